Background: an optimization exercise with open tools, aiming at small area, a short achievable clock period and few clock cycles. Do not read the settings as production practice.
At most, simulation tests tie the RTL to the original design; equivalence was not proved.
Order is by start time. A run may have started before the one above it ended, and the first run may already hold edits.
Not every run is shown, and edits may drop behaviour that the tests do not exercise.
The RTL of runs 2, 3, 5 to 7, 9 to 12, 14 and 15 was laid out without a check of its function.
Power and IR drop assume default switching activity.

==> design/flow/run.sh <==
#!/bin/bash
# synth_recipe.tcl (not shown) runs the flow's synth.tcl, then flattens the netlist and writes it again
# the make line also repeats each setting of config.mk as NAME=value (left out here)
make -C /OpenROAD-flow-scripts/flow DESIGN_CONFIG=/design/flow/config.mk WORK_HOME=/design/flow/orfs CLKGATE_MAP_FILE= SYNTH_SCRIPT=/design/flow/synth_recipe.tcl finish
==> design/flow/config.mk <==
export PLATFORM = sky130hd
export DESIGN_NAME = real48_divsqrt
export DESIGN_NICKNAME = real48_divsqrt
export VERILOG_FILES = /design/flow/design.v
export SDC_FILE = /design/flow/constraint.sdc
export NUM_CORES = 4
export LEC_CHECK = 0
export CAP_MARGIN = 20
export CORE_MARGIN = 2
export CORE_UTILIZATION = 40
export SLEW_MARGIN = 20
==> design/flow/constraint.sdc <==
create_clock -name core_clock -period 10.0 [get_ports {clk}]
set_input_delay 2.0000 -clock core_clock [delete_from_list [all_inputs] [get_ports {clk}]]
set_output_delay 2.0000 -clock core_clock [all_outputs]
set_load 0.01 [all_outputs]
==> design/flow/design.v <==
module r48_round (
    input  wire               sign,
    input  wire signed [13:0] exp,      
    input  wire        [36:0] mant,     
    input  wire               guard,
    input  wire               sticky,
    output reg         [47:0] result,
    output reg                ovf
);
    wire        round_up = guard & (sticky | mant[0]);
    wire [37:0] sum      = {1'b0, mant} + {37'd0, round_up};
    wire signed [13:0] exp_r = sum[37] ? exp + 14'sd1 : exp;
    wire [35:0] frac     = sum[37] ? 36'd0 : sum[35:0];
    wire signed [13:0] biased = exp_r + 14'sd1023;
    always @* begin
        ovf = 1'b0;
        if (exp_r < -14'sd1022) begin
            result = {sign, 47'd0};
        end else if (exp_r > 14'sd1023) begin
            result = {sign, 11'h7FF, 36'd0};
            ovf    = 1'b1;
        end else begin
            result = {sign, biased[10:0], frac};
        end
    end
endmodule
module r48_div_core (
    input  wire        clk,
    input  wire        start,
    input  wire [36:0] ma,
    input  wire [36:0] mb,
    output wire        busy,
    output reg  [38:0] q,
    output wire        rem_nz
);
    reg [37:0] rem;
    reg [36:0] div;
    reg [5:0]  count;
    wire [38:0] trial = {rem, 1'b0};
    wire        fits  = trial >= {2'b00, div};
    always @(posedge clk) begin
        if (start) begin
            div   <= mb;
            q     <= {38'd0, ma >= mb};
            rem   <= (ma >= mb) ? {1'b0, ma - mb} : {1'b0, ma};
            count <= 6'd38;
        end else if (count != 6'd0) begin
            rem   <= fits ? trial[37:0] - {1'b0, div} : trial[37:0];
            q     <= {q[37:0], fits};
            count <= count - 6'd1;
        end
    end
    assign busy   = (count != 6'd0);
    assign rem_nz = (rem != 38'd0);
endmodule
module r48_sqrt_core (
    input  wire        clk,
    input  wire        start,
    input  wire [75:0] x,
    output wire        busy,
    output reg  [37:0] root,
    output wire        rem_nz
);
    reg [75:0] rad;
    reg [39:0] rem;
    reg [5:0]  count;
    wire [41:0] r2    = {rem, rad[75:74]};
    wire [41:0] trial = {2'b00, root, 2'b01};
    wire        fits  = r2 >= trial;
    always @(posedge clk) begin
        if (start) begin
            rad   <= x;
            rem   <= 40'd0;
            root  <= 38'd0;
            count <= 6'd38;
        end else if (count != 6'd0) begin
            rad   <= {rad[73:0], 2'b00};
            rem   <= fits ? (r2 - trial) : r2[39:0];
            root  <= {root[36:0], fits};
            count <= count - 6'd1;
        end
    end
    assign busy   = (count != 6'd0);
    assign rem_nz = (rem != 40'd0);
endmodule
module real48_divsqrt (
    input  wire        clk,
    input  wire        rst,
    input  wire        in_valid,
    output wire        in_ready,
    input  wire        in_op,        
    input  wire [47:0] in_a,
    input  wire [47:0] in_b,
    output reg         out_valid,
    output reg  [47:0] out_result,
    output reg         out_ovf,
    output reg         out_finv,
    output reg         out_fdz
);
    localparam S_IDLE = 2'd0, S_START = 2'd1, S_BUSY = 2'd2;
    localparam [47:0] NAN = 48'h7FF8_0000_0000;
    reg [1:0] state;
    assign in_ready = (state == S_IDLE);
    wire accept = in_valid && in_ready;
    wire        sa = in_a[47];
    wire        sb = in_b[47];
    wire [10:0] ea = in_a[46:36];
    wire [10:0] eb = in_b[46:36];
    wire        a_nan  = (ea == 11'h7FF) && (in_a[35:0] != 36'd0);
    wire        b_nan  = (eb == 11'h7FF) && (in_b[35:0] != 36'd0);
    wire        a_inf  = (ea == 11'h7FF) && (in_a[35:0] == 36'd0);
    wire        b_inf  = (eb == 11'h7FF) && (in_b[35:0] == 36'd0);
    wire        a_zero = (ea == 11'd0);
    wire        b_zero = (eb == 11'd0);
    wire        sq     = sa ^ sb;
    reg         spec;
    reg  [47:0] spec_res;
    reg         spec_finv, spec_fdz;
    always @* begin
        spec      = 1'b1;
        spec_res  = 48'd0;
        spec_finv = 1'b0;
        spec_fdz  = 1'b0;
        if (!in_op) begin
            if (a_nan || b_nan || (a_zero && b_zero) || (a_inf && b_inf)) begin
                spec_res = NAN; spec_finv = 1'b1;
            end else if (a_inf)  spec_res = {sq, 11'h7FF, 36'd0};
            else if (b_inf)      spec_res = {sq, 47'd0};
            else if (b_zero) begin
                spec_res = {sq, 11'h7FF, 36'd0}; spec_fdz = 1'b1;
            end else if (a_zero) spec_res = {sq, 47'd0};
            else                 spec = 1'b0;
        end else begin
            if (a_nan || (sa && !a_zero)) begin
                spec_res = NAN; spec_finv = 1'b1;
            end else if (a_zero) spec_res = {sa, 47'd0};
            else if (a_inf)      spec_res = {1'b0, 11'h7FF, 36'd0};
            else                 spec = 1'b0;
        end
    end
    reg        op_q;
    reg        sign_q;
    reg signed [13:0] exp_q;
    reg [36:0] ma_q, mb_q;
    reg [75:0] rad_q;
    wire signed [13:0] p     = $signed({3'b000, ea}) - 14'sd1059;
    wire signed [13:0] p_ev  = p - {13'd0, p[0]};
    wire [36:0]        m_a   = {1'b1, in_a[35:0]};
    wire [36:0]        m_b   = {1'b1, in_b[35:0]};
    wire        div_busy, sqrt_busy, div_rem_nz, sqrt_rem_nz;
    wire [38:0] q;
    wire [37:0] root;
    r48_div_core u_div (
        .clk(clk), .start(state == S_START && !op_q),
        .ma(ma_q), .mb(mb_q),
        .busy(div_busy), .q(q), .rem_nz(div_rem_nz)
    );
    r48_sqrt_core u_sqrt (
        .clk(clk), .start(state == S_START && op_q),
        .x(rad_q),
        .busy(sqrt_busy), .root(root), .rem_nz(sqrt_rem_nz)
    );
    reg         [36:0] r_mant;
    reg                r_guard, r_sticky;
    reg  signed [13:0] r_exp;
    always @* begin
        if (op_q) begin
            r_mant   = root[37:1];
            r_guard  = root[0];
            r_sticky = sqrt_rem_nz;
            r_exp    = exp_q;
        end else if (q[38]) begin
            r_mant   = q[38:2];
            r_guard  = q[1];
            r_sticky = q[0] | div_rem_nz;
            r_exp    = exp_q;
        end else begin
            r_mant   = q[37:1];
            r_guard  = q[0];
            r_sticky = div_rem_nz;
            r_exp    = exp_q - 14'sd1;
        end
    end
    wire [47:0] rnd_res;
    wire        rnd_ovf;
    r48_round u_round (
        .sign(sign_q), .exp(r_exp), .mant(r_mant),
        .guard(r_guard), .sticky(r_sticky),
        .result(rnd_res), .ovf(rnd_ovf)
    );
    always @(posedge clk) begin
        if (rst) begin
            state     <= S_IDLE;
            out_valid <= 1'b0;
        end else begin
            out_valid <= 1'b0;
            case (state)
                S_IDLE: if (accept) begin
                    if (spec) begin
                        out_valid  <= 1'b1;
                        out_result <= spec_res;
                        out_ovf    <= 1'b0;
                        out_finv   <= spec_finv;
                        out_fdz    <= spec_fdz;
                    end else begin
                        state <= S_START;
                    end
                end
                S_START: state <= S_BUSY;
                S_BUSY: if (!(op_q ? sqrt_busy : div_busy)) begin
                    state      <= S_IDLE;
                    out_valid  <= 1'b1;
                    out_result <= rnd_res;
                    out_ovf    <= rnd_ovf;
                    out_finv   <= 1'b0;
                    out_fdz    <= 1'b0;
                end
                default: state <= S_IDLE;
            endcase
        end
        if (accept) begin
            op_q   <= in_op;
            sign_q <= in_op ? 1'b0 : sq;
            exp_q  <= in_op ? 14'sd18 + (p_ev >>> 1)
                            : $signed({3'b000, ea}) - $signed({3'b000, eb});
            ma_q   <= m_a;
            mb_q   <= m_b;
            rad_q  <= p[0] ? {m_a, 39'd0} : {1'b0, m_a, 38'd0};
        end
    end
endmodule
==> run_results.csv, run 1 <==
group,metric,value,unit
detailed_routing,vias,21930,
clock_tree,clock_sinks,420,
die,row_count,94,
yosys,synthXorXnorAreaFrac,5.799,%
placed_design,gp_congestion,0.8645,
critical_path,crit_family,"simple AND/OR/NAND/NOR gates",
sta,period_needed,5.979,ns
clock_tree,cts_setup_buffers,0,
yosys,synth-simple-area-share,19.63,%
sta,rsz0062_at_grt,"false",
sta,finalSetupTns,0,ns
power,p_leak,11.61,nW
sta,fmax,167.3,MHz
yosys,synthCells,2916,
clock_tree,post_cts_resized,0,
min_path,whs_path_depth,0,
grt,grt_pass1_wl,115600,µm
yosys,muxShareOfSynthArea,4.197,%
die,ios,153,
finish,area_delta_synth_final,13.89,%
detailed_routing,ant_nets,0,
detailed_routing,drt-vias-per-instance,5.598,
yosys,synth_compound_area_share,16.33,%
sta,drv_slew,0,
sta,hold_viol_final,0,
critical_path,r2r_cells,12,
critical_path,worst_path_most_repeated_cell,"buf_4",
critical_path,slowest_delay,0.71,ns
power,p_per_area,301.1,nW/µm²
critical_path,worst_ep_required_time,10.26,ns
yosys,ys_async_sr_fraction,0,%
yosys,synth_area,26560,µm²
critical_path,crit_buf_inv,2,
yosys,synthAdderAreaFrac,6.539,%
yosys,syn_area_per_cell,9.108,µm²
clock_tree,cts-root-buf,"clkbuf_16",
detailed_routing,wl_per_cell,18.81,µm
die,initial_utilization,40.40,%
sta,setup_viol,0,
grt,grt_max_degree,81,
power,irDropWorstVdd,170.0,µV
detailed_routing,drc,0,
critical_path,cp_slowest_cell,"edfxtp_1",
yosys,syn-num-nets,3153,
finish,final_cell_mix,"nand2_1, edfxtp_1, a21oi_1",
critical_path,arrival,6.24,ns
placed_design,numPortBuffers,152,
yosys,synth_cell_type_count,99,
die,die_area,68480,µm²
sta,holdWs,0.4594,ns
yosys,synth_enable_flop_cells,289,
detailed_routing,dr.pass1.iters,5,
sta,tightest_slew,1.119,ns
min_path,holdCritPathClass,"register to register",
yosys,ys.flop_type,"edfxtp_1",
min_path,hold-path-endpoint,"u_div.div[16]",
critical_path,timing.rr.start,"op_q",
min_path,worstHoldStart,"mb_q[16]",
grt,grt_pass1_vias,21000,
grt,antenna_found_initial,0,
clock_tree,cts_tree,"done",
placed_design,dp_hpwl,54560,µm
clock_tree,clockBufferDepth,3,
yosys,yosysWarningCount,4,
yosys,synth-seq-area-share,42.55,%
yosys,synth_seq_cells,420,
clock_tree,cts_buffers,47,
finish,diodes,0,
critical_path,crit_fanout,50,
clock_tree,clk_latency,0.64,ns
grt,grt_usage,21.19,%
clock_tree,clk_pin_slew,0.06,ns
critical_path,worst_setup_path_end_kind,"register",
sta,relSlewSlack,24.42,%
critical_path,r2r_end,"out_result[2]",
die,die_w,261.7,µm
critical_path,crit_path_start_kind,"register",
critical_path,worst-path-stages,12,
sta,clock_skew,0.08277,ns
die,core,65750,µm²
grt,grt_overflow_total,0,
detailed_routing,drt_iter0_markers,1718,
clock_tree,h-tree-depth,2,
run_status,status,"complete, no violations",
yosys,synth_comb_area_leader,"simple AND/OR/NAND/NOR gates",
detailed_routing,wl,73670,µm
critical_path,cp_cell_sequence,"buf_4, mux2i_1, or4_4, nor3_4, nand4_1, or3_1, a22oi_2, and4_4, o32a_1, or3_4, buf_4, nor2_1",
finish,drive_gt1_share,7.075,%
die,dieHeight,261.7,µm
flow_run,max_cap_violations,0,
critical_path,worstSetupPathType,"register to register",
finish,final_nets,3251,
sta,period_share,59.79,%
critical_path,reg2reg_slack,4.02,ns
clock_tree,ctsHoldBuffers,0,
finish,final_common_cell,"nand2_1",
[flip-flops by register name (all words and copies together) (netlist names)]
signal and count:
u_sqrt.rad 38, out_fdz 1, u_div.count 6, op_q 1
u_div.div 36, u_div.q 39, rad_q 38, out_ovf 1
u_sqrt.root 38, out_valid 1, exp_q 13, out_result 48
out_finv 1, mb_q 36, state 2, u_sqrt.count 6
u_div.rem 38, ma_q 36, sign_q 1, u_sqrt.rem 40
[synthesized netlist by cell type (6+ instances only)]
master	instances	area, µm²
nand2_1	478	1794
edfxtp_1	289	8678
a21oi_1	270	1351
nor2_1	188	705.7
inv_1	175	656.9
o21ai_0	149	745.7
ha_1	134	1677
dfxtp_1	131	2623
xnor2_1	106	928.4
clkbuf_1	91	341.6
xor2_1	68	595.6
nor3_1	56	280.3
nor4_1	55	344.1
a21o_1	53	397.9
mux2i_1	53	530.5
nand3_1	45	225.2
mux2_2	44	495.5
nand4_1	42	262.8
a211oi_1	37	277.8
o21a_1	32	240.2
nor2b_1	31	193.9
nor2_4	30	337.8
nand2b_1	28	175.2
or3_1	23	143.9
o211ai_1	20	150.1
a311oi_1	17	148.9
and2_1	17	106.4
and3_1	17	106.4
a31oi_1	16	100.1
a21boi_0	15	112.6
buf_1	15	56.30
o21bai_1	13	97.59
o21ai_1	12	60.06
o31ai_1	12	90.09
nor3b_1	10	75.07
buf_12	7	140.1
o22ai_1	7	43.79
and4_1	6	52.55
buf_6	6	67.56
or2_2	6	37.54
[how the worst max path moves through the flow]
stage	startpoint	endpoint
after floorplan	in_a[36]	out_fdz
after global routing	op_q	out_result[2]
after global placement	op_q	out_result[0]
after detailed placement	op_q	out_result[2]
final	op_q	out_result[2]
after CTS	op_q	out_result[2]
[per-stage QoR]
step / worst slack [ns] / power (mW) / utilization, % / area (µm²) / std cells
2_1_floorplan: 2.267 / 6.317 / - / 26560 / 2916
3_3_place_gp: 4.415 / 7.284 / 43.66 / 28710 / 3829
3_5_place_dp: 4.150 / 7.377 / 43.66 / 28710 / 3829
4_1_cts: 4.093 / 9.130 / 46.01 / 30250 / 3917
5_1_grt: 3.712 / 9.809 / 46.01 / 30250 / 3917
6_report: 4.021 / 9.107 / 46.01 / 30250 / 3917
[kinds of logic after synthesis]
logic type,Yosys count
simple gates,1067
compound gates,710
flops,420
buf+inv,303
xor+xnor,175
fa+ha+maj,137
mux,104
[metal layers]
metal	up-vias	GRT usage [%]	share of wire (%)	routed length [µm]
li1	10640	-	-	-
met1	10570	29.81	47	34300
met2	634	34.79	46	34030
met3	89	2.498	5.2	3847
met4	0	5.145	2.0	1494
met5	-	0	0	0
[report_power, final]
part,internal [mW],total (mW),leakage (nW),switching [mW]
combinational,1.90,4.42,6.92,2.52
sequential,2.49,2.97,3.95,0.476
clock,0.973,1.72,0.739,0.745
total,5.36,9.11,11.6,3.74
[area by class of cell]
cell class              count  area, µm²
inverters                 177      665.6
fillers                  6171      35500
well taps                 864       1081
multi-input cells        2193      13970
clock inverters            26      287.8
repair buffers            175       1689
flip-flops and latches    420      11300
clock buffers              62       1252
Testbench counts, summed over its fixed seeds: cycles 125,328.
==> run 2: changes to the inputs <==
==> design/flow/design.v (replaced) <==
module r48_round (
    input  wire               sign,
    input  wire signed [13:0] exp,      
    input  wire        [36:0] mant,     
    input  wire               guard,
    input  wire               sticky,
    output reg         [47:0] result,
    output reg                ovf
);
    wire        round_up = guard & (sticky | mant[0]);
    wire [37:0] sum      = {1'b0, mant} + {37'd0, round_up};
    wire signed [13:0] exp_r = sum[37] ? exp + 14'sd1 : exp;
    wire [35:0] frac     = sum[37] ? 36'd0 : sum[35:0];
    wire signed [13:0] biased = exp_r + 14'sd1023;
    always @* begin
        ovf = 1'b0;
        if (exp_r < -14'sd1022) begin
            result = {sign, 47'd0};
        end else if (exp_r > 14'sd1023) begin
            result = {sign, 11'h7FF, 36'd0};
            ovf    = 1'b1;
        end else begin
            result = {sign, biased[10:0], frac};
        end
    end
endmodule
module r48_divsqrt_core #(
    parameter integer K  = 3,
    parameter integer S  = 39,
    parameter integer CW = 4
) (
    input  wire          sqrt,
    input  wire [CW-1:0] cnt,
    input  wire [S:0]    rem,
    input  wire [S-1:0]  quo,
    input  wire [36:0]   dvs,
    output wire [S:0]    rem_nx,
    output wire [S-1:0]  quo_nx
);
    wire [S:0] dvs_u = {1'b0, dvs, {(S-37){1'b0}}};
    wire [S:0]   r [0:K];
    wire [S-1:0] q [0:K];
    assign r[0] = rem;
    assign q[0] = quo;
    genvar t, b;
    generate
        for (t = 0; t < K; t = t + 1) begin : g_step
            wire [S-1:0] m;
            for (b = 0; b < S; b = b + 1) begin : g_m
                if ((S - 1 - b) % K == t)
                    assign m[b] = (cnt == (S - 1 - b) / K);
                else
                    assign m[b] = 1'b0;
            end
            r48_step #(.S(S)) u_step (
                .sqrt(sqrt), .m(m), .dvs(dvs_u),
                .rem(r[t]), .quo(q[t]),
                .rem_nx(r[t+1]), .quo_nx(q[t+1])
            );
        end
    endgenerate
    assign rem_nx = r[K];
    assign quo_nx = q[K];
endmodule
module r48_step #(
    parameter integer S = 39
) (
    input  wire         sqrt,
    input  wire [S-1:0] m,         
    input  wire [S:0]   dvs,       
    input  wire [S:0]   rem,
    input  wire [S-1:0] quo,
    output wire [S:0]   rem_nx,
    output wire [S-1:0] quo_nx
);
    wire [S:0]   trial = sqrt ? ({quo, 1'b0} | {1'b0, m}) : dvs;
    wire [S+2:0] diff  = {1'b0, rem, 1'b0} - {2'b00, trial};
    wire         fits  = !diff[S+2];
    assign rem_nx = fits ? diff[S:0] : {rem[S-1:0], 1'b0};
    assign quo_nx = fits ? (quo | m) : quo;
endmodule
module real48_divsqrt (
    input  wire        clk,
    input  wire        rst,
    input  wire        in_valid,
    output wire        in_ready,
    input  wire        in_op,        
    input  wire [47:0] in_a,
    input  wire [47:0] in_b,
    output reg         out_valid,
    output reg  [47:0] out_result,
    output reg         out_ovf,
    output reg         out_finv,
    output reg         out_fdz
);
    localparam integer K  = 3;           
    localparam integer S  = 39;          
    localparam integer NC = S / K;       
    localparam integer CW = 4;           
    reg busy;                            
    reg fin;                             
    assign in_ready = !busy;
    wire accept = in_valid && !busy && !rst;
    wire        sa = in_a[47];
    wire        sb = in_b[47];
    wire [10:0] ea = in_a[46:36];
    wire [10:0] eb = in_b[46:36];
    wire        fa_nz  = (in_a[35:0] != 36'd0);
    wire        fb_nz  = (in_b[35:0] != 36'd0);
    wire        a_max  = (ea == 11'h7FF);
    wire        b_max  = (eb == 11'h7FF);
    wire        a_nan  = a_max && fa_nz;
    wire        b_nan  = b_max && fb_nz;
    wire        a_inf  = a_max && !fa_nz;
    wire        b_inf  = b_max && !fb_nz;
    wire        a_zero = (ea == 11'd0);
    wire        b_zero = (eb == 11'd0);
    wire        sq     = sa ^ sb;
    reg       spec;
    reg [1:0] spec_kind;
    reg       spec_sign, spec_fdz;
    always @* begin
        spec      = 1'b1;
        spec_kind = 2'd0;
        spec_sign = sq;
        spec_fdz  = 1'b0;
        if (!in_op) begin
            if (a_nan || b_nan || (a_zero && b_zero) || (a_inf && b_inf))
                spec_kind = 2'd2;
            else if (a_inf)  spec_kind = 2'd1;
            else if (b_inf)  spec_kind = 2'd0;
            else if (b_zero) begin spec_kind = 2'd1; spec_fdz = 1'b1; end
            else if (a_zero) spec_kind = 2'd0;
            else             spec = 1'b0;
        end else begin
            spec_sign = sa;
            if (a_nan || (sa && !a_zero)) spec_kind = 2'd2;
            else if (a_zero)              spec_kind = 2'd0;
            else if (a_inf)               spec_kind = 2'd1;
            else                          spec = 1'b0;
        end
    end
    reg       spec_q;
    reg [1:0] kind_q;
    reg       ssign_q, sfdz_q;
    reg               op_q;
    reg               sign_q;
    reg signed [13:0] exp_q;
    reg        [S:0]  rem_q;
    reg      [S-1:0]  quo_q;
    reg       [36:0]  div_q;
    reg     [CW-1:0]  cnt;
    wire signed [12:0] p    = $signed({2'b00, ea}) - 13'sd1059;
    wire signed [12:0] p_ev = p - {12'd0, p[0]};
    wire        [36:0] m_a  = {1'b1, in_a[35:0]};
    wire [S:0] rem_init = (in_op && p[0]) ? ({{(S-37){1'b0}}, m_a} << (S-37))
                                          : ({{(S-37){1'b0}}, m_a} << (S-38));
    wire [S:0]   rem_nx;
    wire [S-1:0] quo_nx;
    r48_divsqrt_core #(.K(K), .S(S), .CW(CW)) u_core (
        .sqrt(op_q), .cnt(cnt), .rem(rem_q), .quo(quo_q), .dvs(div_q),
        .rem_nx(rem_nx), .quo_nx(quo_nx)
    );
    wire        sel = quo_q[S-1];
    wire [36:0] r_mant  = sel ? quo_q[S-1:S-37] : quo_q[S-2:S-38];
    wire        r_guard = sel ? quo_q[S-38] : quo_q[S-39];
    wire        r_sticky = (rem_q != {(S+1){1'b0}}) | (sel & quo_q[S-39]);
    wire signed [13:0] r_exp = sel ? exp_q : exp_q - 14'sd1;
    wire [47:0] rnd_res;
    wire        rnd_ovf;
    r48_round u_round (
        .sign(sign_q), .exp(r_exp), .mant(r_mant),
        .guard(r_guard), .sticky(r_sticky),
        .result(rnd_res), .ovf(rnd_ovf)
    );
    always @(posedge clk) begin
        if (rst) begin
            busy      <= 1'b0;
            fin       <= 1'b0;
            spec_q    <= 1'b0;
            out_valid <= 1'b0;
        end else begin
            out_valid <= fin | spec_q;
            fin       <= busy && (cnt == NC - 1);
            spec_q    <= accept && spec;
            if (accept && !spec) busy <= 1'b1;
            else if (cnt == NC - 1) busy <= 1'b0;
        end
        if (fin) begin
            out_result <= rnd_res;
            out_ovf    <= rnd_ovf;
            out_finv   <= 1'b0;
            out_fdz    <= 1'b0;
        end else begin
            out_result <= (kind_q == 2'd2) ? 48'h7FF8_0000_0000 :
                          {ssign_q, {11{kind_q[0]}}, 36'd0};
            out_ovf    <= 1'b0;
            out_finv   <= kind_q[1];
            out_fdz    <= sfdz_q;
        end
        if (accept) begin
            kind_q  <= spec_kind;
            ssign_q <= spec_sign;
            sfdz_q  <= spec_fdz;
            op_q    <= in_op;
            sign_q  <= in_op ? 1'b0 : sq;
            exp_q   <= in_op ? 14'sd18 + (p_ev >>> 1)
                             : $signed({3'b000, ea}) - $signed({3'b000, eb});
            rem_q   <= rem_init;
            quo_q   <= {S{1'b0}};
            div_q   <= {1'b1, in_b[35:0]};
            cnt     <= {CW{1'b0}};
        end else if (busy) begin
            rem_q   <= rem_nx;
            quo_q   <= quo_nx;
            cnt     <= cnt + 1'b1;
        end
    end
endmodule
==> run 2 against run 1 <==
Net effect: critical path depth increased by 29; sequential share of layout area fell by 17 points; register-to-register slack got worse by 3.6 ns; fmax down 37%; final cell count decreased by 17%; area after synthesis down 28%; clock-buffer cell count shrank 45; critical endpoint is now rem_q[38]; largest cell class unchanged; routed wire length is 1.2% lower.
==> run_results.csv, run 2 <==
group,metric,value,unit
yosys,synth_enable_flop_cells,95,
clock_tree,clk_latency,0.51,ns
yosys,ys.flop_type,"dfxtp_1",
detailed_routing,wl,72780,µm
yosys,yosys.cell_count.top_type,"nand2_1",
sta,drv_slew,0,
sta,hold_viol_final,0,
sta,period_share,95.61,%
grt,antenna_found_initial,2,
sta,setup_viol,0,
detailed_routing,ant_nets,0,
clock_tree,clock_sinks,193,
yosys,syn_area_per_cell,8.064,µm²
finish,final_nets,2866,
critical_path,crit_path_start_kind,"register",
finish,area_delta_synth_final,22.91,%
sta,fmax,104.6,MHz
detailed_routing,vias,19060,
finish,regMostFlops,"out_result",
finish,layout_top_registers,"out_result x48, rem_q x40, quo_q x39",
yosys,yosys.area.top_type,"edfxtp_1",
finish,diodes,0,
die,die_w,222.2,µm
finish,final_cell_mix,"nand2_1, buf_4, nor2_1",
yosys,yosysWarningCount,3,
grt,grt_usage,29.14,%
sta,finalSetupTns,0,ns
clock_tree,cts_buffers,17,
yosys,synth_top_cell_area_share,14.98,%
yosys,synth_cell_type_count,84,
finish,multi_input_area,13630,µm²
sta,relSlewSlack,31.48,%
min_path,holdCritPathClass,"register to register",
finish,final_core_util,50.05,%
clock_tree,clockBufferDepth,2,
clock_tree,h-tree-depth,4,
yosys,synth-seq-area-share,25.29,%
finish,drive_gt1_share,14.94,%
detailed_routing,drc,0,
critical_path,arrival,9.79,ns
yosys,synthTopCellsByArea,"edfxtp_1, dfxtp_1, ha_1",
die,row_count,79,
finish,seq_area,4818,µm²
die,initial_utilization,40.72,%
grt,grt_overflow_total,0,
finish,final_common_cell,"nand2_1",
critical_path,worstSetupPathType,"register to register",
sta,period_needed,9.561,ns
run_status,status,"complete, no violations",
die,core,46750,µm²
die,die_area,49360,µm²
placed_design,gp_congestion,1.005,
sta,tightest_slew,1.018,ns
clock_tree,ctsHoldBuffers,0,
critical_path,worst_ep_required_time,10.23,ns
clock_tree,cts-root-buf,"clkbuf_16",
critical_path,cp_slowest_cell,"or4_1",
detailed_routing,wl_per_cell,22.43,µm
critical_path,crit_fanout,10,
die,dieHeight,222.2,µm
finish,fillers,4546,
detailed_routing,drt-vias-per-instance,5.876,
yosys,synthCells,2361,
clock_tree,clk_pin_slew,0.09,ns
detailed_routing,dr.pass1.iters,6,
finish,largest_reg_flops,48,
flow_run,max_cap_violations,0,
yosys,ys_async_sr_fraction,0,%
sta,clock_skew,0.01837,ns
placed_design,numPortBuffers,152,
placed_design,dp_hpwl,59610,µm
yosys,synth.cells.most_frequent,"nand2_1, nor2_1, a21oi_1, o21ai_0, ha_1",
clock_tree,cts_tree,"done",
die,ios,153,
detailed_routing,drt_iter0_markers,1516,
critical_path,slowest_delay,0.55,ns
yosys,synth_area,19040,µm²
grt,grt_pass1_vias,18530,
yosys,syn-num-nets,2603,
yosys,synth_seq_cells,193,
grt,grt_max_degree,83,
critical_path,worst_setup_path_end_kind,"register",
grt,grt_pass1_wl,110000,µm
[run 2: changes by cell type after synthesis, sizes merged, moves of 17 or more]
cell    delta
inv       -99
nand2    -251
edfxtp   -194
nor2      -29
mux2i     +40
a21oi     -86
dfxtp     -33
o211ai    +17
[run 2: cell type report]
class                   instances  share of cell area [%]
flip-flops and latches        193                   20.59
inverters                      77                   1.241
repair buffers                372                   13.93
well taps                     607                   3.246
clock buffers                  17                   1.818
clock inverters                15                  0.9090
multi-input cells            1963                   58.27
[run 2: cells by family after synthesis]
group | count (synthesis) | synth area share [%]
fa+ha+maj | 142 | 9.451
mux | 158 | 8.728
compound gates | 697 | 23.59
xor+xnor | 171 | 7.867
flops | 193 | 25.29
simple gates | 795 | 20.84
buf+inv | 205 | 4.232
[run 2: repair_timing]
action	CTS	global route
pin swaps	0	12
gates resized for setup	7	43
gates cloned	0	0
setup endpoints to repair	51	53
setup buffers	0	0
[run 2: path summary, 6_finish.rpt]
kind,start,end,cells after the start,slack [ns]
max reg2reg,cnt[0],rem_q[38],41,0.44
min,sign_q,out_result[47],2,0.45
min reg2reg,sign_q,out_result[47],2,0.45
max,cnt[0],rem_q[38],41,0.44
[run 2: per-layer routing]
layer | part of all wire [%] | global-route usage [%] | vias to the layer above
met4 | 5.3 | 14.91 | 0
met3 | 4.0 | 3.260 | 142
met2 | 47 | 49.01 | 544
met5 | 0 | 0 | -
met1 | 44 | 36.88 | 9113
li1 | - | - | 9264
[run 2: worst max-delay path, delay by kind of cell (launching register included)]
family                     cells  cell delay [ns]
adders and majority gates      4             1.13
DFF                            1             0.35
and+or+nand+nor                9             2.56
AOI/OAI and AO/OA             20             3.83
muxes                          2             0.38
buffers and inverters          6             1.02
[run 2: through the flow]
stage                     worst slack [ns]  cells  area [µm²]  hold slack [ns]
after global routing              -0.03531   3244       23400           0.4887
after detailed placement           -0.1764   3212       22550           0.4446
final                               0.4388   3244       23400           0.4549
after global placement            0.009543   3212       22550           0.4320
after CTS                          0.01127   3244       23230           0.4575
after floorplan                    0.01248   2361       19050           0.4114
Power of run 2 is not shown: default switching activity piles up to over one toggle a cycle in this logic, so the estimate is an artifact.
==> run 3: changes to the inputs <==
--- a/design/flow/design.v
+++ b/design/flow/design.v
@@ -94,8 +94,8 @@
     output reg         out_fdz
 );
-    localparam integer K  = 3;           
-    localparam integer S  = 39;          
+    localparam integer K  = 2;           
+    localparam integer S  = 40;          
     localparam integer NC = S / K;       
-    localparam integer CW = 4;           
+    localparam integer CW = 5;           
     reg busy;                            
     reg fin;                             
==> run 3 against run 2 <==
Net effect: final cell count is 17% lower; core utilization is 3.7 points lower; routed wire length is 22% lower; worst setup slack better by 0.97 ns; synthesized cell count is 12% lower; register-to-register slack better by 0.97 ns; fmax is 11% higher; non-clock buffer count is 199 lower; highest routed layer unchanged.
==> run_results.csv, run 3 <==
group,metric,value,unit
run_status,status,"complete, no violations",
yosys,synth_top_cell_area_share,16.93,%
critical_path,cp_slowest_cell,"edfxtp_1",
die,initial_utilization,40.59,%
sta,relSlewSlack,34.19,%
clock_tree,h-tree-depth,4,
critical_path,timing.rr.start,"op_q",
sta,tightest_slew,0.9838,ns
yosys,ys_async_sr_fraction,0,%
finish,final_nets,2357,
yosys,synth_enable_flop_cells,96,
finish,largest_reg_flops,48,
critical_path,slowest_delay,0.79,ns
critical_path,worst_path_most_repeated_cell,"a211oi_1",
grt,grt_pass1_wl,87270,µm
finish,fin_cells,2703,
critical_path,reg2reg_slack,1.41,ns
min_path,whs_path_depth,2,
grt,grt_pass1_vias,15100,
min_path,holdCritPathClass,"register to register",
critical_path,arrival,8.77,ns
die,core,41950,µm²
detailed_routing,drc,0,
die,ios,153,
critical_path,r2r_end,"rem_q[8]",
finish,diodes,0,
yosys,synthTopCellsByArea,"edfxtp_1, dfxtp_1, ha_1",
sta,hold_viol_final,0,
grt,antenna_found_initial,2,
clock_tree,cts_tree,"done",
yosys,ys.flop_type,"dfxtp_1",
finish,seq_area,4888,µm²
yosys,yosysWarningCount,3,
min_path,worstHoldStart,"spec_q",
yosys,synth-seq-area-share,28.69,%
yosys,syn_area_per_cell,8.150,µm²
sta,rsz0062_at_grt,"false",
die,row_count,75,
clock_tree,clk_pin_slew,0.08,ns
finish,regMostFlops,"out_result",
yosys,yosys.cell_count.top_type,"nand2_1",
critical_path,crit_family,"compound AO/OA/AOI/OAI gates",
clock_tree,clk_latency,0.46,ns
sta,drv_slew,0,
grt,grt_overflow_total,0,
yosys,synth.cells.most_frequent,"nand2_1, nor2_1, a21oi_1, o21ai_0, xnor2_1",
critical_path,crit_buf_inv,3,
critical_path,crit_fanout,73,
die,die_area,44230,µm²
sta,period_needed,8.593,ns
clock_tree,cts-root-buf,"clkbuf_16",
finish,fillers,4145,
finish,drive_gt1_share,5.453,%
critical_path,crit_path_start_kind,"register",
yosys,yosys.area.top_type,"edfxtp_1",
detailed_routing,drt-vias-per-instance,5.982,
detailed_routing,wl_per_cell,21.11,µm
placed_design,numPortBuffers,152,
flow_run,max_cap_violations,0,
finish,area_delta_synth_final,14.23,%
yosys,synth_cell_type_count,96,
detailed_routing,dr.pass1.iters,5,
clock_tree,cts_setup_buffers,0,
grt,grt_usage,25.51,%
clock_tree,post_cts_resized,0,
detailed_routing,ant_nets,0,
placed_design,dp_hpwl,45160,µm
detailed_routing,drt_iter0_markers,1466,
grt,grt_max_degree,74,
clock_tree,cts_buffers,17,
critical_path,worstSetupPathType,"register to register",
critical_path,r2r_cells,26,
yosys,syn-num-nets,2295,
finish,final_cell_mix,"nand2_1, nor2_1, clkdlybuf4s50_1",
finish,final_common_cell,"nand2_1",
critical_path,worst_setup_path_end_kind,"register",
placed_design,place_ws,1.563,ns
sta,fmax,116.4,MHz
clock_tree,clockBufferDepth,2,
placed_design,dp_cells,2671,
critical_path,worst_ep_required_time,10.17,ns
detailed_routing,vias,16170,
min_path,hold-path-endpoint,"out_valid",
yosys,synth_area,17030,µm²
yosys,synth_seq_cells,196,
sta,clock_skew,0.01560,ns
die,die_w,210.3,µm
clock_tree,clock_sinks,196,
finish,layout_top_registers,"out_result x48, rem_q x41, quo_q x40",
sta,setup_viol,0,
clock_tree,ctsHoldBuffers,0,
sta,finalSetupTns,0,ns
sta,period_share,85.93,%
finish,multi_input_area,11390,µm²
die,dieHeight,210.3,µm
detailed_routing,wl,57060,µm
sta,setup_slack,1.407,ns
placed_design,gp_congestion,0.9542,
yosys,synthCells,2089,
-- run 3: per-stage QoR --
step	util, %	hold WS (ns)	instance area (µm²)
after floorplan	-	0.4114	17030
after global placement	44.98	0.4906	18870
after detailed placement	45.02	0.4823	18880
after CTS	46.36	0.5020	19450
after global routing	46.36	0.5225	19450
final	46.36	0.4953	19450
-- run 3: cells by family after synthesis --
logic type / count (synthesis) / share of synthesized area (%)
compound gates: 576 / 22.33
simple gates: 759 / 22.02
buf+inv: 191 / 4.542
mux: 106 / 6.453
fa+ha+maj: 106 / 7.878
flops: 196 / 28.69
xor+xnor: 155 / 8.084
-- run 3: metal layers --
metal	global-route usage [%]	part of all wire, %
met4	8.437	3.0
met2	42.89	47
met5	0	0
met3	2.652	5.1
met1	34.28	45
-- run 3: worst register-to-register path: stages (launching register included) --
cell      delay [ns]
edfxtp_1        0.79
buf_12          0.39
mux2i_1         0.39
and2_1          0.21
ha_1            0.21
o211ai_1        0.12
a21oi_1         0.35
o21ai_0         0.39
a211oi_1        0.48
or3_1           0.21
a21bo_2         0.76
buf_4           0.48
a211oi_1        0.13
nand2_1         0.09
o21ai_0         0.13
ha_1            0.30
a21o_1          0.17
a311oi_1        0.35
o211ai_1        0.16
a21oi_1         0.43
o221ai_1        0.22
a21o_1          0.27
a221oi_4        0.41
buf_4           0.41
nor2_1          0.10
a211oi_1        0.27
a31oi_1         0.07
-- run 3: cell type report --
| class | instances | area share, % |
|---|---|---|
| Clock buffer | 20 | 2.303 |
| Clock inverter | 12 | 0.5919 |
| Inverter | 61 | 1.190 |
| Multi-Input combinational cell | 1702 | 58.57 |
| Sequential cell | 196 | 25.14 |
| Tap cell | 539 | 3.468 |
| Timing Repair Buffer | 173 | 8.737 |
-- run 3: worst max path at each step --
stage | from | endpoint | cells after the start
after floorplan | op_q | rem_q[27] | 30
after global placement | op_q | quo_q[2] | 23
after detailed placement | op_q | rem_q[8] | 26
after CTS | op_q | rem_q[8] | 26
after global routing | op_q | rem_q[37] | 26
final | op_q | rem_q[8] | 26
Power of run 3 is not shown: the default activity estimate is doubtful for this run.
==> run 4: changes to the inputs <==
--- a/design/flow/design.v
+++ b/design/flow/design.v
@@ -36,9 +36,11 @@
     input  wire [36:0]   dvs,
     output wire [S:0]    rem_nx,
-    output wire [S-1:0]  quo_nx
+    output wire [S-1:0]  quo_nx,
+    output wire          rem_nx_nz
 );
     wire [S:0] dvs_u = {1'b0, dvs, {(S-37){1'b0}}};
     wire [S:0]   r [0:K];
     wire [S-1:0] q [0:K];
+    wire         nz [1:K];
     assign r[0] = rem;
     assign q[0] = quo;
@@ -56,10 +58,11 @@
                 .sqrt(sqrt), .m(m), .dvs(dvs_u),
                 .rem(r[t]), .quo(q[t]),
-                .rem_nx(r[t+1]), .quo_nx(q[t+1])
+                .rem_nx(r[t+1]), .quo_nx(q[t+1]), .rem_nx_nz(nz[t+1])
             );
         end
     endgenerate
-    assign rem_nx = r[K];
-    assign quo_nx = q[K];
+    assign rem_nx    = r[K];
+    assign quo_nx    = q[K];
+    assign rem_nx_nz = nz[K];
 endmodule
 module r48_step #(
@@ -72,5 +75,6 @@
     input  wire [S-1:0] quo,
     output wire [S:0]   rem_nx,
-    output wire [S-1:0] quo_nx
+    output wire [S-1:0] quo_nx,
+    output wire         rem_nx_nz  
 );
     wire [S:0]   trial = sqrt ? ({quo, 1'b0} | {1'b0, m}) : dvs;
@@ -79,4 +83,6 @@
     assign rem_nx = fits ? diff[S:0] : {rem[S-1:0], 1'b0};
     assign quo_nx = fits ? (quo | m) : quo;
+    assign rem_nx_nz = fits ? ({rem, 1'b0} != {1'b0, trial})
+                            : (rem[S-1:0] != {S{1'b0}});
 endmodule
 module real48_divsqrt (
@@ -89,17 +95,18 @@
     input  wire [47:0] in_b,
     output reg         out_valid,
-    output reg  [47:0] out_result,
-    output reg         out_ovf,
-    output reg         out_finv,
-    output reg         out_fdz
-);
-    localparam integer K  = 2;           
-    localparam integer S  = 40;          
+    output wire [47:0] out_result,
+    output wire        out_ovf,
+    output wire        out_finv,
+    output wire        out_fdz
+);
+    localparam integer K  = 3;           
+    localparam integer S  = 39;          
     localparam integer NC = S / K;       
-    localparam integer CW = 5;           
-    reg busy;                            
-    reg fin;                             
-    assign in_ready = !busy;
-    wire accept = in_valid && !busy && !rst;
+    localparam integer CW = 4;           
+    reg          busy;                   
+    reg [CW-1:0] cnt;
+    wire         last = (cnt == NC - 1);
+    assign in_ready = !busy || last;
+    wire accept = in_valid && in_ready && !rst;
     wire        sa = in_a[47];
     wire        sb = in_b[47];
@@ -143,5 +150,5 @@
     reg       spec_q;
     reg [1:0] kind_q;
-    reg       ssign_q, sfdz_q;
+    reg       fdz_q;
     reg               op_q;
     reg               sign_q;
@@ -150,7 +157,6 @@
     reg      [S-1:0]  quo_q;
     reg       [36:0]  div_q;
-    reg     [CW-1:0]  cnt;
-    wire signed [12:0] p    = $signed({2'b00, ea}) - 13'sd1059;
-    wire signed [12:0] p_ev = p - {12'd0, p[0]};
+    wire signed [13:0] p    = $signed({3'b000, ea}) - 14'sd1059;
+    wire signed [13:0] p_ev = p - {13'd0, p[0]};
     wire        [36:0] m_a  = {1'b1, in_a[35:0]};
     wire [S:0] rem_init = (in_op && p[0]) ? ({{(S-37){1'b0}}, m_a} << (S-37))
@@ -158,51 +164,63 @@
     wire [S:0]   rem_nx;
     wire [S-1:0] quo_nx;
+    wire         rem_nx_nz;
     r48_divsqrt_core #(.K(K), .S(S), .CW(CW)) u_core (
         .sqrt(op_q), .cnt(cnt), .rem(rem_q), .quo(quo_q), .dvs(div_q),
-        .rem_nx(rem_nx), .quo_nx(quo_nx)
+        .rem_nx(rem_nx), .quo_nx(quo_nx), .rem_nx_nz(rem_nx_nz)
     );
-    wire        sel = quo_q[S-1];
-    wire [36:0] r_mant  = sel ? quo_q[S-1:S-37] : quo_q[S-2:S-38];
-    wire        r_guard = sel ? quo_q[S-38] : quo_q[S-39];
-    wire        r_sticky = (rem_q != {(S+1){1'b0}}) | (sel & quo_q[S-39]);
-    wire signed [13:0] r_exp = sel ? exp_q : exp_q - 14'sd1;
+    reg               o_spec;
+    reg [1:0]         o_kind;
+    reg               o_fdz;
+    reg               o_sign;
+    reg signed [13:0] o_exp;
+    reg      [S-1:0]  o_quo;
+    reg               o_rem_nz;
+    wire        sel = o_quo[S-1];
+    wire [36:0] r_mant   = sel ? o_quo[S-1:S-37] : o_quo[S-2:S-38];
+    wire        r_guard  = sel ? o_quo[S-38] : o_quo[S-39];
+    wire        r_sticky = o_rem_nz | (sel & o_quo[S-39]);
+    wire signed [13:0] r_exp = sel ? o_exp : o_exp - 14'sd1;
     wire [47:0] rnd_res;
     wire        rnd_ovf;
     r48_round u_round (
-        .sign(sign_q), .exp(r_exp), .mant(r_mant),
+        .sign(o_sign), .exp(r_exp), .mant(r_mant),
         .guard(r_guard), .sticky(r_sticky),
         .result(rnd_res), .ovf(rnd_ovf)
     );
+    assign out_result = !o_spec ? rnd_res :
+                        (o_kind == 2'd2) ? 48'h7FF8_0000_0000 :
+                        {o_sign, {11{o_kind[0]}}, 36'd0};
+    assign out_ovf    = !o_spec && rnd_ovf;
+    assign out_finv   = o_spec && o_kind[1];
+    assign out_fdz    = o_spec && o_fdz;
+    wire done = busy && last;
     always @(posedge clk) begin
         if (rst) begin
             busy      <= 1'b0;
-            fin       <= 1'b0;
             spec_q    <= 1'b0;
             out_valid <= 1'b0;
         end else begin
-            out_valid <= fin | spec_q;
-            fin       <= busy && (cnt == NC - 1);
+            out_valid <= done | spec_q;
             spec_q    <= accept && spec;
             if (accept && !spec) busy <= 1'b1;
-            else if (cnt == NC - 1) busy <= 1'b0;
-        end
-        if (fin) begin
-            out_result <= rnd_res;
-            out_ovf    <= rnd_ovf;
-            out_finv   <= 1'b0;
-            out_fdz    <= 1'b0;
-        end else begin
-            out_result <= (kind_q == 2'd2) ? 48'h7FF8_0000_0000 :
-                          {ssign_q, {11{kind_q[0]}}, 36'd0};
-            out_ovf    <= 1'b0;
-            out_finv   <= kind_q[1];
-            out_fdz    <= sfdz_q;
+            else if (last)       busy <= 1'b0;
+        end
+        if (done) begin
+            o_spec   <= 1'b0;
+            o_sign   <= sign_q;
+            o_exp    <= exp_q;
+            o_quo    <= quo_nx;
+            o_rem_nz <= rem_nx_nz;
+        end else begin
+            o_spec   <= 1'b1;
+            o_sign   <= sign_q;
+            o_kind   <= kind_q;
+            o_fdz    <= fdz_q;
         end
         if (accept) begin
             kind_q  <= spec_kind;
-            ssign_q <= spec_sign;
-            sfdz_q  <= spec_fdz;
+            fdz_q   <= spec_fdz;
             op_q    <= in_op;
-            sign_q  <= in_op ? 1'b0 : sq;
+            sign_q  <= in_op && !spec ? 1'b0 : spec_sign;
             exp_q   <= in_op ? 14'sd18 + (p_ev >>> 1)
                              : $signed({3'b000, ea}) - $signed({3'b000, eb});
--- a/design/flow/config.mk
+++ b/design/flow/config.mk
@@ -9,3 +9,4 @@
 export CORE_MARGIN = 2
 export CORE_UTILIZATION = 40
+export SETUP_SLACK_MARGIN = 3
 export SLEW_MARGIN = 20
==> run 4 against run 3 <==
Net effect: sequential share of layout area decreased by 5.3 points; fmax fell by 6.3%; still clean on timing, DRC and antenna; highest routed layer unchanged; core utilization up 10 points; critical endpoint is now rem_q[12].
==> run_results.csv, run 4 <==
group,metric,value,unit
yosys,synth_area,19820,µm²
sta,clock_skew,0.01981,ns
clock_tree,cts-root-buf,"clkbuf_16",
placed_design,gp_congestion,1.003,
sta,tightest_slew,1.049,ns
critical_path,reg2reg_slack,0.83,ns
critical_path,worstSetupPathType,"register to register",
yosys,ys_async_sr_fraction,0,%
clock_tree,clock_sinks,198,
yosys,synthCells,2409,
critical_path,crit_path_start_kind,"register",
detailed_routing,wl_per_cell,22.13,µm
sta,rsz0062_at_grt,"true",
yosys,synth_seq_cells,198,
clock_tree,clk_latency,0.49,ns
critical_path,worst_path_most_repeated_cell,"buf_12",
yosys,yosysWarningCount,3,
detailed_routing,wl,78620,µm
yosys,synth.cells.most_frequent,"nand2_1, nor2_1, a21oi_1, o21ai_0, edfxtp_1",
placed_design,dp_hpwl,59250,µm
finish,area_delta_synth_final,39.49,%
sta,setup_viol,0,
min_path,whs_path_depth,0,
critical_path,arrival,9.38,ns
clock_tree,cts_tree,"done",
grt,grt.busiest_layer,"met2",
critical_path,r2r_end,"rem_q[12]",
yosys,yosys.cell_count.top_type,"nand2_1",
die,row_count,81,
grt,grt_overflow_total,0,
yosys,syn_area_per_cell,8.227,µm²
critical_path,worst_setup_path_end_kind,"register",
finish,layout_top_registers,"rem_q x40, o_quo x39, quo_q x39",
sta,period_share,91.74,%
sta,holdWs,0.3484,ns
grt,grt_pass1_wl,114400,µm
run_status,status,"complete, no violations",
die,core,48950,µm²
sta,finalSetupTns,0,ns
min_path,holdCritPathClass,"register to register",
yosys,synth-seq-area-share,27.58,%
critical_path,crit_fanout,7,
critical_path,slowest_delay,0.54,ns
detailed_routing,dr.pass1.iters,6,
detailed_routing,drt_iter0_markers,1627,
finish,drive_gt1_share,26.28,%
critical_path,cp_slowest_cell,"or4_4",
critical_path,r2r_cells,45,
finish,final_cell_mix,"buf_4, nand2_1, nor2_1",
finish,regMostFlops,"rem_q",
yosys,synth_cell_type_count,94,
grt,grt_max_degree,92,
detailed_routing,ant_nets,0,
grt,grt_usage,29.61,%
grt,antenna_found_initial,1,
finish,final_core_util,56.48,%
sta,period_needed,9.174,ns
placed_design,numPortBuffers,152,
flow_run,max_cap_violations,0,
sta,hold_viol_final,0,
die,initial_utilization,40.49,%
grt,grtUsageMet2,49.20,%
die,dieHeight,226.6,µm
sta,drv_slew,0,
critical_path,startpoint,"op_q",
sta,fmax,109.0,MHz
finish,final_nets,3117,
clock_tree,clk_pin_slew,0.09,ns
detailed_routing,drc,0,
grt,met1_usage,37.92,%
clock_tree,clockBufferDepth,2,
yosys,yosys.area.top_type,"edfxtp_1",
yosys,synth_enable_flop_cells,150,
die,die_area,51340,µm²
critical_path,worst_ep_required_time,10.21,ns
min_path,hold-path-endpoint,"o_sign",
yosys,synth_top_cell_area_share,22.73,%
detailed_routing,vias,20640,
min_path,worstHoldStart,"sign_q",
finish,final_common_cell,"buf_4",
yosys,synthTopCellsByArea,"edfxtp_1, ha_1, xnor2_1",
finish,diodes,0,
grt,grt_pass1_vias,19750,
detailed_routing,drt-vias-per-instance,5.810,
yosys,ys.flop_type,"edfxtp_1",
clock_tree,h-tree-depth,4,
finish,largest_reg_flops,40,
die,die_w,226.6,µm
sta,relSlewSlack,28.08,%
grt,grtUsageMet3,3.006,%
clock_tree,cts_buffers,17,
critical_path,timing.rr.start,"op_q",
yosys,syn-num-nets,2651,
die,ios,153,
==> run 4: worst max-delay path: cells and delay by family, from the launching register on <==
family	cells	cell delay, ns
buffers and inverters	9	1.37
adder cells (fa/ha/maj)	3	0.83
AND/OR/NAND/NOR	15	2.68
flip-flops	1	0.46
AO/OA/AOI/OAI	18	3.54
==> run 4: cell families (layout without fill, tap and decap cells) <==
logic type,count (synthesis),after routing,share of synthesized area [%]
and+or+nand+nor,809,811,19.91
AOI/OAI and AO/OA,730,731,23.95
buffers and inverters,208,684,4.362
xor gates and xnor gates,202,202,8.927
DFF,198,198,27.58
adders and majority gates,142,142,9.078
muxes,120,120,6.193
==> run 4: worst max-delay path by stage <==
stage           endpoint  slack [ns]  cells past startpoint
3_3_place_gp    rem_q[7]        0.14                     41
2_1_floorplan   rem_q[9]        1.19                     50
5_1_grt        rem_q[14]        0.57                     45
6_report       rem_q[12]        0.83                     45
3_5_place_dp   rem_q[12]         0.1                     41
4_1_cts        rem_q[12]        1.03                     45
==> run 4: routing by layer <==
metal,share of wire [%],up-vias,wire length [µm]
met5,0,-,0
met4,5.7,0,4516
met3,5.3,176,4188
met2,47,730,36600
met1,42,9930,33310
li1,-,9802,-
==> run 4: through the flow <==
stage	worst slack, ns	instance area, µm²	std cells
floorplan	1.188	20100	2409
global placement	0.1417	23780	3366
detailed placement	0.09995	23790	3366
CTS	1.035	26560	3513
global route	0.5723	27650	3552
finish	0.8259	27650	3552
==> run 4: timing repair <==
| action | CTS | global route |
|---|---|---|
| setup buffers | 104 | 34 |
| hold buffers | 0 | 0 |
| endpoints found under the setup margin | 119 | 101 |
| cloned | 11 | 5 |
| gates resized for setup | 243 | 174 |
| pin swaps | 52 | 54 |
==> run 4: final cells by class <==
class                   instances  area (µm²)
well taps                     664       830.8
repair buffers                556        5176
clock buffers                  19       464.2
fillers                      4473       21310
clock inverters                13       146.4
flip-flops and latches        198        5473
multi-input cells            2006       15190
inverters                      96       362.8
Testbench counts for the RTL of run 4, summed over its fixed seeds: cycles 39,852.
Power of run 4 is not shown: default switching activity piles up to over one toggle a cycle in this logic, so the estimate is an artifact.
==> run 5: changes to the inputs <==
--- a/design/flow/design.v
+++ b/design/flow/design.v
@@ -36,11 +36,9 @@
     input  wire [36:0]   dvs,
     output wire [S:0]    rem_nx,
-    output wire [S-1:0]  quo_nx,
-    output wire          rem_nx_nz
+    output wire [S-1:0]  quo_nx
 );
     wire [S:0] dvs_u = {1'b0, dvs, {(S-37){1'b0}}};
     wire [S:0]   r [0:K];
     wire [S-1:0] q [0:K];
-    wire         nz [1:K];
     assign r[0] = rem;
     assign q[0] = quo;
@@ -58,11 +56,10 @@
                 .sqrt(sqrt), .m(m), .dvs(dvs_u),
                 .rem(r[t]), .quo(q[t]),
-                .rem_nx(r[t+1]), .quo_nx(q[t+1]), .rem_nx_nz(nz[t+1])
+                .rem_nx(r[t+1]), .quo_nx(q[t+1])
             );
         end
     endgenerate
-    assign rem_nx    = r[K];
-    assign quo_nx    = q[K];
-    assign rem_nx_nz = nz[K];
+    assign rem_nx = r[K];
+    assign quo_nx = q[K];
 endmodule
 module r48_step #(
@@ -75,6 +72,5 @@
     input  wire [S-1:0] quo,
     output wire [S:0]   rem_nx,
-    output wire [S-1:0] quo_nx,
-    output wire         rem_nx_nz  
+    output wire [S-1:0] quo_nx
 );
     wire [S:0]   trial = sqrt ? ({quo, 1'b0} | {1'b0, m}) : dvs;
@@ -83,6 +79,4 @@
     assign rem_nx = fits ? diff[S:0] : {rem[S-1:0], 1'b0};
     assign quo_nx = fits ? (quo | m) : quo;
-    assign rem_nx_nz = fits ? ({rem, 1'b0} != {1'b0, trial})
-                            : (rem[S-1:0] != {S{1'b0}});
 endmodule
 module real48_divsqrt (
@@ -95,18 +89,17 @@
     input  wire [47:0] in_b,
     output reg         out_valid,
-    output wire [47:0] out_result,
-    output wire        out_ovf,
-    output wire        out_finv,
-    output wire        out_fdz
-);
-    localparam integer K  = 3;           
-    localparam integer S  = 39;          
+    output reg  [47:0] out_result,
+    output reg         out_ovf,
+    output reg         out_finv,
+    output reg         out_fdz
+);
+    localparam integer K  = 4;           
+    localparam integer S  = 40;          
     localparam integer NC = S / K;       
     localparam integer CW = 4;           
-    reg          busy;                   
-    reg [CW-1:0] cnt;
-    wire         last = (cnt == NC - 1);
-    assign in_ready = !busy || last;
-    wire accept = in_valid && in_ready && !rst;
+    reg busy;                            
+    reg fin;                             
+    assign in_ready = !busy;
+    wire accept = in_valid && !busy && !rst;
     wire        sa = in_a[47];
     wire        sb = in_b[47];
@@ -150,5 +143,5 @@
     reg       spec_q;
     reg [1:0] kind_q;
-    reg       fdz_q;
+    reg       ssign_q, sfdz_q;
     reg               op_q;
     reg               sign_q;
@@ -157,6 +150,7 @@
     reg      [S-1:0]  quo_q;
     reg       [36:0]  div_q;
-    wire signed [13:0] p    = $signed({3'b000, ea}) - 14'sd1059;
-    wire signed [13:0] p_ev = p - {13'd0, p[0]};
+    reg     [CW-1:0]  cnt;
+    wire signed [12:0] p    = $signed({2'b00, ea}) - 13'sd1059;
+    wire signed [12:0] p_ev = p - {12'd0, p[0]};
     wire        [36:0] m_a  = {1'b1, in_a[35:0]};
     wire [S:0] rem_init = (in_op && p[0]) ? ({{(S-37){1'b0}}, m_a} << (S-37))
@@ -164,63 +158,51 @@
     wire [S:0]   rem_nx;
     wire [S-1:0] quo_nx;
-    wire         rem_nx_nz;
     r48_divsqrt_core #(.K(K), .S(S), .CW(CW)) u_core (
         .sqrt(op_q), .cnt(cnt), .rem(rem_q), .quo(quo_q), .dvs(div_q),
-        .rem_nx(rem_nx), .quo_nx(quo_nx), .rem_nx_nz(rem_nx_nz)
+        .rem_nx(rem_nx), .quo_nx(quo_nx)
     );
-    reg               o_spec;
-    reg [1:0]         o_kind;
-    reg               o_fdz;
-    reg               o_sign;
-    reg signed [13:0] o_exp;
-    reg      [S-1:0]  o_quo;
-    reg               o_rem_nz;
-    wire        sel = o_quo[S-1];
-    wire [36:0] r_mant   = sel ? o_quo[S-1:S-37] : o_quo[S-2:S-38];
-    wire        r_guard  = sel ? o_quo[S-38] : o_quo[S-39];
-    wire        r_sticky = o_rem_nz | (sel & o_quo[S-39]);
-    wire signed [13:0] r_exp = sel ? o_exp : o_exp - 14'sd1;
+    wire        sel = quo_q[S-1];
+    wire [36:0] r_mant  = sel ? quo_q[S-1:S-37] : quo_q[S-2:S-38];
+    wire        r_guard = sel ? quo_q[S-38] : quo_q[S-39];
+    wire        r_sticky = (rem_q != {(S+1){1'b0}}) | (sel & quo_q[S-39]);
+    wire signed [13:0] r_exp = sel ? exp_q : exp_q - 14'sd1;
     wire [47:0] rnd_res;
     wire        rnd_ovf;
     r48_round u_round (
-        .sign(o_sign), .exp(r_exp), .mant(r_mant),
+        .sign(sign_q), .exp(r_exp), .mant(r_mant),
         .guard(r_guard), .sticky(r_sticky),
         .result(rnd_res), .ovf(rnd_ovf)
     );
-    assign out_result = !o_spec ? rnd_res :
-                        (o_kind == 2'd2) ? 48'h7FF8_0000_0000 :
-                        {o_sign, {11{o_kind[0]}}, 36'd0};
-    assign out_ovf    = !o_spec && rnd_ovf;
-    assign out_finv   = o_spec && o_kind[1];
-    assign out_fdz    = o_spec && o_fdz;
-    wire done = busy && last;
     always @(posedge clk) begin
         if (rst) begin
             busy      <= 1'b0;
+            fin       <= 1'b0;
             spec_q    <= 1'b0;
             out_valid <= 1'b0;
         end else begin
-            out_valid <= done | spec_q;
+            out_valid <= fin | spec_q;
+            fin       <= busy && (cnt == NC - 1);
             spec_q    <= accept && spec;
             if (accept && !spec) busy <= 1'b1;
-            else if (last)       busy <= 1'b0;
-        end
-        if (done) begin
-            o_spec   <= 1'b0;
-            o_sign   <= sign_q;
-            o_exp    <= exp_q;
-            o_quo    <= quo_nx;
-            o_rem_nz <= rem_nx_nz;
-        end else begin
-            o_spec   <= 1'b1;
-            o_sign   <= sign_q;
-            o_kind   <= kind_q;
-            o_fdz    <= fdz_q;
+            else if (cnt == NC - 1) busy <= 1'b0;
+        end
+        if (fin) begin
+            out_result <= rnd_res;
+            out_ovf    <= rnd_ovf;
+            out_finv   <= 1'b0;
+            out_fdz    <= 1'b0;
+        end else begin
+            out_result <= (kind_q == 2'd2) ? 48'h7FF8_0000_0000 :
+                          {ssign_q, {11{kind_q[0]}}, 36'd0};
+            out_ovf    <= 1'b0;
+            out_finv   <= kind_q[1];
+            out_fdz    <= sfdz_q;
         end
         if (accept) begin
             kind_q  <= spec_kind;
-            fdz_q   <= spec_fdz;
+            ssign_q <= spec_sign;
+            sfdz_q  <= spec_fdz;
             op_q    <= in_op;
-            sign_q  <= in_op && !spec ? 1'b0 : spec_sign;
+            sign_q  <= in_op ? 1'b0 : sq;
             exp_q   <= in_op ? 14'sd18 + (p_ev >>> 1)
                              : $signed({3'b000, ea}) - $signed({3'b000, eb});
==> run 5 against run 4 <==
Net effect: sequential cell count shrank 3; non-clock buffer count grew 591; cell area grew 24%; critical endpoint is now rem_q[10]; the layout now fails its checks (negative setup slack).
==> run_results.csv, run 5 <==
group,metric,value,unit
finish,largest_reg_flops,48,
detailed_routing,drt-vias-per-instance,5.885,
sta,drv_slew,0,
sta,tightest_slew,1.206,ns
finish,fillers,4736,
finish,fin_cells,4637,
clock_tree,h-tree-depth,4,
min_path,holdCritPathClass,"register to register",
critical_path,arrival,12.57,ns
finish,area_delta_synth_final,55.73,%
yosys,synth_seq_cells,195,
flow_run,max_cap_violations,0,
detailed_routing,wl_per_cell,23.85,µm
yosys,synth-seq-area-share,22.17,%
yosys,syn-num-nets,3163,
grt,antenna_found_initial,3,
critical_path,slowest_delay,0.39,ns
finish,layout_top_registers,"out_result x48, rem_q x41, quo_q x40",
yosys,yosysWarningCount,3,
yosys,syn_area_per_cell,7.599,µm²
yosys,yosys.cell_count.top_type,"nand2_1",
critical_path,crit_path_start_kind,"register",
critical_path,timing.rr.start,"cnt[2]",
yosys,synth_area,21940,µm²
placed_design,gp_congestion,1.094,
sta,period_share,123.5,%
sta,fmax,80.96,MHz
die,dieHeight,238.2,µm
finish,final_nets,4203,
detailed_routing,drc,0,
detailed_routing,wl,110600,µm
run_status,status,"failed layout checks",
critical_path,worst_ep_required_time,10.21,ns
finish,multi_input_area,18080,µm²
run_status,check-failures,"negative setup slack",
yosys,yosys.area.top_type,"edfxtp_1",
sta,relSlewSlack,19.36,%
critical_path,crit_fanout,8,
sta,setup_viol,51,
die,core,54030,µm²
placed_design,dp_hpwl,88810,µm
critical_path,cp_slowest_cell,"maj3_1",
finish,seq_area,4868,µm²
yosys,synthTopCellsByArea,"edfxtp_1, ha_1, dfxtp_1",
detailed_routing,dr.pass1.iters,6,
die,row_count,85,
clock_tree,ctsHoldBuffers,0,
finish,diodes,0,
sta,period_needed,12.35,ns
clock_tree,clock_sinks,195,
grt,grt_pass1_wl,160500,µm
finish,final_common_cell,"buf_4",
yosys,ys_async_sr_fraction,0,%
critical_path,crit_family,"compound AO/OA/AOI/OAI gates",
die,die_w,238.2,µm
detailed_routing,drt_iter0_markers,2818,
yosys,synthCells,2888,
die,initial_utilization,40.62,%
finish,final_cell_mix,"buf_4, nand2_1, nor2_1",
yosys,synth_cell_type_count,108,
sta,setup_slack,-2.352,ns
placed_design,numPortBuffers,152,
sta,rsz0062_at_grt,"true",
grt,grt_pass1_vias,26040,
clock_tree,cts_buffers,17,
critical_path,startpoint,"cnt[2]",
yosys,synth.cells.most_frequent,"nand2_1, nor2_1, a21oi_1, o21ai_0, ha_1",
detailed_routing,vias,27290,
grt,grt_max_degree,67,
critical_path,crit_buf_inv,7,
detailed_routing,ant_nets,0,
clock_tree,cts_tree,"done",
grt,grt_usage,37.81,%
finish,postLayoutCellArea,34180,µm²
sta,clock_skew,0.02254,ns
die,ios,153,
yosys,synth_enable_flop_cells,96,
finish,drive_gt1_share,35.40,%
sta,hold_viol_final,0,
critical_path,worstSetupPathType,"register to register",
clock_tree,clockBufferDepth,2,
grt,grt_overflow_total,0,
clock_tree,clk_pin_slew,0.08,ns
die,die_area,56750,µm²
yosys,ys.flop_type,"dfxtp_1",
min_path,worstHoldStart,"sign_q",
placed_design,placed_area,30980,µm²
placed_design,dp_cells,4517,
critical_path,worst_setup_path_end_kind,"register",
clock_tree,clk_latency,0.52,ns
clock_tree,cts-root-buf,"clkbuf_16",
finish,regMostFlops,"out_result",
yosys,synth_top_cell_area_share,13.14,%
critical_path,worst_path_most_repeated_cell,"a21oi_2",
## run 5: cell count changes in the layout (fill, tap and decap cells not counted), moves of 32 or more
cell | before | now
buf_4 | 346 | 951
nand2_1 | 215 | 332
nor2_1 | 198 | 259
edfxtp_1 | 150 | 96
dfxtp_1 | 44 | 96
ha_1 | 97 | 145
mux2i_1 | 84 | 47
and3_1 | 18 | 50
## run 5: final timing paths
check                                       to  slack (ns)  depth (start not counted)
worst max-delay path                 rem_q[10]       -2.35                         69
worst min-delay path            out_result[47]        0.45                          2
worst max register to register       rem_q[10]       -2.35                         69
worst min register to register  out_result[47]        0.45                          2
## run 5: metrics by stage
step	setup TNS, ns	setup WS (ns)	util [%]	hold slack [ns]
after floorplan	-108.97	-2.200	-	0.4114
after global placement	-170.48	-3.454	57.35	0.4337
after detailed placement	-174.18	-3.529	57.35	0.4392
after CTS	-106.38	-2.179	61.00	0.4492
after global routing	-138.56	-2.806	63.26	0.4783
final	-115.85	-2.352	63.26	0.4451
## run 5: layout make-up
| type | instances | area share, % |
|---|---|---|
| Clock buffer | 20 | 1.336 |
| Clock inverter | 12 | 0.4100 |
| Inverter | 100 | 1.106 |
| Multi-Input combinational cell | 2467 | 52.90 |
| Sequential cell | 195 | 14.25 |
| Tap cell | 696 | 2.548 |
| Timing Repair Buffer | 1147 | 27.45 |
## run 5: repair_timing
item	CTS	global route
resized for setup	192	200
pin swaps	111	139
endpoints found under the setup margin	104	111
gates cloned	3	2
setup buffers	53	29
## run 5: cells by family (layout without fill, tap and decap cells)
| group | Yosys count | in the layout | synth area share [%] |
|---|---|---|---|
| buffers and inverters | 227 | 1279 | 4.060 |
| adder cells (fa/ha/maj) | 189 | 189 | 10.76 |
| multiplexers | 86 | 86 | 4.225 |
| AO/OA/AOI/OAI | 887 | 887 | 26.34 |
| AND/OR/NAND/NOR | 1092 | 1093 | 23.92 |
| flip-flops | 195 | 195 | 22.17 |
| XOR/XNOR | 212 | 212 | 8.524 |
## run 5: layer usage
metal / up-vias / wire length, µm / GRT usage (%)
li1: 12670 / - / -
met5: - / 0 / 0
met4: 0 / 4868 / 14.81
met2: 1167 / 49310 / 60.16
met1: 13220 / 47440 / 51.23
met3: 234 / 8986 / 6.004
## run 5: worst reg2reg max path: cells and delay by family, from the launching register on
kind	cells	cell delay [ns]
and+or+nand+nor	20	2.75
DFF	1	0.35
buffers and inverters	7	1.03
xor gates and xnor gates	1	0.15
adders and majority gates	5	1.44
AOI/OAI and AO/OA	35	6.02
muxes	1	0.29
Power of run 5 is left out for the same reason.
==> run 6: changes to the inputs <==
--- a/design/flow/design.v
+++ b/design/flow/design.v
@@ -25,58 +25,87 @@
     end
 endmodule
-module r48_divsqrt_core #(
-    parameter integer K  = 3,
-    parameter integer S  = 39,
+module r48_srt_core #(
+    parameter integer K  = 4,
+    parameter integer N  = 40,
     parameter integer CW = 4
 ) (
     input  wire          sqrt,
     input  wire [CW-1:0] cnt,
-    input  wire [S:0]    rem,
-    input  wire [S-1:0]  quo,
     input  wire [36:0]   dvs,
-    output wire [S:0]    rem_nx,
-    output wire [S-1:0]  quo_nx
-);
-    wire [S:0] dvs_u = {1'b0, dvs, {(S-37){1'b0}}};
-    wire [S:0]   r [0:K];
-    wire [S-1:0] q [0:K];
-    assign r[0] = rem;
-    assign q[0] = quo;
+    input  wire [N+2:0]  ws,
+    input  wire [N+2:0]  wc,
+    input  wire [N:0]    s,
+    input  wire [N:0]    sm,
+    output wire [N+2:0]  ws_nx,
+    output wire [N+2:0]  wc_nx,
+    output wire [N:0]    s_nx,
+    output wire [N:0]    sm_nx
+);
+    localparam integer W = N + 3;
+    wire [W-1:0] d_u = {{(W-37){1'b0}}, dvs} << (N - 37);
+    wire [W-1:0] xs [0:K];
+    wire [W-1:0] xc [0:K];
+    wire [N:0]   xr [0:K];
+    wire [N:0]   xm [0:K];
+    assign xs[0] = ws;
+    assign xc[0] = wc;
+    assign xr[0] = s;
+    assign xm[0] = sm;
     genvar t, b;
     generate
         for (t = 0; t < K; t = t + 1) begin : g_step
-            wire [S-1:0] m;
-            for (b = 0; b < S; b = b + 1) begin : g_m
-                if ((S - 1 - b) % K == t)
-                    assign m[b] = (cnt == (S - 1 - b) / K);
+            wire [N:0] m;
+            for (b = 0; b <= N; b = b + 1) begin : g_m
+                if (b < N && (N - 1 - b) % K == t)
+                    assign m[b] = (cnt == (N - 1 - b) / K);
                 else
                     assign m[b] = 1'b0;
             end
-            r48_step #(.S(S)) u_step (
-                .sqrt(sqrt), .m(m), .dvs(dvs_u),
-                .rem(r[t]), .quo(q[t]),
-                .rem_nx(r[t+1]), .quo_nx(q[t+1])
+            r48_srt_step #(.N(N)) u_step (
+                .sqrt(sqrt), .m(m), .d(d_u),
+                .ws(xs[t]), .wc(xc[t]), .s(xr[t]), .sm(xm[t]),
+                .ws_nx(xs[t+1]), .wc_nx(xc[t+1]), .s_nx(xr[t+1]), .sm_nx(xm[t+1])
             );
         end
     endgenerate
-    assign rem_nx = r[K];
-    assign quo_nx = q[K];
-endmodule
-module r48_step #(
-    parameter integer S = 39
+    assign ws_nx = xs[K];
+    assign wc_nx = xc[K];
+    assign s_nx  = xr[K];
+    assign sm_nx = xm[K];
+endmodule
+module r48_srt_step #(
+    parameter integer N = 40
 ) (
     input  wire         sqrt,
-    input  wire [S-1:0] m,         
-    input  wire [S:0]   dvs,       
-    input  wire [S:0]   rem,
-    input  wire [S-1:0] quo,
-    output wire [S:0]   rem_nx,
-    output wire [S-1:0] quo_nx
-);
-    wire [S:0]   trial = sqrt ? ({quo, 1'b0} | {1'b0, m}) : dvs;
-    wire [S+2:0] diff  = {1'b0, rem, 1'b0} - {2'b00, trial};
-    wire         fits  = !diff[S+2];
-    assign rem_nx = fits ? diff[S:0] : {rem[S-1:0], 1'b0};
-    assign quo_nx = fits ? (quo | m) : quo;
+    input  wire [N:0]   m,         
+    input  wire [N+2:0] d,         
+    input  wire [N+2:0] ws,
+    input  wire [N+2:0] wc,
+    input  wire [N:0]   s,
+    input  wire [N:0]   sm,
+    output wire [N+2:0] ws_nx,
+    output wire [N+2:0] wc_nx,
+    output wire [N:0]   s_nx,
+    output wire [N:0]   sm_nx
+);
+    localparam integer W = N + 3;
+    wire [4:0] ys = ws[W-1:W-5];
+    wire [4:0] yc = wc[W-1:W-5];
+    wire [4:0] y  = ys + yc;
+    wire       qz = &(ys ^ yc);            
+    wire       qp = !y[4];                 
+    wire       qn = y[4] && !qz;           
+    wire [W-1:0] p = sqrt ? {1'b0, s, 1'b0} | {2'b00, m}
+                          : d;
+    wire [W-1:0] n = sqrt ? {1'b0, sm, 1'b0} | {2'b00, m} | {1'b0, m, 1'b0}
+                          : d;
+    wire [W-1:0] a = qp ? ~p : (qn ? n : {W{1'b0}});
+    wire [W-1:0] x2s = {ws[W-2:0], 1'b0};
+    wire [W-1:0] x2c = {wc[W-2:0], 1'b0};
+    wire [W-1:0] cy  = (x2s & x2c) | (x2s & a) | (x2c & a);
+    assign ws_nx = x2s ^ x2c ^ a;
+    assign wc_nx = {cy[W-2:0], qp};
+    assign s_nx  = (qn ? sm : s) | (qz ? {(N+1){1'b0}} : m);
+    assign sm_nx = (qp ? s : sm) | (qz ? m : {(N+1){1'b0}});
 endmodule
 module real48_divsqrt (
@@ -95,7 +124,8 @@
 );
     localparam integer K  = 4;           
-    localparam integer S  = 40;          
-    localparam integer NC = S / K;       
+    localparam integer N  = 40;          
+    localparam integer NC = N / K;       
     localparam integer CW = 4;           
+    localparam integer W  = N + 3;       
     reg busy;                            
     reg fin;                             
@@ -147,23 +177,42 @@
     reg               sign_q;
     reg signed [13:0] exp_q;
-    reg        [S:0]  rem_q;
-    reg      [S-1:0]  quo_q;
+    reg      [W-1:0]  ws_q, wc_q;        
+    reg        [N:0]  s_q, sm_q;         
     reg       [36:0]  div_q;
     reg     [CW-1:0]  cnt;
-    wire signed [12:0] p    = $signed({2'b00, ea}) - 13'sd1059;
-    wire signed [12:0] p_ev = p - {12'd0, p[0]};
+    wire signed [13:0] p    = $signed({3'b000, ea}) - 14'sd1059;
+    wire signed [13:0] p_ev = p - {13'd0, p[0]};
     wire        [36:0] m_a  = {1'b1, in_a[35:0]};
-    wire [S:0] rem_init = (in_op && p[0]) ? ({{(S-37){1'b0}}, m_a} << (S-37))
-                                          : ({{(S-37){1'b0}}, m_a} << (S-38));
-    wire [S:0]   rem_nx;
-    wire [S-1:0] quo_nx;
-    r48_divsqrt_core #(.K(K), .S(S), .CW(CW)) u_core (
-        .sqrt(op_q), .cnt(cnt), .rem(rem_q), .quo(quo_q), .dvs(div_q),
-        .rem_nx(rem_nx), .quo_nx(quo_nx)
+    wire [W-1:0] ma_w = {{(W-37){1'b0}}, m_a};
+    wire [W-1:0] w_init = !in_op ? (ma_w << (N - 38)) :
+                          p[0]   ? ({{(W-N){1'b1}}, {N{1'b0}}} | (ma_w << (N - 37)))
+                                 : ({{(W-N){1'b1}}, {N{1'b0}}} | (ma_w << (N - 38)));
+    wire [W-1:0] ws_nx, wc_nx;
+    wire [N:0]   s_nx, sm_nx;
+    r48_srt_core #(.K(K), .N(N), .CW(CW)) u_core (
+        .sqrt(op_q), .cnt(cnt), .dvs(div_q),
+        .ws(ws_q), .wc(wc_q), .s(s_q), .sm(sm_q),
+        .ws_nx(ws_nx), .wc_nx(wc_nx), .s_nx(s_nx), .sm_nx(sm_nx)
     );
-    wire        sel = quo_q[S-1];
-    wire [36:0] r_mant  = sel ? quo_q[S-1:S-37] : quo_q[S-2:S-38];
-    wire        r_guard = sel ? quo_q[S-38] : quo_q[S-39];
-    wire        r_sticky = (rem_q != {(S+1){1'b0}}) | (sel & quo_q[S-39]);
+    wire [W-1:0] w_sum = ws_q + wc_q;
+    wire         w_neg = w_sum[W-1];
+    wire [W-1:0] corr  = op_q ? {{(W-N-2){1'b0}}, sm_q, 1'b1}
+                              : {{(W-37){1'b0}}, div_q} << (N - 37);
+    wire         zero_pos = (w_sum == {W{1'b0}});
+    wire         zero_neg = ((w_sum ^ corr) == {(w_sum[W-2:0] | corr[W-2:0]), 1'b0});
+    wire         rem_nz   = w_neg ? !zero_neg : !zero_pos;
+    wire [N-1:0] z = w_neg ? sm_q[N-1:0] : s_q[N-1:0];
+    wire        sel = z[N-1];
+    wire [36:0] r_mant   = sel ? z[N-1:N-37] : z[N-2:N-38];
+    wire        r_guard  = sel ? z[N-38] : z[N-39];
+    wire        r_sticky = rem_nz | (sel & z[N-39]) | low_nz;
+    wire        low_nz;
+    generate
+        if (N > 39) begin : g_low
+            assign low_nz = |z[N-40:0];
+        end else begin : g_nolow
+            assign low_nz = 1'b0;
+        end
+    endgenerate
     wire signed [13:0] r_exp = sel ? exp_q : exp_q - 14'sd1;
     wire [47:0] rnd_res;
@@ -207,11 +256,15 @@
             exp_q   <= in_op ? 14'sd18 + (p_ev >>> 1)
                              : $signed({3'b000, ea}) - $signed({3'b000, eb});
-            rem_q   <= rem_init;
-            quo_q   <= {S{1'b0}};
+            ws_q    <= w_init;
+            wc_q    <= {W{1'b0}};
+            s_q     <= {in_op, {N{1'b0}}};
+            sm_q    <= {(N+1){1'b0}};
             div_q   <= {1'b1, in_b[35:0]};
             cnt     <= {CW{1'b0}};
         end else if (busy) begin
-            rem_q   <= rem_nx;
-            quo_q   <= quo_nx;
+            ws_q    <= ws_nx;
+            wc_q    <= wc_nx;
+            s_q     <= s_nx;
+            sm_q    <= sm_nx;
             cnt     <= cnt + 1'b1;
         end
--- a/design/flow/config.mk
+++ b/design/flow/config.mk
@@ -9,4 +9,3 @@
 export CORE_MARGIN = 2
 export CORE_UTILIZATION = 40
-export SETUP_SLACK_MARGIN = 3
 export SLEW_MARGIN = 20
==> run 6 against run 5 <==
Net effect: critical path depth decreased by 28; now clean on timing, DRC and antenna; area after synthesis increased by 39%; cell area increased by 2.6%; worst hold slack improved by 0.0085 ns; worst setup slack improved by 2.8 ns; highest routed layer is now met5; register-to-register slack improved by 2.8 ns; first-iteration DRC count increased by 50%; sequential cell count increased by 86.
==> run_results.csv, run 6 <==
group,metric,value,unit
run_status,status,"complete, no violations",
finish,regMostFlops,"out_result",
flow_run,max_cap_violations,0,
detailed_routing,wl,137600,µm
die,initial_utilization,40.28,%
clock_tree,clockBufferDepth,3,
yosys,syn-num-nets,4321,
critical_path,cp_slowest_cell,"fa_1",
yosys,synth_top_cell_area_share,11.93,%
finish,seq_area,6623,µm²
yosys,yosys.cell_count.top_type,"nand2_1",
yosys,synth_area,30540,µm²
clock_tree,cts-root-buf,"clkbuf_16",
grt,grt_usage,33.75,%
finish,area_delta_synth_final,14.86,%
critical_path,crit_family,"adder cells",
grt,grt_overflow_total,0,
critical_path,r2r_end,"ws_q[18]",
yosys,ys.flop_type,"dfxtp_1",
yosys,synth-seq-area-share,21.67,%
critical_path,slowest_delay,0.52,ns
critical_path,startpoint,"ws_q[39]",
yosys,synthCells,3940,
detailed_routing,drt-vias-per-instance,6.311,
detailed_routing,dr.pass1.iters,7,
placed_design,dp_hpwl,102300,µm
sta,relSlewSlack,29.52,%
clock_tree,cts_buffers,40,
clock_tree,cts_tree,"done",
clock_tree,ctsHoldBuffers,0,
yosys,synth_enable_flop_cells,99,
clock_tree,h-tree-depth,2,
critical_path,timing.rr.start,"ws_q[39]",
grt,grt_max_degree,73,
clock_tree,clk_pin_slew,0.07,ns
detailed_routing,drt_iter0_markers,4226,
critical_path,arrival,9.88,ns
grt,met1_usage,45.32,%
finish,final_common_cell,"nand2_1",
grt,grt_pass1_wl,196200,µm
grt,grtUsageMet2,48.69,%
die,dieHeight,280.3,µm
sta,clock_skew,0.04251,ns
finish,final_nets,4323,
min_path,hold-path-endpoint,"out_fdz",
clock_tree,clock_sinks,281,
die,core,75820,µm²
min_path,whs_path_depth,1,
critical_path,crit_path_start_kind,"register",
die,die_w,280.3,µm
yosys,ys_async_sr_fraction,0,%
yosys,synthTopCellsByArea,"dfxtp_1, fa_1, edfxtp_1",
placed_design,dp_cells,4863,
grt,grtUsageMet3,9.609,%
yosys,synth.cells.most_frequent,"nand2_1, o21ai_0, nor2_1, a21oi_1, clkbuf_1",
finish,fillers,7514,
yosys,synth_seq_cells,281,
finish,drive_gt1_share,7.700,%
critical_path,worst_setup_path_end_kind,"register",
critical_path,worst_ep_required_time,10.32,ns
grt,grt_pass1_vias,28690,
critical_path,worstSetupPathType,"register to register",
die,row_count,101,
critical_path,reg2reg_slack,0.44,ns
placed_design,numPortBuffers,152,
yosys,yosys.area.top_type,"dfxtp_1",
sta,hold_viol_final,0,
grt,antenna_found_initial,5,
grt,grt.busiest_layer,"met2",
yosys,syn_area_per_cell,7.751,µm²
die,die_area,78570,µm²
min_path,worstHoldStart,"sfdz_q",
die,ios,153,
yosys,yosysWarningCount,3,
placed_design,gp_congestion,1.027,
detailed_routing,ant_nets,0,
finish,fin_cells,4954,
sta,tightest_slew,1.057,ns
sta,period_needed,9.555,ns
finish,largest_reg_flops,48,
detailed_routing,wl_per_cell,27.77,µm
finish,final_cell_mix,"nand2_1, o21ai_0, nor2_1",
sta,drv_slew,0,
sta,period_share,95.55,%
critical_path,worst_path_most_repeated_cell,"a21o_1",
critical_path,crit_buf_inv,7,
finish,multi_input_area,22140,µm²
critical_path,crit_fanout,25,
sta,fmax,104.7,MHz
min_path,holdCritPathClass,"register to register",
finish,layout_top_registers,"out_result x48, ws_q x43, wc_q x42",
detailed_routing,drc,0,
clock_tree,clk_latency,0.60,ns
sta,setup_viol,0,
yosys,synth_cell_type_count,82,
critical_path,r2r_cells,41,
detailed_routing,vias,31270,
-- run 6: worst max path at each step --
stage / to / cells after the start / slack (ns)
after global routing: ws_q[30] / 46 / -0.02
after CTS: ws_q[28] / 37 / 0.02
after detailed placement: ws_q[28] / 37 / 0.04
after floorplan: ws_q[24] / 50 / 0.02
after global placement: ws_q[28] / 37 / 0.33
final: ws_q[18] / 41 / 0.44
-- run 6: what timing repair did --
| item | CTS | global route |
|---|---|---|
| endpoints found under the setup margin | 0 | 77 |
| resized for setup | 0 | 9 |
| endpoints found under the hold margin | 0 | 0 |
| setup buffers | 0 | 12 |
-- run 6: cells by family after synthesis --
family | share of synthesized area (%)
AO/OA/AOI/OAI | 24.14
AND/OR/NAND/NOR | 18.06
adder cells (fa/ha/maj) | 15.40
buffers and inverters | 6.871
multiplexers | 8.128
XOR/XNOR | 5.744
flip-flops | 21.67
-- run 6: final cells by class --
cell class              instances  area share (%)
well taps                     978           3.488
clock inverters                25           1.131
clock buffers                  49           3.281
repair buffers                294           7.776
inverters                     214           2.308
diodes                          2         0.01427
multi-input cells            3111           63.12
flip-flops and latches        281           18.88
-- run 6: worst reg2reg max path: cells and delay by family, from the launching register on --
| family | cells | cell delay [ns] |
|---|---|---|
| adder cells (fa/ha/maj) | 8 | 3.11 |
| AO/OA/AOI/OAI | 16 | 2.83 |
| buffers and inverters | 7 | 1.24 |
| XOR/XNOR | 4 | 0.86 |
| AND/OR/NAND/NOR | 6 | 0.81 |
| flip-flops | 1 | 0.45 |
-- run 6: metrics by stage --
step	hold WS [ns]	setup WS [ns]	util [%]	area, µm²	setup TNS, ns
finish	0.4536	0.4449	46.26	35080	0
global route	0.4881	-0.02428	46.26	35080	-0.09120
CTS	0.4570	0.02220	45.96	34850	0
detailed placement	0.4434	0.04180	43.92	33300	0
global placement	0.4336	0.3274	43.92	33300	0
floorplan	0.4114	0.01661	-	30930	0
-- run 6: layer usage --
metal / vias up / share of wire (%) / routed length (µm)
met1: 14710 / 40 / 55270
met4: 4 / 6.6 / 9078
li1: 14070 / - / -
met2: 2071 / 41 / 55860
met3: 417 / 13 / 17340
met5: - / 0.024 / 33
Power of run 6 is left out for the same reason.
==> run 7: changes to the inputs <==
--- a/design/flow/config.mk
+++ b/design/flow/config.mk
@@ -9,3 +9,4 @@
 export CORE_MARGIN = 2
 export CORE_UTILIZATION = 40
+export SETUP_SLACK_MARGIN = 4
 export SLEW_MARGIN = 20
==> run 7 against run 6 <==
Net effect: still clean on timing, DRC and antenna; global-route usage is 1.8 points higher; critical path type unchanged; routed wire length rose by 4.7%; largest cell class unchanged; via count increased by 4.5%.
==> run_results.csv, run 7 <==
group,metric,value,unit
yosys,synthTopCellsByArea,"dfxtp_1, fa_1, edfxtp_1",
grt,grtUsageMet2,52.23,%
critical_path,crit_fanout,6,
sta,holdWs,0.4553,ns
die,row_count,101,
detailed_routing,vias,32670,
grt,grt_pass1_vias,30470,
sta,period_share,91.61,%
finish,final_nets,4441,
critical_path,cp_slowest_cell,"fa_1",
clock_tree,ctsHoldBuffers,0,
critical_path,worst_setup_path_end_kind,"register",
placed_design,numPortBuffers,152,
yosys,syn_area_per_cell,7.751,µm²
yosys,synthCells,3940,
clock_tree,clk_pin_slew,0.07,ns
detailed_routing,wl_per_cell,28.40,µm
min_path,worstHoldStart,"sfdz_q",
grt,met1_usage,44.40,%
yosys,synth_top_cell_area_share,11.93,%
grt,grt_usage,35.57,%
critical_path,startpoint,"ws_q[38]",
clock_tree,clk_latency,0.58,ns
placed_design,gp_congestion,1.009,
detailed_routing,drc,0,
sta,rsz0062_at_grt,"true",
critical_path,arrival,9.43,ns
clock_tree,clockBufferDepth,3,
yosys,synth.cells.most_frequent,"nand2_1, o21ai_0, nor2_1, a21oi_1, clkbuf_1",
placed_design,dp_hpwl,98750,µm
sta,relSlewSlack,23.29,%
sta,setup_viol,0,
finish,area_delta_synth_final,23.82,%
die,initial_utilization,40.28,%
detailed_routing,ant_nets,0,
clock_tree,cts-root-buf,"clkbuf_16",
detailed_routing,dr.pass1.iters,9,
critical_path,worst_ep_required_time,10.27,ns
critical_path,worstSetupPathType,"register to register",
sta,clock_skew,0.02871,ns
die,core,75820,µm²
yosys,ys_async_sr_fraction,0,%
clock_tree,h-tree-depth,2,
clock_tree,cts_tree,"done",
critical_path,slowest_delay,0.59,ns
run_status,status,"complete, no violations",
grt,grt_pass1_wl,207200,µm
die,dieHeight,280.3,µm
critical_path,crit_path_start_kind,"register",
finish,fillers,7272,
die,ios,153,
die,die_area,78570,µm²
yosys,synth_enable_flop_cells,99,
die,die_w,280.3,µm
sta,period_needed,9.161,ns
detailed_routing,drt_iter0_markers,4247,
finish,largest_reg_flops,48,
grt,grtUsageMet3,12.72,%
detailed_routing,wl,144000,µm
yosys,yosys.cell_count.top_type,"nand2_1",
sta,finalSetupTns,0,ns
clock_tree,clock_sinks,281,
finish,final_cell_mix,"nand2_1, nor2_1, a21oi_1",
flow_run,max_cap_violations,0,
clock_tree,cts_buffers,38,
grt,grt.busiest_layer,"met2",
grt,grt_overflow_total,0,
min_path,holdCritPathClass,"register to register",
yosys,synth_cell_type_count,82,
yosys,ys.flop_type,"dfxtp_1",
critical_path,worst_path_most_repeated_cell,"buf_4",
yosys,yosys.area.top_type,"dfxtp_1",
yosys,synth_seq_cells,281,
yosys,synth_area,30540,µm²
yosys,syn-num-nets,4321,
sta,tightest_slew,1.151,ns
grt,antenna_found_initial,5,
finish,layout_top_registers,"out_result x48, ws_q x43, wc_q x42",
finish,final_common_cell,"nand2_1",
yosys,yosysWarningCount,3,
finish,drive_gt1_share,15.80,%
sta,fmax,109.2,MHz
sta,hold_viol_final,0,
grt,grt_max_degree,161,
yosys,synth-seq-area-share,21.67,%
sta,drv_slew,0,
finish,regMostFlops,"out_result",
critical_path,timing.rr.start,"ws_q[38]",
detailed_routing,drt-vias-per-instance,6.443,
==> run 7: cells by family after synthesis <==
logic type | synth area share (%)
AO/OA/AOI/OAI | 24.14
buffers and inverters | 6.871
flip-flops | 21.67
XOR/XNOR | 5.744
multiplexers | 8.128
AND/OR/NAND/NOR | 18.06
adder cells (fa/ha/maj) | 15.40
==> run 7: per-layer routing <==
metal	vias up	share of wire (%)
met1	15490	37
met4	6	7.8
met3	611	13
li1	14280	-
met2	2287	41
met5	-	0.19
==> run 7: through the flow <==
step	area [µm²]	setup WS [ns]	util, %	cells
global route	37810	0.4990	49.87	5070
CTS	37320	0.9739	49.22	5041
global placement	33440	0.3052	44.10	4847
floorplan	31360	0.1819	-	3940
finish	37810	0.8393	49.87	5071
detailed placement	33440	0.2427	44.10	4847
==> run 7: layout make-up <==
cell class                      instances  area, µm²  area share, %
Inverter                              214      808.3          2.138
Clock inverter                         18      156.4         0.4136
Sequential cell                       281       6624          17.52
Timing Repair Buffer                  412       4449          11.77
Tap cell                              978       1224          3.236
Antenna cell                            4      10.01        0.02647
Clock buffer                           51       1136          3.004
Multi-Input combinational cell       3113      23410          61.90
==> run 7: final timing paths <==
path | end | slack, ns | cells after the start
min reg2reg | out_fdz | 0.46 | 1
max | ws_q[39] | 0.84 | 49
min | out_fdz | 0.46 | 1
max reg2reg | ws_q[39] | 0.84 | 49
==> run 7: timing repair <==
| item | in CTS | in global routing |
|---|---|---|
| gates resized for setup | 325 | 61 |
| endpoints found under the setup margin | 215 | 214 |
| cloned | 21 | 1 |
| setup buffers | 104 | 24 |
| pin swaps | 89 | 41 |
==> run 7: worst max-delay path, delay by kind of cell, from the launching register on <==
kind | cells | cell delay, ns
AO/OA/AOI/OAI | 15 | 2.35
XOR/XNOR | 3 | 0.58
adder cells (fa/ha/maj) | 7 | 2.80
buffers and inverters | 18 | 2.17
flip-flops | 1 | 0.41
AND/OR/NAND/NOR | 6 | 0.55
Power of run 7 is left out for the same reason.
==> run 8: changes to the inputs <==
==> design/flow/design.v: back to that of run 4 <==
--- a/design/flow/config.mk
+++ b/design/flow/config.mk
@@ -9,4 +9,3 @@
 export CORE_MARGIN = 2
 export CORE_UTILIZATION = 40
-export SETUP_SLACK_MARGIN = 4
 export SLEW_MARGIN = 20
==> run 8 against run 7 <==
Net effect: critical path type unchanged; sequential cell count is 83 lower; register-to-register slack lost 0.47 ns; fmax fell by 4.9%; clock-buffer cell count decreased by 34; final cell count shrank 33%; die area is 35% lower; sequential share of layout area grew 5.0 points; clock skew is 0.0062 ns lower; first-iteration DRC count decreased by 70%; cell area decreased by 36%; non-clock buffer count decreased by 19; critical path depth fell by 3.
==> run_results.csv, run 8 <==
group,metric,value,unit
yosys,ys_async_sr_fraction,0,%
die,die_area,51340,µm²
yosys,synthTopCellsByArea,"edfxtp_1, ha_1, xnor2_1",
detailed_routing,wl,73240,µm
yosys,synth_compound_area_share,23.95,%
yosys,syn-num-nets,2651,
sta,relSlewSlack,22.15,%
critical_path,worstSetupPathType,"register to register",
run_status,status,"complete, no violations",
clock_tree,clock_sinks,198,
sta,setup_viol,0,
critical_path,slowest_delay,0.41,ns
critical_path,worst_setup_path_end_kind,"register",
die,ios,153,
detailed_routing,dr.pass1.iters,7,
yosys,muxShareOfSynthArea,6.193,%
critical_path,crit_path_start_kind,"register",
sta,holdWs,0.3586,ns
finish,final_nets,2951,
critical_path,arrival,9.88,ns
critical_path,crit_buf_inv,11,
yosys,synth_area,19820,µm²
grt,grt_overflow_total,0,
yosys,synth_comb_area_leader,"compound AO/OA/AOI/OAI gates",
sta,period_needed,9.632,ns
sta,tightest_slew,1.157,ns
placed_design,place_ws,0.1911,ns
die,core,48950,µm²
grt,grt_max_degree,69,
yosys,synthCells,2409,
detailed_routing,drt_iter0_markers,1268,
yosys,yosysWarningCount,3,
detailed_routing,drc,0,
clock_tree,cts_tree,"done",
yosys,yosys.cell_count.top_type,"nand2_1",
yosys,synth_top_cell_area_share,22.73,%
yosys,synth-seq-area-share,27.58,%
critical_path,worst_ep_required_time,10.25,ns
finish,regMostFlops,"rem_q",
grt,antenna_found_initial,4,
finish,area_delta_synth_final,22.38,%
placed_design,gp_congestion,0.9765,
finish,layout_top_registers,"rem_q x40, o_quo x39, quo_q x39",
finish,fillers,4806,
yosys,yosys.area.top_type,"edfxtp_1",
clock_tree,clockBufferDepth,2,
sta,period_share,96.32,%
finish,final_cell_mix,"buf_4, nand2_1, nor2_1",
yosys,ys.flop_type,"edfxtp_1",
critical_path,reg2reg_slack,0.37,ns
yosys,synthAdderAreaFrac,9.078,%
yosys,synth_seq_cells,198,
detailed_routing,drt-vias-per-instance,5.709,
critical_path,crit_fanout,42,
sta,fmax,103.8,MHz
finish,final_common_cell,"buf_4",
yosys,syn_area_per_cell,8.227,µm²
detailed_routing,wl_per_cell,21.62,µm
die,die_w,226.6,µm
placed_design,dp_hpwl,59910,µm
sta,clock_skew,0.02252,ns
yosys,synth_enable_flop_cells,150,
clock_tree,cts-root-buf,"clkbuf_16",
detailed_routing,vias,19340,
clock_tree,cts_buffers,17,
min_path,holdCritPathClass,"register to register",
die,row_count,81,
critical_path,crit_family,"compound AO/OA/AOI/OAI gates",
critical_path,cp_slowest_cell,"edfxtp_1",
clock_tree,ctsHoldBuffers,0,
sta,drv_slew,0,
grt,grt_pass1_wl,108100,µm
grt,grt_pass1_vias,18370,
yosys,synthXorXnorAreaFrac,8.927,%
yosys,synth_cell_type_count,94,
grt,grt_usage,28.16,%
finish,largest_reg_flops,40,
clock_tree,clk_pin_slew,0.10,ns
clock_tree,clk_latency,0.52,ns
detailed_routing,ant_nets,0,
flow_run,max_cap_violations,0,
placed_design,numPortBuffers,152,
die,dieHeight,226.6,µm
finish,drive_gt1_share,12.78,%
sta,hold_viol_final,0,
die,initial_utilization,40.49,%
clock_tree,h-tree-depth,4,
sta,setup_slack,0.3680,ns
yosys,synth-simple-area-share,19.91,%
yosys,synth.cells.most_frequent,"nand2_1, nor2_1, a21oi_1, o21ai_0, edfxtp_1",
## run 8: cell count changes after synthesis, sizes merged, moves of 32 or more
cell / delta
nor2: -125
inv: -116
o21ai: -196
a22o: -87
nand2: -244
fa: -155
nor3: -37
dfxtp: -134
a31oi: -34
a21oi: -95
a21o: +32
clkbuf: -214
edfxtp: +51
mux2i: -122
## run 8: final timing paths
| path | from | to | depth (start not counted) |
|---|---|---|---|
| setup / recovery | op_q | rem_q[28] | 46 |
| hold / removal | sign_q | o_sign | 0 |
| setup reg to reg | op_q | rem_q[28] | 46 |
| hold reg to reg | sign_q | o_sign | 0 |
## run 8: area by class of cell
| class | instances | area [µm²] | share of cell area, % |
|---|---|---|---|
| diodes | 1 | 2.502 | 0.01032 |
| clock buffers | 17 | 425.4 | 1.754 |
| clock inverters | 15 | 182.7 | 0.7532 |
| inverters | 96 | 362.8 | 1.496 |
| multi-input cells | 2003 | 13560 | 55.92 |
| flip-flops and latches | 198 | 5468 | 22.54 |
| well taps | 664 | 830.8 | 3.425 |
| repair buffers | 393 | 3418 | 14.09 |
## run 8: stage by stage
stage                     cell area, µm²  setup TNS (ns)  instances  util, %
after floorplan                    19830               0       2409        -
after global placement             23520               0       3348    48.05
after detailed placement           23520               0       3348    48.05
after CTS                          24130               0       3380    49.29
after global routing               24250        -0.08901       3387    49.55
final                              24250               0       3387    49.55
## run 8: per-layer routing
layer  global-route usage (%)  vias to the layer above  part of all wire [%]
met5                        0                        -                 0.011
li1                         -                     9487                     -
met1                    35.80                     9131                    43
met4                    14.77                        2                   5.2
met2                    47.00                      584                    47
met3                    3.162                      133                   4.6
## run 8: what timing repair did
action | CTS | global route
endpoints found under the hold margin | 0 | 0
setup endpoints to repair | 0 | 67
resized for setup | 0 | 21
setup buffers | 0 | 5
## run 8: worst reg2reg max path: cells and delay by family (launching register included)
| family | cells | cell delay [ns] |
|---|---|---|
| and+or+nand+nor | 8 | 1.20 |
| adders and majority gates | 3 | 0.87 |
| AOI/OAI and AO/OA | 24 | 4.85 |
| DFF | 1 | 0.41 |
| buffers and inverters | 11 | 2.02 |
## run 8: cell families (layout without fill, tap and decap cells)
family	count (synthesis)	after routing
simple gates	809	809
compound gates	730	730
buf+inv	208	521
xor+xnor	202	202
flops	198	198
fa+ha+maj	142	142
mux	120	120
other cells	0	1
Testbench counts for the RTL of run 8, summed over its fixed seeds: cycles 39,852.
Power of run 8 is left out for the same reason.
==> run 9: changes to the inputs <==
--- a/design/flow/design.v
+++ b/design/flow/design.v
@@ -27,20 +27,21 @@
 module r48_divsqrt_core #(
     parameter integer K  = 3,
-    parameter integer S  = 39,
-    parameter integer CW = 4
+    parameter integer S  = 39
 ) (
     input  wire          sqrt,
-    input  wire [CW-1:0] cnt,
+    input  wire [S/K-1:0] ph,        
     input  wire [S:0]    rem,
     input  wire [S-1:0]  quo,
-    input  wire [36:0]   dvs,
+    input  wire [S:0]    dvs,
     output wire [S:0]    rem_nx,
     output wire [S-1:0]  quo_nx,
-    output wire          rem_nx_nz
-);
-    wire [S:0] dvs_u = {1'b0, dvs, {(S-37){1'b0}}};
+    output wire          rem_nx_nz,
+    output wire [S:0]    dvs_nx
+);
     wire [S:0]   r [0:K];
     wire [S-1:0] q [0:K];
     wire         nz [1:K];
+    wire [S:0]   x [0:K];
+    assign x[0] = dvs;
     assign r[0] = rem;
     assign q[0] = quo;
@@ -49,12 +50,13 @@
         for (t = 0; t < K; t = t + 1) begin : g_step
             wire [S-1:0] m;
+            wire [S-1:0] ms = sqrt ? m : {S{1'b0}};
             for (b = 0; b < S; b = b + 1) begin : g_m
                 if ((S - 1 - b) % K == t)
-                    assign m[b] = (cnt == (S - 1 - b) / K);
+                    assign m[b] = ph[(S - 1 - b) / K];
                 else
                     assign m[b] = 1'b0;
             end
             r48_step #(.S(S)) u_step (
-                .sqrt(sqrt), .m(m), .dvs(dvs_u),
+                .m(m), .ms(ms), .dvs(x[t]), .dvs_nx(x[t+1]),
                 .rem(r[t]), .quo(q[t]),
                 .rem_nx(r[t+1]), .quo_nx(q[t+1]), .rem_nx_nz(nz[t+1])
@@ -65,10 +67,11 @@
     assign quo_nx    = q[K];
     assign rem_nx_nz = nz[K];
+    assign dvs_nx    = x[K];
 endmodule
 module r48_step #(
     parameter integer S = 39
 ) (
-    input  wire         sqrt,
     input  wire [S-1:0] m,         
+    input  wire [S-1:0] ms,        
     input  wire [S:0]   dvs,       
     input  wire [S:0]   rem,
@@ -76,11 +79,13 @@
     output wire [S:0]   rem_nx,
     output wire [S-1:0] quo_nx,
-    output wire         rem_nx_nz  
-);
-    wire [S:0]   trial = sqrt ? ({quo, 1'b0} | {1'b0, m}) : dvs;
+    output wire         rem_nx_nz,  
+    output wire [S:0]   dvs_nx
+);
+    wire [S:0]   trial = dvs | {1'b0, ms};
     wire [S+2:0] diff  = {1'b0, rem, 1'b0} - {2'b00, trial};
     wire         fits  = !diff[S+2];
     assign rem_nx = fits ? diff[S:0] : {rem[S-1:0], 1'b0};
     assign quo_nx = fits ? (quo | m) : quo;
+    assign dvs_nx = fits ? (dvs | {ms, 1'b0}) : dvs;
     assign rem_nx_nz = fits ? ({rem, 1'b0} != {1'b0, trial})
                             : (rem[S-1:0] != {S{1'b0}});
@@ -103,8 +108,7 @@
     localparam integer S  = 39;          
     localparam integer NC = S / K;       
-    localparam integer CW = 4;           
     reg          busy;                   
-    reg [CW-1:0] cnt;
-    wire         last = (cnt == NC - 1);
+    reg [NC-1:0] ph;                     
+    wire         last = ph[NC-1];
     assign in_ready = !busy || last;
     wire accept = in_valid && in_ready && !rst;
@@ -156,5 +160,5 @@
     reg        [S:0]  rem_q;
     reg      [S-1:0]  quo_q;
-    reg       [36:0]  div_q;
+    reg        [S:0]  div_q;             
     wire signed [13:0] p    = $signed({3'b000, ea}) - 14'sd1059;
     wire signed [13:0] p_ev = p - {13'd0, p[0]};
@@ -165,7 +169,8 @@
     wire [S-1:0] quo_nx;
     wire         rem_nx_nz;
-    r48_divsqrt_core #(.K(K), .S(S), .CW(CW)) u_core (
-        .sqrt(op_q), .cnt(cnt), .rem(rem_q), .quo(quo_q), .dvs(div_q),
-        .rem_nx(rem_nx), .quo_nx(quo_nx), .rem_nx_nz(rem_nx_nz)
+    wire [S:0]   dvs_nx;
+    r48_divsqrt_core #(.K(K), .S(S)) u_core (
+        .sqrt(op_q), .ph(ph), .rem(rem_q), .quo(quo_q), .dvs(div_q),
+        .rem_nx(rem_nx), .quo_nx(quo_nx), .rem_nx_nz(rem_nx_nz), .dvs_nx(dvs_nx)
     );
     reg               o_spec;
@@ -227,10 +232,11 @@
             rem_q   <= rem_init;
             quo_q   <= {S{1'b0}};
-            div_q   <= {1'b1, in_b[35:0]};
-            cnt     <= {CW{1'b0}};
+            div_q   <= in_op ? {(S+1){1'b0}} : {1'b0, 1'b1, in_b[35:0], {(S-37){1'b0}}};
+            ph      <= {{(NC-1){1'b0}}, 1'b1};
         end else if (busy) begin
             rem_q   <= rem_nx;
             quo_q   <= quo_nx;
-            cnt     <= cnt + 1'b1;
+            div_q   <= dvs_nx;
+            ph      <= {ph[NC-2:0], 1'b0};
         end
     end
==> run 9 against run 8 <==
Net effect: highest routed layer unchanged; worst hold slack worse by 0.0094 ns; routed wire length is 1.2% higher; final cell count down 0.92%; non-clock buffer count is 133 lower; worst setup slack got worse by 0.054 ns; register-to-register slack worse by 0.05 ns; first-iteration DRC count grew 42%; global-route usage shrank 0.95 points; still clean on timing, DRC and antenna; critical path depth decreased by 9.
==> run_results.csv, run 9 <==
group,metric,value,unit
sta,setup_viol,0,
sta,relSlewSlack,16.39,%
critical_path,crit_fanout,32,
run_status,status,"complete, no violations",
critical_path,reg2reg_slack,0.31,ns
finish,diodes,0,
detailed_routing,wl,74100,µm
critical_path,cp_slowest_cell,"or4_1",
yosys,syn-num-nets,2741,
placed_design,numPortBuffers,152,
flow_run,max_cap_violations,0,
yosys,synth-seq-area-share,28.44,%
clock_tree,cts-root-buf,"clkbuf_16",
yosys,synthTopCellsByArea,"edfxtp_1, ha_1, a21oi_1",
yosys,synth_area,20170,µm²
die,die_w,228.5,µm
grt,grt_max_degree,119,
grt,grt_overflow_total,0,
yosys,syn_area_per_cell,8.021,µm²
die,initial_utilization,40.36,%
yosys,synth_top_cell_area_share,22.78,%
sta,period_needed,9.686,ns
clock_tree,clockBufferDepth,3,
yosys,yosys.cell_count.top_type,"nor2_1",
yosys,synthCells,2514,
yosys,ys_async_sr_fraction,0,%
critical_path,r2r_end,"rem_q[8]",
detailed_routing,vias,20160,
sta,tightest_slew,1.243,ns
clock_tree,clock_sinks,210,
finish,largest_reg_flops,40,
critical_path,r2r_cells,37,
sta,clock_skew,0.02388,ns
grt,grt_usage,27.21,%
placed_design,dp_cells,3297,
finish,final_nets,2892,
clock_tree,ctsHoldBuffers,0,
critical_path,worst_ep_required_time,10.32,ns
grt,grt_pass1_vias,19100,
detailed_routing,ant_nets,0,
yosys,yosysWarningCount,3,
critical_path,slowest_delay,0.57,ns
yosys,ys.flop_type,"edfxtp_1",
detailed_routing,drt_iter0_markers,1801,
grt,grt_pass1_wl,111900,µm
grt,antenna_found_initial,1,
sta,hold_viol_final,0,
yosys,synth_cell_type_count,90,
clock_tree,h-tree-depth,1,
detailed_routing,drc,0,
die,core,49970,µm²
finish,area_delta_synth_final,18.82,%
finish,final_cell_mix,"nor2_1, nand2_1, a21oi_1",
critical_path,arrival,10.01,ns
clock_tree,clk_latency,0.57,ns
finish,fin_cells,3356,
min_path,worstHoldStart,"sign_q",
clock_tree,clk_pin_slew,0.06,ns
die,die_area,52230,µm²
critical_path,worst_setup_path_end_kind,"register",
min_path,whs_path_depth,0,
die,ios,153,
clock_tree,cts_buffers,26,
critical_path,worstSetupPathType,"register to register",
placed_design,gp_congestion,0.9780,
die,dieHeight,228.5,µm
die,row_count,82,
yosys,synth.cells.most_frequent,"nor2_1, a21oi_1, nand2_1, edfxtp_1, ha_1",
detailed_routing,drt-vias-per-instance,6.007,
finish,regMostFlops,"rem_q",
yosys,yosys.area.top_type,"edfxtp_1",
finish,final_common_cell,"nor2_1",
sta,fmax,103.2,MHz
yosys,synth_seq_cells,210,
critical_path,crit_path_start_kind,"register",
detailed_routing,dr.pass1.iters,6,
min_path,hold-path-endpoint,"o_sign",
clock_tree,cts_tree,"done",
yosys,synth_enable_flop_cells,153,
placed_design,dp_hpwl,56980,µm
sta,period_share,96.86,%
finish,drive_gt1_share,9.650,%
min_path,holdCritPathClass,"register to register",
critical_path,timing.rr.start,"op_q",
sta,rsz0062_at_grt,"true",
sta,drv_slew,0,
detailed_routing,wl_per_cell,22.08,µm
sta,finalSetupTns,0,ns
run 9: area by class of cell:
type | instances | area [µm²]
clock buffer | 33 | 698.2
clock inverter | 14 | 101.3
fill | 4974 | 26000
inverter | 116 | 436.7
multi-input combinational | 2051 | 13700
sequential | 210 | 5736
tap | 672 | 840.8
timing repair buffer | 260 | 2447
run 9: cell families (layout without fill, tap and decap cells):
logic type               Yosys count  count (layout)  share of synthesized area [%]
AND/OR/NAND/NOR                  864             864                          20.61
AO/OA/AOI/OAI                    779             779                          25.21
buffers and inverters            253             423                          4.858
flip-flops                       210             210                          28.44
XOR/XNOR                         190             190                          8.252
adder cells (fa/ha/maj)          136             136                          8.401
multiplexers                      82              82                          4.225
run 9: how the worst max path moves through the flow:
stage	end	slack (ns)	from
after floorplan	rem_q[36]	0.01	op_q
after global placement	rem_q[37]	0.02	op_q
after detailed placement	rem_q[37]	-0.26	op_q
after CTS	rem_q[37]	0.01	op_q
after global routing	rem_q[14]	-0.05	op_q
final	rem_q[8]	0.31	op_q
run 9: what timing repair did:
item	CTS	global route
setup endpoints to repair	90	92
setup buffers	0	11
resized for setup	7	51
gates cloned	0	1
pin swaps	0	17
run 9: through the flow:
step	util, %	hold slack (ns)	cell area [µm²]	worst slack [ns]
after floorplan	-	0.3233	20210	0.01235
after global placement	45.71	0.3355	22840	0.02403
after detailed placement	45.71	0.3444	22840	-0.2579
after CTS	47.35	0.3532	23660	0.009910
after global routing	47.95	0.3695	23960	-0.05152
final	47.95	0.3493	23960	0.3140
run 9: layer usage:
metal  wire, µm  global-route usage [%]  share of wire, %
met3       5305                   3.855               7.2
met2      33210                   44.16                45
met4       2900                   10.52               3.9
met5         12                       0             0.016
met1      32680                   36.56                44
run 9: critical path, delay by kind of cell, from the launching register on:
family                     cells  cell delay (ns)
AOI/OAI and AO/OA             11             2.78
adders and majority gates      3             1.06
buffers and inverters          5             0.70
DFF                            1             0.50
muxes                          2             0.41
and+or+nand+nor               16             3.96
Power of run 9 is left out for the same reason.
==> run 10: changes to the inputs <==
--- a/design/flow/design.v
+++ b/design/flow/design.v
@@ -29,6 +29,6 @@
     parameter integer S  = 39
 ) (
-    input  wire          sqrt,
     input  wire [S/K-1:0] ph,        
+    input  wire [S/K-1:0] phs,       
     input  wire [S:0]    rem,
     input  wire [S-1:0]  quo,
@@ -36,9 +36,11 @@
     output wire [S:0]    rem_nx,
     output wire [S-1:0]  quo_nx,
-    output wire          rem_nx_nz,
+    output wire          rem_eq,     
+    output wire          rem_nz,     
     output wire [S:0]    dvs_nx
 );
     wire [S:0]   r [0:K];
     wire [S-1:0] q [0:K];
+    wire         eq [1:K];
     wire         nz [1:K];
     wire [S:0]   x [0:K];
@@ -50,5 +52,5 @@
         for (t = 0; t < K; t = t + 1) begin : g_step
             wire [S-1:0] m;
-            wire [S-1:0] ms = sqrt ? m : {S{1'b0}};
+            wire [S-1:0] ms;
             for (b = 0; b < S; b = b + 1) begin : g_m
                 if ((S - 1 - b) % K == t)
@@ -56,9 +58,13 @@
                 else
                     assign m[b] = 1'b0;
+                if ((S - 1 - b) % K == t)
+                    assign ms[b] = phs[(S - 1 - b) / K];
+                else
+                    assign ms[b] = 1'b0;
             end
             r48_step #(.S(S)) u_step (
                 .m(m), .ms(ms), .dvs(x[t]), .dvs_nx(x[t+1]),
                 .rem(r[t]), .quo(q[t]),
-                .rem_nx(r[t+1]), .quo_nx(q[t+1]), .rem_nx_nz(nz[t+1])
+                .rem_nx(r[t+1]), .quo_nx(q[t+1]), .rem_eq(eq[t+1]), .rem_nz(nz[t+1])
             );
         end
@@ -66,5 +72,6 @@
     assign rem_nx    = r[K];
     assign quo_nx    = q[K];
-    assign rem_nx_nz = nz[K];
+    assign rem_eq    = eq[K];
+    assign rem_nz    = nz[K];
     assign dvs_nx    = x[K];
 endmodule
@@ -79,5 +86,6 @@
     output wire [S:0]   rem_nx,
     output wire [S-1:0] quo_nx,
-    output wire         rem_nx_nz,  
+    output wire         rem_eq,    
+    output wire         rem_nz,    
     output wire [S:0]   dvs_nx
 );
@@ -87,7 +95,7 @@
     assign rem_nx = fits ? diff[S:0] : {rem[S-1:0], 1'b0};
     assign quo_nx = fits ? (quo | m) : quo;
-    assign dvs_nx = fits ? (dvs | {ms, 1'b0}) : dvs;
-    assign rem_nx_nz = fits ? ({rem, 1'b0} != {1'b0, trial})
-                            : (rem[S-1:0] != {S{1'b0}});
+    assign dvs_nx = dvs | ({ms, 1'b0} & {(S+1){fits}});
+    assign rem_eq = ({rem, 1'b0} == {1'b0, trial});
+    assign rem_nz = (rem != {(S+1){1'b0}});
 endmodule
 module real48_divsqrt (
@@ -110,4 +118,5 @@
     reg          busy;                   
     reg [NC-1:0] ph;                     
+    reg [NC-1:0] phs;                    
     wire         last = ph[NC-1];
     assign in_ready = !busy || last;
@@ -168,9 +177,9 @@
     wire [S:0]   rem_nx;
     wire [S-1:0] quo_nx;
-    wire         rem_nx_nz;
+    wire         rem_eq, rem_nz;
     wire [S:0]   dvs_nx;
     r48_divsqrt_core #(.K(K), .S(S)) u_core (
-        .sqrt(op_q), .ph(ph), .rem(rem_q), .quo(quo_q), .dvs(div_q),
-        .rem_nx(rem_nx), .quo_nx(quo_nx), .rem_nx_nz(rem_nx_nz), .dvs_nx(dvs_nx)
+        .ph(ph), .phs(phs), .rem(rem_q), .quo(quo_q), .dvs(div_q),
+        .rem_nx(rem_nx), .quo_nx(quo_nx), .rem_eq(rem_eq), .rem_nz(rem_nz), .dvs_nx(dvs_nx)
     );
     reg               o_spec;
@@ -180,9 +189,9 @@
     reg signed [13:0] o_exp;
     reg      [S-1:0]  o_quo;
-    reg               o_rem_nz;
+    reg               o_rem_eq, o_rem_nz;
     wire        sel = o_quo[S-1];
     wire [36:0] r_mant   = sel ? o_quo[S-1:S-37] : o_quo[S-2:S-38];
     wire        r_guard  = sel ? o_quo[S-38] : o_quo[S-39];
-    wire        r_sticky = o_rem_nz | (sel & o_quo[S-39]);
+    wire        r_sticky = (o_quo[0] ? !o_rem_eq : o_rem_nz) | (sel & o_quo[S-39]);
     wire signed [13:0] r_exp = sel ? o_exp : o_exp - 14'sd1;
     wire [47:0] rnd_res;
@@ -216,5 +225,6 @@
             o_exp    <= exp_q;
             o_quo    <= quo_nx;
-            o_rem_nz <= rem_nx_nz;
+            o_rem_eq <= rem_eq;
+            o_rem_nz <= rem_nz;
         end else begin
             o_spec   <= 1'b1;
@@ -234,4 +244,5 @@
             div_q   <= in_op ? {(S+1){1'b0}} : {1'b0, 1'b1, in_b[35:0], {(S-37){1'b0}}};
             ph      <= {{(NC-1){1'b0}}, 1'b1};
+            phs     <= {{(NC-1){1'b0}}, in_op};
         end else if (busy) begin
             rem_q   <= rem_nx;
@@ -239,4 +250,5 @@
             div_q   <= dvs_nx;
             ph      <= {ph[NC-2:0], 1'b0};
+            phs     <= {phs[NC-2:0], 1'b0};
         end
     end
==> run 10 against run 9 <==
Net effect: first-iteration DRC count decreased by 4.6%; largest cell class unchanged; non-clock buffer count increased by 21; area after synthesis increased by 1.6%; cell area increased by 1.5%; sequential cell count increased by 13; via count about the same; die area increased by 1.5%; register-to-register slack improved by 0.26 ns; still clean on timing, DRC and antenna; core utilization increased by 0.32 points; routed wire length decreased by 3.5%; sequential share of layout area increased by 0.76 points; clock-buffer cell count decreased by 4.
==> run_results.csv, run 10 <==
group,metric,value,unit
finish,drive_gt1_share,9.183,%
grt,grt_max_degree,73,
sta,tightest_slew,1.037,ns
yosys,synth_cell_type_count,99,
yosys,synth_enable_flop_cells,154,
critical_path,arrival,9.71,ns
finish,final_core_util,48.28,%
critical_path,cp_slowest_cell,"a2111oi_2",
yosys,synth.cells.most_frequent,"nand2_1, a21oi_1, nor2_1, edfxtp_1, o21ai_0",
placed_design,dp_cells,3368,
yosys,synth-seq-area-share,29.32,%
detailed_routing,met3_length,4182,µm
yosys,ys.flop_type,"edfxtp_1",
yosys,yosysWarningCount,3,
critical_path,crit_family,"compound AO/OA/AOI/OAI gates",
yosys,synth_area,20480,µm²
yosys,yosys.cell_count.top_type,"nand2_1",
run_status,status,"complete, no violations",
critical_path,crit_fanout,23,
sta,period_needed,9.422,ns
placed_design,placed_area,23230,µm²
finish,final_cell_mix,"nand2_1, a21oi_1, nor2_1",
finish,fillers,4955,
finish,fin_cells,3427,
detailed_routing,top_layer,"met5",
critical_path,crit_buf_inv,5,
sta,hold_viol_final,0,
clock_tree,clk_pin_slew,0.06,ns
sta,drv_slew,0,
grt,antenna_found_initial,1,
clock_tree,h-tree-depth,1,
critical_path,r2r_cells,41,
grt,grt_pass1_wl,110100,µm
finish,final_nets,2968,
finish,postLayoutCellArea,24320,µm²
critical_path,worstSetupPathType,"register to register",
grt,grt_usage,26.09,%
finish,diodes,0,
detailed_routing,drc,0,
critical_path,slowest_delay,0.52,ns
sta,relSlewSlack,30.23,%
clock_tree,clockBufferDepth,3,
detailed_routing,wl_met1,32200,µm
clock_tree,cts_tree,"done",
die,row_count,82,
finish,regMostFlops,"rem_q",
clock_tree,clk_latency,0.58,ns
finish,largest_reg_flops,40,
detailed_routing,wl_met2,32840,µm
sta,period_share,94.22,%
flow_run,max_cap_violations,0,
clock_tree,ctsHoldBuffers,0,
sta,clock_skew,0.02441,ns
detailed_routing,dr.pass1.iters,5,
yosys,ys_async_sr_fraction,0,%
critical_path,crit_path_start_kind,"register",
detailed_routing,drt-vias-per-instance,5.878,
grt,grt_overflow_total,0,
critical_path,worst_setup_path_end_kind,"register",
min_path,whs_path_depth,0,
detailed_routing,ant_nets,0,
grt,grt_pass1_vias,19510,
yosys,synth_seq_cells,223,
die,core,50380,µm²
die,initial_utilization,40.66,%
clock_tree,cts-root-buf,"clkbuf_16",
yosys,syn-num-nets,2802,
die,die_area,53030,µm²
yosys,synthTopCellsByArea,"edfxtp_1, ha_1, dfxtp_1",
die,dieHeight,230.3,µm
clock_tree,clock_sinks,223,
yosys,yosys.area.top_type,"edfxtp_1",
die,ios,153,
yosys,synth_top_cell_area_share,22.58,%
die,die_w,230.3,µm
critical_path,worst_ep_required_time,10.29,ns
detailed_routing,wl_per_cell,20.86,µm
detailed_routing,drt_iter0_markers,1719,
critical_path,worst-path-stages,41,
sta,setup_viol,0,
finish,seq_area,6007,µm²
finish,final_common_cell,"nand2_1",
detailed_routing,vias,20140,
placed_design,dp_hpwl,54930,µm
detailed_routing,wl,71500,µm
finish,area_delta_synth_final,18.73,%
sta,fmax,106.1,MHz
finish,multi_input_area,13550,µm²
clock_tree,cts_buffers,27,
placed_design,numPortBuffers,152,
placed_design,gp_congestion,0.9695,
yosys,syn_area_per_cell,7.973,µm²
yosys,synthCells,2569,
min_path,holdCritPathClass,"register to register",
==> run 10: logic make-up after synthesis <==
| group | Yosys count | share of synthesized area [%] |
|---|---|---|
| AOI/OAI and AO/OA | 820 | 26.02 |
| adders and majority gates | 134 | 8.289 |
| muxes | 40 | 2.022 |
| xor gates and xnor gates | 195 | 8.338 |
| buffers and inverters | 256 | 4.991 |
| and+or+nand+nor | 901 | 21.03 |
| DFF | 223 | 29.32 |
==> run 10: worst paths after layout <==
kind | slack (ns) | start | end
setup reg to reg | 0.58 | phs[9] | rem_q[13]
hold reg to reg | 0.35 | sign_q | o_sign
setup / recovery | 0.58 | phs[9] | rem_q[13]
hold / removal | 0.35 | sign_q | o_sign
==> run 10: through the flow <==
stage          TNS, ns  setup slack [ns]  hold WS, ns
2_1_floorplan        0           0.01107       0.3233
3_3_place_gp         0            0.4694       0.3324
3_5_place_dp         0            0.2667       0.3521
4_1_cts              0            0.2278       0.3631
5_1_grt        -0.1579          -0.08031       0.3711
6_report             0            0.5775       0.3532
==> run 10: metal layers <==
metal,global-route usage [%],up-vias
li1,-,9747
met1,34.93,9612
met2,43.99,645
met3,2.790,137
met4,8.306,2
met5,0,-
==> run 10: timing repair <==
item                       in CTS  in global routing
hold endpoints to repair        0                  0
setup endpoints to repair       0                 79
setup buffers                   0                  8
resized for setup               0                 17
==> run 10: area by class of cell <==
type / count / area share [%]
well taps: 672 / 3.457
inverters: 112 / 1.744
multi-input cells: 2090 / 55.72
clock inverters: 20 / 0.9312
flip-flops and latches: 223 / 24.70
clock buffers: 29 / 2.809
repair buffers: 281 / 10.64
Power of run 10 is left out for the same reason.
==> run 11: changes to the inputs <==
--- a/design/flow/design.v
+++ b/design/flow/design.v
@@ -26,6 +26,6 @@
 endmodule
 module r48_divsqrt_core #(
-    parameter integer K  = 3,
-    parameter integer S  = 39
+    parameter integer K  = 4,
+    parameter integer S  = 40
 ) (
     input  wire [S/K-1:0] ph,        
@@ -36,13 +36,12 @@
     output wire [S:0]    rem_nx,
     output wire [S-1:0]  quo_nx,
-    output wire          rem_eq,     
-    output wire          rem_nz,     
+    output wire [3:0]    rem_z,      
     output wire [S:0]    dvs_nx
 );
-    wire [S:0]   r [0:K];
-    wire [S-1:0] q [0:K];
-    wire         eq [1:K];
-    wire         nz [1:K];
-    wire [S:0]   x [0:K];
+    localparam integer K2 = K / 2;
+    wire [S:0]   r [0:K2];
+    wire [S-1:0] q [0:K2];
+    wire [3:0]   z [1:K2];
+    wire [S:0]   x [0:K2];
     assign x[0] = dvs;
     assign r[0] = rem;
@@ -50,52 +49,65 @@
     genvar t, b;
     generate
-        for (t = 0; t < K; t = t + 1) begin : g_step
-            wire [S-1:0] m;
-            wire [S-1:0] ms;
+        for (t = 0; t < K2; t = t + 1) begin : g_step
+            wire [S-1:0] m1, m2, ms1, ms2;
             for (b = 0; b < S; b = b + 1) begin : g_m
-                if ((S - 1 - b) % K == t)
-                    assign m[b] = ph[(S - 1 - b) / K];
-                else
-                    assign m[b] = 1'b0;
-                if ((S - 1 - b) % K == t)
-                    assign ms[b] = phs[(S - 1 - b) / K];
-                else
-                    assign ms[b] = 1'b0;
+                if ((S - 1 - b) % K == 2 * t) begin : g_1
+                    assign m1[b]  = ph[(S - 1 - b) / K];
+                    assign ms1[b] = phs[(S - 1 - b) / K];
+                end else begin : g_1n
+                    assign m1[b]  = 1'b0;
+                    assign ms1[b] = 1'b0;
+                end
+                if ((S - 1 - b) % K == 2 * t + 1) begin : g_2
+                    assign m2[b]  = ph[(S - 1 - b) / K];
+                    assign ms2[b] = phs[(S - 1 - b) / K];
+                end else begin : g_2n
+                    assign m2[b]  = 1'b0;
+                    assign ms2[b] = 1'b0;
+                end
             end
-            r48_step #(.S(S)) u_step (
-                .m(m), .ms(ms), .dvs(x[t]), .dvs_nx(x[t+1]),
-                .rem(r[t]), .quo(q[t]),
-                .rem_nx(r[t+1]), .quo_nx(q[t+1]), .rem_eq(eq[t+1]), .rem_nz(nz[t+1])
+            r48_step2 #(.S(S)) u_step (
+                .m1(m1), .m2(m2), .ms1(ms1), .ms2(ms2),
+                .dvs(x[t]), .rem(r[t]), .quo(q[t]),
+                .dvs_nx(x[t+1]), .rem_nx(r[t+1]), .quo_nx(q[t+1]), .rem_z(z[t+1])
             );
         end
     endgenerate
-    assign rem_nx    = r[K];
-    assign quo_nx    = q[K];
-    assign rem_eq    = eq[K];
-    assign rem_nz    = nz[K];
-    assign dvs_nx    = x[K];
-endmodule
-module r48_step #(
-    parameter integer S = 39
+    assign rem_nx = r[K2];
+    assign quo_nx = q[K2];
+    assign rem_z  = z[K2];
+    assign dvs_nx = x[K2];
+endmodule
+module r48_step2 #(
+    parameter integer S = 40
 ) (
-    input  wire [S-1:0] m,         
-    input  wire [S-1:0] ms,        
+    input  wire [S-1:0] m1,        
+    input  wire [S-1:0] m2,        
+    input  wire [S-1:0] ms1,       
+    input  wire [S-1:0] ms2,       
     input  wire [S:0]   dvs,       
     input  wire [S:0]   rem,
     input  wire [S-1:0] quo,
+    output wire [S:0]   dvs_nx,
     output wire [S:0]   rem_nx,
     output wire [S-1:0] quo_nx,
-    output wire         rem_eq,    
-    output wire         rem_nz,    
-    output wire [S:0]   dvs_nx
-);
-    wire [S:0]   trial = dvs | {1'b0, ms};
-    wire [S+2:0] diff  = {1'b0, rem, 1'b0} - {2'b00, trial};
-    wire         fits  = !diff[S+2];
-    assign rem_nx = fits ? diff[S:0] : {rem[S-1:0], 1'b0};
-    assign quo_nx = fits ? (quo | m) : quo;
-    assign dvs_nx = dvs | ({ms, 1'b0} & {(S+1){fits}});
-    assign rem_eq = ({rem, 1'b0} == {1'b0, trial});
-    assign rem_nz = (rem != {(S+1){1'b0}});
+    output wire [3:0]   rem_z
+);
+    wire [S:0]   t1  = dvs | {1'b0, ms1};
+    wire [S:0]   t20 = dvs | {1'b0, ms2};
+    wire [S:0]   t21 = dvs | {ms1, 1'b0} | {1'b0, ms2};
+    wire [S+3:0] d1  = {2'b00, rem, 1'b0} - {3'b000, t1};
+    wire [S+3:0] d20 = {1'b0, rem, 2'b00} - {3'b000, t20};
+    wire [S+3:0] d21 = {1'b0, rem, 2'b00} - {2'b00, t1, 1'b0} - {3'b000, t21};
+    wire         f1  = !d1[S+3];
+    wire         f2  = f1 ? !d21[S+3] : !d20[S+3];
+    assign rem_nx = f1 ? (f2 ? d21[S:0] : {d1[S-1:0], 1'b0})
+                       : (f2 ? d20[S:0] : {rem[S-2:0], 2'b00});
+    assign quo_nx = quo | (m1 & {S{f1}}) | (m2 & {S{f2}});
+    assign dvs_nx = dvs | ({ms1, 1'b0} & {(S+1){f1}}) | ({ms2, 1'b0} & {(S+1){f2}});
+    assign rem_z  = {d21 == {(S+4){1'b0}},
+                     {rem, 1'b0} == {1'b0, t1},
+                     {rem, 2'b00} == {2'b00, t20},
+                     rem == {(S+1){1'b0}}};
 endmodule
 module real48_divsqrt (
@@ -113,6 +125,6 @@
     output wire        out_fdz
 );
-    localparam integer K  = 3;           
-    localparam integer S  = 39;          
+    localparam integer K  = 4;           
+    localparam integer S  = 40;          
     localparam integer NC = S / K;       
     reg          busy;                   
@@ -177,9 +189,9 @@
     wire [S:0]   rem_nx;
     wire [S-1:0] quo_nx;
-    wire         rem_eq, rem_nz;
+    wire [3:0]   rem_z;
     wire [S:0]   dvs_nx;
     r48_divsqrt_core #(.K(K), .S(S)) u_core (
         .ph(ph), .phs(phs), .rem(rem_q), .quo(quo_q), .dvs(div_q),
-        .rem_nx(rem_nx), .quo_nx(quo_nx), .rem_eq(rem_eq), .rem_nz(rem_nz), .dvs_nx(dvs_nx)
+        .rem_nx(rem_nx), .quo_nx(quo_nx), .rem_z(rem_z), .dvs_nx(dvs_nx)
     );
     reg               o_spec;
@@ -189,9 +201,18 @@
     reg signed [13:0] o_exp;
     reg      [S-1:0]  o_quo;
-    reg               o_rem_eq, o_rem_nz;
+    reg        [3:0]  o_rem_z;
     wire        sel = o_quo[S-1];
     wire [36:0] r_mant   = sel ? o_quo[S-1:S-37] : o_quo[S-2:S-38];
     wire        r_guard  = sel ? o_quo[S-38] : o_quo[S-39];
-    wire        r_sticky = (o_quo[0] ? !o_rem_eq : o_rem_nz) | (sel & o_quo[S-39]);
+    wire        rem_nz   = !o_rem_z[o_quo[1:0]];
+    wire        low_nz;
+    generate
+        if (S > 39) begin : g_low
+            assign low_nz = sel ? |o_quo[S-39:0] : |o_quo[S-40:0];
+        end else begin : g_low
+            assign low_nz = sel & o_quo[0];
+        end
+    endgenerate
+    wire        r_sticky = rem_nz | low_nz;
     wire signed [13:0] r_exp = sel ? o_exp : o_exp - 14'sd1;
     wire [47:0] rnd_res;
@@ -225,6 +246,5 @@
             o_exp    <= exp_q;
             o_quo    <= quo_nx;
-            o_rem_eq <= rem_eq;
-            o_rem_nz <= rem_nz;
+            o_rem_z  <= rem_z;
         end else begin
             o_spec   <= 1'b1;
==> run 11 against run 10 <==
Net effect: worst setup slack worse by 0.090 ns; sequential cell count down 2; largest cell class unchanged; core utilization down 3.0 points; die area up 45%; highest routed layer is now met4; synthesized cell count up 49%; global-route usage up 2.9 points; first-iteration DRC count up 95%.
==> run_results.csv, run 11 <==
group,metric,value,unit
run_status,status,"complete, no violations",
clock_tree,clockBufferDepth,3,
yosys,yosysWarningCount,3,
grt,grt_overflow_total,0,
clock_tree,cts_buffers,26,
yosys,ys.flop_type,"edfxtp_1",
finish,final_cell_mix,"a21oi_1, nand2_1, nor2_1",
sta,fmax,105.1,MHz
placed_design,dp_hpwl,93720,µm
detailed_routing,drt_iter0_markers,3356,
clock_tree,cts-root-buf,"clkbuf_16",
sta,drv_slew,0,
critical_path,worst_path_most_repeated_cell,"buf_4",
detailed_routing,wl_per_cell,23.40,µm
yosys,yosys.cell_count.top_type,"a21oi_1",
detailed_routing,wl,115000,µm
yosys,synth.cells.most_frequent,"a21oi_1, nand2_1, nor2_1, inv_1, ha_1",
sta,rsz0062_at_grt,"false",
detailed_routing,ant_nets,0,
yosys,yosys.area.top_type,"edfxtp_1",
die,die_area,77130,µm²
grt,grt_pass1_wl,173300,µm
critical_path,crit_path_start_kind,"register",
clock_tree,clk_pin_slew,0.06,ns
sta,finalSetupTns,0,ns
yosys,synthCells,3832,
clock_tree,clock_sinks,221,
clock_tree,h-tree-depth,1,
critical_path,slowest_delay,0.59,ns
yosys,synth-seq-area-share,20.01,%
clock_tree,ctsHoldBuffers,0,
critical_path,worst_setup_path_end_kind,"register",
sta,relSlewSlack,18.93,%
yosys,synth_cell_type_count,100,
sta,period_needed,9.512,ns
sta,setup_viol,0,
critical_path,worst_ep_required_time,10.29,ns
critical_path,cp_slowest_cell,"fa_1",
min_path,holdCritPathClass,"register to register",
yosys,ys_async_sr_fraction,0,%
die,die_w,277.7,µm
die,row_count,100,
die,ios,153,
placed_design,numPortBuffers,152,
critical_path,arrival,9.81,ns
detailed_routing,vias,30100,
detailed_routing,drt-vias-per-instance,6.122,
flow_run,max_cap_violations,0,
sta,tightest_slew,1.205,ns
finish,area_delta_synth_final,12.40,%
yosys,synth_area,29970,µm²
yosys,syn-num-nets,4276,
grt,grt_max_degree,81,
detailed_routing,dr.pass1.iters,5,
finish,final_nets,4371,
critical_path,worstSetupPathType,"register to register",
die,core,74320,µm²
yosys,synth_enable_flop_cells,157,
finish,regMostFlops,"rem_q",
die,dieHeight,277.7,µm
grt,antenna_found_initial,1,
clock_tree,clk_latency,0.56,ns
grt,grt_usage,29.04,%
yosys,synthTopCellsByArea,"edfxtp_1, ha_1, a21oi_1",
detailed_routing,drc,0,
placed_design,gp_congestion,1.028,
finish,drive_gt1_share,5.954,%
clock_tree,cts_tree,"done",
yosys,syn_area_per_cell,7.821,µm²
sta,hold_viol_final,0,
sta,period_share,95.12,%
critical_path,crit_fanout,21,
yosys,synth_top_cell_area_share,15.73,%
yosys,synth_seq_cells,221,
grt,grt_pass1_vias,27790,
sta,clock_skew,0.01205,ns
critical_path,crit_buf_inv,7,
finish,final_common_cell,"a21oi_1",
finish,diodes,0,
die,initial_utilization,40.32,%
critical_path,crit_family,"compound AO/OA/AOI/OAI gates",
finish,largest_reg_flops,41,
## run 11: final cells by class
cell class	instances	area, µm²
Clock buffer	35	735.7
Inverter	294	1106
Fill cell	7534	40630
Timing Repair Buffer	242	2210
Sequential cell	221	5997
Clock inverter	13	198.9
Tap cell	969	1212
Multi-Input combinational cell	3142	22230
## run 11: path summary, 6_finish.rpt
check	from	endpoint	slack, ns	cells past startpoint
setup / recovery	div_q[2]	rem_q[14]	0.49	33
hold / removal	sign_q	o_sign	0.36	0
setup reg to reg	div_q[2]	rem_q[14]	0.49	33
hold reg to reg	sign_q	o_sign	0.36	0
## run 11: cell families after synthesis
family          Yosys count  share of synthesized area (%)
flops                   221                          20.01
xor+xnor                304                          8.884
fa+ha+maj               345                          16.40
simple gates           1157                          18.34
compound gates         1225                          26.51
buf+inv                 469                          6.108
mux                     111                          3.753
## run 11: per-stage QoR
step	cells	instance area (µm²)	util, %	hold slack, ns	setup WS (ns)
6_report	4916	33690	45.33	0.3586	0.4875
5_1_grt	4916	33690	45.33	0.3705	0.05415
4_1_cts	4916	33660	45.29	0.3612	0.4336
3_5_place_dp	4868	32730	44.04	0.3449	0.4422
3_3_place_gp	4867	32720	44.03	0.3329	0.4760
2_1_floorplan	3832	29970	-	0.3233	1.738
## run 11: timing repair
item                                    4_1_cts  5_1_grt
gates resized for setup                       0        7
setup buffers                                 0        0
endpoints found under the setup margin        0       53
## run 11: per-layer routing
layer | track usage [%] | wire [µm] | vias to the layer above
met5 | 0 | 0 | -
met4 | 7.942 | 3675 | 0
met3 | 5.020 | 12180 | 156
met2 | 40.60 | 45480 | 1514
met1 | 45.00 | 53690 | 14340
li1 | - | - | 14080
Power of run 11 is left out for the same reason.
==> run 12: changes to the inputs <==
--- a/design/flow/design.v
+++ b/design/flow/design.v
@@ -120,15 +120,16 @@
     input  wire [47:0] in_b,
     output reg         out_valid,
-    output wire [47:0] out_result,
-    output wire        out_ovf,
-    output wire        out_finv,
-    output wire        out_fdz
-);
-    localparam integer K  = 4;           
+    output reg  [47:0] out_result,
+    output reg         out_ovf,
+    output reg         out_finv,
+    output reg         out_fdz
+);
+    localparam integer K  = 2;           
     localparam integer S  = 40;          
     localparam integer NC = S / K;       
     reg          busy;                   
     reg [NC-1:0] ph;                     
-    reg [NC-1:0] phs;                    
+    reg          op_q;                   
+    wire [NC-1:0] phs = op_q ? ph : {NC{1'b0}};
     wire         last = ph[NC-1];
     assign in_ready = !busy || last;
@@ -176,5 +177,4 @@
     reg [1:0] kind_q;
     reg       fdz_q;
-    reg               op_q;
     reg               sign_q;
     reg signed [13:0] exp_q;
@@ -199,21 +199,16 @@
     reg               o_fdz;
     reg               o_sign;
-    reg signed [13:0] o_exp;
-    reg      [S-1:0]  o_quo;
+    reg signed [13:0] o_exp;             
+    reg        [36:0] o_mant;            
+    reg               o_guard;
+    reg               o_sel;             
+    reg     [S-39:0]  o_low;             
     reg        [3:0]  o_rem_z;
-    wire        sel = o_quo[S-1];
-    wire [36:0] r_mant   = sel ? o_quo[S-1:S-37] : o_quo[S-2:S-38];
-    wire        r_guard  = sel ? o_quo[S-38] : o_quo[S-39];
-    wire        rem_nz   = !o_rem_z[o_quo[1:0]];
-    wire        low_nz;
-    generate
-        if (S > 39) begin : g_low
-            assign low_nz = sel ? |o_quo[S-39:0] : |o_quo[S-40:0];
-        end else begin : g_low
-            assign low_nz = sel & o_quo[0];
-        end
-    endgenerate
-    wire        r_sticky = rem_nz | low_nz;
-    wire signed [13:0] r_exp = sel ? o_exp : o_exp - 14'sd1;
+    wire sel_c = quo_q[S-1];
+    wire        rem_nz   = !o_rem_z[o_low[1:0]];
+    wire        r_sticky = rem_nz | (o_sel ? |o_low : |o_low[S-40:0]);
+    wire [36:0] r_mant   = o_mant;
+    wire        r_guard  = o_guard;
+    wire signed [13:0] r_exp = o_exp;
     wire [47:0] rnd_res;
     wire        rnd_ovf;
@@ -223,10 +218,11 @@
         .result(rnd_res), .ovf(rnd_ovf)
     );
-    assign out_result = !o_spec ? rnd_res :
+    wire [47:0] res_c = !o_spec ? rnd_res :
                         (o_kind == 2'd2) ? 48'h7FF8_0000_0000 :
                         {o_sign, {11{o_kind[0]}}, 36'd0};
-    assign out_ovf    = !o_spec && rnd_ovf;
-    assign out_finv   = o_spec && o_kind[1];
-    assign out_fdz    = o_spec && o_fdz;
+    wire        ovf_c  = !o_spec && rnd_ovf;
+    wire        finv_c = o_spec && o_kind[1];
+    wire        fdz_c  = o_spec && o_fdz;
+    reg         o_valid;
     wire done = busy && last;
     always @(posedge clk) begin
@@ -234,41 +230,45 @@
             busy      <= 1'b0;
             spec_q    <= 1'b0;
+            o_valid   <= 1'b0;
             out_valid <= 1'b0;
         end else begin
-            out_valid <= done | spec_q;
+            o_valid   <= done | spec_q;
+            out_valid <= o_valid;
             spec_q    <= accept && spec;
             if (accept && !spec) busy <= 1'b1;
             else if (last)       busy <= 1'b0;
         end
-        if (done) begin
-            o_spec   <= 1'b0;
-            o_sign   <= sign_q;
-            o_exp    <= exp_q;
-            o_quo    <= quo_nx;
-            o_rem_z  <= rem_z;
-        end else begin
-            o_spec   <= 1'b1;
-            o_sign   <= sign_q;
-            o_kind   <= kind_q;
-            o_fdz    <= fdz_q;
-        end
+        out_result <= res_c;
+        out_ovf    <= ovf_c;
+        out_finv   <= finv_c;
+        out_fdz    <= fdz_c;
+        o_spec   <= !done;
+        o_sign   <= sign_q;
+        o_kind   <= kind_q;
+        o_fdz    <= fdz_q;
+        o_exp    <= sel_c ? exp_q : exp_q - 14'sd1;
+        o_mant   <= sel_c ? quo_nx[S-1:S-37] : quo_nx[S-2:S-38];
+        o_guard  <= sel_c ? quo_nx[S-38] : quo_nx[S-39];
+        o_sel    <= sel_c;
+        o_low    <= quo_nx[S-39:0];
+        o_rem_z  <= rem_z;
         if (accept) begin
             kind_q  <= spec_kind;
             fdz_q   <= spec_fdz;
-            op_q    <= in_op;
             sign_q  <= in_op && !spec ? 1'b0 : spec_sign;
             exp_q   <= in_op ? 14'sd18 + (p_ev >>> 1)
                              : $signed({3'b000, ea}) - $signed({3'b000, eb});
+        end
+        if (accept) begin
             rem_q   <= rem_init;
             quo_q   <= {S{1'b0}};
             div_q   <= in_op ? {(S+1){1'b0}} : {1'b0, 1'b1, in_b[35:0], {(S-37){1'b0}}};
             ph      <= {{(NC-1){1'b0}}, 1'b1};
-            phs     <= {{(NC-1){1'b0}}, in_op};
-        end else if (busy) begin
+            op_q    <= in_op;
+        end else begin
             rem_q   <= rem_nx;
             quo_q   <= quo_nx;
             div_q   <= dvs_nx;
             ph      <= {ph[NC-2:0], 1'b0};
-            phs     <= {phs[NC-2:0], 1'b0};
         end
     end
==> run 12 against run 11 <==
Net effect: still clean on timing, DRC and antenna; first-iteration DRC count down 46%; sequential cell count up 55; non-clock buffer count down 74; clock-buffer cell count up 3; die area down 29%; sequential share of layout area up 5.9 points; fmax up 57%; via count down 34%; worst setup slack better by 3.5 ns; global-route usage down 2.7 points; final cell count down 31%.
==> run_results.csv, run 12 <==
group,metric,value,unit
die,dieHeight,233.2,µm
detailed_routing,wl_per_cell,21.62,µm
finish,drive_gt1_share,5.795,%
detailed_routing,vias,19950,
critical_path,worstSetupPathType,"register to register",
finish,area_delta_synth_final,14.61,%
critical_path,arrival,6.55,ns
finish,fillers,5194,
yosys,synth_seq_cells,276,
finish,regMostFlops,"out_result",
sta,period_needed,6.062,ns
sta,clock_skew,0.01551,ns
critical_path,startpoint,"op_q",
die,core,52240,µm²
yosys,synthCells,2630,
clock_tree,ctsHoldBuffers,0,
detailed_routing,drc,0,
sta,finalSetupTns,0,ns
clock_tree,cts_setup_buffers,0,
clock_tree,cts_tree,"done",
grt,grt_pass1_vias,18890,
min_path,whs_path_depth,0,
min_path,holdCritPathClass,"register to register",
grt,grt_usage,26.38,%
placed_design,dp_hpwl,57960,µm
clock_tree,clockBufferDepth,3,
die,row_count,84,
finish,final_nets,2970,
yosys,synthTopCellsByArea,"dfxtp_1, ha_1, a21oi_1",
critical_path,crit_buf_inv,4,
detailed_routing,dr.pass1.iters,7,
sta,tightest_slew,1.116,ns
placed_design,numPortBuffers,152,
finish,final_common_cell,"dfxtp_1",
detailed_routing,wl_met2,32390,µm
yosys,yosysWarningCount,3,
critical_path,reg2reg_slack,3.94,ns
critical_path,worst_ep_required_time,10.49,ns
yosys,synth_top_cell_area_share,24.57,%
detailed_routing,top_layer,"met4",
sta,rsz0062_at_grt,"false",
sta,holdWs,0.3455,ns
die,die_area,54400,µm²
grt,grt_pass1_wl,111200,µm
sta,fmax,165.0,MHz
yosys,ys.flop_type,"dfxtp_1",
clock_tree,cts-root-buf,"clkbuf_16",
critical_path,timing.rr.start,"op_q",
detailed_routing,drt-vias-per-instance,5.869,
critical_path,crit_fanout,74,
critical_path,r2r_end,"o_mant[29]",
yosys,synth.cells.most_frequent,"dfxtp_1, a21oi_1, nand2_1, nor2_1, inv_1",
critical_path,cp_cell_sequence,"buf_4, a21oi_1, ha_1, and3_1, nand2_1, a211oi_1, o21a_1, o41ai_2, buf_4, o41a_1, buf_4, mux2i_4, buf_4, a21oi_1, mux2i_1",
flow_run,max_cap_violations,0,
critical_path,worst_setup_path_end_kind,"register",
yosys,syn-num-nets,2912,
finish,final_cell_mix,"dfxtp_1, a21oi_1, nand2_1",
placed_design,gp_congestion,0.9907,
grt,grt_overflow_total,0,
sta,setup_viol,0,
detailed_routing,wl,73480,µm
min_path,hold-path-endpoint,"o_fdz",
finish,layout_top_registers,"out_result x48, rem_q x41",
critical_path,slowest_delay,0.80,ns
yosys,yosys.area.top_type,"dfxtp_1",
detailed_routing,ant_nets,0,
yosys,synth_cell_type_count,91,
sta,drv_slew,0,
yosys,ys_async_sr_fraction,0,%
yosys,syn_area_per_cell,7.992,µm²
run_status,status,"complete, no violations",
clock_tree,clk_pin_slew,0.06,ns
critical_path,r2r_cells,15,
yosys,yosys.cell_count.top_type,"dfxtp_1",
critical_path,worst_path_most_repeated_cell,"buf_4",
detailed_routing,met3_length,5260,µm
critical_path,crit_path_start_kind,"register",
clock_tree,clock_sinks,276,
clock_tree,post_cts_resized,0,
critical_path,cp_slowest_cell,"edfxtp_1",
clock_tree,clk_latency,0.58,ns
yosys,synth-seq-area-share,27.14,%
min_path,worstHoldStart,"fdz_q",
detailed_routing,drt_iter0_markers,1822,
clock_tree,h-tree-depth,1,
sta,relSlewSlack,25.45,%
finish,largest_reg_flops,48,
grt,antenna_found_initial,2,
die,ios,153,
clock_tree,cts_buffers,31,
yosys,synth_area,21020,µm²
die,initial_utilization,40.24,%
sta,hold_viol_final,0,
sta,period_share,60.62,%
yosys,synth_enable_flop_cells,18,
detailed_routing,wl_met1,33090,µm
grt,grt_max_degree,105,
critical_path,crit_family,"compound AO/OA/AOI/OAI gates",
die,die_w,233.2,µm
==> run 12: cell count changes in the layout (fill, tap and decap cells not counted), moves of 91 or more <==
| cell | change |
|---|---|
| nand2_1 | -98 |
| ha_1 | -123 |
| dfxtp_1 | +194 |
| o21ai_0 | -91 |
| a21oi_1 | -122 |
| nor2_1 | -145 |
| a21o_1 | -110 |
| edfxtp_1 | -139 |
| inv_1 | -117 |
==> run 12: worst max path at each step <==
stage | to | slack (ns) | cells after the start
after floorplan | o_guard | 5.60 | 19
after global placement | o_mant[1] | 4.12 | 15
after detailed placement | o_mant[1] | 4.15 | 15
after CTS | o_mant[1] | 4.04 | 15
after global routing | o_mant[35] | 3.64 | 17
final | o_mant[29] | 3.94 | 15
==> run 12: worst register-to-register path: stages, from the launching register on <==
cell,delay (ns)
edfxtp_1,0.80
buf_4,0.77
a21oi_1,0.22
ha_1,0.48
and3_1,0.29
nand2_1,0.08
a211oi_1,0.49
o21a_1,0.34
o41ai_2,0.10
buf_4,0.19
o41a_1,0.60
buf_4,0.34
mux2i_4,0.33
buf_4,0.50
a21oi_1,0.24
mux2i_1,0.20
==> run 12: metrics by stage <==
step | instances | setup slack [ns] | util, % | cell area (µm²)
floorplan | 2630 | 5.605 | - | 21020
global placement | 3343 | 4.123 | 43.97 | 22970
detailed placement | 3343 | 4.150 | 43.97 | 22970
CTS | 3397 | 4.039 | 46.11 | 24090
global route | 3399 | 3.639 | 46.12 | 24090
finish | 3399 | 3.938 | 46.12 | 24090
==> run 12: cell families after synthesis <==
group                      share of synthesized area (%)
AOI/OAI and AO/OA                                  21.42
buffers and inverters                              6.036
and+or+nand+nor                                    21.33
adders and majority gates                          12.30
DFF                                                27.14
muxes                                              3.988
xor gates and xnor gates                           7.780
==> run 12: metal layers <==
metal / global-route usage, % / vias up
li1: - / 9486
met1: 36.48 / 9488
met2: 42.61 / 839
met3: 3.015 / 137
met4: 8.678 / 0
met5: 0 / -
==> run 12: area by class of cell <==
cell class	count	area [µm²]	share of cell area, %
Multi-Input combinational cell	2037	14110	58.56
Sequential cell	276	5707	23.69
Timing Repair Buffer	168	1637	6.793
Tap cell	688	860.8	3.573
Clock buffer	38	842.1	3.495
Inverter	174	655.6	2.721
Clock inverter	16	277.8	1.153
Antenna cell	2	5.005	0.02077
Power of run 12 is not shown: the default activity estimate is doubtful for this run.
==> run 13: changes to the inputs <==
==> design/flow/design.v (replaced) <==
module r48_round (
    input  wire               sign,
    input  wire signed [13:0] exp,      
    input  wire        [36:0] mant,     
    input  wire               guard,
    input  wire               sticky,
    output reg         [47:0] result,
    output reg                ovf
);
    wire        round_up = guard & (sticky | mant[0]);
    wire [37:0] sum      = {1'b0, mant} + {37'd0, round_up};
    wire signed [13:0] exp_r = sum[37] ? exp + 14'sd1 : exp;
    wire [35:0] frac     = sum[37] ? 36'd0 : sum[35:0];
    wire signed [13:0] biased = exp_r + 14'sd1023;
    always @* begin
        ovf = 1'b0;
        if (exp_r < -14'sd1022) begin
            result = {sign, 47'd0};
        end else if (exp_r > 14'sd1023) begin
            result = {sign, 11'h7FF, 36'd0};
            ovf    = 1'b1;
        end else begin
            result = {sign, biased[10:0], frac};
        end
    end
endmodule
module r48_divsqrt_core #(
    parameter integer K  = 3,
    parameter integer S  = 39
) (
    input  wire [S/K-1:0] ph,        
    input  wire [S/K-1:0] phs,       
    input  wire [S:0]    rem,
    input  wire [S-1:0]  quo,
    input  wire [S:0]    dvs,
    output wire [S:0]    rem_nx,
    output wire [S-1:0]  quo_nx,
    output wire          rem_eq,     
    output wire          rem_nz,     
    output wire [S:0]    dvs_nx
);
    wire [S:0]   r [0:K];
    wire [S-1:0] q [0:K];
    wire         eq [1:K];
    wire         nz [1:K];
    wire [S:0]   x [0:K];
    assign x[0] = dvs;
    assign r[0] = rem;
    assign q[0] = quo;
    genvar t, b;
    generate
        for (t = 0; t < K; t = t + 1) begin : g_step
            wire [S-1:0] m;
            wire [S-1:0] ms;
            for (b = 0; b < S; b = b + 1) begin : g_m
                if ((S - 1 - b) % K == t)
                    assign m[b] = ph[(S - 1 - b) / K];
                else
                    assign m[b] = 1'b0;
                if ((S - 1 - b) % K == t)
                    assign ms[b] = phs[(S - 1 - b) / K];
                else
                    assign ms[b] = 1'b0;
            end
            r48_step #(.S(S)) u_step (
                .m(m), .ms(ms), .dvs(x[t]), .dvs_nx(x[t+1]),
                .rem(r[t]), .quo(q[t]),
                .rem_nx(r[t+1]), .quo_nx(q[t+1]), .rem_eq(eq[t+1]), .rem_nz(nz[t+1])
            );
        end
    endgenerate
    assign rem_nx    = r[K];
    assign quo_nx    = q[K];
    assign rem_eq    = eq[K];
    assign rem_nz    = nz[K];
    assign dvs_nx    = x[K];
endmodule
module r48_step #(
    parameter integer S = 39
) (
    input  wire [S-1:0] m,         
    input  wire [S-1:0] ms,        
    input  wire [S:0]   dvs,       
    input  wire [S:0]   rem,
    input  wire [S-1:0] quo,
    output wire [S:0]   rem_nx,
    output wire [S-1:0] quo_nx,
    output wire         rem_eq,    
    output wire         rem_nz,    
    output wire [S:0]   dvs_nx
);
    wire [S:0]   trial = dvs | {1'b0, ms};
    wire [S+2:0] diff  = {1'b0, rem, 1'b0} - {2'b00, trial};
    wire         fits  = !diff[S+2];
    assign rem_nx = fits ? diff[S:0] : {rem[S-1:0], 1'b0};
    assign quo_nx = fits ? (quo | m) : quo;
    assign dvs_nx = dvs | ({ms, 1'b0} & {(S+1){fits}});
    assign rem_eq = ({rem, 1'b0} == {1'b0, trial});
    assign rem_nz = (rem != {(S+1){1'b0}});
endmodule
module real48_divsqrt (
    input  wire        clk,
    input  wire        rst,
    input  wire        in_valid,
    output wire        in_ready,
    input  wire        in_op,        
    input  wire [47:0] in_a,
    input  wire [47:0] in_b,
    output reg         out_valid,
    output wire [47:0] out_result,
    output wire        out_ovf,
    output wire        out_finv,
    output wire        out_fdz
);
    localparam integer K  = 3;           
    localparam integer S  = 39;          
    localparam integer NC = S / K;       
    reg          busy;                   
    reg [NC-1:0] ph;                     
    reg [NC-1:0] phs;                    
    wire         last = ph[NC-1];
    assign in_ready = !busy || last;
    wire accept = in_valid && in_ready && !rst;
    wire        sa = in_a[47];
    wire        sb = in_b[47];
    wire [10:0] ea = in_a[46:36];
    wire [10:0] eb = in_b[46:36];
    wire        fa_nz  = (in_a[35:0] != 36'd0);
    wire        fb_nz  = (in_b[35:0] != 36'd0);
    wire        a_max  = (ea == 11'h7FF);
    wire        b_max  = (eb == 11'h7FF);
    wire        a_nan  = a_max && fa_nz;
    wire        b_nan  = b_max && fb_nz;
    wire        a_inf  = a_max && !fa_nz;
    wire        b_inf  = b_max && !fb_nz;
    wire        a_zero = (ea == 11'd0);
    wire        b_zero = (eb == 11'd0);
    wire        sq     = sa ^ sb;
    reg       spec;
    reg [1:0] spec_kind;
    reg       spec_sign, spec_fdz;
    always @* begin
        spec      = 1'b1;
        spec_kind = 2'd0;
        spec_sign = sq;
        spec_fdz  = 1'b0;
        if (!in_op) begin
            if (a_nan || b_nan || (a_zero && b_zero) || (a_inf && b_inf))
                spec_kind = 2'd2;
            else if (a_inf)  spec_kind = 2'd1;
            else if (b_inf)  spec_kind = 2'd0;
            else if (b_zero) begin spec_kind = 2'd1; spec_fdz = 1'b1; end
            else if (a_zero) spec_kind = 2'd0;
            else             spec = 1'b0;
        end else begin
            spec_sign = sa;
            if (a_nan || (sa && !a_zero)) spec_kind = 2'd2;
            else if (a_zero)              spec_kind = 2'd0;
            else if (a_inf)               spec_kind = 2'd1;
            else                          spec = 1'b0;
        end
    end
    reg       spec_q;
    reg [1:0] kind_q;
    reg       fdz_q;
    reg               sign_q;
    reg signed [13:0] exp_q;
    reg        [S:0]  rem_q;
    reg      [S-1:0]  quo_q;
    reg        [S:0]  div_q;             
    wire signed [13:0] p    = $signed({3'b000, ea}) - 14'sd1059;
    wire signed [13:0] p_ev = p - {13'd0, p[0]};
    wire        [36:0] m_a  = {1'b1, in_a[35:0]};
    wire [S:0] rem_init = (in_op && p[0]) ? ({{(S-37){1'b0}}, m_a} << (S-37))
                                          : ({{(S-37){1'b0}}, m_a} << (S-38));
    wire [S:0]   rem_nx;
    wire [S-1:0] quo_nx;
    wire         rem_eq, rem_nz;
    wire [S:0]   dvs_nx;
    r48_divsqrt_core #(.K(K), .S(S)) u_core (
        .ph(ph), .phs(phs), .rem(rem_q), .quo(quo_q), .dvs(div_q),
        .rem_nx(rem_nx), .quo_nx(quo_nx), .rem_eq(rem_eq), .rem_nz(rem_nz), .dvs_nx(dvs_nx)
    );
    reg               o_spec;
    reg [1:0]         o_kind;
    reg               o_fdz;
    reg               o_sign;
    reg signed [13:0] o_exp;
    reg      [S-1:0]  o_quo;
    reg               o_rem_eq, o_rem_nz;
    wire        sel = o_quo[S-1];
    wire [36:0] r_mant   = sel ? o_quo[S-1:S-37] : o_quo[S-2:S-38];
    wire        r_guard  = sel ? o_quo[S-38] : o_quo[S-39];
    wire        r_sticky = (o_quo[0] ? !o_rem_eq : o_rem_nz) | (sel & o_quo[S-39]);
    wire signed [13:0] r_exp = sel ? o_exp : o_exp - 14'sd1;
    wire [47:0] rnd_res;
    wire        rnd_ovf;
    r48_round u_round (
        .sign(o_sign), .exp(r_exp), .mant(r_mant),
        .guard(r_guard), .sticky(r_sticky),
        .result(rnd_res), .ovf(rnd_ovf)
    );
    assign out_result = !o_spec ? rnd_res :
                        (o_kind == 2'd2) ? 48'h7FF8_0000_0000 :
                        {o_sign, {11{o_kind[0]}}, 36'd0};
    assign out_ovf    = !o_spec && rnd_ovf;
    assign out_finv   = o_spec && o_kind[1];
    assign out_fdz    = o_spec && o_fdz;
    wire done = busy && last;
    always @(posedge clk) begin
        if (rst) begin
            busy      <= 1'b0;
            spec_q    <= 1'b0;
            out_valid <= 1'b0;
        end else begin
            out_valid <= done | spec_q;
            spec_q    <= accept && spec;
            if (accept && !spec) busy <= 1'b1;
            else if (last)       busy <= 1'b0;
        end
        o_spec   <= !done;
        o_sign   <= sign_q;
        o_kind   <= kind_q;
        o_fdz    <= fdz_q;
        o_exp    <= exp_q;
        o_quo    <= quo_nx;
        o_rem_eq <= rem_eq;
        o_rem_nz <= rem_nz;
        if (accept) begin
            kind_q  <= spec_kind;
            fdz_q   <= spec_fdz;
            sign_q  <= in_op && !spec ? 1'b0 : spec_sign;
            exp_q   <= in_op ? 14'sd18 + (p_ev >>> 1)
                             : $signed({3'b000, ea}) - $signed({3'b000, eb});
        end
        if (accept) begin
            rem_q   <= rem_init;
            quo_q   <= {S{1'b0}};
            div_q   <= in_op ? {(S+1){1'b0}} : {1'b0, 1'b1, in_b[35:0], {(S-37){1'b0}}};
            ph      <= {{(NC-1){1'b0}}, 1'b1};
            phs     <= {{(NC-1){1'b0}}, in_op};
        end else begin
            rem_q   <= rem_nx;
            quo_q   <= quo_nx;
            div_q   <= dvs_nx;
            ph      <= {ph[NC-2:0], 1'b0};
            phs     <= {phs[NC-2:0], 1'b0};
        end
    end
endmodule
==> run 13 against run 12 <==
Net effect: via count shrank 8.5%; area after synthesis shrank 13%; final cell count shrank 6.1%; core utilization grew 1.8 points; worst hold slack lost 0.0055 ns; sequential share of layout area shrank 2.3 points; die area shrank 13%; largest cell class unchanged; highest routed layer is now met5.
==> run_results.csv, run 13 <==
group,metric,value,unit
sta,setup_slack,0.6133,ns
die,dieHeight,218.2,µm
critical_path,worst_ep_required_time,10.43,ns
placed_design,place_ws,0.5030,ns
critical_path,crit_fanout,9,
clock_tree,clockBufferDepth,3,
clock_tree,cts-root-buf,"clkbuf_16",
detailed_routing,vias,18260,
sta,tightest_slew,1.086,ns
yosys,synthCells,2431,
finish,final_common_cell,"nand2_1",
grt,grt_pass1_vias,17510,
finish,area_delta_synth_final,18.34,%
detailed_routing,drt-vias-per-instance,5.719,
die,die_area,47600,µm²
critical_path,endpoint,"rem_q[39]",
die,row_count,78,
min_path,holdCritPathClass,"register to register",
detailed_routing,wl,63520,µm
yosys,synth-seq-area-share,25.26,%
critical_path,slowest_delay,0.51,ns
finish,regMostFlops,"rem_q",
finish,fillers,4540,
detailed_routing,ant_nets,0,
clock_tree,cts_tree,"done",
yosys,ys.flop_type,"dfxtp_1",
finish,postLayoutCellArea,21710,µm²
detailed_routing,met3_length,2951,µm
yosys,syn_area_per_cell,7.547,µm²
sta,drv_slew,0,
flow_run,max_cap_violations,0,
placed_design,gp_congestion,0.9802,
yosys,synth_seq_cells,223,
placed_design,dp_hpwl,50620,µm
sta,relSlewSlack,27.30,%
critical_path,worst_setup_path_end_kind,"register",
clock_tree,clk_latency,0.55,ns
detailed_routing,dr.pass1.iters,6,
grt,grt_max_degree,81,
sta,fmax,106.5,MHz
yosys,yosys.cell_count.top_type,"nand2_1",
grt,antenna_found_initial,2,
detailed_routing,wl_met2,29460,µm
yosys,syn-num-nets,2664,
die,die_w,218.2,µm
critical_path,timing.rr.start,"phs[9]",
critical_path,cp_slowest_cell,"fa_1",
sta,period_share,93.87,%
finish,drive_gt1_share,6.944,%
critical_path,arrival,9.82,ns
die,initial_utilization,40.51,%
clock_tree,cts_buffers,25,
clock_tree,h-tree-depth,1,
finish,final_cell_mix,"nand2_1, dfxtp_1, nor2_1",
detailed_routing,top_layer,"met5",
sta,hold_viol_final,0,
placed_design,numPortBuffers,152,
finish,largest_reg_flops,40,
detailed_routing,drt_iter0_markers,1440,
sta,setup_viol,0,
yosys,yosys.area.top_type,"dfxtp_1",
detailed_routing,wl_met1,28410,µm
critical_path,crit_path_start_kind,"register",
critical_path,worstSetupPathType,"register to register",
detailed_routing,drc,0,
yosys,ys_async_sr_fraction,0,%
sta,clock_skew,0.02386,ns
critical_path,reg2reg_slack,0.61,ns
die,ios,153,
yosys,synth_area,18350,µm²
placed_design,placed_area,20730,µm²
die,core,45280,µm²
finish,final_nets,2807,
critical_path,r2r_cells,39,
critical_path,startpoint,"phs[9]",
grt,grt_overflow_total,0,
critical_path,r2r_end,"rem_q[39]",
finish,final_core_util,47.94,%
sta,period_needed,9.387,ns
yosys,yosysWarningCount,3,
run_status,status,"complete, no violations",
clock_tree,ctsHoldBuffers,0,
detailed_routing,wl_per_cell,19.89,µm
yosys,synth.cells.most_frequent,"nand2_1, dfxtp_1, nor2_1, a21oi_1, o21ai_0",
clock_tree,clk_pin_slew,0.06,ns
clock_tree,clock_sinks,223,
yosys,synth_top_cell_area_share,22.48,%
yosys,synth_enable_flop_cells,17,
grt,grt_usage,26.08,%
yosys,synthTopCellsByArea,"dfxtp_1, ha_1, nand2_1",
grt,grt_pass1_wl,97820,µm
yosys,synth_cell_type_count,92,
run 13: cell count changes after synthesis, sizes merged, moves of 19 or more:
cell / before / now
inv: 174 / 113
nand2: 243 / 304
a21o: 45 / 97
dfxtp: 258 / 206
mux2i: 77 / 28
a21oi: 249 / 201
clkbuf: 120 / 77
fa: 41 / 3
and2: 47 / 84
a31oi: 70 / 36
nand4: 47 / 24
nor2b: 21 / 40
run 13: cells by family (layout without fill, tap and decap cells):
family | count (synthesis) | count (layout) | share of synthesized area, %
fa+ha+maj | 137 | 137 | 9.418
other cells | 0 | 1 | 0
xor+xnor | 193 | 193 | 9.214
simple gates | 911 | 911 | 24.17
mux | 38 | 38 | 2.162
compound gates | 707 | 707 | 25.07
buf+inv | 222 | 383 | 4.706
flops | 223 | 223 | 25.26
run 13: layout make-up:
class	count	area [µm²]	area share, %
Antenna cell	1	2.502	0.01153
Clock buffer	33	706.9	3.256
Clock inverter	12	128.9	0.5936
Inverter	113	426.7	1.965
Multi-Input combinational cell	1986	12950	59.64
Sequential cell	223	4638	21.36
Tap cell	600	750.7	3.458
Timing Repair Buffer	225	2110	9.716
run 13: routing by layer:
metal	GRT usage, %	vias up
met5	0	-
met4	10.41	2
met3	2.074	136
met2	44.13	569
met1	34.33	8596
li1	-	8958
run 13: metrics by stage:
step	setup TNS, ns	instances	hold WS, ns
after floorplan	0	2431	0.3233
after global placement	0	3142	0.3248
after detailed placement	0	3142	0.3269
after CTS	0	3187	0.3431
after global routing	-0.007813	3193	0.3487
final	0	3193	0.3400
run 13: worst max-delay path, delay by kind of cell, from the launching register on:
kind,cells,cell delay (ns)
DFF,1,0.39
xor gates and xnor gates,1,0.13
adders and majority gates,4,1.52
buffers and inverters,5,0.72
AOI/OAI and AO/OA,22,5.20
and+or+nand+nor,7,1.27
run 13: worst min-delay path by stage:
stage               slack [ns]  depth (start not counted)   endpoint  startpoint
finish                    0.34                          0  o_kind[1]   kind_q[1]
global route              0.35                          0   o_exp[1]    exp_q[1]
CTS                       0.34                          0  o_kind[1]   kind_q[1]
detailed placement        0.33                          0  o_kind[1]   kind_q[1]
global placement          0.32                          0   o_exp[9]    exp_q[9]
floorplan                 0.32                          0   o_exp[0]    exp_q[0]
run 13: timing repair:
item	4_1_cts	5_1_grt
setup buffers	0	5
endpoints found under the hold margin	0	0
resized for setup	0	25
endpoints found under the setup margin	0	79
Testbench counts for the RTL of run 13, summed over its fixed seeds: cycles 39,852.
Power of run 13 is not shown: default switching activity piles up to over one toggle a cycle in this logic, so the estimate is an artifact.
==> run 14: changes to the inputs <==
==> design/flow/design.v: back to that of run 12 <==
--- a/design/flow/config.mk
+++ b/design/flow/config.mk
@@ -9,3 +9,4 @@
 export CORE_MARGIN = 2
 export CORE_UTILIZATION = 40
+export SETUP_SLACK_MARGIN = 5
 export SLEW_MARGIN = 20
==> run 14 against run 13 <==
Net effect: critical path type unchanged; still clean; non-clock buffer count decreased by 42; first-iteration DRC count increased by 23%; area after synthesis increased by 15%; clock skew decreased by 0.0059 ns; clock-buffer cell count increased by 5; die area increased by 14%; register-to-register slack improved by 4.4 ns; sequential share of layout area increased by 2.0 points.
==> run_results.csv, run 14 <==
group,metric,value,unit
critical_path,reg2reg_slack,5.05,ns
clock_tree,clock_sinks,276,
clock_tree,cts_tree,"done",
finish,area_delta_synth_final,16.03,%
die,ios,153,
grt,grt_max_degree,105,
min_path,holdCritPathClass,"register to register",
yosys,synth_top_cell_area_share,24.57,%
clock_tree,cts-root-buf,"clkbuf_16",
sta,period_needed,4.954,ns
clock_tree,cts_buffers,31,
detailed_routing,drc,0,
sta,fmax,201.8,MHz
yosys,yosys.cell_count.top_type,"dfxtp_1",
placed_design,gp_congestion,0.9907,
detailed_routing,drt-vias-per-instance,5.880,
sta,hold_viol_final,0,
finish,largest_reg_flops,48,
critical_path,crit_path_start_kind,"register",
detailed_routing,wl,74840,µm
die,dieHeight,233.2,µm
sta,period_share,49.54,%
critical_path,worstSetupPathType,"register to register",
placed_design,numPortBuffers,152,
yosys,synth_seq_cells,276,
critical_path,crit_fanout,15,
die,die_area,54400,µm²
finish,regMostFlops,"out_result",
run_status,status,"complete, no violations",
yosys,synth_cell_type_count,91,
detailed_routing,vias,20080,
die,initial_utilization,40.24,%
yosys,yosysWarningCount,3,
finish,final_common_cell,"dfxtp_1",
clock_tree,h-tree-depth,1,
placed_design,dp_hpwl,57960,µm
clock_tree,clk_pin_slew,0.07,ns
flow_run,max_cap_violations,0,
die,row_count,84,
yosys,synth-seq-area-share,27.14,%
yosys,syn-num-nets,2912,
detailed_routing,wl_per_cell,21.92,µm
yosys,synth_enable_flop_cells,18,
yosys,yosys.area.top_type,"dfxtp_1",
sta,tightest_slew,1.115,ns
grt,antenna_found_initial,2,
detailed_routing,ant_nets,0,
sta,drv_slew,0,
sta,finalSetupTns,0,ns
clock_tree,clk_latency,0.58,ns
critical_path,arrival,5.38,ns
yosys,ys_async_sr_fraction,0,%
yosys,synthCells,2630,
grt,grt_overflow_total,0,
grt,grt_pass1_vias,18900,
grt,grt_usage,26.40,%
sta,clock_skew,0.01798,ns
critical_path,endpoint,"rem_q[22]",
finish,layout_top_registers,"out_result x48, rem_q x41",
yosys,syn_area_per_cell,7.992,µm²
finish,drive_gt1_share,7.119,%
sta,rsz0062_at_grt,"false",
detailed_routing,dr.pass1.iters,6,
yosys,synth_area,21020,µm²
clock_tree,ctsHoldBuffers,0,
yosys,synthTopCellsByArea,"dfxtp_1, ha_1, a21oi_1",
clock_tree,clockBufferDepth,3,
critical_path,r2r_end,"rem_q[22]",
yosys,synth.cells.most_frequent,"dfxtp_1, a21oi_1, nand2_1, nor2_1, inv_1",
grt,grt_pass1_wl,111200,µm
critical_path,startpoint,"op_q",
critical_path,timing.rr.start,"op_q",
die,die_w,233.2,µm
critical_path,worst_ep_required_time,10.42,ns
yosys,ys.flop_type,"dfxtp_1",
sta,relSlewSlack,25.52,%
critical_path,worst_setup_path_end_kind,"register",
critical_path,r2r_cells,15,
die,core,52240,µm²
detailed_routing,drt_iter0_markers,1771,
sta,setup_viol,0,
finish,final_cell_mix,"dfxtp_1, nand2_1, a21oi_1",
finish,final_nets,2986,
## run 14: how the worst min path moves through the flow
stage | startpoint | end | slack, ns | depth (start not counted)
finish | sign_q | o_sign | 0.34 | 0
floorplan | fdz_q | o_fdz | 0.32 | 0
global route | sign_q | o_sign | 0.35 | 0
CTS | sign_q | o_sign | 0.34 | 0
detailed placement | sign_q | o_sign | 0.33 | 0
global placement | kind_q[0] | o_kind[0] | 0.33 | 0
## run 14: area by class of cell
| class | count | area, µm² |
|---|---|---|
| inverter | 174 | 655.6 |
| clock buffer | 38 | 842.1 |
| clock inverter | 16 | 277.8 |
| timing repair buffer | 183 | 1828 |
| tap | 688 | 860.8 |
| antenna | 2 | 5.005 |
| fill | 5176 | 27850 |
| multi-input combinational | 2038 | 14210 |
| sequential | 276 | 5708 |
## run 14: timing repair
item,4_1_cts,5_1_grt
endpoints found under the setup margin,161,114
setup buffers,3,10
resized for setup,14,26
pin swaps,0,4
cloned,0,3
## run 14: layer usage
layer | vias up | GRT usage [%] | part of all wire [%] | routed length [µm]
met5 | - | 0 | 0 | 0
met3 | 154 | 3.198 | 7.7 | 5783
met1 | 9560 | 36.35 | 44 | 32950
met2 | 866 | 42.60 | 44 | 33230
met4 | 0 | 8.897 | 3.8 | 2880
li1 | 9500 | - | - | -
## run 14: stage by stage
| stage | hold slack (ns) | setup slack, ns | cells | util [%] | area, µm² |
|---|---|---|---|---|---|
| 5_1_grt | 0.3484 | 4.985 | 3415 | 46.69 | 24390 |
| 6_report | 0.3435 | 5.046 | 3415 | 46.69 | 24390 |
| 4_1_cts | 0.3434 | 5.009 | 3400 | 46.25 | 24160 |
| 2_1_floorplan | 0.3233 | 5.605 | 2630 | - | 21020 |
| 3_3_place_gp | 0.3291 | 4.123 | 3343 | 43.97 | 22970 |
| 3_5_place_dp | 0.3291 | 4.150 | 3343 | 43.97 | 22970 |
## run 14: critical path: stages (launching register included)
cell and delay [ns]:
edfxtp_1 0.39, buf_4 0.18, buf_4 0.15, a21oi_1 0.28
ha_1 0.40, nand4_1 0.25, a21oi_1 0.15, o41ai_1 0.45
o311ai_0 0.18, buf_4 0.21, o31ai_1 0.23, nand2_1 0.31
a211o_4 0.55, nand2b_2 0.42, a211oi_1 0.52, a221oi_1 0.11
## run 14: cell families (layout without fill, tap and decap cells)
| kind of cell | count (synthesis) | count (layout) | synth area share (%) |
|---|---|---|---|
| compound gates | 730 | 731 | 21.42 |
| buf+inv | 317 | 411 | 6.036 |
| xor+xnor | 185 | 185 | 7.780 |
| fa+ha+maj | 182 | 182 | 12.30 |
| flops | 276 | 276 | 27.14 |
| mux | 83 | 83 | 3.988 |
| other cells | 0 | 2 | 0 |
| simple gates | 857 | 857 | 21.33 |
Power of run 14 is not shown: the default activity estimate is doubtful for this run.
==> run 15: changes to the inputs <==
--- a/design/flow/design.v
+++ b/design/flow/design.v
@@ -26,6 +26,6 @@
 endmodule
 module r48_divsqrt_core #(
-    parameter integer K  = 4,
-    parameter integer S  = 40
+    parameter integer K  = 3,
+    parameter integer S  = 39
 ) (
     input  wire [S/K-1:0] ph,        
@@ -36,12 +36,13 @@
     output wire [S:0]    rem_nx,
     output wire [S-1:0]  quo_nx,
-    output wire [3:0]    rem_z,      
+    output wire          rem_eq,     
+    output wire          rem_nz,     
     output wire [S:0]    dvs_nx
 );
-    localparam integer K2 = K / 2;
-    wire [S:0]   r [0:K2];
-    wire [S-1:0] q [0:K2];
-    wire [3:0]   z [1:K2];
-    wire [S:0]   x [0:K2];
+    wire [S:0]   r [0:K];
+    wire [S-1:0] q [0:K];
+    wire         eq [1:K];
+    wire         nz [1:K];
+    wire [S:0]   x [0:K];
     assign x[0] = dvs;
     assign r[0] = rem;
@@ -49,65 +50,52 @@
     genvar t, b;
     generate
-        for (t = 0; t < K2; t = t + 1) begin : g_step
-            wire [S-1:0] m1, m2, ms1, ms2;
+        for (t = 0; t < K; t = t + 1) begin : g_step
+            wire [S-1:0] m;
+            wire [S-1:0] ms;
             for (b = 0; b < S; b = b + 1) begin : g_m
-                if ((S - 1 - b) % K == 2 * t) begin : g_1
-                    assign m1[b]  = ph[(S - 1 - b) / K];
-                    assign ms1[b] = phs[(S - 1 - b) / K];
-                end else begin : g_1n
-                    assign m1[b]  = 1'b0;
-                    assign ms1[b] = 1'b0;
-                end
-                if ((S - 1 - b) % K == 2 * t + 1) begin : g_2
-                    assign m2[b]  = ph[(S - 1 - b) / K];
-                    assign ms2[b] = phs[(S - 1 - b) / K];
-                end else begin : g_2n
-                    assign m2[b]  = 1'b0;
-                    assign ms2[b] = 1'b0;
-                end
+                if ((S - 1 - b) % K == t)
+                    assign m[b] = ph[(S - 1 - b) / K];
+                else
+                    assign m[b] = 1'b0;
+                if ((S - 1 - b) % K == t)
+                    assign ms[b] = phs[(S - 1 - b) / K];
+                else
+                    assign ms[b] = 1'b0;
             end
-            r48_step2 #(.S(S)) u_step (
-                .m1(m1), .m2(m2), .ms1(ms1), .ms2(ms2),
-                .dvs(x[t]), .rem(r[t]), .quo(q[t]),
-                .dvs_nx(x[t+1]), .rem_nx(r[t+1]), .quo_nx(q[t+1]), .rem_z(z[t+1])
+            r48_step #(.S(S)) u_step (
+                .m(m), .ms(ms), .dvs(x[t]), .dvs_nx(x[t+1]),
+                .rem(r[t]), .quo(q[t]),
+                .rem_nx(r[t+1]), .quo_nx(q[t+1]), .rem_eq(eq[t+1]), .rem_nz(nz[t+1])
             );
         end
     endgenerate
-    assign rem_nx = r[K2];
-    assign quo_nx = q[K2];
-    assign rem_z  = z[K2];
-    assign dvs_nx = x[K2];
-endmodule
-module r48_step2 #(
-    parameter integer S = 40
+    assign rem_nx    = r[K];
+    assign quo_nx    = q[K];
+    assign rem_eq    = eq[K];
+    assign rem_nz    = nz[K];
+    assign dvs_nx    = x[K];
+endmodule
+module r48_step #(
+    parameter integer S = 39
 ) (
-    input  wire [S-1:0] m1,        
-    input  wire [S-1:0] m2,        
-    input  wire [S-1:0] ms1,       
-    input  wire [S-1:0] ms2,       
+    input  wire [S-1:0] m,         
+    input  wire [S-1:0] ms,        
     input  wire [S:0]   dvs,       
     input  wire [S:0]   rem,
     input  wire [S-1:0] quo,
-    output wire [S:0]   dvs_nx,
     output wire [S:0]   rem_nx,
     output wire [S-1:0] quo_nx,
-    output wire [3:0]   rem_z
-);
-    wire [S:0]   t1  = dvs | {1'b0, ms1};
-    wire [S:0]   t20 = dvs | {1'b0, ms2};
-    wire [S:0]   t21 = dvs | {ms1, 1'b0} | {1'b0, ms2};
-    wire [S+3:0] d1  = {2'b00, rem, 1'b0} - {3'b000, t1};
-    wire [S+3:0] d20 = {1'b0, rem, 2'b00} - {3'b000, t20};
-    wire [S+3:0] d21 = {1'b0, rem, 2'b00} - {2'b00, t1, 1'b0} - {3'b000, t21};
-    wire         f1  = !d1[S+3];
-    wire         f2  = f1 ? !d21[S+3] : !d20[S+3];
-    assign rem_nx = f1 ? (f2 ? d21[S:0] : {d1[S-1:0], 1'b0})
-                       : (f2 ? d20[S:0] : {rem[S-2:0], 2'b00});
-    assign quo_nx = quo | (m1 & {S{f1}}) | (m2 & {S{f2}});
-    assign dvs_nx = dvs | ({ms1, 1'b0} & {(S+1){f1}}) | ({ms2, 1'b0} & {(S+1){f2}});
-    assign rem_z  = {d21 == {(S+4){1'b0}},
-                     {rem, 1'b0} == {1'b0, t1},
-                     {rem, 2'b00} == {2'b00, t20},
-                     rem == {(S+1){1'b0}}};
+    output wire         rem_eq,    
+    output wire         rem_nz,    
+    output wire [S:0]   dvs_nx
+);
+    wire [S:0]   trial = dvs | {1'b0, ms};
+    wire [S+2:0] diff  = {1'b0, rem, 1'b0} - {2'b00, trial};
+    wire         fits  = !diff[S+2];
+    assign rem_nx = fits ? diff[S:0] : {rem[S-1:0], 1'b0};
+    assign quo_nx = fits ? (quo | m) : quo;
+    assign dvs_nx = dvs | ({ms, 1'b0} & {(S+1){fits}});
+    assign rem_eq = ({rem, 1'b0} == {1'b0, trial});
+    assign rem_nz = (rem != {(S+1){1'b0}});
 endmodule
 module real48_divsqrt (
@@ -130,6 +118,5 @@
     reg          busy;                   
     reg [NC-1:0] ph;                     
-    reg          op_q;                   
-    wire [NC-1:0] phs = op_q ? ph : {NC{1'b0}};
+    reg [NC-1:0] phs;                    
     wire         last = ph[NC-1];
     assign in_ready = !busy || last;
@@ -190,8 +177,10 @@
     wire [S-1:0] quo_nx;
     wire [3:0]   rem_z;
+    wire         rem_eq, rem_nz_c;
+    assign rem_z = {rem_eq, !rem_nz_c, rem_eq, !rem_nz_c};
     wire [S:0]   dvs_nx;
     r48_divsqrt_core #(.K(K), .S(S)) u_core (
         .ph(ph), .phs(phs), .rem(rem_q), .quo(quo_q), .dvs(div_q),
-        .rem_nx(rem_nx), .quo_nx(quo_nx), .rem_z(rem_z), .dvs_nx(dvs_nx)
+        .rem_nx(rem_nx), .quo_nx(quo_nx), .rem_eq(rem_eq), .rem_nz(rem_nz_c), .dvs_nx(dvs_nx)
     );
     reg               o_spec;
@@ -265,5 +254,5 @@
             div_q   <= in_op ? {(S+1){1'b0}} : {1'b0, 1'b1, in_b[35:0], {(S-37){1'b0}}};
             ph      <= {{(NC-1){1'b0}}, 1'b1};
-            op_q    <= in_op;
+            phs     <= {{(NC-1){1'b0}}, in_op};
         end else begin
             rem_q   <= rem_nx;
@@ -271,4 +260,5 @@
             div_q   <= dvs_nx;
             ph      <= {ph[NC-2:0], 1'b0};
+            phs     <= {phs[NC-2:0], 1'b0};
         end
     end
==> run 15 against run 14 <==
Net effect: sequential share of layout area is 1.5 points higher; die area is 14% lower; fmax is 12% lower; cell area is 0.44% higher; register-to-register slack worse by 0.65 ns; via count is 11% lower; worst setup slack worse by 0.65 ns; critical path depth is 9 higher; largest cell class unchanged; highest routed layer unchanged.
==> run_results.csv, run 15 <==
group,metric,value,unit
sta,period_share,56.03,%
clock_tree,cts_buffers,34,
yosys,synth_compound_area_share,21.29,%
die,dieHeight,215.8,µm
yosys,synth-seq-area-share,33.76,%
grt,grt_usage,26.35,%
detailed_routing,wl,66100,µm
critical_path,crit_buf_inv,5,
yosys,ys_async_sr_fraction,0,%
finish,fillers,3975,
die,initial_utilization,40.57,%
die,ios,153,
clock_tree,clk_pin_slew,0.06,ns
finish,area_delta_synth_final,36.55,%
critical_path,reg2reg_slack,4.40,ns
critical_path,crit_path_start_kind,"register",
min_path,holdCritPathClass,"register to register",
grt,antenna_found_initial,1,
finish,seq_area,6102,µm²
yosys,synth_area,17940,µm²
yosys,synthAdderAreaFrac,7.128,%
critical_path,worst_ep_required_time,10.38,ns
detailed_routing,drc,0,
critical_path,cp_cell_sequence,"nor2_1, ha_1, nand4_1, or4_4, or4b_4, o211a_4, a31oi_4, buf_12, buf_12, mux2_4, inv_4, ha_4, a21o_1, a21oi_2, o41ai_2, o21ai_1, nand3_2, nor2b_4, o31a_4, or2_4, buf_12, buf_6, mux2i_2, a21oi_2",
yosys,synth-simple-area-share,23.48,%
finish,largest_reg_flops,48,
critical_path,worst_setup_path_end_kind,"register",
critical_path,r2r_cells,24,
clock_tree,cts_tree,"done",
yosys,synth_enable_flop_cells,17,
finish,multi_input_area,12910,µm²
yosys,syn_area_per_cell,7.991,µm²
finish,drive_gt1_share,20.69,%
run_status,status,"complete, no violations",
grt,grt_overflow_total,0,
sta,tightest_slew,1.118,ns
yosys,synth_top_cell_area_share,30.91,%
critical_path,crit_fanout,7,
yosys,synth_seq_cells,294,
critical_path,timing.rr.start,"div_q[31]",
critical_path,slowest_delay,0.55,ns
placed_design,numPortBuffers,152,
yosys,ys.flop_type,"dfxtp_1",
yosys,yosysWarningCount,3,
detailed_routing,wl_per_cell,21.11,µm
sta,rsz0062_at_grt,"true",
finish,final_core_util,55.40,%
yosys,synthXorXnorAreaFrac,7.030,%
die,die_w,215.8,µm
grt,grt_pass1_vias,17220,
sta,relSlewSlack,24.92,%
critical_path,arrival,5.99,ns
finish,layout_top_registers,"out_result x48, rem_q x41",
min_path,worstHoldStart,"kind_q[0]",
flow_run,max_cap_violations,0,
yosys,synth.cells.most_frequent,"dfxtp_1, nand2_1, a21oi_1, nor2_1, o21ai_0",
detailed_routing,dr.pass1.iters,5,
clock_tree,h-tree-depth,2,
finish,final_common_cell,"dfxtp_1",
clock_tree,cts-root-buf,"clkbuf_16",
detailed_routing,vias,17910,
die,row_count,77,
yosys,synth_cell_type_count,76,
yosys,synth_comb_area_leader,"simple AND/OR/NAND/NOR gates",
finish,regMostFlops,"out_result",
yosys,syn-num-nets,2446,
clock_tree,clockBufferDepth,3,
finish,final_cell_mix,"dfxtp_1, nand2_1, nor2_1",
placed_design,dp_hpwl,44640,µm
yosys,synthTopCellsByArea,"dfxtp_1, ha_1, a21oi_1",
detailed_routing,drt-vias-per-instance,5.721,
yosys,yosys.area.top_type,"dfxtp_1",
sta,clock_skew,0.02320,ns
sta,period_needed,5.603,ns
critical_path,r2r_end,"rem_q[22]",
yosys,synthCells,2245,
sta,fmax,178.5,MHz
yosys,yosys.cell_count.top_type,"dfxtp_1",
detailed_routing,drt_iter0_markers,1366,
grt,grt_max_degree,94,
finish,final_nets,2717,
die,die_area,46560,µm²
critical_path,crit_family,"simple AND/OR/NAND/NOR gates",
yosys,muxShareOfSynthArea,2.985,%
min_path,whs_path_depth,0,
sta,hold_viol_final,0,
die,core,44220,µm²
sta,setup_viol,0,
min_path,hold-path-endpoint,"o_kind[0]",
critical_path,worstSetupPathType,"register to register",
grt,grt_pass1_wl,97410,µm
sta,drv_slew,0,
sta,finalSetupTns,0,ns
clock_tree,clock_sinks,294,
clock_tree,clk_latency,0.54,ns
critical_path,cp_slowest_cell,"or4b_4",
placed_design,gp_congestion,0.9786,
critical_path,worst_path_most_repeated_cell,"buf_12",
detailed_routing,ant_nets,0,
[run 15: changes by cell type in the layout (fill, tap and decap cells not counted), moves of 24 or more]
cell	previous run	this run
ha_4	0	34
a211oi_1	40	11
fa_1	41	1
a21oi_1	242	164
xnor2_1	104	80
inv_1	173	91
ha_1	138	51
mux2i_1	76	47
buf_4	23	108
o21ai_0	147	88
o21ai_1	8	37
a21oi_2	5	40
buf_6	3	41
a31oi_1	69	11
[run 15: how the worst max path moves through the flow]
stage               startpoint         end  slack, ns  cells past startpoint
finish               div_q[31]   rem_q[22]       4.40                     24
CTS                     phs[3]   rem_q[37]       4.45                     21
detailed placement      phs[8]  o_mant[22]       2.54                     22
global placement        phs[8]  o_mant[13]       2.69                     22
floorplan            div_q[18]   rem_q[37]       4.67                     24
global route         div_q[35]   rem_q[22]       4.28                     24
[run 15: what timing repair did]
| action | 4_1_cts | 5_1_grt |
|---|---|---|
| hold buffers | 0 | 0 |
| gates cloned | 10 | 8 |
| gates resized for setup | 178 | 269 |
| pin swaps | 77 | 112 |
| setup buffers | 99 | 52 |
| endpoints found under the setup margin | 121 | 122 |
[run 15: cell families (layout without fill, tap and decap cells)]
group,after synthesis,after routing
simple gates,846,850
compound gates,610,615
flops,294,294
buf+inv,197,481
xor+xnor,144,144
fa+ha+maj,101,101
mux,53,53
other cells,0,1
[run 15: per-stage QoR]
step | worst slack (ns) | instances | hold slack [ns] | cell area [µm²]
2_1_floorplan | 4.670 | 2245 | 0.3233 | 18250
3_3_place_gp | 2.693 | 2903 | 0.3316 | 20100
4_1_cts | 4.455 | 3070 | 0.3485 | 22920
5_1_grt | 4.282 | 3131 | 0.3603 | 24500
6_report | 4.397 | 3131 | 0.3462 | 24500
3_5_place_dp | 2.536 | 2903 | 0.3353 | 20100
[run 15: metal layers]
layer	up-vias	GRT usage (%)	part of all wire, %
met5	-	0	0
met4	0	12.85	6.2
met3	213	4.271	7.0
met2	686	43.60	46
met1	8425	33.35	41
li1	8588	-	-
[run 15: layout make-up]
type | count | share of cell area (%)
repair buffers | 325 | 13.43
inverters | 98 | 1.522
multi-input cells | 1763 | 52.69
clock buffers | 45 | 3.723
clock inverters | 13 | 0.6895
flip-flops and latches | 294 | 24.91
well taps | 592 | 3.024
diodes | 1 | 0.01022
Power of run 15 is not shown: default switching activity piles up to over one toggle a cycle in this logic, so the estimate is an artifact.
==> run 16: changes to the inputs <==
--- a/design/flow/design.v
+++ b/design/flow/design.v
@@ -26,6 +26,6 @@
 endmodule
 module r48_divsqrt_core #(
-    parameter integer K  = 3,
-    parameter integer S  = 39
+    parameter integer K  = 4,
+    parameter integer S  = 40
 ) (
     input  wire [S/K-1:0] ph,        
@@ -36,13 +36,12 @@
     output wire [S:0]    rem_nx,
     output wire [S-1:0]  quo_nx,
-    output wire          rem_eq,     
-    output wire          rem_nz,     
+    output wire [3:0]    rem_z,      
     output wire [S:0]    dvs_nx
 );
-    wire [S:0]   r [0:K];
-    wire [S-1:0] q [0:K];
-    wire         eq [1:K];
-    wire         nz [1:K];
-    wire [S:0]   x [0:K];
+    localparam integer K2 = K / 2;
+    wire [S:0]   r [0:K2];
+    wire [S-1:0] q [0:K2];
+    wire [3:0]   z [1:K2];
+    wire [S:0]   x [0:K2];
     assign x[0] = dvs;
     assign r[0] = rem;
@@ -50,52 +49,65 @@
     genvar t, b;
     generate
-        for (t = 0; t < K; t = t + 1) begin : g_step
-            wire [S-1:0] m;
-            wire [S-1:0] ms;
+        for (t = 0; t < K2; t = t + 1) begin : g_step
+            wire [S-1:0] m1, m2, ms1, ms2;
             for (b = 0; b < S; b = b + 1) begin : g_m
-                if ((S - 1 - b) % K == t)
-                    assign m[b] = ph[(S - 1 - b) / K];
-                else
-                    assign m[b] = 1'b0;
-                if ((S - 1 - b) % K == t)
-                    assign ms[b] = phs[(S - 1 - b) / K];
-                else
-                    assign ms[b] = 1'b0;
+                if ((S - 1 - b) % K == 2 * t) begin : g_1
+                    assign m1[b]  = ph[(S - 1 - b) / K];
+                    assign ms1[b] = phs[(S - 1 - b) / K];
+                end else begin : g_1n
+                    assign m1[b]  = 1'b0;
+                    assign ms1[b] = 1'b0;
+                end
+                if ((S - 1 - b) % K == 2 * t + 1) begin : g_2
+                    assign m2[b]  = ph[(S - 1 - b) / K];
+                    assign ms2[b] = phs[(S - 1 - b) / K];
+                end else begin : g_2n
+                    assign m2[b]  = 1'b0;
+                    assign ms2[b] = 1'b0;
+                end
             end
-            r48_step #(.S(S)) u_step (
-                .m(m), .ms(ms), .dvs(x[t]), .dvs_nx(x[t+1]),
-                .rem(r[t]), .quo(q[t]),
-                .rem_nx(r[t+1]), .quo_nx(q[t+1]), .rem_eq(eq[t+1]), .rem_nz(nz[t+1])
+            r48_step2 #(.S(S)) u_step (
+                .m1(m1), .m2(m2), .ms1(ms1), .ms2(ms2),
+                .dvs(x[t]), .rem(r[t]), .quo(q[t]),
+                .dvs_nx(x[t+1]), .rem_nx(r[t+1]), .quo_nx(q[t+1]), .rem_z(z[t+1])
             );
         end
     endgenerate
-    assign rem_nx    = r[K];
-    assign quo_nx    = q[K];
-    assign rem_eq    = eq[K];
-    assign rem_nz    = nz[K];
-    assign dvs_nx    = x[K];
-endmodule
-module r48_step #(
-    parameter integer S = 39
+    assign rem_nx = r[K2];
+    assign quo_nx = q[K2];
+    assign rem_z  = z[K2];
+    assign dvs_nx = x[K2];
+endmodule
+module r48_step2 #(
+    parameter integer S = 40
 ) (
-    input  wire [S-1:0] m,         
-    input  wire [S-1:0] ms,        
+    input  wire [S-1:0] m1,        
+    input  wire [S-1:0] m2,        
+    input  wire [S-1:0] ms1,       
+    input  wire [S-1:0] ms2,       
     input  wire [S:0]   dvs,       
     input  wire [S:0]   rem,
     input  wire [S-1:0] quo,
+    output wire [S:0]   dvs_nx,
     output wire [S:0]   rem_nx,
     output wire [S-1:0] quo_nx,
-    output wire         rem_eq,    
-    output wire         rem_nz,    
-    output wire [S:0]   dvs_nx
-);
-    wire [S:0]   trial = dvs | {1'b0, ms};
-    wire [S+2:0] diff  = {1'b0, rem, 1'b0} - {2'b00, trial};
-    wire         fits  = !diff[S+2];
-    assign rem_nx = fits ? diff[S:0] : {rem[S-1:0], 1'b0};
-    assign quo_nx = fits ? (quo | m) : quo;
-    assign dvs_nx = dvs | ({ms, 1'b0} & {(S+1){fits}});
-    assign rem_eq = ({rem, 1'b0} == {1'b0, trial});
-    assign rem_nz = (rem != {(S+1){1'b0}});
+    output wire [3:0]   rem_z
+);
+    wire [S:0]   t1  = dvs | {1'b0, ms1};
+    wire [S:0]   t20 = dvs | {1'b0, ms2};
+    wire [S:0]   t21 = dvs | {ms1, 1'b0} | {1'b0, ms2};
+    wire [S+3:0] d1  = {2'b00, rem, 1'b0} - {3'b000, t1};
+    wire [S+3:0] d20 = {1'b0, rem, 2'b00} - {3'b000, t20};
+    wire [S+3:0] d21 = {1'b0, rem, 2'b00} - {2'b00, t1, 1'b0} - {3'b000, t21};
+    wire         f1  = !d1[S+3];
+    wire         f2  = f1 ? !d21[S+3] : !d20[S+3];
+    assign rem_nx = f1 ? (f2 ? d21[S:0] : {d1[S-1:0], 1'b0})
+                       : (f2 ? d20[S:0] : {rem[S-2:0], 2'b00});
+    assign quo_nx = quo | (m1 & {S{f1}}) | (m2 & {S{f2}});
+    assign dvs_nx = dvs | ({ms1, 1'b0} & {(S+1){f1}}) | ({ms2, 1'b0} & {(S+1){f2}});
+    assign rem_z  = {d21 == {(S+4){1'b0}},
+                     {rem, 1'b0} == {1'b0, t1},
+                     {rem, 2'b00} == {2'b00, t20},
+                     rem == {(S+1){1'b0}}};
 endmodule
 module real48_divsqrt (
@@ -177,10 +189,8 @@
     wire [S-1:0] quo_nx;
     wire [3:0]   rem_z;
-    wire         rem_eq, rem_nz_c;
-    assign rem_z = {rem_eq, !rem_nz_c, rem_eq, !rem_nz_c};
     wire [S:0]   dvs_nx;
     r48_divsqrt_core #(.K(K), .S(S)) u_core (
         .ph(ph), .phs(phs), .rem(rem_q), .quo(quo_q), .dvs(div_q),
-        .rem_nx(rem_nx), .quo_nx(quo_nx), .rem_eq(rem_eq), .rem_nz(rem_nz_c), .dvs_nx(dvs_nx)
+        .rem_nx(rem_nx), .quo_nx(quo_nx), .rem_z(rem_z), .dvs_nx(dvs_nx)
     );
     reg               o_spec;
==> run 16 against run 15 <==
Net effect: sequential cell count up 1; register-to-register slack better by 0.82 ns; core utilization fell by 8.2 points; clock skew increased by 0.00070 ns; critical path type unchanged; critical endpoint is now o_mant[9].
==> run_results.csv, run 16 <==
group,metric,value,unit
yosys,synth_top_cell_area_share,26.71,%
grt,antenna_found_initial,0,
grt,grt_overflow_total,0,
sta,tightest_slew,0.9869,ns
die,ios,153,
critical_path,timing.rr.start,"phs[6]",
detailed_routing,ant_nets,0,
sta,finalSetupTns,0,ns
sta,fmax,209.0,MHz
detailed_routing,vias,19050,
sta,relSlewSlack,33.60,%
yosys,yosysWarningCount,3,
finish,postLayoutCellArea,24280,µm²
finish,regMostFlops,"out_result",
critical_path,arrival,5.25,ns
finish,drive_gt1_share,5.597,%
placed_design,dp_hpwl,49500,µm
sta,hold_viol_final,0,
clock_tree,cts_buffers,36,
min_path,worstHoldStart,"sign_q",
critical_path,worst_setup_path_end_kind,"register",
yosys,syn_area_per_cell,8.101,µm²
clock_tree,h-tree-depth,2,
detailed_routing,dr.pass1.iters,5,
grt,grt_pass1_vias,18400,
sta,setup_slack,5.215,ns
detailed_routing,drt-vias-per-instance,5.640,
min_path,whs_path_depth,0,
finish,seq_area,6077,µm²
detailed_routing,wl,64680,µm
grt,grt_pass1_wl,100900,µm
sta,period_needed,4.785,ns
die,core,51410,µm²
die,row_count,83,
sta,period_share,47.85,%
clock_tree,clockBufferDepth,3,
placed_design,numPortBuffers,152,
die,die_w,232.2,µm
critical_path,reg2reg_slack,5.22,ns
finish,final_nets,2955,
yosys,synth_enable_flop_cells,17,
die,dieHeight,232.2,µm
critical_path,crit_path_start_kind,"register",
yosys,synthCells,2572,
grt,grt_usage,23.64,%
finish,area_delta_synth_final,16.54,%
clock_tree,clk_pin_slew,0.06,ns
yosys,synth_area,20830,µm²
placed_design,place_ws,4.798,ns
critical_path,worstSetupPathType,"register to register",
yosys,synth_cell_type_count,86,
yosys,yosys.cell_count.top_type,"dfxtp_1",
clock_tree,cts-root-buf,"clkbuf_16",
finish,layout_top_registers,"out_result x48, rem_q x41",
die,initial_utilization,40.53,%
critical_path,r2r_cells,17,
yosys,synth.cells.most_frequent,"dfxtp_1, a21oi_1, nor2_1, nand2_1, inv_1",
grt,grt_max_degree,90,
clock_tree,clk_latency,0.56,ns
sta,rsz0062_at_grt,"false",
run_status,status,"complete, no violations",
sta,drv_slew,0,
flow_run,max_cap_violations,0,
detailed_routing,drt_iter0_markers,1394,
yosys,ys_async_sr_fraction,0,%
yosys,synth_seq_cells,295,
die,die_area,53930,µm²
finish,final_common_cell,"dfxtp_1",
finish,final_cell_mix,"dfxtp_1, a21oi_1, nor2_1",
finish,diodes,0,
yosys,syn-num-nets,2855,
placed_design,gp_congestion,0.9720,
yosys,synth-seq-area-share,29.16,%
clock_tree,ctsHoldBuffers,0,
finish,largest_reg_flops,48,
critical_path,r2r_end,"o_mant[9]",
yosys,synthTopCellsByArea,"dfxtp_1, ha_1, a21oi_1",
yosys,yosys.area.top_type,"dfxtp_1",
placed_design,placed_area,22910,µm²
detailed_routing,wl_per_cell,19.15,µm
yosys,ys.flop_type,"dfxtp_1",
critical_path,worst_ep_required_time,10.46,ns
sta,setup_viol,0,
min_path,hold-path-endpoint,"o_sign",
finish,fillers,5084,
clock_tree,clock_sinks,295,
clock_tree,cts_tree,"done",
min_path,holdCritPathClass,"register to register",
detailed_routing,drc,0,
finish,final_core_util,47.24,%
critical_path,crit_fanout,33,
sta,clock_skew,0.02390,ns
finish,multi_input_area,13660,µm²
run 16: cell count changes in the layout (fill, tap and decap cells not counted), sizes merged, moves of 14 or more:
| cell | delta |
|---|---|
| a21oi | +29 |
| a31oi | +17 |
| buf | -150 |
| fa | +39 |
| ha | +43 |
| inv | +83 |
| nand2 | -19 |
| nor2 | +46 |
| nor2b | -14 |
| o211ai | +14 |
| o21ai | +20 |
| or3 | +17 |
| xnor2 | +43 |
run 16: metal layers:
layer	track usage (%)	wire length, µm	share of wire [%]	vias to the layer above
met3	2.652	3910	6.0	124
met5	0	0	0	-
met2	39.16	29740	46	611
met4	8.494	2190	3.4	0
met1	31.67	28840	45	9053
li1	-	-	-	9265
run 16: worst max path at each step:
stage             start   endpoint  slack [ns]  depth (start not counted)
2_1_floorplan    phs[7]  rem_q[37]        5.68                         18
3_3_place_gp   in_a[36]  exp_q[10]        4.85                         16
3_5_place_dp   in_a[36]  exp_q[10]        4.80                         16
4_1_cts          phs[6]  rem_q[24]        5.00                         17
5_1_grt          phs[9]  rem_q[24]        5.02                         17
6_report         phs[6]  o_mant[9]        5.22                         17
run 16: logic make-up (layout without fill, tap and decap cells):
kind of cell,Yosys count,in the layout,share of synthesized area (%)
buffers and inverters,291,417,5.537
muxes,68,68,3.303
adders and majority gates,183,183,12.47
xor gates and xnor gates,192,192,8.071
AOI/OAI and AO/OA,685,685,19.85
DFF,295,295,29.16
and+or+nand+nor,858,858,21.61
run 16: what timing repair did:
item	CTS	global route
setup buffers	0	3
endpoints found under the setup margin	63	110
pin swaps	0	2
gates resized for setup	1	10
run 16: area by class of cell:
type	count	share of cell area (%)
repair buffers	171	6.946
inverters	182	2.834
clock buffers	46	4.112
well taps	680	3.504
clock inverters	18	1.304
multi-input cells	1986	56.27
flip-flops and latches	295	25.03
run 16: worst max-delay path, cell delays in order, from the launching register on:
cell and delay (ns):
dfxtp_1 0.38, or3_1 0.42, fa_1 0.51, inv_1 0.06, ha_1 0.37, nand4_1 0.19
or2_1 0.29, or3_1 0.37, o311a_1 0.14, a211o_1 0.30, nand2_1 0.12, a221oi_1 0.13
o21bai_4 0.25, nand2_1 0.14, o21ai_4 0.27, buf_8 0.36, a21oi_1 0.17, mux2i_1 0.18
run 16: through the flow:
stage,std cells,hold WS (ns)
floorplan,2572,0.3233
detailed placement,3311,0.3380
finish,3378,0.3472
global placement,3311,0.3306
global route,3378,0.3638
CTS,3375,0.3516
Testbench counts for the RTL of run 16, summed over its fixed seeds: cycles 61,231.
Power of run 16 is not shown: the default activity estimate is doubtful for this run.
==> run 17: changes to the inputs <==
--- a/design/flow/config.mk
+++ b/design/flow/config.mk
@@ -8,5 +8,5 @@
 export CAP_MARGIN = 20
 export CORE_MARGIN = 2
-export CORE_UTILIZATION = 40
+export CORE_UTILIZATION = 60
 export SETUP_SLACK_MARGIN = 5
 export SLEW_MARGIN = 20
==> run 17 against run 16 <==
Net effect: clock-buffer cell count is 2 lower; clock skew hardly changed; final cell count is 6.8% lower; routed wire length is 4.5% lower; area after synthesis stayed put; worst setup slack better by 0.025 ns; sequential cell count stayed put; critical path depth stayed put; cell area is 1.8% lower; sequential share of layout area is 0.45 points higher; still clean on timing, DRC and antenna; first-iteration DRC count is 14% higher; critical endpoint is now o_mant[26].
==> run_results.csv, run 17 <==
group,metric,value,unit
finish,largest_reg_flops,48,
detailed_routing,wl_met1,25300,µm
die,row_count,68,
detailed_routing,ant_nets,0,
clock_tree,h-tree-depth,2,
flow_run,max_cap_violations,0,
min_path,holdCritPathClass,"register to register",
yosys,yosys.area.top_type,"dfxtp_1",
die,dieHeight,190.3,µm
clock_tree,cts_tree,"done",
finish,layout_top_registers,"out_result x48, rem_q x41",
clock_tree,clk_pin_slew,0.06,ns
detailed_routing,dr.pass1.iters,5,
critical_path,arrival,5.21,ns
clock_tree,clk_latency,0.55,ns
detailed_routing,drt-vias-per-instance,6.180,
sta,period_share,47.60,%
clock_tree,clock_sinks,295,
critical_path,crit_family,"simple AND/OR/NAND/NOR gates",
clock_tree,clockBufferDepth,3,
sta,relSlewSlack,21.29,%
die,core,34370,µm²
sta,rsz0062_at_grt,"false",
critical_path,worst_setup_path_end_kind,"register",
sta,period_needed,4.760,ns
sta,holdWs,0.3399,ns
finish,fin_cells,3148,
yosys,synthTopCellsByArea,"dfxtp_1, ha_1, a21oi_1",
critical_path,crit_fanout,33,
grt,grt_pass1_vias,18720,
sta,fmax,210.1,MHz
yosys,syn-num-nets,2855,
finish,area_delta_synth_final,14.50,%
critical_path,worstSetupPathType,"register to register",
die,initial_utilization,60.61,%
yosys,synthCells,2572,
die,die_w,190.3,µm
detailed_routing,drc,0,
grt,grt_overflow_total,0,
critical_path,crit_buf_inv,2,
critical_path,crit_path_start_kind,"register",
sta,hold_viol_final,0,
detailed_routing,wl_met2,29480,µm
yosys,ys.flop_type,"dfxtp_1",
sta,finalSetupTns,0,ns
detailed_routing,met3_length,4425,µm
yosys,synth_top_cell_area_share,26.71,%
yosys,synth_seq_cells,295,
placed_design,dp_cells,3084,
grt,grt_usage,33.67,%
yosys,yosysWarningCount,3,
grt,grt_pass1_wl,97790,µm
grt,grt_max_degree,88,
yosys,ys_async_sr_fraction,0,%
finish,fillers,2795,
yosys,synth_area,20830,µm²
critical_path,cp_slowest_cell,"fa_1",
yosys,syn_area_per_cell,8.101,µm²
detailed_routing,top_layer,"met5",
run_status,status,"complete, no violations",
placed_design,numPortBuffers,152,
sta,drv_slew,0,
finish,final_nets,2950,
critical_path,worst_ep_required_time,10.45,ns
finish,drive_gt1_share,5.498,%
yosys,yosys.cell_count.top_type,"dfxtp_1",
yosys,synth_enable_flop_cells,17,
sta,tightest_slew,1.178,ns
detailed_routing,drt_iter0_markers,1583,
die,ios,153,
yosys,synth_cell_type_count,86,
clock_tree,cts_buffers,35,
finish,final_common_cell,"dfxtp_1",
placed_design,gp_congestion,1.007,
finish,final_cell_mix,"dfxtp_1, a21oi_1, nor2_1",
yosys,synth-seq-area-share,29.16,%
sta,clock_skew,0.02403,ns
detailed_routing,vias,19460,
sta,setup_viol,0,
critical_path,cp_cell_sequence,"or3_1, fa_1, inv_1, ha_1, nand4_1, or2_1, or3_1, o311a_1, a211o_1, nand2_1, a221oi_2, o21bai_4, nand2_1, o21ai_4, buf_6, a21oi_1, mux2i_1",
critical_path,slowest_delay,0.49,ns
yosys,synth.cells.most_frequent,"dfxtp_1, a21oi_1, nor2_1, nand2_1, inv_1",
grt,antenna_found_initial,3,
detailed_routing,wl,61780,µm
clock_tree,cts-root-buf,"clkbuf_16",
finish,regMostFlops,"out_result",
die,die_area,36230,µm²
placed_design,dp_hpwl,46490,µm
detailed_routing,wl_per_cell,19.63,µm
clock_tree,ctsHoldBuffers,0,
[run 17: worst reg2reg max path: stages (launching register included)]
cell and delay, ns:
dfxtp_1 0.35, or3_1 0.41, fa_1 0.49, inv_1 0.05, ha_1 0.43, nand4_1 0.23
or2_1 0.30, or3_1 0.37, o311a_1 0.18, a211o_1 0.30, nand2_1 0.15, a221oi_2 0.10
o21bai_4 0.16, nand2_1 0.13, o21ai_4 0.29, buf_6 0.37, a21oi_1 0.20, mux2i_1 0.18
[run 17: final timing paths]
kind / start / endpoint / slack, ns / cells after the start
worst max register to register: phs[7] / o_mant[26] / 5.24 / 17
worst max-delay path: phs[7] / o_mant[26] / 5.24 / 17
worst min register to register: kind_q[1] / o_kind[1] / 0.34 / 0
worst min-delay path: kind_q[1] / o_kind[1] / 0.34 / 0
[run 17: cell type report]
class	count	area [µm²]	share of cell area, %
multi-input cells	1986	13680	57.35
diodes	1	2.502	0.01049
repair buffers	167	1653	6.929
well taps	455	569.3	2.386
clock inverters	18	226.5	0.9493
clock buffers	44	959.7	4.023
flip-flops and latches	295	6077	25.47
inverters	182	685.7	2.874
[run 17: stage by stage]
stage	worst slack, ns	util [%]	instance area [µm²]
3_5_place_dp	4.898	65.78	22610
5_1_grt	5.037	69.40	23860
4_1_cts	5.056	69.23	23800
2_1_floorplan	5.677	-	20840
6_report	5.240	69.40	23860
3_3_place_gp	4.950	65.78	22610
[run 17: layer usage]
metal	vias to the layer above	global-route usage, %
li1	9255	-
met1	9172	41.39
met2	832	58.50
met3	192	5.392
met4	4	14.01
met5	-	0
[run 17: cells by family (layout without fill, tap and decap cells)]
group	count (synthesis)	count (layout)	share of synthesized area, %
xor+xnor	192	192	8.071
mux	68	68	3.303
compound gates	685	685	19.85
flops	295	295	29.16
simple gates	858	858	21.61
fa+ha+maj	183	183	12.47
buf+inv	291	411	5.537
other cells	0	1	0
[run 17: what timing repair did]
item / 4_1_cts / 5_1_grt
setup buffers: 0 / 1
endpoints found under the setup margin: 0 / 130
resized for setup: 0 / 11
Power of run 17 is not shown: the default activity estimate is doubtful for this run.
==> run 18: changes to the inputs <==
--- a/design/flow/config.mk
+++ b/design/flow/config.mk
@@ -6,7 +6,8 @@
 export NUM_CORES = 4
 export LEC_CHECK = 0
+export ABC_AREA = 1
 export CAP_MARGIN = 20
 export CORE_MARGIN = 2
-export CORE_UTILIZATION = 60
+export CORE_UTILIZATION = 40
 export SETUP_SLACK_MARGIN = 5
 export SLEW_MARGIN = 20
==> run 18 against run 17 <==
Net effect: worst hold slack better by 0.0042 ns; clock-buffer cell count up 6; fmax fell by 0.17%; register-to-register slack better by 0.06 ns; sequential cell count is the same; synthesized cell count is 48% higher; area after synthesis increased by 15%; core utilization fell by 23 points; critical path depth fell by 10; global-route usage is 6.9 points lower; critical endpoint is now rem_q[10].
==> run_results.csv, run 18 <==
group,metric,value,unit
placed_design,dp_hpwl,68160,µm
finish,fillers,6379,
die,ios,153,
die,die_area,61720,µm²
clock_tree,clk_latency,0.56,ns
critical_path,r2r_cells,20,
grt,antenna_found_initial,2,
placed_design,gp_congestion,0.9906,
critical_path,worstSetupPathType,"primary input to register",
sta,holdWs,0.3441,ns
detailed_routing,wl,84500,µm
finish,fin_cells,4730,
min_path,holdCritPathClass,"register to register",
placed_design,place_ws,4.483,ns
grt,grt_usage,26.79,%
grt,grt_max_degree,84,
critical_path,arrival,5.27,ns
clock_tree,h-tree-depth,2,
placed_design,dp_cells,4660,
clock_tree,cts-root-buf,"clkbuf_16",
detailed_routing,dr.pass1.iters,7,
clock_tree,cts_tree,"done",
clock_tree,clock_sinks,295,
min_path,whs_path_depth,0,
clock_tree,cts_buffers,37,
sta,setup_viol,0,
yosys,synth_top_cell_area_share,23.29,%
sta,period_share,47.68,%
sta,period_needed,4.768,ns
sta,tightest_slew,1.001,ns
detailed_routing,drt-vias-per-instance,5.177,
finish,final_nets,4209,
yosys,synth_area,23900,µm²
sta,fmax,209.7,MHz
die,initial_utilization,40.49,%
finish,final_cell_mix,"nand2_1, inv_1, nor2_1",
finish,regMostFlops,"out_result",
flow_run,max_cap_violations,0,
detailed_routing,ant_nets,0,
sta,hold_viol_final,0,
finish,layout_top_registers,"out_result x48, rem_q x41",
finish,final_common_cell,"nand2_1",
yosys,yosysWarningCount,3,
clock_tree,ctsHoldBuffers,0,
sta,setup_slack,5.232,ns
sta,drv_slew,0,
detailed_routing,vias,24490,
clock_tree,clk_pin_slew,0.06,ns
yosys,synth_cell_type_count,50,
finish,area_delta_synth_final,14.86,%
yosys,synth_seq_cells,295,
die,die_w,248.4,µm
sta,rsz0062_at_grt,"true",
yosys,ys_async_sr_fraction,0,%
die,dieHeight,248.4,µm
placed_design,numPortBuffers,152,
grt,grt_overflow_total,0,
yosys,syn-num-nets,4090,
yosys,synth-seq-area-share,25.42,%
critical_path,crit_path_start_kind,"primary input",
critical_path,crit_fanout,47,
die,row_count,89,
detailed_routing,drc,0,
sta,finalSetupTns,0,ns
critical_path,worst_ep_required_time,10.51,ns
detailed_routing,drt_iter0_markers,2170,
yosys,synth_enable_flop_cells,17,
yosys,yosys.cell_count.top_type,"nand2_1",
finish,largest_reg_flops,48,
grt,grt_pass1_vias,22620,
clock_tree,clockBufferDepth,3,
yosys,synthTopCellsByArea,"dfxtp_1, nand2_1, inv_1",
yosys,synthCells,3807,
yosys,ys.flop_type,"dfxtp_1",
sta,clock_skew,0.01695,ns
sta,relSlewSlack,33.25,%
finish,seq_area,6076,µm²
detailed_routing,wl_per_cell,17.86,µm
critical_path,worst_setup_path_end_kind,"register",
run_status,status,"complete, no violations",
yosys,synth.cells.most_frequent,"nand2_1, inv_1, nor2_1, dfxtp_1, nand3_1",
die,core,59020,µm²
finish,drive_gt1_share,3.944,%
finish,multi_input_area,15280,µm²
critical_path,reg2reg_slack,5.30,ns
grt,grt_pass1_wl,130300,µm
yosys,syn_area_per_cell,6.278,µm²
yosys,yosys.area.top_type,"dfxtp_1",
## run 18: changes by cell type after synthesis, moves of 47 or more
cell | previous run | this run
a21o_1 | 60 | 13
inv_1 | 180 | 573
mux2i_1 | 62 | 1
nand2_1 | 208 | 1095
nand3_1 | 54 | 235
nor2_1 | 218 | 398
o21ai_0 | 166 | 224
xnor2_1 | 125 | 46
## run 18: layout make-up
cell class / instances / area share [%]
sequential: 295 / 22.13
clock buffer: 50 / 3.847
inverter: 579 / 7.949
timing repair buffer: 165 / 5.944
multi-input combinational: 2848 / 55.67
antenna: 2 / 0.01823
tap: 773 / 3.523
clock inverter: 18 / 0.9162
## run 18: critical path, stage by stage
cell	delay, ns
clkdlybuf4s50_1	0.90
clkinv_1	0.27
nor2_4	0.78
clkinvlp_4	0.78
o21ai_0	0.37
nand2_1	0.08
nand2_1	0.09
## run 18: worst paths after layout
kind                              start         to
worst max-delay path              in_op  rem_q[10]
worst min-delay path              fdz_q      o_fdz
worst max register to register  phs[14]  rem_q[37]
worst min register to register    fdz_q      o_fdz
## run 18: cell families (layout without fill, tap and decap cells)
family | Yosys count | in the layout | share of synthesized area [%]
other cells | 0 | 2 | 0
buf+inv | 664 | 812 | 10.83
simple gates | 1979 | 1979 | 35.67
flops | 295 | 295 | 25.42
compound gates | 564 | 564 | 12.73
xor+xnor | 121 | 121 | 4.434
fa+ha+maj | 183 | 183 | 10.87
mux | 1 | 1 | 0.04188
## run 18: layer usage
metal	routed length, µm	global-route usage (%)	up-vias
met5	0	0	-
met4	3077	9.769	0
met3	6008	4.177	124
met2	37170	42.10	825
met1	38240	37.04	11140
li1	-	-	12400
## run 18: what timing repair did
action | in CTS | in global routing
setup buffers | 0 | 0
gates resized for setup | 1 | 5
endpoints found under the setup margin | 85 | 96
## run 18: per-stage QoR
stage / util (%) / cell area [µm²]
after floorplan: - / 23900
after global placement: 44.24 / 26110
after detailed placement: 44.24 / 26110
after CTS: 46.47 / 27420
after global routing: 46.51 / 27450
final: 46.51 / 27450
Power of run 18 is not shown: default switching activity piles up to over one toggle a cycle in this logic, so the estimate is an artifact.
==> run 19: changes to the inputs <==
--- a/design/flow/design.v
+++ b/design/flow/design.v
@@ -126,5 +126,5 @@
 );
     localparam integer K  = 2;           
-    localparam integer S  = 40;          
+    localparam integer S  = 38;          
     localparam integer NC = S / K;       
     reg          busy;                   
@@ -177,4 +177,5 @@
     reg       fdz_q;
     reg               sign_q;
+    reg               dbl_q;             
     reg signed [13:0] exp_q;
     reg        [S:0]  rem_q;
@@ -184,6 +185,8 @@
     wire signed [13:0] p_ev = p - {13'd0, p[0]};
     wire        [36:0] m_a  = {1'b1, in_a[35:0]};
-    wire [S:0] rem_init = (in_op && p[0]) ? ({{(S-37){1'b0}}, m_a} << (S-37))
-                                          : ({{(S-37){1'b0}}, m_a} << (S-38));
+    wire       a_lt_b   = (in_a[35:0] < in_b[35:0]);
+    wire       dbl      = in_op ? p[0] : a_lt_b;
+    wire [S:0] rem_init = dbl ? ({{(S+1-37){1'b0}}, m_a} << (S-37))
+                              : ({{(S+1-37){1'b0}}, m_a} << (S-38));
     wire [S:0]   rem_nx;
     wire [S-1:0] quo_nx;
@@ -201,10 +204,7 @@
     reg        [36:0] o_mant;            
     reg               o_guard;
-    reg               o_sel;             
-    reg     [S-39:0]  o_low;             
     reg        [3:0]  o_rem_z;
-    wire sel_c = quo_q[S-1];
-    wire        rem_nz   = !o_rem_z[o_low[1:0]];
-    wire        r_sticky = rem_nz | (o_sel ? |o_low : |o_low[S-40:0]);
+    wire        rem_nz   = !o_rem_z[{o_mant[0], o_guard}];
+    wire        r_sticky = rem_nz;
     wire [36:0] r_mant   = o_mant;
     wire        r_guard  = o_guard;
@@ -246,12 +246,11 @@
         o_kind   <= kind_q;
         o_fdz    <= fdz_q;
-        o_exp    <= sel_c ? exp_q : exp_q - 14'sd1;
-        o_mant   <= sel_c ? quo_nx[S-1:S-37] : quo_nx[S-2:S-38];
-        o_guard  <= sel_c ? quo_nx[S-38] : quo_nx[S-39];
-        o_sel    <= sel_c;
-        o_low    <= quo_nx[S-39:0];
+        o_exp    <= dbl_q ? exp_q - 14'sd1 : exp_q;
+        o_mant   <= quo_nx[S-1:S-37];
+        o_guard  <= quo_nx[S-38];
         o_rem_z  <= rem_z;
         if (accept) begin
             kind_q  <= spec_kind;
+            dbl_q   <= !in_op && a_lt_b;
             fdz_q   <= spec_fdz;
             sign_q  <= in_op && !spec ? 1'b0 : spec_sign;
--- a/design/flow/config.mk
+++ b/design/flow/config.mk
@@ -6,5 +6,4 @@
 export NUM_CORES = 4
 export LEC_CHECK = 0
-export ABC_AREA = 1
 export CAP_MARGIN = 20
 export CORE_MARGIN = 2
==> run 19 against run 18 <==
Net effect: first-iteration DRC count fell by 33%; register-to-register slack got worse by 0.13 ns; still clean; global-route usage fell by 1.6 points; fmax fell by 3.1%; sequential cell count fell by 11; worst setup slack got worse by 0.15 ns; non-clock buffer count rose by 4; highest routed layer unchanged; critical path depth rose by 5.
==> run_results.csv, run 19 <==
group,metric,value,unit
run_status,status,"complete, no violations",
clock_tree,clock_sinks,284,
sta,rsz0062_at_grt,"true",
sta,fmax,203.2,MHz
clock_tree,h-tree-depth,2,
yosys,yosys.cell_count.top_type,"dfxtp_1",
critical_path,crit_path_start_kind,"primary input",
sta,tightest_slew,0.9109,ns
yosys,synth_cell_type_count,74,
yosys,synthCells,2563,
sta,setup_viol,0,
yosys,yosys.area.top_type,"dfxtp_1",
clock_tree,cts-root-buf,"clkbuf_16",
yosys,syn-num-nets,2872,
sta,setup_slack,5.078,ns
grt,grt_overflow_total,0,
sta,relSlewSlack,39.12,%
critical_path,worst_setup_path_end_kind,"register",
grt,antenna_found_initial,0,
clock_tree,ctsHoldBuffers,0,
finish,area_delta_synth_final,16.61,%
critical_path,r2r_end,"quo_q[16]",
grt,grt_usage,25.22,%
sta,period_needed,4.922,ns
critical_path,crit_fanout,16,
yosys,syn_area_per_cell,8.046,µm²
placed_design,dp_hpwl,52320,µm
die,die_w,231.1,µm
sta,drv_slew,0,
die,dieHeight,231.1,µm
sta,period_share,49.22,%
finish,final_common_cell,"dfxtp_1",
sta,clock_skew,0.05176,ns
sta,finalSetupTns,0,ns
clock_tree,clk_pin_slew,0.06,ns
detailed_routing,ant_nets,0,
yosys,ys.flop_type,"dfxtp_1",
detailed_routing,dr.pass1.iters,5,
clock_tree,cts_tree,"done",
yosys,yosysWarningCount,3,
finish,layout_top_registers,"out_result x48, rem_q x39",
yosys,synth-seq-area-share,28.44,%
placed_design,gp_congestion,0.9867,
flow_run,max_cap_violations,0,
yosys,synth_seq_cells,284,
detailed_routing,vias,19050,
min_path,worstHoldStart,"kind_q[1]",
detailed_routing,drt_iter0_markers,1462,
critical_path,reg2reg_slack,5.17,ns
critical_path,worstSetupPathType,"primary input to register",
grt,grt_max_degree,178,
die,core,51090,µm²
sta,hold_viol_final,0,
grt,grt_pass1_wl,106000,µm
placed_design,numPortBuffers,152,
yosys,synthTopCellsByArea,"dfxtp_1, ha_1, a21oi_1",
grt,grt_pass1_vias,18700,
placed_design,place_ws,3.643,ns
yosys,synth_enable_flop_cells,18,
min_path,holdCritPathClass,"register to register",
yosys,synth_area,20620,µm²
die,die_area,53390,µm²
finish,drive_gt1_share,4.764,%
die,initial_utilization,40.36,%
critical_path,r2r_cells,16,
die,ios,153,
detailed_routing,drc,0,
finish,regMostFlops,"out_result",
clock_tree,clockBufferDepth,3,
yosys,synth_top_cell_area_share,25.82,%
die,row_count,83,
critical_path,timing.rr.start,"phs[7]",
finish,final_cell_mix,"dfxtp_1, a21oi_1, nor2_1",
min_path,whs_path_depth,0,
finish,largest_reg_flops,48,
clock_tree,clk_latency,0.58,ns
finish,final_core_util,47.07,%
min_path,hold-path-endpoint,"o_kind[1]",
finish,final_nets,2970,
detailed_routing,wl_per_cell,20.14,µm
clock_tree,cts_buffers,35,
finish,diodes,0,
yosys,ys_async_sr_fraction,0,%
critical_path,worst_ep_required_time,10.44,ns
yosys,synth.cells.most_frequent,"dfxtp_1, a21oi_1, nor2_1, inv_1, ha_1",
detailed_routing,wl,67820,µm
critical_path,arrival,5.36,ns
detailed_routing,drt-vias-per-instance,5.659,
-- run 19: critical path, stage by stage --
cell and delay, ns:
clkdlybuf4s50_1 0.59, ha_1 0.45, a21o_1 0.18, a21o_1 0.24, a211oi_1 0.33, o221ai_1 0.27
a41oi_2 0.28, a21o_4 0.14, buf_4 0.25, mux2_2 0.37, o22ai_1 0.17, a21oi_1 0.06
-- run 19: cell families (layout without fill, tap and decap cells) --
| family | after synthesis | in the layout | share of synthesized area, % |
|---|---|---|---|
| multiplexers | 60 | 60 | 3.040 |
| flip-flops | 284 | 284 | 28.44 |
| AO/OA/AOI/OAI | 714 | 714 | 21.76 |
| adder cells (fa/ha/maj) | 209 | 209 | 14.10 |
| buffers and inverters | 312 | 436 | 5.867 |
| AND/OR/NAND/NOR | 805 | 805 | 19.19 |
| XOR/XNOR | 179 | 179 | 7.602 |
-- run 19: worst max path at each step --
stage,startpoint,to,slack (ns)
finish,in_a[26],rem_q[7],5.08
global route,phs[18],rem_q[29],4.99
CTS,in_b[35],rem_q[35],4.98
detailed placement,in_a[18],rem_q[35],3.64
global placement,in_a[18],rem_q[35],3.73
floorplan,in_b[18],rem_q[15],5.33
-- run 19: area by class of cell --
type	count	area (µm²)
timing repair buffer	169	1702
multi-input combinational	1967	13660
clock inverter	19	246.5
tap	680	850.8
fill	5109	27050
sequential	284	5866
clock buffer	44	959.7
inverter	204	765.7
-- run 19: per-stage QoR --
step | instance area (µm²) | instances | hold WS, ns
2_1_floorplan | 20620 | 2563 | 0.3233
3_3_place_gp | 22710 | 3301 | 0.3271
3_5_place_dp | 22710 | 3301 | 0.3369
4_1_cts | 24000 | 3364 | 0.3507
5_1_grt | 24050 | 3367 | 0.3668
6_report | 24050 | 3367 | 0.3503
-- run 19: routing by layer --
metal	global-route usage (%)	part of all wire [%]	wire, µm	vias to the layer above
met1	32.97	44	30080	8954
met2	41.77	45	30630	657
met3	3.002	5.6	3770	163
met4	11.19	4.9	3338	0
met5	0	0	0	-
li1	-	-	-	9280
-- run 19: repair_timing --
item / in CTS / in global routing
gates resized for setup: 18 / 8
endpoints found under the setup margin: 95 / 51
setup buffers: 0 / 3
Testbench counts for the RTL of run 19, summed over its fixed seeds: cycles 58,178.
Power of run 19 is not shown: the default activity estimate is doubtful for this run.
==> run 20: changes to the inputs <==
--- a/design/flow/config.mk
+++ b/design/flow/config.mk
@@ -8,5 +8,5 @@
 export CAP_MARGIN = 20
 export CORE_MARGIN = 2
-export CORE_UTILIZATION = 40
+export CORE_UTILIZATION = 60
 export SETUP_SLACK_MARGIN = 5
 export SLEW_MARGIN = 20
==> run 20 against run 19 <==
Net effect: still clean on timing, DRC and antenna; routed wire length down 7.1%; critical path depth rose by 1; clock skew decreased by 0.013 ns; non-clock buffer count rose by 1; final cell count fell by 7.1%; clock-buffer cell count up 3; synthesized cell count did not move; worst hold slack got worse by 0.0083 ns; sequential cell count unchanged; sequential share of layout area grew 0.55 points; area after synthesis is the same; global-route usage grew 9.6 points.
==> run_results.csv, run 20 <==
group,metric,value,unit
yosys,synth_cell_type_count,74,
grt,grt_pass1_wl,99390,µm
die,ios,153,
grt,grt_usage,34.84,%
clock_tree,clk_pin_slew,0.06,ns
clock_tree,clockBufferDepth,3,
detailed_routing,wl,63020,µm
clock_tree,cts-root-buf,"clkbuf_16",
die,dieHeight,189.4,µm
yosys,synthCells,2563,
placed_design,numPortBuffers,152,
sta,fmax,202.2,MHz
yosys,syn_area_per_cell,8.046,µm²
grt,grtUsageMet2,56.21,%
yosys,synth_area,20620,µm²
die,die_area,35870,µm²
finish,regMostFlops,"out_result",
critical_path,crit_path_start_kind,"primary input",
critical_path,reg2reg_slack,5.12,ns
yosys,synthTopCellsByArea,"dfxtp_1, ha_1, a21oi_1",
critical_path,r2r_end,"rem_q[33]",
detailed_routing,vias,19370,
critical_path,crit_fanout,19,
critical_path,timing.rr.start,"phs[7]",
critical_path,arrival,5.47,ns
yosys,yosysWarningCount,3,
sta,relSlewSlack,42.97,%
clock_tree,cts_tree,"done",
grt,met1_usage,45.05,%
grt,grtUsageMet3,4.727,%
sta,period_needed,4.945,ns
critical_path,r2r_cells,17,
sta,hold_viol_final,0,
sta,rsz0062_at_grt,"true",
critical_path,worst_setup_path_end_kind,"register",
finish,final_cell_mix,"dfxtp_1, a21oi_1, nor2_1",
detailed_routing,wl_per_cell,20.14,µm
die,initial_utilization,61.19,%
critical_path,worst_ep_required_time,10.53,ns
flow_run,max_cap_violations,0,
placed_design,dp_hpwl,47750,µm
sta,period_share,49.45,%
sta,drv_slew,0,
finish,final_nets,2968,
detailed_routing,ant_nets,0,
finish,area_delta_synth_final,14.03,%
critical_path,startpoint,"in_b[35]",
yosys,synth_top_cell_area_share,25.82,%
placed_design,gp_congestion,1.029,
yosys,ys_async_sr_fraction,0,%
critical_path,endpoint,"rem_q[35]",
die,die_w,189.4,µm
min_path,holdCritPathClass,"register to register",
finish,drive_gt1_share,4.252,%
run_status,status,"complete, no violations",
critical_path,worstSetupPathType,"primary input to register",
sta,clock_skew,0.03906,ns
yosys,yosys.cell_count.top_type,"dfxtp_1",
clock_tree,ctsHoldBuffers,0,
clock_tree,cts_buffers,31,
yosys,syn-num-nets,2872,
clock_tree,clk_latency,0.61,ns
finish,final_common_cell,"dfxtp_1",
grt,grt.busiest_layer,"met2",
grt,grt_overflow_total,0,
grt,antenna_found_initial,0,
finish,diodes,0,
yosys,synth.cells.most_frequent,"dfxtp_1, a21oi_1, nor2_1, inv_1, ha_1",
yosys,synth_enable_flop_cells,18,
die,row_count,67,
grt,grt_pass1_vias,18390,
yosys,synth-seq-area-share,28.44,%
detailed_routing,dr.pass1.iters,6,
finish,largest_reg_flops,48,
sta,tightest_slew,0.8476,ns
finish,layout_top_registers,"out_result x48, rem_q x39",
clock_tree,clock_sinks,284,
sta,setup_viol,0,
die,core,33700,µm²
yosys,ys.flop_type,"dfxtp_1",
detailed_routing,drc,0,
detailed_routing,drt-vias-per-instance,6.190,
yosys,synth_seq_cells,284,
sta,finalSetupTns,0,ns
yosys,yosys.area.top_type,"dfxtp_1",
grt,grt_max_degree,178,
detailed_routing,drt_iter0_markers,1645,
clock_tree,h-tree-depth,1,
[run 20: logic make-up after synthesis]
| logic type | after synthesis | share of synthesized area (%) |
|---|---|---|
| and+or+nand+nor | 805 | 19.19 |
| AOI/OAI and AO/OA | 714 | 21.76 |
| buffers and inverters | 312 | 5.867 |
| DFF | 284 | 28.44 |
| adders and majority gates | 209 | 14.10 |
| xor gates and xnor gates | 179 | 7.602 |
| muxes | 60 | 3.040 |
[run 20: how the worst min path moves through the flow]
stage              start   endpoint  cells after the start  slack, ns
3_5_place_dp   kind_q[0]  o_kind[0]                      0       0.33
6_report       kind_q[0]  o_kind[0]                      0       0.34
2_1_floorplan      fdz_q      o_fdz                      0       0.32
5_1_grt        kind_q[0]  o_kind[0]                      0       0.35
3_3_place_gp       fdz_q      o_fdz                      0       0.33
4_1_cts        kind_q[0]  o_kind[0]                      0       0.34
[run 20: critical path: stages]
cell and delay, ns:
clkdlybuf4s50_1 0.61, inv_1 0.07, ha_1 0.30, nand4_1 0.08
nor2_1 0.31, nand4_1 0.29, a2111oi_2 0.44, a41oi_2 0.30
a21o_4 0.39, mux2_2 0.27, nor2_1 0.04, a211oi_1 0.19
o211a_1 0.17
[run 20: area by class of cell]
cell class	count	area, µm²
Multi-Input combinational cell	1968	13660
Fill cell	2840	10180
Sequential cell	284	5866
Timing Repair Buffer	170	1673
Clock buffer	47	907.1
Inverter	204	765.7
Tap cell	448	560.5
Clock inverter	8	81.33
[run 20: what timing repair did]
item                                    CTS  global route
endpoints found under the setup margin   95            29
pin swaps                                 1             0
setup buffers                             3             0
gates resized for setup                  10             6
gates cloned                              1             0
[run 20: layer usage]
metal | part of all wire (%) | vias up
met5 | 0 | -
met4 | 6.4 | 0
met3 | 7.1 | 210
met2 | 44 | 842
met1 | 42 | 9036
li1 | - | 9281
[run 20: metrics by stage]
step | setup slack, ns | area (µm²) | hold WS [ns] | cells | util, %
2_1_floorplan | 5.326 | 20620 | 0.3233 | 2563 | -
3_3_place_gp | 3.935 | 22430 | 0.3277 | 3070 | 66.56
3_5_place_dp | 3.794 | 22430 | 0.3269 | 3070 | 66.56
4_1_cts | 5.117 | 23490 | 0.3417 | 3129 | 69.70
5_1_grt | 4.938 | 23520 | 0.3525 | 3129 | 69.78
6_report | 5.055 | 23520 | 0.3420 | 3129 | 69.78
Power of run 20 is not shown: the default activity estimate is doubtful for this run.
==> run 21: changes to the inputs <==
--- a/design/flow/config.mk
+++ b/design/flow/config.mk
@@ -8,5 +8,6 @@
 export CAP_MARGIN = 20
 export CORE_MARGIN = 2
-export CORE_UTILIZATION = 60
+export CORE_UTILIZATION = 40
 export SETUP_SLACK_MARGIN = 5
 export SLEW_MARGIN = 20
+export TNS_END_PERCENT = 5
==> run 21 against run 20 <==
Net effect: still clean; area after synthesis unchanged; worst setup slack worse by 0.16 ns; via count down 1.3%; fmax down 3.1%; critical path type unchanged.
==> run_results.csv, run 21 <==
group,metric,value,unit
sta,period_needed,5.103,ns
finish,fin_cells,3366,
finish,area_delta_synth_final,16.53,%
detailed_routing,dr.pass1.iters,6,
yosys,synth_enable_flop_cells,18,
finish,layout_top_registers,"out_result x48, rem_q x39",
die,dieHeight,231.1,µm
die,die_area,53390,µm²
detailed_routing,drt_iter0_markers,1464,
critical_path,crit_path_start_kind,"primary input",
yosys,synth.cells.most_frequent,"dfxtp_1, a21oi_1, nor2_1, inv_1, ha_1",
clock_tree,cts_tree,"done",
detailed_routing,drt-vias-per-instance,5.680,
clock_tree,cts_buffers,35,
detailed_routing,vias,19120,
clock_tree,clk_pin_slew,0.06,ns
placed_design,dp_hpwl,52320,µm
finish,final_cell_mix,"dfxtp_1, a21oi_1, nor2_1",
sta,period_share,51.03,%
sta,fmax,196.0,MHz
yosys,yosys.area.top_type,"dfxtp_1",
run_status,status,"complete, no violations",
sta,finalSetupTns,0,ns
die,core,51090,µm²
sta,relSlewSlack,39.65,%
finish,largest_reg_flops,48,
grt,grt_pass1_wl,106000,µm
detailed_routing,drc,0,
grt,grt_max_degree,178,
die,die_w,231.1,µm
yosys,synth_seq_cells,284,
clock_tree,h-tree-depth,2,
min_path,whs_path_depth,0,
finish,regMostFlops,"out_result",
die,row_count,83,
sta,clock_skew,0.05382,ns
sta,rsz0062_at_grt,"true",
yosys,yosys.cell_count.top_type,"dfxtp_1",
yosys,synth-seq-area-share,28.44,%
finish,fillers,5109,
detailed_routing,ant_nets,0,
die,initial_utilization,40.36,%
yosys,ys.flop_type,"dfxtp_1",
grt,grt_pass1_vias,18700,
yosys,synth_top_cell_area_share,25.82,%
yosys,yosysWarningCount,3,
detailed_routing,wl,67730,µm
critical_path,timing.rr.start,"phs[7]",
clock_tree,clock_sinks,284,
critical_path,arrival,5.56,ns
sta,tightest_slew,0.9030,ns
critical_path,r2r_cells,16,
yosys,syn-num-nets,2872,
placed_design,numPortBuffers,152,
yosys,synthTopCellsByArea,"dfxtp_1, ha_1, a21oi_1",
critical_path,worst_ep_required_time,10.46,ns
clock_tree,clk_latency,0.58,ns
yosys,syn_area_per_cell,8.046,µm²
finish,final_common_cell,"dfxtp_1",
finish,final_core_util,47.03,%
grt,antenna_found_initial,0,
critical_path,endpoint,"rem_q[35]",
finish,final_nets,2969,
critical_path,r2r_end,"quo_q[6]",
die,ios,153,
finish,drive_gt1_share,4.691,%
sta,hold_viol_final,0,
critical_path,reg2reg_slack,5.16,ns
grt,grt_overflow_total,0,
clock_tree,clockBufferDepth,3,
placed_design,gp_congestion,0.9867,
flow_run,max_cap_violations,0,
yosys,synth_area,20620,µm²
critical_path,crit_fanout,22,
finish,diodes,0,
grt,grt_usage,25.22,%
yosys,synth_cell_type_count,74,
critical_path,worst_setup_path_end_kind,"register",
clock_tree,cts-root-buf,"clkbuf_16",
yosys,ys_async_sr_fraction,0,%
sta,setup_viol,0,
detailed_routing,wl_per_cell,20.12,µm
min_path,holdCritPathClass,"register to register",
yosys,synthCells,2563,
critical_path,worstSetupPathType,"primary input to register",
placed_design,dp_cells,3301,
sta,drv_slew,0,
critical_path,startpoint,"in_a[26]",
run 21: critical path, cell delays in order:
cell and delay [ns]:
clkdlybuf4s50_1 0.60, ha_1 0.45, a21o_1 0.18, a21o_1 0.23
a211oi_1 0.33, o221ai_1 0.27, a41oi_2 0.29, a21o_4 0.30
buf_8 0.28, mux2_2 0.37, nor2_1 0.09, a211oi_1 0.06
o211a_1 0.11
run 21: through the flow:
step	instance area [µm²]	hold slack [ns]	setup slack, ns
final	24030	0.3501	4.897
after global routing	24030	0.3668	4.832
after CTS	23980	0.3507	4.922
after detailed placement	22710	0.3369	3.643
after global placement	22710	0.3271	3.725
after floorplan	20620	0.3233	5.326
run 21: how the worst min path moves through the flow:
stage,from,endpoint,slack (ns)
after floorplan,fdz_q,o_fdz,0.32
after global placement,fdz_q,o_fdz,0.33
after detailed placement,kind_q[1],o_kind[1],0.34
after CTS,kind_q[1],o_kind[1],0.35
after global routing,kind_q[1],o_kind[1],0.37
final,kind_q[1],o_kind[1],0.35
run 21: routing by layer:
| layer | global-route usage (%) | wire, µm | vias to the layer above |
|---|---|---|---|
| met2 | 41.78 | 30660 | 659 |
| met5 | 0 | 0 | - |
| li1 | - | - | 9278 |
| met4 | 11.19 | 3291 | 0 |
| met1 | 32.99 | 30020 | 9025 |
| met3 | 3.002 | 3758 | 157 |
run 21: timing repair:
item / CTS / global route
resized for setup: 15 / 8
setup buffers: 0 / 2
endpoints found under the setup margin: 95 / 72
hold buffers: 0 / 0
gates cloned: 0 / 0
run 21: logic make-up (layout without fill, tap and decap cells):
| family | after synthesis | after routing | synth area share, % |
|---|---|---|---|
| xor gates and xnor gates | 179 | 179 | 7.602 |
| muxes | 60 | 60 | 3.040 |
| adders and majority gates | 209 | 209 | 14.10 |
| AOI/OAI and AO/OA | 714 | 714 | 21.76 |
| and+or+nand+nor | 805 | 805 | 19.19 |
| buffers and inverters | 312 | 435 | 5.867 |
| DFF | 284 | 284 | 28.44 |
run 21: cell type report:
cell class,count,area [µm²],share of cell area (%)
Clock buffer,44,959.7,3.994
Tap cell,680,850.8,3.541
Clock inverter,19,246.5,1.026
Sequential cell,284,5866,24.41
Timing Repair Buffer,168,1690,7.034
Multi-Input combinational cell,1967,13650,56.81
Inverter,204,765.7,3.187
Power of run 21 is not shown: the default activity estimate is doubtful for this run.
==> run 22: changes to the inputs <==
--- a/design/flow/config.mk
+++ b/design/flow/config.mk
@@ -6,8 +6,7 @@
 export NUM_CORES = 4
 export LEC_CHECK = 0
-export CAP_MARGIN = 20
+export CAP_MARGIN = 5
 export CORE_MARGIN = 2
 export CORE_UTILIZATION = 40
 export SETUP_SLACK_MARGIN = 5
-export SLEW_MARGIN = 20
-export TNS_END_PERCENT = 5
+export SLEW_MARGIN = 5
==> run 22 against run 21 <==
Net effect: still clean; die area did not move; worst setup slack improved by 0.18 ns; fmax rose by 3.7%; sequential share of layout area is essentially flat; register-to-register slack is essentially flat; final cell count is essentially flat; area after synthesis unchanged; via count shrank 0.43%; routed wire length grew 0.18%; cell area about the same; critical path type unchanged.
==> run_results.csv, run 22 <==
group,metric,value,unit
critical_path,cp_cell_sequence,"clkdlybuf4s50_1, ha_1, a21o_1, a21o_1, a211oi_1, o221ai_1, a41oi_2, a21o_4, buf_4, mux2_2, o22ai_1, a21oi_1",
grt,antenna_found_initial,0,
critical_path,arrival,5.36,ns
yosys,synth_enable_flop_cells,18,
clock_tree,h-tree-depth,2,
yosys,synth_area,20620,µm²
grt,grt_max_degree,178,
critical_path,r2r_cells,16,
detailed_routing,wl,67850,µm
finish,final_common_cell,"dfxtp_1",
min_path,hold-path-endpoint,"o_kind[1]",
placed_design,numPortBuffers,152,
sta,setup_slack,5.079,ns
yosys,ys.flop_type,"dfxtp_1",
finish,area_delta_synth_final,16.61,%
detailed_routing,drt-vias-per-instance,5.654,
yosys,synth-seq-area-share,28.44,%
clock_tree,clock_sinks,284,
critical_path,worst_setup_path_end_kind,"register",
critical_path,crit_path_start_kind,"primary input",
sta,finalSetupTns,0,ns
die,dieHeight,231.1,µm
sta,rsz0062_at_grt,"true",
flow_run,max_cap_violations,0,
die,row_count,83,
finish,final_nets,2970,
die,die_area,53390,µm²
placed_design,gp_congestion,0.9867,
detailed_routing,vias,19040,
die,core,51090,µm²
sta,fmax,203.2,MHz
finish,layout_top_registers,"out_result x48, rem_q x39",
min_path,holdCritPathClass,"register to register",
detailed_routing,dr.pass1.iters,5,
detailed_routing,ant_nets,0,
detailed_routing,drc,0,
critical_path,slowest_delay,0.59,ns
sta,hold_viol_final,0,
finish,final_cell_mix,"dfxtp_1, a21oi_1, nor2_1",
yosys,synth_seq_cells,284,
sta,tightest_slew,1.084,ns
sta,period_needed,4.921,ns
yosys,yosysWarningCount,3,
critical_path,crit_buf_inv,2,
sta,period_share,49.21,%
die,initial_utilization,40.36,%
finish,regMostFlops,"out_result",
sta,setup_viol,0,
yosys,synth.cells.most_frequent,"dfxtp_1, a21oi_1, nor2_1, inv_1, ha_1",
critical_path,worst-path-stages,12,
placed_design,place_ws,3.643,ns
sta,clock_skew,0.05196,ns
detailed_routing,wl_per_cell,20.15,µm
finish,diodes,0,
yosys,yosys.area.top_type,"dfxtp_1",
clock_tree,cts_buffers,35,
clock_tree,clockBufferDepth,3,
grt,grt_pass1_vias,18700,
clock_tree,cts_tree,"done",
critical_path,r2r_end,"quo_q[16]",
detailed_routing,drt_iter0_markers,1462,
clock_tree,clk_pin_slew,0.06,ns
yosys,synthCells,2563,
grt,grt_overflow_total,0,
yosys,syn_area_per_cell,8.046,µm²
sta,drv_slew,0,
yosys,synth_cell_type_count,74,
critical_path,timing.rr.start,"phs[7]",
finish,multi_input_area,13660,µm²
grt,grt_usage,25.22,%
run_status,status,"complete, no violations",
yosys,ys_async_sr_fraction,0,%
yosys,synth_top_cell_area_share,25.82,%
finish,fillers,5110,
finish,drive_gt1_share,4.726,%
min_path,worstHoldStart,"kind_q[1]",
die,die_w,231.1,µm
critical_path,worst_path_most_repeated_cell,"a21o_1",
critical_path,worstSetupPathType,"primary input to register",
finish,largest_reg_flops,48,
yosys,yosys.cell_count.top_type,"dfxtp_1",
clock_tree,cts-root-buf,"clkbuf_16",
placed_design,dp_cells,3301,
clock_tree,clk_latency,0.58,ns
finish,fin_cells,3367,
grt,grt_pass1_wl,106000,µm
critical_path,reg2reg_slack,5.17,ns
min_path,whs_path_depth,0,
die,ios,153,
critical_path,crit_family,"compound AO/OA/AOI/OAI gates",
critical_path,cp_slowest_cell,"clkdlybuf4s50_1",
sta,relSlewSlack,26.94,%
yosys,synthTopCellsByArea,"dfxtp_1, ha_1, a21oi_1",
finish,seq_area,5866,µm²
placed_design,dp_hpwl,52320,µm
critical_path,worst_ep_required_time,10.44,ns
yosys,syn-num-nets,2872,
critical_path,crit_fanout,16,
-- run 22: cell types whose count changed in the layout (fill, tap and decap cells not counted) --
cell      before  now
a21boi_0       7    6
a21boi_1       0    1
a311oi_1       4    3
a311oi_2       0    1
buf_4         11   12
buf_6          1    0
buf_8          2    3
o21ai_0      122  123
o21ai_1        3    2
or3_1         28   29
or3_2          1    0
-- run 22: kinds of logic (layout without fill, tap and decap cells) --
family,after synthesis,count (layout),share of synthesized area (%)
AO/OA/AOI/OAI,714,714,21.76
XOR/XNOR,179,179,7.602
adder cells (fa/ha/maj),209,209,14.10
buffers and inverters,312,436,5.867
flip-flops,284,284,28.44
multiplexers,60,60,3.040
AND/OR/NAND/NOR,805,805,19.19
-- run 22: worst register-to-register path, stage by stage, from the launching register on --
cell       delay (ns)
dfxtp_1          0.39
or3_1            0.41
fa_1             0.49
inv_1            0.04
ha_1             0.40
a21o_1           0.22
a21o_1           0.17
a21oi_1          0.42
o221a_2          0.28
o31a_2           0.30
o31ai_2          0.15
a221oi_4         0.27
clkbuf_16        0.36
mux2i_4          0.15
buf_8            0.24
a21o_1           0.24
and2_1           0.15
-- run 22: what timing repair did --
item                                    in CTS  in global routing
hold endpoints to repair                     0                  0
hold buffers                                 0                  0
resized for setup                           18                  8
setup buffers                                0                  3
endpoints found under the setup margin      95                 51
-- run 22: how the worst max path moves through the flow --
stage,startpoint,end
after floorplan,in_b[18],rem_q[15]
after global placement,in_a[18],rem_q[35]
after detailed placement,in_a[18],rem_q[35]
after CTS,in_b[35],rem_q[35]
after global routing,phs[18],rem_q[29]
final,in_a[26],rem_q[7]
-- run 22: final cells by class --
class,instances,share of cell area [%]
multi-input cells,1967,56.79
clock buffers,44,3.991
clock inverters,19,1.025
flip-flops and latches,284,24.39
well taps,680,3.538
repair buffers,169,7.076
inverters,204,3.184
-- run 22: stage by stage --
stage | util [%] | instance area, µm² | hold WS, ns
after floorplan | - | 20620 | 0.3233
after global placement | 44.45 | 22710 | 0.3271
after detailed placement | 44.45 | 22710 | 0.3369
after CTS | 46.96 | 24000 | 0.3507
after global routing | 47.06 | 24050 | 0.3668
final | 47.06 | 24050 | 0.3503
-- run 22: per-layer routing --
metal  part of all wire, %  global-route usage [%]  up-vias
met5                     0                       0        -
met4                   4.9                   11.19        0
met1                    44                   32.97     8963
met2                    45                   41.77      637
met3                   5.4                   3.002      159
li1                      -                       -     9278
Power of run 22 is not shown: the default activity estimate is doubtful for this run.
==> run 23: changes to the inputs <==
--- a/design/flow/config.mk
+++ b/design/flow/config.mk
@@ -6,7 +6,6 @@
 export NUM_CORES = 4
 export LEC_CHECK = 0
-export CAP_MARGIN = 5
+export CAP_MARGIN = 20
 export CORE_MARGIN = 2
 export CORE_UTILIZATION = 40
-export SETUP_SLACK_MARGIN = 5
-export SLEW_MARGIN = 5
+export SLEW_MARGIN = 20
==> run 23 against run 22 <==
Net effect: clock skew about the same; core utilization is 0.25 points lower; critical path depth is 4 higher; first-iteration DRC count decreased by 4.0%.
==> run_results.csv, run 23 <==
group,metric,value,unit
critical_path,crit_path_start_kind,"register",
finish,largest_reg_flops,48,
grt,grt_usage,25.22,%
yosys,synth_enable_flop_cells,18,
grt,antenna_found_initial,0,
sta,rsz0062_at_grt,"false",
yosys,yosys.cell_count.top_type,"dfxtp_1",
detailed_routing,wl_per_cell,20.10,µm
yosys,synth.cells.most_frequent,"dfxtp_1, a21oi_1, nor2_1, inv_1, ha_1",
finish,fillers,5120,
detailed_routing,drc,0,
clock_tree,clk_latency,0.58,ns
yosys,synth_seq_cells,284,
clock_tree,clock_sinks,284,
yosys,yosys.area.top_type,"dfxtp_1",
detailed_routing,drt-vias-per-instance,5.645,
grt,grt_pass1_wl,106000,µm
critical_path,worst_path_most_repeated_cell,"o31a_1",
flow_run,max_cap_violations,0,
yosys,ys_async_sr_fraction,0,%
die,row_count,83,
clock_tree,cts_tree,"done",
placed_design,numPortBuffers,152,
die,die_area,53390,µm²
finish,layout_top_registers,"out_result x48, rem_q x39",
critical_path,crit_fanout,66,
detailed_routing,wl,67610,µm
detailed_routing,drt_iter0_markers,1404,
min_path,whs_path_depth,0,
yosys,ys.flop_type,"dfxtp_1",
critical_path,r2r_cells,16,
clock_tree,ctsHoldBuffers,0,
yosys,synth_top_cell_area_share,25.82,%
yosys,synth_area,20620,µm²
sta,relSlewSlack,30.04,%
sta,hold_viol_final,0,
clock_tree,cts-root-buf,"clkbuf_16",
clock_tree,cts_buffers,35,
yosys,synth_cell_type_count,74,
critical_path,worstSetupPathType,"register to register",
finish,regMostFlops,"out_result",
die,die_w,231.1,µm
die,core,51090,µm²
placed_design,dp_hpwl,52320,µm
critical_path,cp_cell_sequence,"inv_1, ha_1, fa_1, ha_1, nor2b_1, o31a_1, o31a_1, nor3_1, o31a_1, o31ai_1, a221oi_4, buf_4, mux2i_4, buf_4, a21o_1, and2_1",
critical_path,slowest_delay,0.67,ns
critical_path,cp_slowest_cell,"buf_4",
sta,clock_skew,0.05162,ns
grt,grt_overflow_total,0,
sta,period_share,57.83,%
clock_tree,post_cts_resized,0,
clock_tree,cts_setup_buffers,0,
sta,finalSetupTns,0,ns
critical_path,arrival,6.21,ns
finish,area_delta_synth_final,15.99,%
detailed_routing,ant_nets,0,
sta,setup_viol,0,
detailed_routing,dr.pass1.iters,6,
yosys,synthCells,2563,
finish,diodes,0,
finish,final_common_cell,"dfxtp_1",
finish,final_cell_mix,"dfxtp_1, a21oi_1, nor2_1",
clock_tree,h-tree-depth,2,
grt,grt_pass1_vias,18690,
grt,grt_max_degree,178,
yosys,syn_area_per_cell,8.046,µm²
sta,period_needed,5.783,ns
run_status,status,"complete, no violations",
yosys,synthTopCellsByArea,"dfxtp_1, ha_1, a21oi_1",
critical_path,worst_ep_required_time,10.43,ns
sta,fmax,172.9,MHz
sta,tightest_slew,1.036,ns
yosys,synth-seq-area-share,28.44,%
die,dieHeight,231.1,µm
min_path,holdCritPathClass,"register to register",
placed_design,gp_congestion,0.9867,
finish,seq_area,5866,µm²
finish,drive_gt1_share,4.322,%
die,initial_utilization,40.36,%
sta,drv_slew,0,
clock_tree,clk_pin_slew,0.06,ns
yosys,yosysWarningCount,3,
sta,setup_slack,4.217,ns
clock_tree,clockBufferDepth,3,
critical_path,worst_setup_path_end_kind,"register",
finish,final_nets,2967,
finish,final_core_util,46.82,%
detailed_routing,vias,18990,
yosys,syn-num-nets,2872,
placed_design,place_ws,3.643,ns
die,ios,153,
finish,multi_input_area,13590,µm²
-- run 23: cells by family (layout without fill, tap and decap cells) --
group / count (synthesis) / count (layout) / share of synthesized area, %
AND/OR/NAND/NOR: 805 / 805 / 19.19
AO/OA/AOI/OAI: 714 / 714 / 21.76
buffers and inverters: 312 / 433 / 5.867
flip-flops: 284 / 284 / 28.44
adder cells (fa/ha/maj): 209 / 209 / 14.10
XOR/XNOR: 179 / 179 / 7.602
multiplexers: 60 / 60 / 3.040
-- run 23: area by class of cell --
class / count / area share [%]
Sequential cell: 284 / 24.52
Timing Repair Buffer: 166 / 6.852
Multi-Input combinational cell: 1967 / 56.83
Tap cell: 680 / 3.557
Clock buffer: 44 / 4.012
Clock inverter: 19 / 1.030
Inverter: 204 / 3.201
-- run 23: routing by layer --
metal  vias to the layer above  global-route usage (%)  wire length (µm)
li1                       9268                       -                 -
met1                      8956                   32.86             30100
met2                       621                   41.80             30660
met3                       145                   3.174              3689
met4                         0                   11.15              3162
met5                         -                       0                 0
-- run 23: final timing paths --
check | from | end | slack [ns]
max | phs[18] | quo_q[6] | 4.22
min | kind_q[1] | o_kind[1] | 0.35
max reg2reg | phs[18] | quo_q[6] | 4.22
min reg2reg | kind_q[1] | o_kind[1] | 0.35
-- run 23: through the flow --
step                      area (µm²)  hold WS [ns]  instances
final                          23920        0.3497       3364
after global routing           23920        0.3655       3364
after CTS                      23920        0.3507       3364
after detailed placement       22710        0.3369       3301
after global placement         22710        0.3271       3301
after floorplan                20620        0.3233       2563
-- run 23: worst max-delay path: cells and delay by family, from the launching register on --
family / cells / cell delay [ns]
DFF: 1 / 0.45
buffers and inverters: 3 / 1.18
muxes: 1 / 0.29
AOI/OAI and AO/OA: 6 / 1.88
adders and majority gates: 3 / 1.08
and+or+nand+nor: 3 / 0.74
Power of run 23 is not shown: the default activity estimate is doubtful for this run.
==> run 24: changes to the inputs <==
==> design/flow/flow/run.sh (new file) <==
#!/bin/bash
set -euo pipefail
bash standard.sh SETUP_SLACK_MARGIN=7 finish > standard.log 2>&1
==> design/flow/standard.sh (new file) <==
#!/bin/bash
# synth_recipe.tcl (not shown) runs the flow's synth.tcl, then flattens the netlist and writes it again
# the make line also repeats each setting of config.mk as NAME=value (left out here)
make -C /OpenROAD-flow-scripts/flow DESIGN_CONFIG=/design/flow/config.mk WORK_HOME=/design/flow/orfs CLKGATE_MAP_FILE= SYNTH_SCRIPT=/design/flow/synth_recipe.tcl "${@:-finish}"
removed: design/flow/run.sh
==> run 24 against run 23 <==
Net effect: still clean; critical path depth down 2; worst setup slack better by 1.6 ns; cell area up 19%; routed wire length rose by 19%; core utilization grew 9.1 points; global-route usage rose by 3.0 points; final cell count rose by 5.6%; area after synthesis is the same; worst hold slack got worse by 0.0076 ns; clock skew fell by 0.020 ns; synthesized cell count unchanged; critical path type is now primary input to register; critical endpoint is now rem_q[35].
==> run_results.csv, run 24 <==
group,metric,value,unit
yosys,yosysWarningCount,3,
grt,grt_max_degree,97,
yosys,yosys.area.top_type,"dfxtp_1",
grt,grt_pass1_wl,116100,µm
finish,largest_reg_flops,48,
clock_tree,ctsHoldBuffers,0,
critical_path,endpoint,"rem_q[35]",
sta,period_needed,4.186,ns
yosys,syn_area_per_cell,8.046,µm²
placed_design,numPortBuffers,152,
clock_tree,cts_tree,"done",
detailed_routing,wl_per_cell,22.58,µm
grt,grt_usage,28.19,%
yosys,synthTopCellsByArea,"dfxtp_1, ha_1, a21oi_1",
die,die_area,53390,µm²
detailed_routing,drt_iter0_markers,1928,
critical_path,timing.rr.start,"phs[16]",
critical_path,startpoint,"in_a[5]",
clock_tree,clk_latency,0.57,ns
finish,final_nets,3151,
yosys,ys_async_sr_fraction,0,%
critical_path,worst_setup_path_end_kind,"register",
clock_tree,cts_buffers,34,
finish,final_common_cell,"dfxtp_1",
grt,antenna_found_initial,5,
yosys,synth_enable_flop_cells,18,
grt,grtUsageMet2,44.39,%
critical_path,cp_slowest_cell,"ha_1",
grt,grt_pass1_vias,19870,
detailed_routing,ant_nets,0,
detailed_routing,drc,0,
detailed_routing,wl,80170,µm
finish,fillers,4606,
placed_design,dp_hpwl,52010,µm
grt,grtUsageMet3,5.770,%
clock_tree,clock_sinks,284,
die,core,51090,µm²
clock_tree,clockBufferDepth,3,
yosys,synthCells,2563,
critical_path,cp_cell_sequence,"dlygate4sd2_1, ha_1, a211oi_2, o21bai_1, a21oi_2, o211ai_1, a41oi_2, buf_6, a21o_4, buf_12, mux2_4, nor2_4, a211oi_2, o211a_1",
clock_tree,cts-root-buf,"clkbuf_16",
critical_path,slowest_delay,0.36,ns
sta,relSlewSlack,45.73,%
critical_path,reg2reg_slack,5.83,ns
die,ios,153,
critical_path,worstSetupPathType,"primary input to register",
yosys,synth_area,20620,µm²
critical_path,worst_ep_required_time,10.46,ns
finish,final_cell_mix,"dfxtp_1, a21oi_1, nor2_1",
yosys,synth_cell_type_count,74,
yosys,synth-seq-area-share,28.44,%
finish,regMostFlops,"out_result",
detailed_routing,drt-vias-per-instance,5.857,
die,dieHeight,231.1,µm
die,row_count,83,
grt,met1_usage,36.68,%
grt,grt.busiest_layer,"met2",
yosys,synth_seq_cells,284,
run_status,status,"complete, no violations",
yosys,yosys.cell_count.top_type,"dfxtp_1",
yosys,synth_top_cell_area_share,25.82,%
yosys,synth.cells.most_frequent,"dfxtp_1, a21oi_1, nor2_1, inv_1, ha_1",
sta,finalSetupTns,0,ns
critical_path,r2r_end,"quo_q[16]",
sta,rsz0062_at_grt,"true",
grt,grt_overflow_total,0,
min_path,worstHoldStart,"kind_q[1]",
finish,area_delta_synth_final,38.48,%
sta,drv_slew,0,
detailed_routing,dr.pass1.iters,7,
clock_tree,h-tree-depth,2,
yosys,syn-num-nets,2872,
clock_tree,clk_pin_slew,0.07,ns
min_path,holdCritPathClass,"register to register",
critical_path,crit_path_start_kind,"primary input",
sta,period_share,41.86,%
sta,clock_skew,0.03142,ns
placed_design,gp_congestion,0.9780,
die,die_w,231.1,µm
finish,drive_gt1_share,27.23,%
critical_path,r2r_cells,18,
critical_path,arrival,4.64,ns
yosys,ys.flop_type,"dfxtp_1",
sta,holdWs,0.3421,ns
die,initial_utilization,40.36,%
sta,hold_viol_final,0,
detailed_routing,vias,20800,
finish,layout_top_registers,"out_result x48, rem_q x39",
sta,fmax,238.9,MHz
sta,tightest_slew,0.8066,ns
flow_run,max_cap_violations,0,
critical_path,crit_fanout,8,
sta,setup_viol,0,
critical_path,worst_path_most_repeated_cell,"a211oi_2",
[run 24: cell counts after synthesis]
Identical to the previous run, type by type.
[run 24: per-stage QoR]
step / instances / setup WS [ns] / util, % / cell area (µm²)
2_1_floorplan: 2563 / 5.781 / - / 21090
5_1_grt: 3549 / 5.725 / 55.88 / 28550
4_1_cts: 3489 / 5.863 / 52.25 / 26700
3_5_place_dp: 3300 / 3.756 / 45.08 / 23030
3_3_place_gp: 3300 / 3.815 / 45.08 / 23030
6_report: 3551 / 5.814 / 55.89 / 28560
[run 24: worst min-delay path by stage]
stage	slack [ns]	cells past startpoint	endpoint
after global placement	0.33	0	o_fdz
after detailed placement	0.33	0	o_fdz
after CTS	0.34	0	o_kind[1]
final	0.34	0	o_kind[1]
after floorplan	0.32	0	o_fdz
after global routing	0.36	0	o_kind[1]
[run 24: cell families after synthesis]
| logic type | after synthesis | share of synthesized area, % |
|---|---|---|
| simple gates | 805 | 19.19 |
| mux | 60 | 3.040 |
| flops | 284 | 28.44 |
| buf+inv | 312 | 5.867 |
| fa+ha+maj | 209 | 14.10 |
| compound gates | 714 | 21.76 |
| xor+xnor | 179 | 7.602 |
[run 24: cell type report]
type                    count  area, µm²  area share (%)
diodes                      3      7.507         0.02629
well taps                 680      850.8           2.979
clock inverters            15      193.9          0.6791
clock buffers              47       1013           3.549
inverters                 204      828.3           2.900
flip-flops and latches    284       5963           20.88
repair buffers            347       3837           13.44
multi-input cells        1971      15860           55.55
[run 24: routing by layer]
layer / up-vias / share of wire, %
li1: 9677 / -
met1: 9944 / 42
met2: 925 / 44
met3: 249 / 8.8
met4: 4 / 5.7
met5: - / 0.024
[run 24: worst max-delay path: cells and delay by family]
family                     cells  cell delay, ns
AOI/OAI and AO/OA              8            1.26
and+or+nand+nor                1            0.08
buffers and inverters          3            0.61
adders and majority gates      1            0.36
muxes                          1            0.32
[run 24: what timing repair did]
| item | CTS | global route |
|---|---|---|
| resized for setup | 765 | 350 |
| hold endpoints to repair | 0 | 0 |
| setup endpoints to repair | 329 | 246 |
| setup buffers | 107 | 45 |
| cloned | 20 | 14 |
| pin swaps | 111 | 168 |
Power of run 24 is not shown: the default activity estimate is doubtful for this run.
==> run 25: changes to the inputs <==
==> design/flow/flow/run.sh (replaced) <==
#!/bin/bash
set -euo pipefail
bash standard.sh SETUP_SLACK_MARGIN=6 finish > standard.log 2>&1
==> run 25 against run 24 <==
Net effect: sequential cell count stayed put; register-to-register slack hardly changed; area after synthesis stayed put; sequential share of layout area is 1.7 points higher; largest cell class unchanged.
==> run_results.csv, run 25 <==
group,metric,value,unit
grt,grt_overflow_total,0,
finish,drive_gt1_share,14.32,%
critical_path,cp_slowest_cell,"a2111oi_4",
yosys,synthAdderAreaFrac,14.10,%
critical_path,slowest_delay,0.42,ns
sta,period_needed,4.211,ns
sta,setup_viol,0,
detailed_routing,drt-vias-per-instance,5.780,
grt,grt_pass1_wl,110900,µm
critical_path,worst_ep_required_time,10.45,ns
sta,fmax,237.4,MHz
critical_path,r2r_cells,17,
yosys,syn-num-nets,2872,
clock_tree,clockBufferDepth,3,
yosys,synth.cells.most_frequent,"dfxtp_1, a21oi_1, nor2_1, inv_1, ha_1",
placed_design,numPortBuffers,152,
detailed_routing,dr.pass1.iters,6,
grt,grt_max_degree,89,
flow_run,max_cap_violations,0,
critical_path,reg2reg_slack,5.83,ns
critical_path,startpoint,"in_a[35]",
die,ios,153,
sta,hold_viol_final,0,
yosys,yosys.area.top_type,"dfxtp_1",
yosys,synthCells,2563,
clock_tree,clk_latency,0.57,ns
finish,area_delta_synth_final,26.63,%
critical_path,endpoint,"rem_q[35]",
finish,regMostFlops,"out_result",
clock_tree,cts-root-buf,"clkbuf_16",
detailed_routing,drc,0,
finish,largest_reg_flops,48,
detailed_routing,wl,74160,µm
yosys,synth_area,20620,µm²
detailed_routing,vias,19930,
clock_tree,clock_sinks,284,
finish,layout_top_registers,"out_result x48, rem_q x39",
yosys,synth_enable_flop_cells,18,
critical_path,worst_setup_path_end_kind,"register",
detailed_routing,ant_nets,0,
clock_tree,h-tree-depth,2,
die,die_w,231.1,µm
sta,finalSetupTns,0,ns
detailed_routing,wl_per_cell,21.51,µm
grt,antenna_found_initial,7,
yosys,synth_compound_area_share,21.76,%
yosys,syn_area_per_cell,8.046,µm²
sta,rsz0062_at_grt,"true",
yosys,synth_cell_type_count,74,
yosys,ys.flop_type,"dfxtp_1",
die,initial_utilization,40.36,%
critical_path,cp_cell_sequence,"buf_6, ha_4, nand4_1, nor2_4, nand4_1, a2111oi_4, a41oi_2, a21o_4, buf_12, mux2_4, nor2_4, a211oi_2, o211a_1",
grt,grt_usage,26.65,%
yosys,yosys.cell_count.top_type,"dfxtp_1",
critical_path,arrival,4.66,ns
finish,final_common_cell,"dfxtp_1",
finish,final_cell_mix,"dfxtp_1, a21oi_1, nor2_1",
die,die_area,53390,µm²
clock_tree,cts_tree,"done",
placed_design,gp_congestion,1.008,
yosys,synth-seq-area-share,28.44,%
clock_tree,clk_pin_slew,0.06,ns
die,core,51090,µm²
sta,period_share,42.11,%
run_status,status,"complete, no violations",
clock_tree,cts_buffers,36,
yosys,synthXorXnorAreaFrac,7.602,%
critical_path,r2r_end,"rem_q[33]",
sta,drv_slew,0,
yosys,muxShareOfSynthArea,3.040,%
yosys,ys_async_sr_fraction,0,%
placed_design,dp_hpwl,51640,µm
finish,final_nets,3047,
yosys,synth_comb_area_leader,"compound AO/OA/AOI/OAI gates",
yosys,synth_seq_cells,284,
sta,relSlewSlack,44.97,%
die,row_count,83,
sta,tightest_slew,0.8191,ns
grt,grt_pass1_vias,19210,
sta,clock_skew,0.03894,ns
critical_path,crit_fanout,8,
detailed_routing,drt_iter0_markers,1513,
yosys,yosysWarningCount,3,
die,dieHeight,231.1,µm
critical_path,worstSetupPathType,"primary input to register",
sta,holdWs,0.3392,ns
yosys,synth-simple-area-share,19.19,%
critical_path,timing.rr.start,"phs[8]",
critical_path,crit_path_start_kind,"primary input",
yosys,synth_top_cell_area_share,25.82,%
min_path,holdCritPathClass,"register to register",
yosys,synthTopCellsByArea,"dfxtp_1, ha_1, a21oi_1",
-- run 25: cell counts after synthesis --
No cell type changed its count.
-- run 25: cells by family after synthesis --
logic type	count (synthesis)
AND/OR/NAND/NOR	805
buffers and inverters	312
flip-flops	284
adder cells (fa/ha/maj)	209
multiplexers	60
XOR/XNOR	179
AO/OA/AOI/OAI	714
-- run 25: through the flow --
step                      util (%)  instances  setup WS [ns]  instance area (µm²)
final                        51.11       3448          5.789                26120
after global routing         51.10       3446          5.726                26110
after CTS                    49.48       3418          5.872                25280
after detailed placement     44.53       3301          3.703                22750
after global placement       44.53       3301          3.685                22750
after floorplan                  -       2563          5.774                20690
-- run 25: worst min path at each step --
| stage | start | endpoint | slack (ns) | cells after the start |
|---|---|---|---|---|
| after detailed placement | kind_q[0] | o_kind[0] | 0.33 | 0 |
| after global routing | kind_q[1] | o_kind[1] | 0.36 | 0 |
| after floorplan | fdz_q | o_fdz | 0.32 | 0 |
| after global placement | fdz_q | o_fdz | 0.33 | 0 |
| final | kind_q[0] | o_kind[0] | 0.34 | 0 |
| after CTS | kind_q[0] | o_kind[0] | 0.34 | 0 |
-- run 25: critical path: cells and delay by family --
kind / cells / cell delay (ns)
buffers and inverters: 2 / 0.27
adders and majority gates: 1 / 0.26
AOI/OAI and AO/OA: 5 / 1.09
and+or+nand+nor: 4 / 0.70
muxes: 1 / 0.31
-- run 25: area by class of cell --
| type | instances | area [µm²] |
|---|---|---|
| Clock inverter | 15 | 244.0 |
| Tap cell | 680 | 850.8 |
| Antenna cell | 2 | 5.005 |
| Fill cell | 4992 | 24980 |
| Clock buffer | 51 | 1039 |
| Sequential cell | 284 | 5892 |
| Inverter | 204 | 795.8 |
| Multi-Input combinational cell | 1973 | 14740 |
| Timing Repair Buffer | 239 | 2551 |
-- run 25: timing repair --
action / in CTS / in global routing
hold buffers: 0 / 0
gates resized for setup: 337 / 153
cloned: 11 / 4
endpoints found under the setup margin: 194 / 153
setup buffers: 40 / 24
pin swaps: 68 / 59
-- run 25: routing by layer --
metal  vias up  share of wire [%]  track usage [%]
met5         -              0.053                0
met4         6                5.3            13.89
met3       199                7.0            4.552
met2       792                 45            42.65
met1      9455                 43            34.41
li1       9478                  -                -
Power of run 25 is not shown: the default activity estimate is doubtful for this run.
==> run 26: changes to the inputs <==
==> design/flow/flow/run.sh (replaced) <==
#!/bin/bash
set -euo pipefail
bash standard.sh SETUP_SLACK_MARGIN=5.7 finish > standard.log 2>&1
==> run 26 against run 25 <==
Net effect: critical path depth up 5; worst setup slack worse by 0.14 ns; core utilization fell by 1.9 points; first-iteration DRC count rose by 2.8%; final cell count is 1.2% lower; sequential share of layout area is 0.81 points higher; largest cell class unchanged; fmax shrank 3.1%; clock skew fell by 0.0079 ns; area after synthesis stayed put; register-to-register slack lost 0.18 ns; non-clock buffer count fell by 30.
==> run_results.csv, run 26 <==
group,metric,value,unit
run_status,status,"complete, no violations",
yosys,synth-seq-area-share,28.44,%
placed_design,dp_hpwl,52360,µm
finish,final_common_cell,"dfxtp_1",
detailed_routing,drt-vias-per-instance,5.713,
critical_path,reg2reg_slack,5.65,ns
sta,finalSetupTns,0,ns
detailed_routing,drc,0,
sta,drv_slew,0,
yosys,synth_enable_flop_cells,18,
finish,diodes,0,
clock_tree,clk_pin_slew,0.06,ns
detailed_routing,dr.pass1.iters,5,
critical_path,crit_fanout,9,
placed_design,numPortBuffers,152,
sta,clock_skew,0.03104,ns
yosys,yosysWarningCount,3,
yosys,synth_seq_cells,284,
finish,area_delta_synth_final,21.95,%
detailed_routing,drt_iter0_markers,1555,
yosys,yosys.cell_count.top_type,"dfxtp_1",
clock_tree,clock_sinks,284,
detailed_routing,ant_nets,0,
detailed_routing,wl,71560,µm
min_path,holdCritPathClass,"register to register",
detailed_routing,met3_length,4688,µm
clock_tree,cts-root-buf,"clkbuf_16",
placed_design,gp_congestion,0.9741,
critical_path,worst_setup_path_end_kind,"register",
die,dieHeight,231.1,µm
critical_path,arrival,4.78,ns
yosys,ys_async_sr_fraction,0,%
critical_path,cp_cell_sequence,"or3_4, fa_1, inv_2, ha_4, o21a_1, o31a_1, o31a_1, nor3_4, o31a_1, buf_6, o31ai_4, a221oi_4, buf_12, mux2i_4, buf_12, buf_12, a21o_1, and2_1",
detailed_routing,top_layer,"met5",
clock_tree,clockBufferDepth,3,
finish,final_cell_mix,"dfxtp_1, a21oi_1, nor2_1",
finish,largest_reg_flops,48,
die,core,51090,µm²
finish,layout_top_registers,"out_result x48, rem_q x39",
die,row_count,83,
yosys,synth_top_cell_area_share,25.82,%
finish,regMostFlops,"out_result",
detailed_routing,wl_met1,30940,µm
clock_tree,cts_buffers,36,
detailed_routing,wl_met2,32230,µm
sta,relSlewSlack,45.56,%
critical_path,crit_path_start_kind,"register",
sta,fmax,230.1,MHz
yosys,synth_cell_type_count,74,
sta,tightest_slew,0.8104,ns
sta,period_share,43.47,%
die,die_w,231.1,µm
yosys,syn_area_per_cell,8.046,µm²
critical_path,cp_slowest_cell,"fa_1",
critical_path,crit_family,"compound AO/OA/AOI/OAI gates",
critical_path,startpoint,"div_q[4]",
sta,hold_viol_final,0,
min_path,worstHoldStart,"fdz_q",
sta,period_needed,4.347,ns
critical_path,worst_ep_required_time,10.44,ns
critical_path,timing.rr.start,"div_q[4]",
die,ios,153,
yosys,synth.cells.most_frequent,"dfxtp_1, a21oi_1, nor2_1, inv_1, ha_1",
grt,grt_pass1_vias,18930,
die,initial_utilization,40.36,%
clock_tree,clk_latency,0.57,ns
grt,grt_max_degree,178,
clock_tree,h-tree-depth,2,
grt,grt_pass1_wl,108200,µm
yosys,yosys.area.top_type,"dfxtp_1",
yosys,syn-num-nets,2872,
critical_path,slowest_delay,0.54,ns
sta,setup_viol,0,
yosys,ys.flop_type,"dfxtp_1",
yosys,synth_area,20620,µm²
sta,rsz0062_at_grt,"true",
grt,grt_overflow_total,0,
finish,fillers,4969,
detailed_routing,vias,19470,
critical_path,worstSetupPathType,"register to register",
critical_path,crit_buf_inv,5,
yosys,synthCells,2563,
flow_run,max_cap_violations,0,
grt,antenna_found_initial,4,
finish,drive_gt1_share,10.26,%
yosys,synthTopCellsByArea,"dfxtp_1, ha_1, a21oi_1",
die,die_area,53390,µm²
finish,final_nets,3012,
grt,grt_usage,25.93,%
clock_tree,cts_tree,"done",
detailed_routing,wl_per_cell,21.00,µm
==> run 26: cell counts after synthesis <==
No cell type changed its count.
==> run 26: metrics by stage <==
step / cells / area [µm²] / hold WS [ns] / utilization, % / worst slack, ns
after global routing: 3408 / 25150 / 0.3607 / 49.22 / 5.609
final: 3408 / 25150 / 0.3441 / 49.22 / 5.653
after floorplan: 2563 / 20650 / 0.3233 / - / 5.703
after global placement: 3301 / 22730 / 0.3324 / 44.49 / 3.421
after CTS: 3389 / 24500 / 0.3473 / 47.95 / 5.679
after detailed placement: 3301 / 22730 / 0.3336 / 44.49 / 3.655
==> run 26: routing by layer <==
metal,up-vias,track usage [%]
met5,-,0
met4,4,12.50
met3,186,3.039
met2,718,42.70
met1,9189,33.77
li1,9374,-
==> run 26: area by class of cell <==
cell class	count	area, µm²	share of cell area (%)
sequential	284	5878	23.37
inverter	204	765.7	3.045
clock buffer	45	1017	4.045
timing repair buffer	209	2281	9.070
multi-input combinational	1968	14180	56.38
clock inverter	18	177.7	0.7065
tap	680	850.8	3.383
==> run 26: worst reg2reg max path: cells and delay by family (launching register included) <==
kind	cells	cell delay (ns)
AND/OR/NAND/NOR	3	0.83
flip-flops	1	0.32
AO/OA/AOI/OAI	7	1.54
multiplexers	1	0.08
buffers and inverters	5	0.70
adder cells (fa/ha/maj)	2	0.75
==> run 26: kinds of logic after synthesis <==
kind of cell               share of synthesized area (%)
adders and majority gates                          14.10
xor gates and xnor gates                           7.602
and+or+nand+nor                                    19.19
buffers and inverters                              5.867
muxes                                              3.040
AOI/OAI and AO/OA                                  21.76
DFF                                                28.44
==> run 26: final timing paths <==
check | to | cells after the start
hold / removal | o_fdz | 0
hold reg to reg | o_fdz | 0
setup reg to reg | quo_q[28] | 18
setup / recovery | quo_q[28] | 18
==> run 26: repair_timing <==
action                     4_1_cts  5_1_grt
setup buffers                   19       13
setup endpoints to repair      104       98
pin swaps                       23       57
resized for setup              167      131
hold buffers                     0        0
cloned                           6        6
Power of run 26 is not shown: the default activity estimate is doubtful for this run.
==> run 27: changes to the inputs <==
==> design/flow/flow/run.sh (replaced) <==
#!/bin/bash
set -euo pipefail
bash standard.sh SETUP_SLACK_MARGIN=6 finish > standard.log 2>&1
--- a/design/flow/config.mk
+++ b/design/flow/config.mk
@@ -9,3 +9,4 @@
 export CORE_MARGIN = 2
 export CORE_UTILIZATION = 40
+export PLACE_DENSITY_LB_ADDON = 0.2
 export SLEW_MARGIN = 20
==> run 27 against run 26 <==
Net effect: non-clock buffer count is 49 higher; sequential cell count stayed put; global-route usage is 0.63 points higher; cell area is 5.5% higher; clock-buffer cell count is 2 lower; core utilization is 2.7 points higher; first-iteration DRC count is 7.6% lower; register-to-register slack better by 0.16 ns; synthesized cell count stayed put; final cell count is 1.4% higher; area after synthesis stayed put; fmax is 3.7% higher; critical endpoint is now rem_q[34]; largest cell class unchanged.
==> run_results.csv, run 27 <==
group,metric,value,unit
clock_tree,ctsHoldBuffers,0,
clock_tree,clk_pin_slew,0.06,ns
finish,multi_input_area,14980,µm²
finish,largest_reg_flops,48,
clock_tree,clock_sinks,284,
sta,relSlewSlack,34.42,%
grt,antenna_found_initial,5,
yosys,yosysWarningCount,3,
critical_path,worst_setup_path_end_kind,"register",
yosys,synth.cells.most_frequent,"dfxtp_1, a21oi_1, nor2_1, inv_1, ha_1",
min_path,holdCritPathClass,"register to register",
run_status,status,"complete, no violations",
placed_design,dp_hpwl,52210,µm
finish,drive_gt1_share,17.05,%
sta,period_needed,4.191,ns
clock_tree,cts_buffers,35,
detailed_routing,vias,19670,
yosys,synth_area,20620,µm²
critical_path,startpoint,"div_q[4]",
placed_design,gp_congestion,0.9601,
finish,fillers,4943,
finish,regMostFlops,"out_result",
yosys,ys_async_sr_fraction,0,%
critical_path,slowest_delay,0.51,ns
detailed_routing,drt_iter0_markers,1437,
yosys,synth_compound_area_share,21.76,%
die,ios,153,
clock_tree,cts-root-buf,"clkbuf_16",
grt,grt_pass1_wl,111000,µm
critical_path,crit_family,"compound AO/OA/AOI/OAI gates",
finish,postLayoutCellArea,26530,µm²
yosys,synthXorXnorAreaFrac,7.602,%
flow_run,max_cap_violations,0,
sta,clock_skew,0.02390,ns
grt,grt_max_degree,91,
placed_design,numPortBuffers,152,
finish,final_cell_mix,"dfxtp_1, nor2_1, a21oi_1",
critical_path,crit_buf_inv,5,
yosys,synth-seq-area-share,28.44,%
placed_design,placed_area,22760,µm²
critical_path,worstSetupPathType,"register to register",
yosys,synth_enable_flop_cells,18,
yosys,synthTopCellsByArea,"dfxtp_1, ha_1, a21oi_1",
yosys,synth_top_cell_area_share,25.82,%
yosys,synth_seq_cells,284,
finish,final_nets,3060,
sta,tightest_slew,0.9747,ns
die,dieHeight,231.1,µm
clock_tree,cts_tree,"done",
sta,fmax,238.6,MHz
yosys,synthCells,2563,
clock_tree,clockBufferDepth,3,
finish,seq_area,5896,µm²
detailed_routing,drc,0,
critical_path,cp_slowest_cell,"fa_1",
sta,period_share,41.91,%
die,die_w,231.1,µm
critical_path,arrival,4.66,ns
clock_tree,h-tree-depth,2,
die,initial_utilization,40.36,%
critical_path,timing.rr.start,"div_q[4]",
sta,drv_slew,0,
critical_path,crit_fanout,8,
yosys,syn-num-nets,2872,
critical_path,worst_ep_required_time,10.47,ns
min_path,worstHoldStart,"kind_q[1]",
die,die_area,53390,µm²
detailed_routing,wl_per_cell,20.98,µm
grt,grt_pass1_vias,19330,
die,core,51090,µm²
yosys,synthAdderAreaFrac,14.10,%
yosys,synth_comb_area_leader,"compound AO/OA/AOI/OAI gates",
sta,rsz0062_at_grt,"true",
yosys,yosys.area.top_type,"dfxtp_1",
yosys,ys.flop_type,"dfxtp_1",
sta,finalSetupTns,0,ns
detailed_routing,wl,72510,µm
sta,setup_viol,0,
detailed_routing,ant_nets,0,
die,row_count,83,
yosys,synth-simple-area-share,19.19,%
yosys,muxShareOfSynthArea,3.040,%
yosys,yosys.cell_count.top_type,"dfxtp_1",
yosys,synth_cell_type_count,74,
critical_path,crit_path_start_kind,"register",
yosys,syn_area_per_cell,8.046,µm²
detailed_routing,drt-vias-per-instance,5.690,
detailed_routing,dr.pass1.iters,5,
critical_path,cp_cell_sequence,"or3_4, fa_1, inv_2, ha_4, o21a_1, o31a_1, o31a_1, nor3_4, o31a_4, o31ai_4, a221oi_4, buf_4, buf_12, buf_12, buf_16, o211a_1, a211oi_2",
clock_tree,clk_latency,0.56,ns
sta,hold_viol_final,0,
finish,final_common_cell,"dfxtp_1",
finish,layout_top_registers,"out_result x48, rem_q x39",
grt,grt_usage,26.56,%
grt,grt_overflow_total,0,
finish,area_delta_synth_final,28.64,%
-- run 27: cells by family (layout without fill, tap and decap cells) --
logic type / count (synthesis) / after routing
AND/OR/NAND/NOR: 805 / 805
other: 0 / 3
multiplexers: 60 / 60
adder cells (fa/ha/maj): 209 / 209
AO/OA/AOI/OAI: 714 / 715
XOR/XNOR: 179 / 179
buffers and inverters: 312 / 522
flip-flops: 284 / 284
-- run 27: layer usage --
layer  up-vias  GRT usage (%)  wire length, µm
met1      9337          33.66            30810
met2       679          45.36            33910
li1       9484              -                -
met3       169          3.605             4364
met4         0          10.95             3429
met5         -              0                0
-- run 27: path summary, 6_finish.rpt --
path / endpoint / slack [ns] / depth (start not counted)
worst max-delay path: rem_q[34] / 5.81 / 17
worst min-delay path: o_kind[1] / 0.35 / 0
worst max register to register: rem_q[34] / 5.81 / 17
worst min register to register: o_kind[1] / 0.35 / 0
-- run 27: area by class of cell --
| class | count | area share [%] |
|---|---|---|
| Sequential cell | 284 | 22.22 |
| Clock buffer | 43 | 3.641 |
| Timing Repair Buffer | 258 | 10.59 |
| Antenna cell | 3 | 0.02830 |
| Multi-Input combinational cell | 1968 | 56.48 |
| Tap cell | 680 | 3.207 |
| Clock inverter | 17 | 0.8537 |
| Inverter | 204 | 2.981 |
-- run 27: repair_timing --
item	4_1_cts	5_1_grt
pin swaps	87	106
gates resized for setup	351	263
endpoints found under the setup margin	176	141
cloned	12	2
setup buffers	58	20
hold endpoints to repair	0	0
-- run 27: through the flow --
step	hold WS, ns	setup slack (ns)	std cells	util (%)
after floorplan	0.3233	5.774	2563	-
after global placement	0.3255	3.431	3302	44.54
after detailed placement	0.3352	3.328	3302	44.54
after CTS	0.3491	5.790	3432	49.88
after global routing	0.3505	5.699	3454	51.91
final	0.3462	5.809	3457	51.92
Power of run 27 is not shown: the default activity estimate is doubtful for this run.
==> run 28: changes to the inputs <==
--- a/design/flow/config.mk
+++ b/design/flow/config.mk
@@ -8,5 +8,4 @@
 export CAP_MARGIN = 20
 export CORE_MARGIN = 2
-export CORE_UTILIZATION = 40
-export PLACE_DENSITY_LB_ADDON = 0.2
+export CORE_UTILIZATION = 60
 export SLEW_MARGIN = 20
==> run 28 against run 27 <==
Net effect: critical path type is now primary input to register; sequential share of layout area increased by 0.35 points; critical path depth decreased by 1; final cell count decreased by 7.1%; global-route usage increased by 12 points; core utilization increased by 25 points; largest cell class unchanged; worst setup slack got worse by 0.036 ns; clock-buffer cell count increased by 5; still clean on timing, DRC and antenna; register-to-register slack about the same.
==> run_results.csv, run 28 <==
group,metric,value,unit
yosys,syn_area_per_cell,8.046,µm²
yosys,ys_async_sr_fraction,0,%
detailed_routing,met3_length,6233,µm
finish,drive_gt1_share,15.67,%
die,core,33700,µm²
critical_path,worst_ep_required_time,10.47,ns
sta,drv_slew,0,
critical_path,crit_path_start_kind,"primary input",
finish,final_cell_mix,"dfxtp_1, a21oi_1, nor2_1",
yosys,synthTopCellsByArea,"dfxtp_1, ha_1, a21oi_1",
yosys,ys.flop_type,"dfxtp_1",
yosys,yosys.cell_count.top_type,"dfxtp_1",
die,ios,153,
finish,final_common_cell,"dfxtp_1",
clock_tree,clk_latency,0.57,ns
finish,largest_reg_flops,48,
finish,layout_top_registers,"out_result x48, rem_q x39",
grt,grt_max_degree,90,
die,die_w,189.4,µm
sta,tightest_slew,0.7814,ns
yosys,yosys.area.top_type,"dfxtp_1",
yosys,synth_compound_area_share,21.76,%
run_status,status,"complete, no violations",
detailed_routing,top_layer,"met4",
yosys,muxShareOfSynthArea,3.040,%
yosys,synth_cell_type_count,74,
critical_path,crit_fanout,6,
grt,grt_pass1_wl,107800,µm
yosys,synth_comb_area_leader,"compound AO/OA/AOI/OAI gates",
min_path,holdCritPathClass,"register to register",
yosys,synthXorXnorAreaFrac,7.602,%
clock_tree,cts_tree,"done",
detailed_routing,wl,70510,µm
clock_tree,cts-root-buf,"clkbuf_16",
sta,period_share,42.27,%
die,die_area,35870,µm²
detailed_routing,drc,0,
detailed_routing,wl_met1,27820,µm
sta,period_needed,4.227,ns
detailed_routing,drt_iter0_markers,1812,
detailed_routing,vias,20470,
sta,relSlewSlack,47.51,%
yosys,synth.cells.most_frequent,"dfxtp_1, a21oi_1, nor2_1, inv_1, ha_1",
finish,area_delta_synth_final,26.50,%
sta,rsz0062_at_grt,"true",
clock_tree,clockBufferDepth,3,
min_path,whs_path_depth,0,
yosys,synth-seq-area-share,28.44,%
finish,final_nets,3047,
sta,clock_skew,0.03087,ns
critical_path,worstSetupPathType,"primary input to register",
critical_path,arrival,4.70,ns
yosys,synth_seq_cells,284,
detailed_routing,dr.pass1.iters,6,
flow_run,max_cap_violations,0,
sta,hold_viol_final,0,
yosys,synth_enable_flop_cells,18,
yosys,synth_top_cell_area_share,25.82,%
placed_design,dp_hpwl,48980,µm
critical_path,reg2reg_slack,5.80,ns
sta,fmax,236.6,MHz
detailed_routing,ant_nets,0,
die,initial_utilization,61.19,%
yosys,synth-simple-area-share,19.19,%
detailed_routing,wl_met2,31960,µm
sta,setup_viol,0,
grt,grt_pass1_vias,19890,
finish,regMostFlops,"out_result",
clock_tree,clock_sinks,284,
grt,grt_overflow_total,0,
sta,finalSetupTns,0,ns
die,row_count,67,
detailed_routing,wl_per_cell,21.94,µm
grt,grt_usage,38.11,%
yosys,synth_area,20620,µm²
placed_design,numPortBuffers,152,
yosys,synthCells,2563,
clock_tree,cts_buffers,34,
detailed_routing,drt-vias-per-instance,6.370,
critical_path,worst_setup_path_end_kind,"register",
yosys,yosysWarningCount,3,
yosys,synthAdderAreaFrac,14.10,%
critical_path,r2r_cells,20,
clock_tree,clk_pin_slew,0.06,ns
yosys,syn-num-nets,2872,
grt,antenna_found_initial,0,
placed_design,gp_congestion,1.020,
clock_tree,h-tree-depth,2,
die,dieHeight,189.4,µm
-- run 28: per-layer routing --
layer | GRT usage (%) | up-vias
met2 | 61.95 | 1007
met5 | 0 | -
met1 | 47.32 | 9721
met4 | 21.11 | 0
met3 | 7.822 | 297
li1 | - | 9443
-- run 28: area by class of cell --
type | count | area [µm²]
Timing Repair Buffer | 246 | 2668
Antenna cell | 1 | 2.502
Clock buffer | 48 | 996.0
Fill cell | 2427 | 7614
Multi-Input combinational cell | 1968 | 15000
Tap cell | 448 | 560.5
Clock inverter | 14 | 173.9
Sequential cell | 284 | 5888
Inverter | 204 | 793.3
-- run 28: logic make-up after synthesis --
group                      after synthesis
AOI/OAI and AO/OA                      714
xor gates and xnor gates               179
adders and majority gates              209
buffers and inverters                  312
DFF                                    284
muxes                                   60
and+or+nand+nor                        805
-- run 28: path summary, 6_finish.rpt --
kind,endpoint,start
max,rem_q[15],in_b[33]
min,o_sign,sign_q
max reg2reg,rem_q[12],phs[17]
min reg2reg,o_sign,sign_q
-- run 28: repair_timing --
item,in CTS,in global routing
cloned,10,2
hold buffers,0,0
resized for setup,365,190
endpoints found under the setup margin,142,151
setup buffers,50,21
pin swaps,74,82
-- run 28: worst max-delay path, stage by stage --
cell	delay (ns)
buf_8	0.08
inv_4	0.03
ha_4	0.27
nand4_1	0.17
nor2_4	0.24
nand4_1	0.13
buf_6	0.15
a2111oi_4	0.35
a41oi_2	0.20
buf_4	0.18
buf_6	0.11
a21o_4	0.21
buf_12	0.15
buf_12	0.12
mux2i_1	0.11
a211oi_1	0.19
-- run 28: per-stage QoR --
step,std cells,utilization [%],worst slack [ns],hold WS [ns],cell area [µm²]
CTS,3189,74.62,5.827,0.3424,25150
detailed placement,3067,66.60,3.604,0.3269,22450
finish,3213,77.41,5.773,0.3423,26090
floorplan,2563,-,5.774,0.3233,20690
global placement,3067,66.60,3.684,0.3259,22450
global route,3212,77.40,5.697,0.3466,26080
Power of run 28 is not shown: the default activity estimate is doubtful for this run.

## what the ideal ports hide
Ports are ideal in the flow. The routed layouts listed here were re-timed in OpenROAD.
Step 1 (the two cells are an assumption about what drives the block):
set clk [get_ports {clk}]
set_driving_cell -lib_cell sky130_fd_sc_hd__clkbuf_16 $clk
set_driving_cell -lib_cell sky130_fd_sc_hd__buf_2 [delete_from_list [all_inputs] $clk]
Step 2 times the ports against the registers' clock, not the clock port: input delays grow and output delays shrink by t, the midpoint of the rising clock arrivals with the driver on.
Three values: ideal ports, drivers, drivers and shift; two values: the first two.
| run | t (ns) | slack for setup (ns) | latest minus earliest clock arrival (ns) | slew at the worst register clock pin (ns) | worst data-port slew with drivers (ns) |
|---|---|---|---|---|---|
| run 1 | 0.658 | 4.021 / 4.021 / 4.021 | 0.084 / 0.084 | 0.07 / 0.07 | 0.05 |
| run 2 | 0.564 | 0.439 / 0.439 / 0.439 | 0.019 / 0.018 | 0.09 / 0.09 | 0.06 |
| run 3 | 0.506 | 1.407 / 1.407 / 1.407 | 0.016 / 0.015 | 0.08 / 0.08 | 0.05 |
| run 4 | 0.536 | 0.826 / 0.826 / 0.826 | 0.020 / 0.020 | 0.09 / 0.09 | 0.06 |
| run 5 | 0.565 | -2.352 / -2.352 / -2.352 | 0.023 / 0.023 | 0.10 / 0.10 | 0.06 |
| run 6 | 0.645 | 0.445 / 0.445 / 0.445 | 0.043 / 0.042 | 0.07 / 0.07 | 0.08 |
| run 7 | 0.625 | 0.839 / 0.839 / 0.839 | 0.029 / 0.029 | 0.07 / 0.07 | 0.06 |
| run 8 | 0.562 | 0.368 / 0.368 / 0.368 | 0.022 / 0.022 | 0.10 / 0.10 | 0.08 |
| run 9 | 0.613 | 0.314 / 0.314 / 0.314 | 0.023 / 0.024 | 0.07 / 0.07 | 0.07 |
| run 10 | 0.623 | 0.578 / 0.535 / 0.578 | 0.026 / 0.026 | 0.07 / 0.07 | 0.05 |
| run 11 | 0.617 | 0.488 / 0.488 / 0.488 | 0.012 / 0.012 | 0.07 / 0.07 | 0.06 |
| run 12 | 0.630 | 3.938 / 3.938 / 3.938 | 0.017 / 0.018 | 0.07 / 0.07 | 0.10 |
| run 13 | 0.598 | 0.613 / 0.613 / 0.613 | 0.024 / 0.024 | 0.07 / 0.07 | 0.10 |
| run 14 | 0.632 | 5.046 / 5.046 / 4.628 | 0.020 / 0.020 | 0.07 / 0.07 | 0.09 |
| run 15 | 0.581 | 4.397 / 4.397 / 4.397 | 0.024 / 0.025 | 0.06 / 0.06 | 0.11 |
| run 16 | 0.609 | 5.215 / 5.215 / 4.789 | 0.024 / 0.024 | 0.06 / 0.06 | 0.10 |
| run 17 | 0.597 | 5.240 / 5.240 / 4.884 | 0.024 / 0.024 | 0.06 / 0.06 | 0.09 |
| run 18 | 0.607 | 5.232 / 5.243 / 4.635 | 0.017 / 0.017 | 0.06 / 0.06 | 0.08 |
| run 19 | 0.610 | 5.078 / 5.108 / 4.498 | 0.052 / 0.052 | 0.07 / 0.07 | 0.10 |
| run 20 | 0.647 | 5.055 / 5.087 / 4.440 | 0.039 / 0.039 | 0.06 / 0.06 | 0.09 |
| run 21 | 0.610 | 4.897 / 4.927 / 4.317 | 0.054 / 0.054 | 0.07 / 0.07 | 0.10 |
| run 22 | 0.610 | 5.079 / 5.108 / 4.498 | 0.052 / 0.052 | 0.07 / 0.07 | 0.10 |
| run 23 | 0.610 | 4.217 / 4.217 / 3.744 | 0.052 / 0.052 | 0.07 / 0.07 | 0.10 |
| run 24 | 0.607 | 5.814 / 5.802 / 5.195 | 0.031 / 0.032 | 0.07 / 0.07 | 0.10 |
| run 25 | 0.611 | 5.789 / 5.796 / 5.186 | 0.039 / 0.039 | 0.07 / 0.07 | 0.10 |
| run 26 | 0.612 | 5.653 / 5.653 / 5.106 | 0.034 / 0.034 | 0.06 / 0.06 | 0.11 |
| run 27 | 0.605 | 5.809 / 5.809 / 5.220 | 0.025 / 0.025 | 0.07 / 0.07 | 0.09 |
| run 28 | 0.613 | 5.773 / 5.758 / 5.145 | 0.033 / 0.032 | 0.07 / 0.07 | 0.08 |
The setup slack of run 28, which loses most, moves by -0.015 ns with the drivers and by -0.628 ns with both steps.
